This design comes from an exercise in tuning for small area, a short achievable clock period and few clock cycles per item on the open sky130 flow, not from production work. Where RTL was checked, it was by simulation tests only, not by an equivalence proof against the original. The runs stand in the order in which they began. Some may have run side by side, so a run need not build on the results above it, and the first need not be the original design. Some runs may be left out. An edit can pass the tests and still lose a function that they never use. For runs 4 to 6, 8 to 12, 14 and 17, only the layout was checked, not whether the RTL still works. No activity file was given, so power comes from the tool's default toggle rates.

==> flow/design.v <==
module z20_align_add (
    input  wire        clk,
    input  wire        rst,           
    input  wire        in_valid,
    input  wire        in_sub,        
    input  wire [47:0] in_x,          
    input  wire [15:0] in_ex,         
    input  wire [5:0]  in_wx,         
    input  wire [47:0] in_y,
    input  wire [15:0] in_ey,
    input  wire [5:0]  in_wy,
    output reg         out_valid,
    output reg  [47:0] out_z,         
    output reg  [15:0] out_ez,        
    output reg         out_sat        
);
    localparam signed [47:0] S48_MAX = 48'sh7FFF_FFFF_FFFF;
    localparam signed [47:0] S48_MIN = -48'sh8000_0000_0000;
    reg               r_valid;
    reg               r_sub;
    reg signed [47:0] r_x, r_y;
    reg signed [15:0] r_ex, r_ey;
    reg        [5:0]  r_wx, r_wy;
    always @(posedge clk) begin
        if (rst) begin
            r_valid <= 1'b0;
        end else begin
            r_valid <= in_valid;
        end
        r_sub <= in_sub;
        r_x   <= in_x;
        r_ex  <= in_ex;
        r_wx  <= in_wx;
        r_y   <= in_y;
        r_ey  <= in_ey;
        r_wy  <= in_wy;
    end
    wire               neg_clamp = r_sub && (r_y == S48_MIN);
    wire signed [47:0] yn = !r_sub ? r_y : (neg_clamp ? S48_MAX : -r_y);
    wire               swap = (r_ex < r_ey);
    wire signed [47:0] a  = swap ? yn   : r_x;      
    wire signed [15:0] ea = swap ? r_ey : r_ex;
    wire        [5:0]  wa = swap ? r_wy : r_wx;
    wire signed [47:0] b  = swap ? r_x  : yn;       
    wire signed [15:0] eb = swap ? r_ex : r_ey;
    wire        [5:0]  g6 = (wa >= 6'd47) ? 6'd0 :
                            (wa <= 6'd31) ? 6'd16 : (6'd47 - wa);
    wire        [4:0]  g  = g6[4:0];
    wire signed [16:0] ea_g = {ea[15], ea} - $signed({12'd0, g});
    wire signed [16:0] eb17 = {eb[15], eb};
    wire signed [16:0] ez17 = (eb17 > ea_g) ? eb17 : ea_g;
    wire        [16:0] shl  = {ea[15], ea} - ez17;      
    wire        [16:0] s    = ez17 - eb17;              
    wire signed [64:0] a2 = $signed({{17{a[47]}}, a}) <<< shl[4:0];
    wire        [5:0]  sc = (s > 17'd48) ? 6'd48 : s[5:0];
    wire signed [47:0] q  = b >>> sc;
    wire        [47:0] rmask = (48'd1 << sc) - 48'd1;        
    wire        [47:0] r  = b & rmask;
    wire        [47:0] h  = (sc == 6'd0) ? 48'd0 : (48'd1 << (sc - 6'd1));
    wire               up = (sc != 6'd0) && ((r > h) || ((r == h) && q[0]));
    wire signed [64:0] b2 = $signed({{17{q[47]}}, q}) + $signed({64'd0, up});
    wire signed [64:0] sum = a2 + b2;
    wire               over  = (sum > $signed({{17{1'b0}}, S48_MAX}));
    wire               under = (sum < $signed({{17{1'b1}}, S48_MIN}));
    wire        [47:0] z = over ? S48_MAX : (under ? S48_MIN : sum[47:0]);
    always @(posedge clk) begin
        if (rst) begin
            out_valid <= 1'b0;
        end else begin
            out_valid <= r_valid;
        end
        out_z   <= z;
        out_ez  <= ez17[15:0];
        out_sat <= over || under || neg_clamp;
    end
endmodule
==> flow/run.sh <==
#!/bin/bash
# synth_recipe.tcl (not shown) runs the flow's synth.tcl, then flattens the netlist and writes it again
# the make line also repeats each setting of config.mk as NAME=value (left out here)
make -C /OpenROAD-flow-scripts/flow DESIGN_CONFIG=/design/flow/config.mk WORK_HOME=/design/flow/orfs CLKGATE_MAP_FILE= SYNTH_SCRIPT=/design/flow/synth_recipe.tcl finish
==> flow/config.mk <==
export PLATFORM = sky130hd
export DESIGN_NAME = z20_align_add
export DESIGN_NICKNAME = z20_align_add
export VERILOG_FILES = /design/flow/design.v
export SDC_FILE = /design/flow/constraint.sdc
export NUM_CORES = 4
export LEC_CHECK = 0
export CAP_MARGIN = 20
export CORE_MARGIN = 2
export CORE_UTILIZATION = 40
export SLEW_MARGIN = 20
==> flow/constraint.sdc <==
create_clock -name core_clock -period 17.0 [get_ports {clk}]
set_input_delay 3.4000 -clock core_clock [delete_from_list [all_inputs] [get_ports {clk}]]
set_output_delay 3.4000 -clock core_clock [all_outputs]
set_load 0.01 [all_outputs]
==> results of run 1 <==
[per-stage QoR]
step / hold slack [ns] / std cells / setup WS [ns] / TNS [ns]
6_report: 0.443 / 4188 / 0.708 / 0
4_1_cts: 0.450 / 4182 / 0.0330 / 0
2_1_floorplan: 0.414 / 3126 / 0.0975 / 0
3_3_place_gp: 0.431 / 4139 / 0.133 / 0
3_5_place_dp: 0.428 / 4139 / -0.183 / -6.24
5_1_grt: 0.462 / 4188 / -0.0277 / -0.305
[sequential cells by signal (all words and copies together), names as in the netlist, 6 cells and up]
| signal | count |
|---|---|
| out_ez | 16 |
| r_ex | 16 |
| r_y | 48 |
| r_ey | 16 |
| r_wx | 6 |
| out_z | 48 |
| r_wy | 6 |
| r_x | 48 |
[worst max-delay path: cells and delay by family, from the launching register on]
kind / cells / cell delay (ns)
AO/OA/AOI/OAI: 30 / 5.95
AND/OR/NAND/NOR: 23 / 4.18
buffers and inverters: 15 / 2.60
adder cells (fa/ha/maj): 6 / 1.88
XOR/XNOR: 3 / 0.58
multiplexers: 2 / 0.48
flip-flops: 1 / 0.38
[cell families after synthesis]
group                      Yosys count  synth area share [%]
and+or+nand+nor                   1013                  20.5
AOI/OAI and AO/OA                  959                  26.3
muxes                              346                  15.4
buffers and inverters              277                  4.65
DFF                                208                  17.9
adders and majority gates          175                  9.60
xor gates and xnor gates           148                  5.65
[final cells by class]
cell class | instances | area (µm²) | share of cell area [%]
sequential | 208 | 4170 | 14.6
clock buffer | 30 | 662 | 2.31
inverter | 88 | 330 | 1.15
tap | 765 | 957 | 3.35
antenna | 1 | 2.50 | 0.00875
clock inverter | 12 | 204 | 0.713
multi-input combinational | 2641 | 18400 | 64.2
timing repair buffer | 443 | 3920 | 13.7
[worst paths after layout]
check,from,end,slack (ns),cells after the start
setup / recovery,r_ey[13]$_DFF_P_,out_z[5]$_SDFF_PN1_,0.71,79
hold / removal,r_valid$_SDFF_PP0_,out_valid$_SDFF_PP0_,0.44,1
setup reg to reg,r_ey[13]$_DFF_P_,out_z[5]$_SDFF_PN1_,0.71,79
hold reg to reg,r_valid$_SDFF_PP0_,out_valid$_SDFF_PP0_,0.44,1
[per-layer routing]
metal	routed length (µm)	GRT usage, %	up-vias
met5	0	0	-
met4	6420	17.8	0
met3	11200	8.01	342
met2	49900	57.9	1599
met1	47500	48.0	12700
li1	-	-	12100
[cells in the final DEF (no fill, tap or decap), types with 25 or more instances in the layout]
master	netlist	routed
sky130_fd_sc_hd__a211oi_1	38	34
sky130_fd_sc_hd__ha_1	170	169
sky130_fd_sc_hd__nor3_1	69	65
sky130_fd_sc_hd__nor2b_1	34	34
sky130_fd_sc_hd__xor2_1	91	86
sky130_fd_sc_hd__nand2_1	306	304
sky130_fd_sc_hd__a21oi_1	301	296
sky130_fd_sc_hd__nor2_1	296	294
sky130_fd_sc_hd__mux2i_1	321	319
sky130_fd_sc_hd__clkdlybuf4s50_1	0	209
sky130_fd_sc_hd__xnor2_1	55	49
sky130_fd_sc_hd__o22ai_1	25	25
sky130_fd_sc_hd__nand4_1	44	44
sky130_fd_sc_hd__o211ai_1	29	29
sky130_fd_sc_hd__a21o_1	56	56
sky130_fd_sc_hd__dfxtp_1	208	204
sky130_fd_sc_hd__o21ai_0	218	213
sky130_fd_sc_hd__inv_1	85	83
sky130_fd_sc_hd__nand2b_1	32	31
sky130_fd_sc_hd__a31oi_1	38	38
sky130_fd_sc_hd__buf_4	3	227
sky130_fd_sc_hd__nand3_1	82	81
sky130_fd_sc_hd__o21a_1	25	25
[repair_timing]
item | CTS | global route
setup buffers | 1 | 5
gates cloned | 0 | 0
pin swaps | 1 | 15
gates resized for setup | 5 | 53
setup endpoints to repair | 49 | 49
==> reports/summary.md, run 1 <==
• post-synthesis instance area: 0.0232 mm²
• CTS Hold Bufs: 0
• status: finished clean
• clock period minus final worst setup slack: 16.29 ns
• kind of start point of the critical path: flip-flop
• remaining routing DRC violations: 0
• largest stage delay on the critical path: 0.69 ns
• starting density of the core: 40.4%
• leading cell type by number of instances after synthesis: sky130_fd_sc_hd__mux2i_1
• number of sinks on the clock net: 208
• worst setup skew after layout: 0.0205 ns
• Yosys warning total: 1
• sort of element at the end of the critical path: flip-flop
• share of layout cells above drive strength 1: 11.9%
• crit-path most repeated cell: sky130_fd_sc_hd__buf_4
• Core Rows: 88
• post-synthesis sequential element count: 208
• total iterations of the first detailed-routing run: 6
• ys flop type: sky130_fd_sc_hd__dfxtp_1
• most frequent cells after synthesis: sky130_fd_sc_hd__mux2i_1, sky130_fd_sc_hd__nand2_1, sky130_fd_sc_hd__a21oi_1, sky130_fd_sc_hd__nor2_1, sky130_fd_sc_hd__o21ai_0
• Reg clk slew, reported paths: 0.06 ns
• final core utilization: 49.8%
• average wire per standard cell: 27.5 µm
• Min-Delay Path Class: flip-flop to flip-flop
• number of filler instances in the final layout: 5,701
• count of buffers from port buffering: 209
• pins over their slew limit: 0
• Area contributors post-synth: sky130_fd_sc_hd__dfxtp_1, sky130_fd_sc_hd__mux2i_1, sky130_fd_sc_hd__ha_1
• relative slew slack: 16.3%
• initial antenna violation count: 2
• buffer levels on the longest clock path: 3
• Post-Syn Area per Cell: 7.42 µm²
• Max Freq: 61.4 MHz
• WP data arrival: 16.74 ns
• final clock period utilization by the worst path: 95.8%
• async set or reset register ratio after synthesis: 0%
• clock latency at the later pin of the worst-skew pair: 0.58 ns
• Worst Setup Path Type: flip-flop to flip-flop
• Area Growth Syn to Fin: 23.3%
• final design area excluding fillers: 0.0286 mm²
• post-synth cell types: 92
• syn_nets: 3,445
• number of global-route vias before repair: 25,600
• post-synth top area share: 17.9%
• placement-stage cell area: 0.0275 mm²
• clock tree root buffer cell: sky130_fd_sc_hd__clkbuf_16
• overall routing resource usage: 36.9%
• hpwl dp: 93,300 µm
• via count: 26,800
• net count of the finished layout: 3,724
• width of the die: 245 µm
• final hold violation count: 0
• IO Pins: 210
• post-synthesis sequential area ratio: 17.9%
• biggest area consumer among synthesized cells: sky130_fd_sc_hd__dfxtp_1
• synthesized instance count: 3,126
• count of flip-flops with a built-in enable after synthesis: 0
• slowest stage cell, crit path: sky130_fd_sc_hd__or4b_1
• max-cap violation count: 0
• number of buffers created by CTS: 23
• Final setup violation count: 0
• TritonCTS clock tree: built
• area of the placeable core: 0.0575 mm²
• sum of routed wire length over all layers: 115,000 µm
• Critical Path Fanout Max: 30
• floorplan die area: 0.0599 mm²
• grt total ovfl: 0
• level count of the clock H-tree: 1
• Detail Route Antenna Nets: 0
• routability congestion estimate: 1.09
• first-pass GRT wire length: 167,000 µm
• maximum number of pins on one net before global-route repair: 57
• Required @ worst endpoint: 17.45 ns
• overall die height: 245 µm
• iteration-0 DRC count of the detailed router: 3,136
• Least-Margin Pin Slew: 1.22 ns
• detailed-route vias per instance: 6.40
Testbench counts, summed over its fixed seeds: cycles 3,216, items 3,200.
Power of run 1 is not shown: default switching activity piles up to over one toggle a cycle in this logic, so the estimate is an artifact.
==> inputs of run 2 (changes only) <==
==> flow/design.v (replaced) <==
module z20_align_add (
    input  wire        clk,
    input  wire        rst,           
    input  wire        in_valid,
    input  wire        in_sub,        
    input  wire [47:0] in_x,          
    input  wire [15:0] in_ex,         
    input  wire [5:0]  in_wx,         
    input  wire [47:0] in_y,
    input  wire [15:0] in_ey,
    input  wire [5:0]  in_wy,
    output reg         out_valid,
    output reg  [47:0] out_z,         
    output reg  [15:0] out_ez,        
    output reg         out_sat        
);
    function [4:0] guard_of(input [5:0] w);
        guard_of = (w >= 6'd47) ? 5'd0 : (w <= 6'd31) ? 5'd16 : (5'd15 - w[4:0]);
    endfunction
    wire [16:0] dxy  = {in_ex[15], in_ex} - {in_ey[15], in_ey};
    wire        swap = dxy[16];                               
    wire [6:0]  dyx7 = in_ey[6:0] - in_ex[6:0];
    wire        dbig = swap ? ~((&dxy[16:7]) & (|dxy[6:0])) : (|dxy[15:7]);
    wire [6:0]  d7   = dbig ? 7'd127 : (swap ? dyx7 : dxy[6:0]);
    wire [4:0]  g    = swap ? guard_of(in_wy) : guard_of(in_wx);
    wire [4:0]  shl  = (d7 < {2'd0, g}) ? d7[4:0] : g;         
    wire [6:0]  s7   = d7 - {2'd0, shl};                      
    wire [5:0]  s    = (s7 >= 7'd48) ? 6'd48 : s7[5:0];
    wire        ymin = in_y[47] & ~(|in_y[46:0]);
    wire        nclamp = in_sub & ymin;
    wire [47:0] yn   = (in_y ^ {48{in_sub}}) + {47'd0, in_sub & ~ymin};
    reg         r1_valid;
    reg  [47:0] r1_a, r1_b;
    reg  [15:0] r1_ea;
    reg  [4:0]  r1_shl;
    reg  [5:0]  r1_s;
    reg         r1_clamp;
    always @(posedge clk) begin
        if (rst) r1_valid <= 1'b0;
        else     r1_valid <= in_valid;
        r1_a     <= swap ? yn : in_x;
        r1_b     <= swap ? in_x : yn;
        r1_ea    <= swap ? in_ey : in_ex;
        r1_shl   <= shl;
        r1_s     <= s;
        r1_clamp <= nclamp;
    end
    wire [48:0] a49  = {r1_a[47], r1_a} << r1_shl;
    wire [16:0] diff = {17{r1_a[47]}} ^ {r1_a[47:31]};         
    reg         abig;
    integer k;
    always @(*) begin
        abig = 1'b0;
        for (k = 1; k <= 16; k = k + 1)
            if (k < r1_shl && diff[16 - k]) abig = 1'b1;
    end
    reg  [48:0] v;       
    reg         sticky;
    always @(*) begin
        v = {r1_b, 1'b0};
        sticky = 1'b0;
        if (r1_s[5]) begin sticky = sticky | (|v[31:0]); v = {{32{v[48]}}, v[48:32]}; end
        if (r1_s[4]) begin sticky = sticky | (|v[15:0]); v = {{16{v[48]}}, v[48:16]}; end
        if (r1_s[3]) begin sticky = sticky | (|v[7:0]);  v = {{8{v[48]}},  v[48:8]};  end
        if (r1_s[2]) begin sticky = sticky | (|v[3:0]);  v = {{4{v[48]}},  v[48:4]};  end
        if (r1_s[1]) begin sticky = sticky | (|v[1:0]);  v = {{2{v[48]}},  v[48:2]};  end
        if (r1_s[0]) begin sticky = sticky | v[0];       v = {v[48], v[48:1]};        end
    end
    wire        up = v[0] & (sticky | v[1]);
    reg         r2_valid;
    reg  [48:0] r2_a;
    reg         r2_abig;
    reg         r2_asgn;
    reg  [47:0] r2_q;
    reg         r2_up;
    reg  [15:0] r2_ez;
    reg         r2_clamp;
    always @(posedge clk) begin
        if (rst) r2_valid <= 1'b0;
        else     r2_valid <= r1_valid;
        r2_a     <= a49;
        r2_abig  <= abig;
        r2_asgn  <= r1_a[47];
        r2_q     <= v[48:1];
        r2_up    <= up;
        r2_ez    <= r1_ea - {11'd0, r1_shl};
        r2_clamp <= r1_clamp;
    end
    wire [49:0] sum  = {r2_a[48], r2_a} + {{2{r2_q[47]}}, r2_q} + {49'd0, r2_up};
    wire        ovf  = r2_abig | (sum[49:47] != {3{sum[49]}});
    wire        neg  = r2_abig ? r2_asgn : sum[49];
    wire [47:0] z    = ovf ? {neg, {47{~neg}}} : sum[47:0];
    always @(posedge clk) begin
        if (rst) out_valid <= 1'b0;
        else     out_valid <= r2_valid;
        out_z   <= z;
        out_ez  <= r2_ez;
        out_sat <= ovf | r2_clamp;
    end
endmodule
==> reports/summary.md, run 2 <==
• status: finished clean
• final cell count without fillers: 3,297, -21%
• Post-Syn Area per Cell: 8.29 µm², +12%
• Required @ worst endpoint: 17.41 ns, -0.04 ns
• destination of the critical timing path: r1_s[0]$_SDFF_PP0_
• via count: 18,300, -32%
• clock period minus final worst setup slack: 10.72 ns, -5.58 ns
• post-synthesis sequential area ratio: 30.1%, +12 points
• count of buffers from port buffering: 209, unchanged
• count of placed standard cells including taps: 3,236, -22%
• overall routing resource usage: 23.1%, -14 points
• worst setup skew after layout: 0.0302 ns, +0.00975 ns
• Detail Route Antenna Nets: 0, unchanged
• final hold violation count: 0, unchanged
• most frequent cells after synthesis: sky130_fd_sc_hd__nand2_1, sky130_fd_sc_hd__dfxtp_1, sky130_fd_sc_hd__o21ai_0, sky130_fd_sc_hd__nor2_1, sky130_fd_sc_hd__a21oi_1
• max reg flops: 49
• sum of routed wire length over all layers: 62,600 µm, -46%
• initial antenna violation count: 2, unchanged
• overall die height: 231 µm, -5.8%
• Critical Path Fanout Max: 102, +240%
• iteration-0 DRC count of the detailed router: 1,610, -49%
• floorplan die area: 0.0532 mm², -11%
• CTS Hold Bufs: 0, unchanged
• Global Route met2 Usage: 34.1%, -24 points
• post-synthesis sequential element count: 309, +49%
• starting density of the core: 40.3%, -0.10 points
• final antenna diode count: 0, -1
• syn_nets: 2,710, -21%
• share of layout cells above drive strength 1: 9.13%, -2.8 points
• biggest area consumer among synthesized cells: sky130_fd_sc_hd__dfxtp_1
• average wire per standard cell: 19.0 µm, -31%
• area of the placeable core: 0.0510 mm², -11%
• reg2reg end: out_z[10]$_DFF_P_
• GRT Max-Usage Layer: met2
• maximum number of pins on one net before global-route repair: 137, +140%
• Power per Cell Area: 126 mW/mm²
• largest stage delay on the critical path: 0.77 ns, +0.08 ns
• async set or reset register ratio after synthesis: 0%, unchanged
• minimum hold slack: 0.321 ns, -0.122 ns
• Yosys warning total: 1, unchanged
• grt total ovfl: 0, unchanged
• post-synth top area share: 30.1%, +12 points
• highest-count cells in the layout ignoring fill and taps: sky130_fd_sc_hd__nand2_1, sky130_fd_sc_hd__dfxtp_1, sky130_fd_sc_hd__o21ai_0, sky130_fd_sc_hd__clkdlybuf4s50_1, sky130_fd_sc_hd__nor2_1
• ys flop type: sky130_fd_sc_hd__dfxtp_1
• GR Layer Usage met3: 4.72%, -3.3 points
• post-synth cell types: 104, +13%
• max-cap violation count: 0, unchanged
• Core Rows: 83, -5.7%
• Worst Setup Path Type: input pin to flip-flop
• register containing the most flip-flops in the final layout: r2_a
• crit-path most repeated cell: sky130_fd_sc_hd__ha_1
• post-cts resize count: 0, -5
• buffer levels on the longest clock path: 3, unchanged
• post-CTS setup buffer count: 0, -1
• pins over their slew limit: 0, unchanged
• width of the die: 231 µm, -5.8%
• level count of the clock H-tree: 2, +1
• clock latency at the later pin of the worst-skew pair: 0.55 ns, -0.03 ns
• WP data arrival: 11.13 ns, -5.61 ns
• Least-Margin Pin Slew: 1.02 ns, -0.198 ns
• leading cell type by number of instances after synthesis: sky130_fd_sc_hd__nand2_1
• remaining routing DRC violations: 0, unchanged
• number of sinks on the clock net: 309, +49%
• worst-case setup margin in the final layout: 6.28 ns, +5.58 ns
• kind of start point of the critical path: input pin
• IO Pins: 210, unchanged
• post-synthesis instance area: 0.0205 mm², -12%
• Final setup violation count: 0, unchanged
• Area Growth Syn to Fin: 17.5%
• number of global-route vias before repair: 17,100, -33%
• first-pass GRT wire length: 97,000 µm, -42%
• peak supply drop: 0.0757 mV
• unrepaired setup endpoints after global routing: no
• Reg-to-Reg Start: r2_a[0]$_SDFF_PP0_
• detailed-route vias per instance: 5.55, -13%
• relative slew slack: 31.8%, +16 points
• Max Freq: 93.3 MHz, +52%
• Reg clk slew, reported paths: 0.06 ns, about the same
• sort of element at the end of the critical path: flip-flop
• clock tree root buffer cell: sky130_fd_sc_hd__clkbuf_16
• Power, Total: 3.05 mW
• synthesized instance count: 2,476, -21%
• critical path launch point: in_ex[0]
• Min-Delay Path Class: flip-flop to flip-flop
• final clock period utilization by the worst path: 63.0%, -33 points
• worst setup slack for register-to-register paths: 12.10 ns, +11.39 ns
• setup TNS: 0 ns, unchanged
• Leak Pwr: 10.1 nW
• count of flip-flops with a built-in enable after synthesis: 0, unchanged
• TritonCTS clock tree: built
• met1 routing resource usage after global routing: 33.3%, -15 points
• net count of the finished layout: 2,827, -24%
• most common cell after layout, fill and taps aside: sky130_fd_sc_hd__nand2_1
• hpwl dp: 50,100 µm, -46%
• slowest stage cell, crit path: sky130_fd_sc_hd__a31oi_2
• routability congestion estimate: 0.917, -16%
• number of buffers created by CTS: 34, +48%
• Area contributors post-synth: sky130_fd_sc_hd__dfxtp_1, sky130_fd_sc_hd__mux2i_1, sky130_fd_sc_hd__nand2_1
• depth of the worst register-to-register path: 15, -81%
• total iterations of the first detailed-routing run: 6, unchanged
• post-placement worst setup slack: 5.81 ns, +6.00 ns
==> run 2: changes by cell type after synthesis, sizes merged, moves of 39 or more <==
cell and change:
a21oi -107, clkbuf -39, dfxtp +101, ha -86
mux2i -163, mux4 +42, nand3 -49, nor2 -106
==> run 2: worst min-delay path by stage <==
stage                           start                 end  cells after the start
floorplan            r2_ez[0]$_DFF_P_   out_ez[0]$_DFF_P_                      0
global placement     r2_ez[8]$_DFF_P_   out_ez[8]$_DFF_P_                      0
detailed placement  r2_ez[11]$_DFF_P_  out_ez[11]$_DFF_P_                      0
CTS                  r2_ez[7]$_DFF_P_   out_ez[7]$_DFF_P_                      0
global route        r2_ez[10]$_DFF_P_  out_ez[10]$_DFF_P_                      0
finish              r2_ez[10]$_DFF_P_  out_ez[10]$_DFF_P_                      0
==> run 2: cells by family after synthesis <==
group	synth area share, %
xor+xnor	5.67
buf+inv	4.58
fa+ha+maj	5.70
flops	30.1
simple gates	17.1
compound gates	21.3
mux	15.5
==> run 2: area by class of cell <==
class | instances | area, µm²
clock buffer | 41 | 918
clock inverter | 19 | 175
fill | 4905 | 26900
inverter | 86 | 323
multi-input combinational | 1934 | 13400
sequential | 309 | 6190
tap | 680 | 851
timing repair buffer | 228 | 2250
==> run 2: layer usage <==
metal | up-vias | wire length (µm) | share of wire [%]
met4 | 2 | 2330 | 3.7
met1 | 8411 | 30000 | 48
met3 | 130 | 4510 | 7.2
met5 | - | 13 | 0.021
met2 | 695 | 25700 | 41
li1 | 9058 | - | -
==> run 2: where the power goes <==
| group | leakage, nW | switching (mW) | internal [mW] |
|---|---|---|---|
| registers | 2.60 | 0.121 | 0.899 |
| logic | 6.99 | 0.742 | 0.570 |
| clock network | 0.540 | 0.306 | 0.408 |
==> run 2: metrics by stage <==
stage,util (%),instance area (µm²)
final,47.3,24100
after global routing,47.3,24100
after CTS,47.3,24100
after detailed placement,45.1,23000
after global placement,45.1,23000
after floorplan,-,20500
==> run 2: worst max-delay path: cells and delay by family <==
family,cells,cell delay [ns]
compound gates,12,3.12
fa+ha+maj,5,1.44
buf+inv,3,1.24
mux,1,0.28
simple gates,7,1.62
Testbench counts for the RTL of run 2, summed over its fixed seeds: cycles 3,224, items 3,200.
==> inputs of run 3 (changes only) <==
==> flow/design.v (replaced) <==
module z20_align_add (
    input  wire        clk,
    input  wire        rst,           
    input  wire        in_valid,
    input  wire        in_sub,        
    input  wire [47:0] in_x,          
    input  wire [15:0] in_ex,         
    input  wire [5:0]  in_wx,         
    input  wire [47:0] in_y,
    input  wire [15:0] in_ey,
    input  wire [5:0]  in_wy,
    output reg         out_valid,
    output reg  [47:0] out_z,         
    output reg  [15:0] out_ez,        
    output reg         out_sat        
);
    function [4:0] guard_of(input [5:0] w);
        guard_of = (w >= 6'd47) ? 5'd0 : (w <= 6'd31) ? 5'd16 : (5'd15 - w[4:0]);
    endfunction
    wire [16:0] dxy  = {in_ex[15], in_ex} - {in_ey[15], in_ey};
    wire        swap = dxy[16];                               
    wire [6:0]  dyx7 = in_ey[6:0] - in_ex[6:0];
    wire        dbig = swap ? ~((&dxy[16:7]) & (|dxy[6:0])) : (|dxy[15:7]);
    wire [6:0]  d7   = dbig ? 7'd127 : (swap ? dyx7 : dxy[6:0]);
    reg  [47:0] nz;
    integer i;
    always @(*) begin
        nz[0] = 1'b0;
        for (i = 1; i < 48; i = i + 1) nz[i] = nz[i-1] | in_y[i-1];
    end
    wire        ymin = in_y[47] & ~nz[47];
    wire [47:0] yn   = in_y ^ ({48{in_sub}} & (nz | {48{ymin}}));
    reg         r1_valid;
    reg  [47:0] r1_x, r1_y;
    reg         r1_swap;
    reg  [6:0]  r1_d;
    reg  [4:0]  r1_g;
    reg  [15:0] r1_ea;
    reg         r1_clamp;
    always @(posedge clk) begin
        if (rst) r1_valid <= 1'b0;
        else     r1_valid <= in_valid;
        r1_x     <= in_x;
        r1_y     <= yn;
        r1_swap  <= swap;
        r1_d     <= d7;
        r1_g     <= swap ? guard_of(in_wy) : guard_of(in_wx);
        r1_ea    <= swap ? in_ey : in_ex;
        r1_clamp <= in_sub & ymin;
    end
    wire [47:0] a    = r1_swap ? r1_y : r1_x;                 
    wire [47:0] b    = r1_swap ? r1_x : r1_y;
    wire [7:0]  t    = {1'b0, r1_d} - {3'd0, r1_g};
    wire [4:0]  shl  = t[7] ? r1_d[4:0] : r1_g;               
    wire [5:0]  s    = t[7] ? 6'd0 : (t[6:0] >= 7'd48) ? 6'd48 : t[5:0];
    wire [48:0] a49  = {a[47], a} << shl;
    reg         abig;
    integer k;
    always @(*) begin
        abig = 1'b0;
        for (k = 1; k < 16; k = k + 1)
            if (k < shl && (a[47] ^ a[47-k])) abig = 1'b1;
    end
    reg  [48:0] v;       
    reg         sticky;
    always @(*) begin
        v = {b, 1'b0};
        sticky = 1'b0;
        if (s[5]) begin sticky = sticky | (|v[31:0]); v = {{32{v[48]}}, v[48:32]}; end
        if (s[4]) begin sticky = sticky | (|v[15:0]); v = {{16{v[48]}}, v[48:16]}; end
        if (s[3]) begin sticky = sticky | (|v[7:0]);  v = {{8{v[48]}},  v[48:8]};  end
        if (s[2]) begin sticky = sticky | (|v[3:0]);  v = {{4{v[48]}},  v[48:4]};  end
        if (s[1]) begin sticky = sticky | (|v[1:0]);  v = {{2{v[48]}},  v[48:2]};  end
        if (s[0]) begin sticky = sticky | v[0];       v = {v[48], v[48:1]};        end
    end
    wire        up = v[0] & (sticky | v[1]);
    reg         r2_valid;
    reg  [48:0] r2_a;
    reg         r2_abig;
    reg         r2_asgn;
    reg  [47:0] r2_q;
    reg         r2_up;
    reg  [15:0] r2_ez;
    reg         r2_clamp;
    always @(posedge clk) begin
        if (rst) r2_valid <= 1'b0;
        else     r2_valid <= r1_valid;
        r2_a     <= a49;
        r2_abig  <= abig;
        r2_asgn  <= a[47];
        r2_q     <= v[48:1];
        r2_up    <= up;
        r2_ez    <= r1_ea - {11'd0, shl};
        r2_clamp <= r1_clamp;
    end
    wire [49:0] sum  = {r2_a[48], r2_a} + {{2{r2_q[47]}}, r2_q} + {49'd0, r2_up};
    wire        ovf  = r2_abig | (sum[49:47] != {3{sum[49]}});
    wire        neg  = r2_abig ? r2_asgn : sum[49];
    wire [47:0] z    = ovf ? {neg, {47{~neg}}} : sum[47:0];
    always @(posedge clk) begin
        if (rst) out_valid <= 1'b0;
        else     out_valid <= r2_valid;
        out_z   <= z;
        out_ez  <= r2_ez;
        out_sat <= ovf | r2_clamp;
    end
endmodule
==> flow/flow/run.sh (new file) <==
#!/bin/bash
# Standard ORFS layout (standard.sh, unchanged synthesis), with:
#  - port buffers of sky130_fd_sc_hd__buf_1 instead of the default choice
#  - timing repair aiming for 12 ns of setup slack at the design's period
set -euo pipefail
bash standard.sh SETUP_SLACK_MARGIN=12 "BUFFER_PORTS_ARGS=-buffer_cell sky130_fd_sc_hd__buf_1" finish > make_finish.log 2>&1
==> flow/standard.sh (new file) <==
#!/bin/bash
# synth_recipe.tcl (not shown) runs the flow's synth.tcl, then flattens the netlist and writes it again
# the make line also repeats each setting of config.mk as NAME=value (left out here)
make -C /OpenROAD-flow-scripts/flow DESIGN_CONFIG=/design/flow/config.mk WORK_HOME=/design/flow/orfs CLKGATE_MAP_FILE= SYNTH_SCRIPT=/design/flow/synth_recipe.tcl "${@:-finish}"
removed: flow/run.sh
==> reports/summary.md, run 3 <==
• kind of start point of the critical path: input pin
• post-synthesis sequential element count: 311, +0.65%
• iteration-0 DRC count of the detailed router: 1,481, -8.0%
• syn_nets: 2,476, -8.6%
• synthesized instance count: 2,246, -9.3%
• overall routing resource usage: 24.0%, +0.83 points
• post-synthesis instance area: 0.0193 mm², -5.8%
• final design area excluding fillers: 0.0229 mm², -5.0%
• first-pass GRT wire length: 94,000 µm, -3.1%
• placement-stage cell area: 0.0208 mm², -9.7%
• floorplan die area: 0.0501 mm², -5.7%
• maximum number of pins on one net before global-route repair: 84, -39%
• pins over their slew limit: 0, unchanged
• width of the die: 224 µm, -2.9%
• share of layout cells above drive strength 1: 12.5%, +3.3 points
• largest stage delay on the critical path: 0.55 ns, -0.22 ns
• highest-count cells in the layout ignoring fill and taps: sky130_fd_sc_hd__dfxtp_1, sky130_fd_sc_hd__nand2_1, sky130_fd_sc_hd__mux2i_1, sky130_fd_sc_hd__buf_1, sky130_fd_sc_hd__a21oi_1
• leading cell type by number of instances after synthesis: sky130_fd_sc_hd__dfxtp_1
• WP data arrival: 6.50 ns, -4.63 ns
• routability congestion estimate: 0.945, +3.1%
• Max Freq: 166 MHz, +78%
• ordered cell list for the critical path: buf_6 -> or4_4 -> nor4b_4 -> and4b_2 -> nand3_4 -> or4_4 -> nor4_4 -> nand3b_4 -> or3_4 -> buf_12 -> o21ai_2 -> xor2_1
• max-cap violation count: 0, unchanged
• post-synthesis sequential area ratio: 32.2%, +2.1 points
• Least-Margin Pin Slew: 1.27 ns, +0.242 ns
• ys flop type: sky130_fd_sc_hd__dfxtp_1
• initial antenna violation count: 1, -1
• Required @ worst endpoint: 17.47 ns, +0.06 ns
• sum of routed wire length over all layers: 61,700 µm, -1.3%
• Area contributors post-synth: sky130_fd_sc_hd__dfxtp_1, sky130_fd_sc_hd__mux2i_1, sky130_fd_sc_hd__nand2_1
• IO Pins: 210, unchanged
• most common cell after layout, fill and taps aside: sky130_fd_sc_hd__dfxtp_1
• final antenna diode count: 0, unchanged
• area of the placeable core: 0.0477 mm², -6.4%
• Critical Path Fanout Max: 6, -94%
• crit-path most repeated cell: sky130_fd_sc_hd__or4_4
• net count of the finished layout: 2,663, -5.8%
• buffer levels on the longest clock path: 3, unchanged
• Core Rows: 80, -3.6%
• worst setup slack for register-to-register paths: 12.30 ns, +0.20 ns
• Detail Route Antenna Nets: 0, unchanged
• level count of the clock H-tree: 2, unchanged
• Power per Cell Area: 121 mW/mm², -4.1%
• clock period minus final worst setup slack: 6.03 ns, -4.68 ns
• post-placement worst setup slack: 10.02 ns, +4.21 ns
• via count: 17,600, -4.0%
• biggest area consumer among synthesized cells: sky130_fd_sc_hd__dfxtp_1
• number of sinks on the clock net: 311, +0.65%
• post-synth cell types: 83, -20%
• count of buffers from port buffering: 209, unchanged
• Min-Delay Path Class: flip-flop to flip-flop
• worst-case setup margin in the final layout: 10.97 ns, +4.68 ns
• count of flip-flops with a built-in enable after synthesis: 0, unchanged
• detailed-route vias per instance: 5.72, +3.0%
• clock latency at the later pin of the worst-skew pair: 0.56 ns, about the same
• async set or reset register ratio after synthesis: 0%, unchanged
• slowest stage cell, crit path: sky130_fd_sc_hd__or4_4
• status: finished clean
• Final setup violation count: 0, unchanged
• starting density of the core: 40.5%, +0.23 points
• number of buffers created by CTS: 35, +2.9%
• register containing the most flip-flops in the final layout: r2_a
• Leak Pwr: 9.83 nW, -2.9%
• hpwl dp: 47,200 µm, -5.6%
• clock tree root buffer cell: sky130_fd_sc_hd__clkbuf_16
• post-synth top area share: 32.2%, +2.1 points
• sort of element at the end of the critical path: flip-flop
• peak supply drop: 0.0638 mV, -16%
• Post-Syn Area per Cell: 8.61 µm², +3.8%
• Reg clk slew, reported paths: 0.06 ns, about the same
• Power, Total: 2.78 mW, -8.8%
• worst setup skew after layout: 0.0154 ns, -0.0148 ns
• Worst Setup Path Type: input pin to flip-flop
• grt total ovfl: 0, unchanged
• TritonCTS clock tree: built
• final hold violation count: 0, unchanged
• number of global-route vias before repair: 16,500, -3.8%
• total iterations of the first detailed-routing run: 5, -1
• final clock period utilization by the worst path: 35.5%, -28 points
• setup TNS: 0 ns, unchanged
• CTS Hold Bufs: 0, unchanged
• Area Growth Syn to Fin: 18.6%
• relative slew slack: 13.2%, -19 points
• average wire per standard cell: 20.1 µm, +5.9%
• number of filler instances in the final layout: 4,608, -6.1%
• unrepaired setup endpoints after global routing: yes
• max reg flops: 49, unchanged
• overall die height: 224 µm, -2.9%
• Yosys warning total: 1, unchanged
• remaining routing DRC violations: 0, unchanged
• most frequent cells after synthesis: sky130_fd_sc_hd__dfxtp_1, sky130_fd_sc_hd__nand2_1, sky130_fd_sc_hd__mux2i_1, sky130_fd_sc_hd__a21oi_1, sky130_fd_sc_hd__o21ai_0
-- run 3: changes by cell type in the layout (fill, tap and decap cells not counted), moves of 35 or more --
cell	previous run	this run
sky130_fd_sc_hd__clkdlybuf4s50_1	208	0
sky130_fd_sc_hd__a21oi_1	189	154
sky130_fd_sc_hd__nand2_1	313	274
sky130_fd_sc_hd__o21ai_0	214	116
sky130_fd_sc_hd__mux2i_1	158	236
sky130_fd_sc_hd__nor2_1	190	110
sky130_fd_sc_hd__buf_1	0	203
-- run 3: area by class of cell --
class	instances	area [µm²]	share of cell area, %
multi-input cells	1743	12900	56.1
flip-flops and latches	311	6230	27.2
repair buffers	278	1590	6.92
clock buffers	42	943	4.11
well taps	615	769	3.36
inverters	64	268	1.17
clock inverters	19	258	1.12
-- run 3: final timing paths --
path / depth (start not counted) / from / to
max: 12 / in_y[3] / r1_y[3]$_DFF_P_
min: 0 / r2_ez[3]$_DFF_P_ / out_ez[3]$_DFF_P_
max reg2reg: 13 / r1_g[1]$_DFF_P_ / r2_a[31]$_DFF_P_
min reg2reg: 0 / r2_ez[3]$_DFF_P_ / out_ez[3]$_DFF_P_
-- run 3: cell families (layout without fill, tap and decap cells) --
logic type,count (synthesis),after routing,synth area share (%)
AND/OR/NAND/NOR,646,648,15.6
adder cells (fa/ha/maj),86,86,5.80
flip-flops,311,311,32.2
buffers and inverters,194,403,4.02
XOR/XNOR,121,121,5.48
AO/OA/AOI/OAI,593,593,19.5
multiplexers,295,295,17.4
-- run 3: report_power, final --
part	internal, mW	switching (mW)
Clock	0.475	0.313
Combinational	0.429	0.639
Sequential	0.863	0.0588
Total	1.77	1.01
-- run 3: timing repair --
item / 4_1_cts / 5_1_grt
pin swaps: 29 / 15
resized for setup: 67 / 51
endpoints found under the setup margin: 92 / 172
gates cloned: 6 / 1
setup buffers: 28 / 7
-- run 3: routing by layer --
layer  share of wire, %  routed length [µm]  GRT usage (%)  up-vias
li1                   -                   -              -     8525
met1                 47               29100           34.2     8260
met2                 43               26300           36.1      642
met3                7.3                4530           4.84      130
met4                3.0                1850           7.76        2
met5              0.021                  13              0        -
-- run 3: stage by stage --
step                      hold WS [ns]  std cells  util, %
after floorplan                  0.310       2246        -
after global placement           0.311       2967     43.5
after detailed placement         0.312       2968     43.5
after CTS                        0.327       3063     47.2
after global routing             0.330       3072     48.0
final                            0.326       3072     48.0
-- run 3: worst max-delay path: cells and delay by family --
family / cells / cell delay [ns]
AND/OR/NAND/NOR: 8 / 2.61
buffers and inverters: 2 / 0.26
XOR/XNOR: 1 / 0.17
AO/OA/AOI/OAI: 1 / 0.05
Testbench counts for the RTL of run 3, summed over its fixed seeds: cycles 3,224, items 3,200.
==> inputs of run 4 (changes only) <==
--- a/flow/design.v
+++ b/flow/design.v
@@ -22,34 +22,34 @@
     wire [6:0]  dyx7 = in_ey[6:0] - in_ex[6:0];
     wire        dbig = swap ? ~((&dxy[16:7]) & (|dxy[6:0])) : (|dxy[15:7]);
     wire [6:0]  d7   = dbig ? 7'd127 : (swap ? dyx7 : dxy[6:0]);
+    reg         r1_valid;
+    reg  [47:0] r1_x, r1_y;
+    reg         r1_sub;
+    reg         r1_swap;
+    reg  [6:0]  r1_d;
+    reg  [4:0]  r1_g;
+    reg  [15:0] r1_ea;
+    always @(posedge clk) begin
+        if (rst) r1_valid <= 1'b0;
+        else     r1_valid <= in_valid;
+        r1_x     <= in_x;
+        r1_y     <= in_y;
+        r1_sub   <= in_sub;
+        r1_swap  <= swap;
+        r1_d     <= d7;
+        r1_g     <= swap ? guard_of(in_wy) : guard_of(in_wx);
+        r1_ea    <= swap ? in_ey : in_ex;
+    end
     reg  [47:0] nz;
     integer i;
     always @(*) begin
         nz[0] = 1'b0;
-        for (i = 1; i < 48; i = i + 1) nz[i] = nz[i-1] | in_y[i-1];
+        for (i = 1; i < 48; i = i + 1) nz[i] = nz[i-1] | r1_y[i-1];
     end
-    wire        ymin = in_y[47] & ~nz[47];
-    wire [47:0] yn   = in_y ^ ({48{in_sub}} & (nz | {48{ymin}}));
-    reg         r1_valid;
-    reg  [47:0] r1_x, r1_y;
-    reg         r1_swap;
-    reg  [6:0]  r1_d;
-    reg  [4:0]  r1_g;
-    reg  [15:0] r1_ea;
-    reg         r1_clamp;
-    always @(posedge clk) begin
-        if (rst) r1_valid <= 1'b0;
-        else     r1_valid <= in_valid;
-        r1_x     <= in_x;
-        r1_y     <= yn;
-        r1_swap  <= swap;
-        r1_d     <= d7;
-        r1_g     <= swap ? guard_of(in_wy) : guard_of(in_wx);
-        r1_ea    <= swap ? in_ey : in_ex;
-        r1_clamp <= in_sub & ymin;
-    end
-    wire [47:0] a    = r1_swap ? r1_y : r1_x;                 
-    wire [47:0] b    = r1_swap ? r1_x : r1_y;
+    wire        ymin = r1_y[47] & ~nz[47];
+    wire [47:0] yn   = r1_y ^ ({48{r1_sub}} & (nz | {48{ymin}}));
+    wire [47:0] a    = r1_swap ? yn : r1_x;                 
+    wire [47:0] b    = r1_swap ? r1_x : yn;
     wire [7:0]  t    = {1'b0, r1_d} - {3'd0, r1_g};
     wire [4:0]  shl  = t[7] ? r1_d[4:0] : r1_g;               
     wire [5:0]  s    = t[7] ? 6'd0 : (t[6:0] >= 7'd48) ? 6'd48 : t[5:0];
@@ -91,7 +91,7 @@
         r2_q     <= v[48:1];
         r2_up    <= up;
         r2_ez    <= r1_ea - {11'd0, shl};
-        r2_clamp <= r1_clamp;
+        r2_clamp <= r1_sub & ymin;
     end
     wire [49:0] sum  = {r2_a[48], r2_a} + {{2{r2_q[47]}}, r2_q} + {49'd0, r2_up};
     wire        ovf  = r2_abig | (sum[49:47] != {3{sum[49]}});
==> reports/summary.md, run 4 <==
• depth of the worst register-to-register path: 12, -1
• sum of routed wire length over all layers: 76,800 µm, +24%
• TritonCTS clock tree: built
• Post-Syn Area per Cell: 8.11 µm², -5.8%
• Detail Route Antenna Nets: 0, unchanged
• pins over their slew limit: 0, unchanged
• total iterations of the first detailed-routing run: 6, +1
• detailed-route vias per instance: 5.97, +4.4%
• WP data arrival: 6.13 ns, -0.37 ns
• first-pass GRT wire length: 115,000 µm, +23%
• worst setup skew after layout: 0.0262 ns, +0.0109 ns
• Critical Path Fanout Max: 6, unchanged
• placement-stage cell area: 0.0224 mm², +8.1%
• number of sinks on the clock net: 311, unchanged
• Power per Cell Area: 120 mW/mm², -1.1%
• highest-count cells in the layout ignoring fill and taps: sky130_fd_sc_hd__dfxtp_1, sky130_fd_sc_hd__nor2_1, sky130_fd_sc_hd__buf_1, sky130_fd_sc_hd__nand2_1, sky130_fd_sc_hd__o21ai_0
• Min-Delay Path Class: flip-flop to flip-flop
• most frequent cells after synthesis: sky130_fd_sc_hd__dfxtp_1, sky130_fd_sc_hd__nor2_1, sky130_fd_sc_hd__o21ai_0, sky130_fd_sc_hd__nand2_1, sky130_fd_sc_hd__mux2i_1
• remaining routing DRC violations: 0, unchanged
• ys flop type: sky130_fd_sc_hd__dfxtp_1
• synthesized instance count: 2,595, +16%
• number of global-route vias before repair: 18,900, +14%
• final antenna diode count: 0, unchanged
• final clock period utilization by the worst path: 33.4%, -2.1 points
• post-synthesis sequential area ratio: 29.6%, -2.6 points
• count of buffers from port buffering: 209, unchanged
• number of filler instances in the final layout: 5,172, +12%
• biggest area consumer among synthesized cells: sky130_fd_sc_hd__dfxtp_1
• Leak Pwr: 9.78 nW, -0.47%
• Required @ worst endpoint: 17.45 ns, -0.02 ns
• width of the die: 233 µm, +4.2%
• peak supply drop: 0.0840 mV, +32%
• final design area excluding fillers: 0.0242 mm², +5.4%
• count of flip-flops with a built-in enable after synthesis: 0, unchanged
• Yosys warning total: 1, unchanged
• overall die height: 233 µm, +4.2%
• kind of start point of the critical path: input pin
• max reg flops: 49, unchanged
• clock tree root buffer cell: sky130_fd_sc_hd__clkbuf_16
• number of buffers created by CTS: 35, unchanged
• Area Growth Syn to Fin: 14.9%
• average wire per standard cell: 22.3 µm, +11%
• initial antenna violation count: 0, -1
• area of all sequential standard cells: 0.00623 mm², about the same
• buffer levels on the longest clock path: 3, unchanged
• post-synthesis sequential element count: 311, unchanged
• most common cell after layout, fill and taps aside: sky130_fd_sc_hd__dfxtp_1
• unrepaired setup endpoints after global routing: yes
• share of layout cells above drive strength 1: 10.3%, -2.1 points
• hpwl dp: 58,500 µm, +24%
• setup TNS: 0 ns, unchanged
• leading cell type by number of instances after synthesis: sky130_fd_sc_hd__dfxtp_1
• Max Freq: 176 MHz, +6.3%
• Final setup violation count: 0, unchanged
• Hold Path Cell Cnt: 0, unchanged
• syn_nets: 2,825, +14%
• sort of element at the end of the critical path: flip-flop
• max-cap violation count: 0, unchanged
• area of the placeable core: 0.0522 mm², +9.4%
• relative slew slack: 21.5%, +8.3 points
• level count of the clock H-tree: 2, unchanged
• post-synth cell types: 86, +3.6%
• IO Pins: 210, unchanged
• net count of the finished layout: 2,961, +11%
• area of the multi-input gates: 0.0143 mm², +11%
• register containing the most flip-flops in the final layout: r2_a
• async set or reset register ratio after synthesis: 0%, unchanged
• via count: 20,500, +17%
• clock period minus final worst setup slack: 5.67 ns, -0.359 ns
• Worst Setup Path Type: input pin to flip-flop
• starting density of the core: 40.3%, -0.22 points
• overall routing resource usage: 27.5%, +3.6 points
• grt total ovfl: 0, unchanged
• Core Rows: 84, +5.0%
• clock latency at the later pin of the worst-skew pair: 0.56 ns, about the same
• floorplan die area: 0.0544 mm², +8.6%
• final hold violation count: 0, unchanged
• post-synth top area share: 29.6%, -2.6 points
• Reg clk slew, reported paths: 0.07 ns, about the same
• status: finished clean
• routability congestion estimate: 1.01, +6.7%
• maximum number of pins on one net before global-route repair: 74, -12%
• iteration-0 DRC count of the detailed router: 2,044, +38%
• post-synthesis instance area: 0.0210 mm², +8.8%
• Least-Margin Pin Slew: 1.14 ns, -0.121 ns
• CTS Hold Bufs: 0, unchanged
• Area contributors post-synth: sky130_fd_sc_hd__dfxtp_1, sky130_fd_sc_hd__mux2i_1, sky130_fd_sc_hd__o21ai_0
## run 4: cell count changes after synthesis, moves of 28 or more
cell	delta
sky130_fd_sc_hd__nor2_1	+134
sky130_fd_sc_hd__o21ai_0	+62
sky130_fd_sc_hd__nand2_1	-94
sky130_fd_sc_hd__clkbuf_1	+53
sky130_fd_sc_hd__o31ai_1	+28
sky130_fd_sc_hd__mux2i_1	-50
sky130_fd_sc_hd__mux2_2	+29
sky130_fd_sc_hd__a21o_1	-30
## run 4: per-layer routing
metal  global-route usage, %  vias to the layer above  wire, µm
met5                       0                        -         0
met4                    10.8                        0      3370
met3                    4.85                      155      5820
met2                    43.8                      886     34300
met1                    36.9                     9665     33300
li1                        -                     9841         -
## run 4: stage by stage
step / hold slack (ns) / worst slack, ns / total power [mW] / utilization [%] / cells
3_5_place_dp: 0.313 / 10.01 / 2.09 / 43.0 / 3358
5_1_grt: 0.333 / 11.20 / 3.07 / 46.3 / 3443
2_1_floorplan: 0.310 / 11.13 / 1.73 / - / 2595
4_1_cts: 0.320 / 11.40 / 2.89 / 45.8 / 3434
3_3_place_gp: 0.313 / 10.09 / 2.08 / 42.9 / 3358
6_report: 0.315 / 11.33 / 2.90 / 46.3 / 3443
## run 4: path summary, 6_finish.rpt
kind               startpoint            endpoint  slack [ns]
max reg2reg  r1_y[18]$_DFF_P_       r2_up$_DFF_P_       12.05
min reg2reg  r2_ez[4]$_DFF_P_   out_ez[4]$_DFF_P_        0.32
min          r2_ez[4]$_DFF_P_   out_ez[4]$_DFF_P_        0.32
max                  in_ex[0]  r1_d[4]$_SDFF_PP1_       11.33
## run 4: cells by family (layout without fill, tap and decap cells)
kind of cell | after synthesis | in the layout | synth area share, %
DFF | 311 | 311 | 29.6
adders and majority gates | 86 | 86 | 5.33
buffers and inverters | 257 | 414 | 4.71
xor gates and xnor gates | 93 | 93 | 3.87
AOI/OAI and AO/OA | 804 | 807 | 25.2
and+or+nand+nor | 790 | 790 | 18.2
muxes | 254 | 254 | 13.0
## run 4: power by group
group	internal, mW	switching, mW	leakage (nW)
clock	0.433	0.304	0.555
combinational	0.458	0.751	6.61
sequential	0.880	0.0689	2.62
## run 4: cell type report
| class | count | area share, % |
|---|---|---|
| Inverter | 84 | 1.36 |
| Clock buffer | 47 | 4.15 |
| Timing Repair Buffer | 269 | 5.50 |
| Multi-Input combinational cell | 2030 | 59.1 |
| Clock inverter | 14 | 0.538 |
| Sequential cell | 311 | 25.8 |
| Tap cell | 688 | 3.56 |
## run 4: worst max-delay path: stages
cell	delay [ns]
sky130_fd_sc_hd__buf_12	0.09
sky130_fd_sc_hd__inv_12	0.03
sky130_fd_sc_hd__ha_4	0.15
sky130_fd_sc_hd__fa_2	0.40
sky130_fd_sc_hd__nor2b_2	0.13
sky130_fd_sc_hd__o21ai_2	0.08
sky130_fd_sc_hd__a21boi_2	0.20
sky130_fd_sc_hd__o21ai_2	0.09
sky130_fd_sc_hd__a211o_1	0.32
sky130_fd_sc_hd__a31oi_4	0.22
sky130_fd_sc_hd__nand4_1	0.17
sky130_fd_sc_hd__nand3_4	0.14
sky130_fd_sc_hd__o22ai_4	0.11
sky130_fd_sc_hd__buf_12	0.17
sky130_fd_sc_hd__mux2i_2	0.17
sky130_fd_sc_hd__xor2_1	0.17
sky130_fd_sc_hd__nand2_1	0.06
## run 4: timing repair
item                       in CTS  in global routing
setup endpoints to repair      91                114
cloned                          3                  0
pin swaps                      23                 10
setup buffers                  12                  9
hold endpoints to repair        0                  0
resized for setup              42                 29
==> inputs of run 5 (changes only) <==
--- a/flow/config.mk
+++ b/flow/config.mk
@@ -5,6 +5,7 @@
 export SDC_FILE = /design/flow/constraint.sdc
 export NUM_CORES = 4
 export LEC_CHECK = 0
+export ABC_AREA = 1
 export CAP_MARGIN = 20
 export CORE_MARGIN = 2
 export CORE_UTILIZATION = 40
==> reports/summary.md, run 5 <==
• status: finished clean
• final clock period utilization by the worst path: 39.1%, +5.8 points
• total iterations of the first detailed-routing run: 9, +3
• share of the synthesized netlist area taken by xor and xnor gates: 3.70%, -0.17 points
• post-synthesis sequential area ratio: 31.3%, +1.7 points
• most frequent cells after synthesis: sky130_fd_sc_hd__nand2_1, sky130_fd_sc_hd__nand3_1, sky130_fd_sc_hd__dfxtp_1, sky130_fd_sc_hd__inv_1, sky130_fd_sc_hd__o21ai_0
• syn_nets: 3,231, +14%
• starting density of the core: 40.5%, +0.26 points
• area fraction in compound gates after synthesis: 13.6%, -12 points
• largest stage delay on the critical path: 0.36 ns, -0.04 ns
• remaining routing DRC violations: 0, unchanged
• setup TNS: 0 ns, unchanged
• initial antenna violation count: 2, +2
• Reg-to-Reg Start: r1_y[4]$_DFF_P_
• Yosys warning total: 1, unchanged
• net count of the finished layout: 3,704, +25%
• biggest area consumer among synthesized cells: sky130_fd_sc_hd__dfxtp_1
• async set or reset register ratio after synthesis: 0%, unchanged
• Min-Delay Path Class: flip-flop to flip-flop
• slowest stage cell, crit path: sky130_fd_sc_hd__dfxtp_1
• number of buffers created by CTS: 36, +2.9%
• sort of element at the end of the critical path: flip-flop
• Reg clk slew, reported paths: 0.07 ns, about the same
• via count: 24,100, +17%
• kind of start point of the critical path: flip-flop
• worst setup skew after layout: 0.0544 ns, +0.0282 ns
• ys flop type: sky130_fd_sc_hd__dfxtp_1
• share of synthesized cell area in and, or, nand and nor gates: 35.8%, +18 points
• IO Pins: 210, unchanged
• clock latency at the later pin of the worst-skew pair: 0.57 ns, about the same
• post-synthesis instance area: 0.0199 mm², -5.5%
• buffer levels on the longest clock path: 3, unchanged
• number of sinks on the clock net: 311, unchanged
• unrepaired setup endpoints after global routing: yes
• Worst Setup Path Type: flip-flop to flip-flop
• CTS Hold Bufs: 0, unchanged
• Core Rows: 81, -3.6%
• Area contributors post-synth: sky130_fd_sc_hd__dfxtp_1, sky130_fd_sc_hd__nand2_1, sky130_fd_sc_hd__nand3_1
• count of buffers from port buffering: 209, unchanged
• Power per Cell Area: 104 mW/mm², -14%
• routability congestion estimate: 0.968, -4.0%
• count of flip-flops with a built-in enable after synthesis: 0, unchanged
• Post-Syn Area per Cell: 6.63 µm², -18%
• synthesized instance count: 3,001, +16%
• hpwl dp: 51,900 µm, -11%
• iteration-0 DRC count of the detailed router: 2,862, +40%
• maximum number of pins on one net before global-route repair: 67, -9.5%
• post-synthesis sequential element count: 311, unchanged
• adder-cell share of the synthesized area: 5.64%, +0.31 points
• level count of the clock H-tree: 2, unchanged
• Leak Pwr: 14.0 nW, +43%
• share of layout cells above drive strength 1: 45.0%, +35 points
• Final setup violation count: 0, unchanged
• most common cell after layout, fill and taps aside: sky130_fd_sc_hd__nand2_1
• crit-path most repeated cell: sky130_fd_sc_hd__nor2_2
• overall routing resource usage: 30.2%, +2.7 points
• leading cell type by number of instances after synthesis: sky130_fd_sc_hd__nand2_1
• final cell count without fillers: 4,161, +21%
• critical path launch point: r1_y[4]$_DFF_P_
• highest-count cells in the layout ignoring fill and taps: sky130_fd_sc_hd__nand2_1, sky130_fd_sc_hd__dfxtp_1, sky130_fd_sc_hd__nand3_2, sky130_fd_sc_hd__nand2_2, sky130_fd_sc_hd__inv_1
• overall die height: 227 µm, -2.7%
• Max Freq: 150 MHz, -15%
• Detail Route Antenna Nets: 0, unchanged
• pins over their slew limit: 0, unchanged
• detailed-route vias per instance: 5.79, -3.0%
• mux cell area share after synthesis: 0.812%, -12 points
• number of global-route vias before repair: 22,100, +17%
• final core utilization: 64.6%, +18 points
• grt total ovfl: 0, unchanged
• Critical Path Fanout Max: 6, unchanged
• first-pass GRT wire length: 121,000 µm, +5.2%
• Least-Margin Pin Slew: 1.31 ns, +0.168 ns
• Required @ worst endpoint: 17.43 ns, -0.02 ns
• area of the placeable core: 0.0491 mm², -6.1%
• post-synth cell types: 64, -26%
• count of placed standard cells including taps: 3,749, +12%
• max reg flops: 49, unchanged
• Area Growth Syn to Fin: 59.5%
• clock tree root buffer cell: sky130_fd_sc_hd__clkbuf_16
• post-synth top area share: 31.3%, +1.7 points
• startpoint of the lowest-slack hold path: r2_ez[3]$_DFF_P_
• TritonCTS clock tree: built
• floorplan die area: 0.0515 mm², -5.4%
• sum of routed wire length over all layers: 88,900 µm, +16%
• relative slew slack: 12.5%, -9.0 points
• peak supply drop: 0.0808 mV, -3.8%
• width of the die: 227 µm, -2.7%
• max-cap violation count: 0, unchanged
• Power, Total: 3.28 mW, +13%
• largest family of logic cells by synthesized area: simple AND/OR/NAND/NOR gates
• clock period minus final worst setup slack: 6.66 ns, +0.982 ns
• WP data arrival: 7.08 ns, +0.95 ns
• final hold violation count: 0, unchanged
• register containing the most flip-flops in the final layout: r2_a
• average wire per standard cell: 21.4 µm, -4.3%
==> run 5: cell types whose count changed after synthesis, sizes merged, moves of 43 or more <==
cell / previous run / this run
nand2: 202 / 881
nand3: 52 / 488
mux2i: 192 / 15
inv: 82 / 255
nor2: 246 / 159
a21oi: 178 / 103
o21ai: 208 / 279
clkbuf: 136 / 71
mux2: 51 / 1
nor3: 55 / 6
a21o: 44 / 1
buf: 37 / 80
==> run 5: path summary, 6_finish.rpt <==
check	cells past startpoint	slack [ns]	endpoint
setup reg to reg	41	10.34	r2_up$_DFF_P_
hold reg to reg	0	0.32	out_ez[3]$_DFF_P_
setup / recovery	41	10.34	r2_up$_DFF_P_
hold / removal	0	0.32	out_ez[3]$_DFF_P_
==> run 5: layout make-up <==
class / instances / area [µm²]
antenna: 1 / 2.50
clock buffer: 48 / 1020
clock inverter: 12 / 118
fill: 3940 / 17300
inverter: 260 / 1010
multi-input combinational: 2297 / 17900
sequential: 311 / 6240
tap: 664 / 831
timing repair buffer: 568 / 4570
==> run 5: metal layers <==
layer	global-route usage [%]	vias up	share of wire (%)
li1	-	10900	-
met1	38.5	11300	39
met2	49.5	1337	45
met3	4.50	491	8.4
met4	16.1	0	7.5
met5	0	-	0
==> run 5: worst max-delay path, delay by kind of cell (launching register included) <==
| family | cells | cell delay (ns) |
|---|---|---|
| buf+inv | 4 | 0.55 |
| simple gates | 37 | 5.56 |
| flops | 1 | 0.36 |
==> run 5: cell families (layout without fill, tap and decap cells) <==
logic type | after synthesis | count (layout)
other cells | 0 | 1
fa+ha+maj | 86 | 86
compound gates | 474 | 474
simple gates | 1619 | 1637
flops | 311 | 311
xor+xnor | 84 | 84
mux | 16 | 16
buf+inv | 411 | 888
==> run 5: repair_timing <==
| action | 4_1_cts | 5_1_grt |
|---|---|---|
| setup buffers | 211 | 102 |
| resized for setup | 912 | 689 |
| gates cloned | 27 | 10 |
| setup endpoints to repair | 177 | 184 |
| pin swaps | 322 | 399 |
==> run 5: per-stage QoR <==
| stage | hold WS [ns] | cell area [µm²] | setup slack [ns] |
|---|---|---|---|
| 4_1_cts | 0.320 | 27800 | 10.62 |
| 5_1_grt | 0.329 | 31700 | 10.26 |
| 3_5_place_dp | 0.312 | 21000 | 9.42 |
| 3_3_place_gp | 0.311 | 21000 | 9.50 |
| 2_1_floorplan | 0.310 | 20000 | 10.56 |
| 6_report | 0.320 | 31700 | 10.34 |
==> run 5: power breakdown <==
part	leakage (nW)	switching [mW]	internal, mW
registers	2.62	0.0675	0.849
logic	10.8	0.957	0.651
clock network	0.567	0.308	0.449
total	14.0	1.33	1.95
==> inputs of run 6 (changes only) <==
--- a/flow/design.v
+++ b/flow/design.v
@@ -17,28 +17,30 @@
     function [4:0] guard_of(input [5:0] w);
         guard_of = (w >= 6'd47) ? 5'd0 : (w <= 6'd31) ? 5'd16 : (5'd15 - w[4:0]);
     endfunction
-    wire [16:0] dxy  = {in_ex[15], in_ex} - {in_ey[15], in_ey};
-    wire        swap = dxy[16];                               
-    wire [6:0]  dyx7 = in_ey[6:0] - in_ex[6:0];
-    wire        dbig = swap ? ~((&dxy[16:7]) & (|dxy[6:0])) : (|dxy[15:7]);
-    wire [6:0]  d7   = dbig ? 7'd127 : (swap ? dyx7 : dxy[6:0]);
+    wire [16:0] dxy = {in_ex[15], in_ex} - {in_ey[15], in_ey};
     reg         r1_valid;
     reg  [47:0] r1_x, r1_y;
     reg         r1_sub;
-    reg         r1_swap;
-    reg  [6:0]  r1_d;
-    reg  [4:0]  r1_g;
-    reg  [15:0] r1_ea;
+    reg  [15:0] r1_ex, r1_ey;
+    reg  [4:0]  r1_gx, r1_gy;
+    reg         r1_swap;          
+    reg  [6:0]  r1_dlo;           
+    reg         r1_hany;          
+    reg         r1_hall;          
     always @(posedge clk) begin
         if (rst) r1_valid <= 1'b0;
         else     r1_valid <= in_valid;
-        r1_x     <= in_x;
-        r1_y     <= in_y;
-        r1_sub   <= in_sub;
-        r1_swap  <= swap;
-        r1_d     <= d7;
-        r1_g     <= swap ? guard_of(in_wy) : guard_of(in_wx);
-        r1_ea    <= swap ? in_ey : in_ex;
+        r1_x    <= in_x;
+        r1_y    <= in_y;
+        r1_sub  <= in_sub;
+        r1_ex   <= in_ex;
+        r1_ey   <= in_ey;
+        r1_gx   <= guard_of(in_wx);
+        r1_gy   <= guard_of(in_wy);
+        r1_swap <= dxy[16];
+        r1_dlo  <= dxy[6:0];
+        r1_hany <= |dxy[15:7];
+        r1_hall <= &dxy[16:7];
     end
     reg  [47:0] nz;
     integer i;
@@ -48,11 +50,18 @@
     end
     wire        ymin = r1_y[47] & ~nz[47];
     wire [47:0] yn   = r1_y ^ ({48{r1_sub}} & (nz | {48{ymin}}));
-    wire [47:0] a    = r1_swap ? yn : r1_x;                 
-    wire [47:0] b    = r1_swap ? r1_x : yn;
-    wire [7:0]  t    = {1'b0, r1_d} - {3'd0, r1_g};
-    wire [4:0]  shl  = t[7] ? r1_d[4:0] : r1_g;               
-    wire [5:0]  s    = t[7] ? 6'd0 : (t[6:0] >= 7'd48) ? 6'd48 : t[5:0];
+    wire        swap = r1_swap;
+    wire [47:0] a    = swap ? yn : r1_x;                      
+    wire [47:0] b    = swap ? r1_x : yn;
+    wire [15:0] ea   = swap ? r1_ey : r1_ex;
+    wire [4:0]  g    = swap ? r1_gy : r1_gx;
+    wire        dbig = swap ? ~(r1_hall & (|r1_dlo)) : r1_hany;
+    wire [6:0]  d7   = swap ? -r1_dlo : r1_dlo;
+    wire [7:0]  t    = {1'b0, d7} - {3'd0, g};               
+    wire        tneg = t[7] & ~dbig;
+    wire [4:0]  shl  = tneg ? d7[4:0] : g;                   
+    wire [5:0]  s    = t[5:0] & {6{~t[7]}};                  
+    wire        kill = dbig | (~t[7] & t[6]);                
     wire [48:0] a49  = {a[47], a} << shl;
     reg         abig;
     integer k;
@@ -80,7 +89,8 @@
     reg         r2_asgn;
     reg  [47:0] r2_q;
     reg         r2_up;
-    reg  [15:0] r2_ez;
+    reg  [15:0] r2_ea;
+    reg  [4:0]  r2_shl;
     reg         r2_clamp;
     always @(posedge clk) begin
         if (rst) r2_valid <= 1'b0;
@@ -88,12 +98,36 @@
         r2_a     <= a49;
         r2_abig  <= abig;
         r2_asgn  <= a[47];
-        r2_q     <= v[48:1];
-        r2_up    <= up;
-        r2_ez    <= r1_ea - {11'd0, shl};
+        r2_q     <= v[48:1] & {48{~kill}};
+        r2_up    <= up & ~kill;
+        r2_ea    <= ea;
+        r2_shl   <= shl;
         r2_clamp <= r1_sub & ymin;
     end
-    wire [49:0] sum  = {r2_a[48], r2_a} + {{2{r2_q[47]}}, r2_q} + {49'd0, r2_up};
+    localparam N = 50;
+    wire [N-1:0] xa = {r2_a[48], r2_a};
+    wire [N-1:0] xb = {{2{r2_q[47]}}, r2_q};
+    wire [N-1:0] pp = xa ^ xb;
+    reg  [N-1:0] gg, gp;
+    reg  [N-1:0] c;          
+    integer j, l;
+    always @(*) begin
+        gg = xa & xb;
+        gp = pp;
+        gg[0] = gg[0] | (pp[0] & r2_up);
+        for (l = 1; l < 64; l = l * 2)
+            for (j = 2*l - 1; j < N; j = j + 2*l) begin
+                gg[j] = gg[j] | (gp[j] & gg[j-l]);
+                gp[j] = gp[j] & gp[j-l];
+            end
+        for (l = 16; l >= 1; l = l / 2)
+            for (j = 3*l - 1; j < N; j = j + 2*l) begin
+                gg[j] = gg[j] | (gp[j] & gg[j-l]);
+                gp[j] = gp[j] & gp[j-l];
+            end
+        c = {gg[N-2:0], r2_up};
+    end
+    wire [N-1:0] sum = pp ^ c;
     wire        ovf  = r2_abig | (sum[49:47] != {3{sum[49]}});
     wire        neg  = r2_abig ? r2_asgn : sum[49];
     wire [47:0] z    = ovf ? {neg, {47{~neg}}} : sum[47:0];
@@ -101,7 +135,7 @@
         if (rst) out_valid <= 1'b0;
         else     out_valid <= r2_valid;
         out_z   <= z;
-        out_ez  <= r2_ez;
+        out_ez  <= r2_ea - {11'd0, r2_shl};
         out_sat <= ovf | r2_clamp;
     end
 endmodule
--- a/flow/config.mk
+++ b/flow/config.mk
@@ -5,7 +5,6 @@
 export SDC_FILE = /design/flow/constraint.sdc
 export NUM_CORES = 4
 export LEC_CHECK = 0
-export ABC_AREA = 1
 export CAP_MARGIN = 20
 export CORE_MARGIN = 2
 export CORE_UTILIZATION = 40
==> reports/summary.md, run 6 <==
• setup TNS: 0 ns, unchanged
• area fraction in compound gates after synthesis: 20.2%, +6.6 points
• sum of routed wire length over all layers: 73,500 µm, -17%
• remaining routing DRC violations: 0, unchanged
• maximum number of pins on one net before global-route repair: 70, +4.5%
• first-pass GRT wire length: 108,000 µm, -11%
• worst setup skew after layout: 0.0198 ns, -0.0347 ns
• register containing the most flip-flops in the final layout: r2_a
• Min-Delay Path Class: flip-flop to flip-flop
• share of synthesized cell area in and, or, nand and nor gates: 14.7%, -21 points
• Post-Syn Area per Cell: 8.81 µm², +33%
• level count of the clock H-tree: 2, unchanged
• Max Freq: 181 MHz, +21%
• share of power burned in registers: 25.5%, -2.4 points
• Detail Route Antenna Nets: 0, unchanged
• critical path's top delay family: simple AND/OR/NAND/NOR gates
• Core Rows: 81, unchanged
• hpwl dp: 53,800 µm, +3.7%
• unrepaired setup endpoints after global routing: yes
• kind of start point of the critical path: input pin
• number of global-route vias before repair: 17,400, -21%
• net count of the finished layout: 2,727, -26%
• Area Growth Syn to Fin: 21.7%
• relative slew slack: 25.9%, +13 points
• starting density of the core: 40.6%, +0.10 points
• clock period minus final worst setup slack: 5.51 ns, -1.14 ns
• post-synthesis instance area: 0.0200 mm², +0.47%
• biggest area consumer among synthesized cells: sky130_fd_sc_hd__dfxtp_1
• reg2reg end: out_z[17]$_DFF_P_
• post-synth top area share: 34.0%, +2.7 points
• Worst Setup Path Type: input pin to flip-flop
• final antenna diode count: 0, -1
• adder-cell share of the synthesized area: 7.48%, +1.8 points
• floorplan die area: 0.0517 mm², +0.46%
• largest stage delay on the critical path: 0.55 ns, +0.19 ns
• area of the placeable core: 0.0492 mm², +0.21%
• total buffers and inverters traversed by the critical path: 3, -1
• syn_nets: 2,513, -22%
• post-synth cell types: 78, +22%
• peak supply drop: 0.109 mV, +35%
• depth of the worst register-to-register path: 27, -34%
• most frequent cells after synthesis: sky130_fd_sc_hd__dfxtp_1, sky130_fd_sc_hd__mux2i_1, sky130_fd_sc_hd__nand2_1, sky130_fd_sc_hd__nor2_1, sky130_fd_sc_hd__a21oi_1
• post-synthesis sequential element count: 339, +9.0%
• final hold violation count: 0, unchanged
• routability congestion estimate: 0.980, +1.2%
• overall die height: 227 µm, +0.23%
• Reg clk slew, reported paths: 0.06 ns, about the same
• Leak Pwr: 10.4 nW, -26%
• ys flop type: sky130_fd_sc_hd__dfxtp_1
• Power per Cell Area: 157 mW/mm², +52%
• grt total ovfl: 0, unchanged
• Cell Int Power: 2.13 mW, +9.0%
• startpoint of the lowest-slack hold path: r2_ea[15]$_DFF_P_
• Least-Margin Pin Slew: 1.11 ns, -0.202 ns
• worst setup slack for register-to-register paths: 11.86 ns, +1.52 ns
• final core utilization: 49.5%, -15 points
• clock tree root buffer cell: sky130_fd_sc_hd__clkbuf_16
• async set or reset register ratio after synthesis: 0%, unchanged
• overall routing resource usage: 27.5%, -2.7 points
• leading cell type by number of instances after synthesis: sky130_fd_sc_hd__dfxtp_1
• final clock period utilization by the worst path: 32.4%, -6.7 points
• slowest stage cell, crit path: sky130_fd_sc_hd__or4_4
• number of filler instances in the final layout: 4,615, +17%
• initial antenna violation count: 0, -2
• Reg-to-Reg Start: r2_up$_DFF_P_
• Area contributors post-synth: sky130_fd_sc_hd__dfxtp_1, sky130_fd_sc_hd__mux2i_1, sky130_fd_sc_hd__ha_1
• post-synthesis sequential area ratio: 34.0%, +2.7 points
• detailed-route vias per instance: 5.86, +1.1%
• Hold Path Cell Cnt: 1, +1
• WP data arrival: 5.94 ns, -1.14 ns
• capture endpoint of the worst hold path: out_ez[15]$_DFF_P_
• sort of element at the end of the critical path: flip-flop
• fraction of power consumed by the clock network: 21.3%, -1.8 points
• average wire per standard cell: 23.2 µm, +8.7%
• buffer levels on the longest clock path: 3, unchanged
• ordered cell list for the critical path: buf_8 -> inv_8 -> ha_4 -> fa_2 -> nor2b_2 -> o21ai_2 -> a21boi_2 -> o21ai_1 -> nand2_1 -> a21o_1 -> buf_6 -> a21oi_4 -> xnor2_2 -> or4_4 -> nor3_4 -> nand4_1
• via count: 18,600, -23%
• count of buffers from port buffering: 209, unchanged
• Power, Total: 3.81 mW, +16%
• Sw Share: 44.3%, +3.7 points
• total iterations of the first detailed-routing run: 7, -2
• share of the synthesized netlist area taken by xor and xnor gates: 4.52%, +0.82 points
• combinational fraction of design power: 53.3%, +4.3 points
• TritonCTS clock tree: built
• pins over their slew limit: 0, unchanged
• status: finished clean
• critical path launch point: in_ex[0]
• clock latency at the later pin of the worst-skew pair: 0.55 ns, -0.02 ns
• max reg flops: 49, unchanged
• Final setup violation count: 0, unchanged
• number of sinks on the clock net: 339, +9.0%
• max-cap violation count: 0, unchanged
• count of flip-flops with a built-in enable after synthesis: 0, unchanged
• Critical Path Fanout Max: 2, -4
• Required @ worst endpoint: 17.42 ns, about the same
• largest family of logic cells by synthesized area: compound AO/OA/AOI/OAI gates
• mux cell area share after synthesis: 15.0%, +14 points
• switching component of the power: 1.69 mW, +27%
• synthesized instance count: 2,267, -24%
• share of layout cells above drive strength 1: 15.2%, -30 points
• Yosys warning total: 1, unchanged
• highest-count cells in the layout ignoring fill and taps: sky130_fd_sc_hd__dfxtp_1, sky130_fd_sc_hd__mux2i_1, sky130_fd_sc_hd__buf_1, sky130_fd_sc_hd__nand2_1, sky130_fd_sc_hd__nor2_1
• width of the die: 227 µm, +0.23%
• most common cell after layout, fill and taps aside: sky130_fd_sc_hd__dfxtp_1
• IO Pins: 210, unchanged
• number of buffers created by CTS: 37, +2.8%
• iteration-0 DRC count of the detailed router: 1,836, -36%
-- run 6: cell count changes after synthesis, moves of 33 or more --
cell	previous run	this run
sky130_fd_sc_hd__nand2_1	875	197
sky130_fd_sc_hd__nand3_1	478	35
sky130_fd_sc_hd__mux2i_1	15	222
sky130_fd_sc_hd__inv_1	246	66
sky130_fd_sc_hd__o21ai_1	110	0
sky130_fd_sc_hd__clkbuf_1	58	115
sky130_fd_sc_hd__a21o_1	1	56
sky130_fd_sc_hd__mux2_2	1	53
sky130_fd_sc_hd__nor3_1	6	46
sky130_fd_sc_hd__a211oi_1	3	37
sky130_fd_sc_hd__o21ai_0	147	114
-- run 6: power by group through the flow --
stage	combinational (mW)	clock, mW	sequential, mW
final	2.03	0.811	0.972
after global routing	2.19	0.859	0.981
after CTS	1.89	0.827	0.972
after detailed placement	1.83	0	0.992
after global placement	1.83	0	0.992
after floorplan	1.29	0	0.977
-- run 6: logic make-up after synthesis --
group,count (synthesis)
buf+inv,215
xor+xnor,103
fa+ha+maj,102
compound gates,601
flops,339
mux,283
simple gates,624
-- run 6: worst max-delay path by stage --
| stage | end | slack, ns | cells after the start |
|---|---|---|---|
| floorplan | r1_hany$_DFF_P_ | 11.41 | 14 |
| global placement | r2_abig$_SDFF_PP1_ | 10.40 | 16 |
| detailed placement | r2_abig$_SDFF_PP1_ | 10.30 | 17 |
| CTS | r1_hany$_DFF_P_ | 11.48 | 16 |
| global route | r1_hany$_DFF_P_ | 11.39 | 16 |
| finish | r1_hany$_DFF_P_ | 11.49 | 16 |
-- run 6: cell type report --
type                    count  area (µm²)  share of cell area (%)
clock buffers              48        1040                    4.27
clock inverters            15         183                   0.751
inverters                  70         289                    1.19
multi-input cells        1716       13200                    54.1
flip-flops and latches    339        6790                    27.9
well taps                 664         831                    3.42
repair buffers            317        2020                    8.31
-- run 6: what timing repair did --
item                                   in CTS  in global routing
gates resized for setup                    70                147
pin swaps                                  25                 50
endpoints found under the hold margin       0                  0
gates cloned                                5                  9
setup endpoints to repair                 152                107
hold buffers                                0                  0
setup buffers                              39                 25
-- run 6: through the flow --
stage	worst slack (ns)	area (µm²)	std cells	hold WS (ns)
final	11.49	24300	3169	0.442
after global routing	11.39	24300	3169	0.466
after CTS	11.48	23300	3134	0.446
after detailed placement	10.30	21400	3027	0.423
after global placement	10.40	21400	3027	0.417
after floorplan	11.41	20000	2267	0.390
-- run 6: metal layers --
layer	vias to the layer above	wire (µm)	GRT usage [%]	share of wire (%)
met5	-	0	0	0
met1	8922	33000	39.3	45
met3	136	5430	4.13	7.4
met2	778	32700	42.6	45
li1	8721	-	-	-
met4	0	2330	8.67	3.2
==> inputs of run 7 (changes only) <==
==> flow/design.v: back to that of run 3 <==
==> flow/flow/run.sh (replaced) <==
#!/bin/bash
# Standard ORFS layout (standard.sh, unchanged synthesis), with:
#  - port buffers of sky130_fd_sc_hd__buf_1 instead of the default choice
#  - timing repair aiming for 11 ns of setup slack at the design's period
set -euo pipefail
bash standard.sh SETUP_SLACK_MARGIN=11 "BUFFER_PORTS_ARGS=-buffer_cell sky130_fd_sc_hd__buf_1" finish > make_finish.log 2>&1
==> reports/summary.md, run 7 <==
• post-synthesis instance area: 0.0193 mm², -3.2%
• minimum hold slack: 0.320 ns, -0.122 ns
• Leak Pwr: 9.60 nW, -7.6%
• Post-Syn Area per Cell: 8.61 µm², -2.3%
• async set or reset register ratio after synthesis: 0%, unchanged
• sum of routed wire length over all layers: 60,600 µm, -18%
• Critical Path Fanout Max: 7, +5
• final cell count without fillers: 3,066, -3.3%
• Yosys warning total: 1, unchanged
• syn_nets: 2,476, -1.5%
• Final setup violation count: 0, unchanged
• reg2reg end: r2_ez[12]$_DFF_P_
• iteration-0 DRC count of the detailed router: 1,574, -14%
• register containing the most flip-flops in the final layout: r2_a
• Area contributors post-synth: sky130_fd_sc_hd__dfxtp_1, sky130_fd_sc_hd__mux2i_1, sky130_fd_sc_hd__nand2_1
• peak supply drop: 0.0590 mV, -46%
• clock latency at the later pin of the worst-skew pair: 0.57 ns, +0.02 ns
• Least-Margin Pin Slew: 1.28 ns, +0.174 ns
• worst setup skew after layout: 0.0331 ns, +0.0133 ns
• detailed-route vias per instance: 5.72, -2.4%
• max-cap violation count: 0, unchanged
• grt total ovfl: 0, unchanged
• slowest stage cell, crit path: sky130_fd_sc_hd__or4_4
• width of the die: 224 µm, -1.6%
• max reg flops: 49, unchanged
• Required @ worst endpoint: 17.43 ns, about the same
• Min-Delay Path Class: flip-flop to flip-flop
• Power per Cell Area: 124 mW/mm², -21%
• highest-count cells in the layout ignoring fill and taps: sky130_fd_sc_hd__dfxtp_1, sky130_fd_sc_hd__nand2_1, sky130_fd_sc_hd__mux2i_1, sky130_fd_sc_hd__buf_1, sky130_fd_sc_hd__a21oi_1
• post-synth cell types: 83, +6.4%
• number of sinks on the clock net: 311, -8.3%
• kind of start point of the critical path: input pin
• hpwl dp: 46,700 µm, -13%
• most common cell after layout, fill and taps aside: sky130_fd_sc_hd__dfxtp_1
• capture endpoint of the worst hold path: out_ez[6]$_DFF_P_
• total iterations of the first detailed-routing run: 5, -2
• final clock period utilization by the worst path: 35.3%, +2.9 points
• worst-case setup margin in the final layout: 10.99 ns, -0.493 ns
• floorplan die area: 0.0501 mm², -3.1%
• most frequent cells after synthesis: sky130_fd_sc_hd__dfxtp_1, sky130_fd_sc_hd__nand2_1, sky130_fd_sc_hd__mux2i_1, sky130_fd_sc_hd__a21oi_1, sky130_fd_sc_hd__o21ai_0
• WP data arrival: 6.44 ns, +0.50 ns
• clock tree root buffer cell: sky130_fd_sc_hd__clkbuf_16
• synthesized instance count: 2,246, -0.93%
• leading cell type by number of instances after synthesis: sky130_fd_sc_hd__dfxtp_1
• average wire per standard cell: 19.8 µm, -15%
• area of the multi-input gates: 0.0126 mm², -3.9%
• area of the placeable core: 0.0477 mm², -2.9%
• startpoint of the lowest-slack hold path: r2_ez[6]$_DFF_P_
• Detail Route Antenna Nets: 0, unchanged
• unrepaired setup endpoints after global routing: yes
• relative slew slack: 11.9%, -14 points
• status: finished clean
• overall routing resource usage: 23.5%, -4.0 points
• Max Freq: 166 MHz, -8.2%
• net count of the finished layout: 2,654, -2.7%
• overall die height: 224 µm, -1.6%
• share of layout cells above drive strength 1: 10.3%, -4.9 points
• biggest area consumer among synthesized cells: sky130_fd_sc_hd__dfxtp_1
• level count of the clock H-tree: 2, unchanged
• ordered cell list for the critical path: buf_8 -> or4_4 -> nor4b_4 -> and4b_2 -> nand3_4 -> or4_4 -> nor4_4 -> nand3b_4 -> or3_4 -> clkinv_4 -> a21oi_1 -> xnor2_1
• critical path launch point: in_y[1]
• post-placement worst setup slack: 9.81 ns, -0.486 ns
• count of flip-flops with a built-in enable after synthesis: 0, unchanged
• depth of the worst register-to-register path: 18, -33%
• sort of element at the end of the critical path: flip-flop
• Reg-to-Reg Start: r1_g[3]$_DFF_P_
• final hold violation count: 0, unchanged
• maximum number of pins on one net before global-route repair: 69, -1.4%
• area of all sequential standard cells: 0.00623 mm², -8.3%
• worst setup slack for register-to-register paths: 11.61 ns, -0.25 ns
• via count: 17,500, -5.5%
• CTS Hold Bufs: 0, unchanged
• IO Pins: 210, unchanged
• starting density of the core: 40.5%, -0.14 points
• Worst Setup Path Type: input pin to flip-flop
• Core Rows: 80, -1.2%
• number of global-route vias before repair: 16,200, -6.7%
• number of filler instances in the final layout: 4,687, +1.6%
• ys flop type: sky130_fd_sc_hd__dfxtp_1
• count of placed standard cells including taps: 2,972, -1.8%
• post-synthesis sequential element count: 311, -8.3%
• Area Growth Syn to Fin: 15.8%
• clock period minus final worst setup slack: 6.01 ns, +0.493 ns
• TritonCTS clock tree: built
• Hold Path Cell Cnt: 0, -1
• initial antenna violation count: 1, +1
• routability congestion estimate: 0.943, -3.7%
• crit-path most repeated cell: sky130_fd_sc_hd__or4_4
• Reg clk slew, reported paths: 0.06 ns, about the same
• post-synthesis sequential area ratio: 32.2%, -1.8 points
• setup TNS: 0 ns, unchanged
• largest stage delay on the critical path: 0.55 ns, about the same
• count of buffers from port buffering: 209, unchanged
• first-pass GRT wire length: 93,000 µm, -14%
• remaining routing DRC violations: 0, unchanged
• post-synth top area share: 32.2%, -1.8 points
• buffer levels on the longest clock path: 3, unchanged
• number of buffers created by CTS: 38, +2.7%
• pins over their slew limit: 0, unchanged
==> run 7: changes by cell type in the layout (fill, tap and decap cells not counted), moves of 17 or more <==
cell / previous run / this run
sky130_fd_sc_hd__xnor2_1: 54 / 73
sky130_fd_sc_hd__fa_1: 25 / 5
sky130_fd_sc_hd__a21oi_1: 104 / 156
sky130_fd_sc_hd__o211ai_1: 29 / 12
sky130_fd_sc_hd__dfxtp_1: 336 / 310
sky130_fd_sc_hd__mux4_2: 8 / 31
sky130_fd_sc_hd__o21ai_0: 96 / 135
sky130_fd_sc_hd__mux2i_1: 211 / 237
sky130_fd_sc_hd__mux2_2: 51 / 22
sky130_fd_sc_hd__buf_6: 26 / 2
sky130_fd_sc_hd__nor2_1: 159 / 111
sky130_fd_sc_hd__a21o_1: 56 / 74
sky130_fd_sc_hd__nand2_1: 192 / 287
sky130_fd_sc_hd__o22ai_1: 36 / 7
==> run 7: timing repair <==
| item | 4_1_cts | 5_1_grt |
|---|---|---|
| gates resized for setup | 16 | 14 |
| setup endpoints to repair | 73 | 62 |
| setup buffers | 9 | 11 |
| gates cloned | 5 | 1 |
| pin swaps | 9 | 17 |
==> run 7: where the power goes <==
group / leakage, nW / internal [mW] / switching (mW) / total [mW]
combinational: 6.38 / 0.408 / 0.626 / 1.03
clock: 0.608 / 0.480 / 0.331 / 0.811
sequential: 2.62 / 0.863 / 0.0596 / 0.923
total: 9.60 / 1.75 / 1.02 / 2.77
==> run 7: cell type report <==
type,instances,share of cell area [%]
antenna,1,0.0112
clock buffer,45,4.54
clock inverter,21,1.08
inverter,64,1.14
multi-input combinational,1746,56.5
sequential,311,27.8
tap,615,3.44
timing repair buffer,262,5.48
timing repair inverter,1,0.0391
==> run 7: kinds of logic after synthesis <==
kind of cell,count (synthesis),synth area share [%]
buffers and inverters,194,4.02
muxes,295,17.4
DFF,311,32.2
AOI/OAI and AO/OA,593,19.5
and+or+nand+nor,646,15.6
adders and majority gates,86,5.80
xor gates and xnor gates,121,5.48
==> run 7: through the flow <==
| step | total power [mW] | util, % | instance area [µm²] |
|---|---|---|---|
| floorplan | 1.64 | - | 19500 |
| global placement | 1.93 | 43.5 | 20800 |
| detailed placement | 1.94 | 43.5 | 20800 |
| CTS | 2.77 | 46.5 | 22200 |
| global route | 2.93 | 46.9 | 22400 |
| finish | 2.77 | 46.9 | 22400 |
==> run 7: worst max path at each step <==
stage                          to  slack (ns)
2_1_floorplan    r1_y[14]$_DFF_P_       10.63
3_3_place_gp   r1_d[6]$_SDFF_PP1_        9.87
3_5_place_dp   r1_d[5]$_SDFF_PP1_        9.81
4_1_cts          r1_y[38]$_DFF_P_       10.93
5_1_grt        r1_d[0]$_SDFF_PP1_       10.92
6_report          r1_y[9]$_DFF_P_       10.99
==> run 7: critical path, delay by kind of cell <==
family | cells | cell delay (ns)
AND/OR/NAND/NOR | 8 | 2.60
XOR/XNOR | 1 | 0.15
AO/OA/AOI/OAI | 1 | 0.06
buffers and inverters | 2 | 0.22
==> run 7: per-layer routing <==
| metal | vias up | GRT usage (%) | wire, µm |
|---|---|---|---|
| met1 | 8212 | 33.8 | 28700 |
| met2 | 667 | 35.3 | 25400 |
| li1 | 8519 | - | - |
| met3 | 132 | 4.33 | 4270 |
| met4 | 0 | 8.06 | 2230 |
| met5 | - | 0 | 0 |
Testbench counts for the RTL of run 7, summed over its fixed seeds: cycles 3,224, items 3,200.
==> inputs of run 8 (changes only) <==
==> flow/design.v (replaced) <==
module z20_align_add (
    input  wire        clk,
    input  wire        rst,           
    input  wire        in_valid,
    input  wire        in_sub,        
    input  wire [47:0] in_x,          
    input  wire [15:0] in_ex,         
    input  wire [5:0]  in_wx,         
    input  wire [47:0] in_y,
    input  wire [15:0] in_ey,
    input  wire [5:0]  in_wy,
    output reg         out_valid,
    output reg  [47:0] out_z,         
    output reg  [15:0] out_ez,        
    output reg         out_sat        
);
    function [4:0] guard_of(input [5:0] w);
        guard_of = (w >= 6'd47) ? 5'd0 : (w <= 6'd31) ? 5'd16 : (5'd15 - w[4:0]);
    endfunction
    wire        swap1, dbig1;
    z20_exp_cmp u_cmp (.ex(in_ex), .ey(in_ey), .lt(swap1), .big(dbig1));
    reg         r1_valid;
    reg  [47:0] r1_x, r1_y;
    reg         r1_sub;
    reg  [15:0] r1_ex, r1_ey;
    reg  [4:0]  r1_gx, r1_gy;
    reg         r1_swap;          
    reg  [6:0]  r1_dlo;           
    reg         r1_dbig;          
    always @(posedge clk) begin
        if (rst) r1_valid <= 1'b0;
        else     r1_valid <= in_valid;
        r1_x    <= in_x;
        r1_y    <= in_y;
        r1_sub  <= in_sub;
        r1_ex   <= in_ex;
        r1_ey   <= in_ey;
        r1_gx   <= guard_of(in_wx);
        r1_gy   <= guard_of(in_wy);
        r1_swap <= swap1;
        r1_dlo  <= in_ex[6:0] - in_ey[6:0];
        r1_dbig <= dbig1;
    end
    wire [47:0] yn;
    wire        ymin;
    z20_neg u_neg (.y(r1_y), .sub(r1_sub), .yn(yn), .ymin(ymin));
    wire        swap = r1_swap;
    wire [47:0] a    = swap ? yn : r1_x;                      
    wire [47:0] b    = swap ? r1_x : yn;
    wire [15:0] ea   = swap ? r1_ey : r1_ex;
    wire [4:0]  g    = swap ? r1_gy : r1_gx;
    wire        dbig = r1_dbig;
    wire [6:0]  d7   = swap ? -r1_dlo : r1_dlo;
    wire [7:0]  t    = {1'b0, d7} - {3'd0, g};               
    wire        tneg = t[7] & ~dbig;
    wire [4:0]  shl  = tneg ? d7[4:0] : g;                   
    wire [5:0]  s    = t[5:0] & {6{~t[7]}};                  
    wire        kill = dbig | (~t[7] & t[6]);                
    wire [48:0] a49;
    wire        abig;
    z20_lsh u_lsh (.a(a), .sh(shl), .z(a49), .big(abig));
    wire [47:0] q;
    wire        up;
    z20_rsh_rne u_rsh (.b(b), .s(s), .q(q), .up(up));
    reg         r2_valid;
    reg  [48:0] r2_a;
    reg         r2_abig;
    reg         r2_asgn;
    reg  [47:0] r2_q;
    reg         r2_up;
    reg  [15:0] r2_ea;
    reg  [4:0]  r2_shl;
    reg         r2_clamp;
    always @(posedge clk) begin
        if (rst) r2_valid <= 1'b0;
        else     r2_valid <= r1_valid;
        r2_a     <= a49;
        r2_abig  <= abig;
        r2_asgn  <= a[47];
        r2_q     <= q & {48{~kill}};
        r2_up    <= up & ~kill;
        r2_ea    <= ea;
        r2_shl   <= shl;
        r2_clamp <= r1_sub & ymin;
    end
    wire [47:0] z;
    wire        ovf;
    z20_sum_sat u_sum (.a(r2_a), .big(r2_abig), .asgn(r2_asgn), .q(r2_q), .cin(r2_up),
                       .z(z), .ovf(ovf));
    always @(posedge clk) begin
        if (rst) out_valid <= 1'b0;
        else     out_valid <= r2_valid;
        out_z   <= z;
        out_ez  <= r2_ea - {11'd0, r2_shl};
        out_sat <= ovf | r2_clamp;
    end
endmodule
module z20_exp_cmp (
    input  wire [15:0] ex,
    input  wire [15:0] ey,
    output wire        lt,
    output wire        big
);
    wire [15:0] ua = {~ex[15], ex[14:0]};
    wire [15:0] ub = {~ey[15], ey[14:0]};
    reg  [15:0] l, e;
    integer i, k;
    always @(*) begin
        l = ~ua & ub;
        e = ~(ua ^ ub);
        for (k = 1; k < 16; k = k * 2)
            for (i = 0; i < 16; i = i + 2*k) begin
                l[i] = l[i+k] | (e[i+k] & l[i]);
                e[i] = e[i+k] & e[i];
            end
    end
    assign lt = l[0];
    wire [9:0]  hx = ua[15:6];
    wire [9:0]  hy = ub[15:6];
    reg  [9:0]  px, py;
    always @(*) begin
        px[0] = 1'b1;
        py[0] = 1'b1;
        for (i = 1; i < 10; i = i + 1) begin
            px[i] = px[i-1] & hx[i-1];
            py[i] = py[i-1] & hy[i-1];
        end
    end
    wire        e0  = (hx == hy);
    wire        exy = ((hx ^ hy) == py) & ~(&hy);           
    wire        eyx = ((hx ^ hy) == px) & ~(&hx);           
    assign big = ~(e0 | exy | eyx);
endmodule
module z20_neg (
    input  wire [47:0] y,
    input  wire        sub,
    output wire [47:0] yn,
    output wire        ymin
);
    reg  [47:0] nz;
    integer i;
    always @(*) begin
        nz[0] = 1'b0;
        for (i = 1; i < 48; i = i + 1) nz[i] = nz[i-1] | y[i-1];
    end
    assign ymin = y[47] & ~nz[47];
    assign yn   = y ^ ({48{sub}} & (nz | {48{ymin}}));
endmodule
module z20_lsh (
    input  wire [47:0] a,
    input  wire [4:0]  sh,
    output wire [48:0] z,
    output reg         big
);
    assign z = {a[47], a} << sh;
    integer k;
    always @(*) begin
        big = 1'b0;
        for (k = 1; k < 16; k = k + 1)
            if (k < sh && (a[47] ^ a[47-k])) big = 1'b1;
    end
endmodule
module z20_rsh_rne (
    input  wire [47:0] b,
    input  wire [5:0]  s,
    output wire [47:0] q,
    output wire        up
);
    reg  [48:0] v;       
    reg         sticky;
    always @(*) begin
        v = {b, 1'b0};
        sticky = 1'b0;
        if (s[5]) begin sticky = sticky | (|v[31:0]); v = {{32{v[48]}}, v[48:32]}; end
        if (s[4]) begin sticky = sticky | (|v[15:0]); v = {{16{v[48]}}, v[48:16]}; end
        if (s[3]) begin sticky = sticky | (|v[7:0]);  v = {{8{v[48]}},  v[48:8]};  end
        if (s[2]) begin sticky = sticky | (|v[3:0]);  v = {{4{v[48]}},  v[48:4]};  end
        if (s[1]) begin sticky = sticky | (|v[1:0]);  v = {{2{v[48]}},  v[48:2]};  end
        if (s[0]) begin sticky = sticky | v[0];       v = {v[48], v[48:1]};        end
    end
    assign q  = v[48:1];
    assign up = v[0] & (sticky | v[1]);
endmodule
module z20_sum_sat (
    input  wire [48:0] a,
    input  wire        big,
    input  wire        asgn,
    input  wire [47:0] q,
    input  wire        cin,
    output wire [47:0] z,
    output wire        ovf
);
    localparam N = 50;
    wire [N-1:0] xa = {a[48], a};
    wire [N-1:0] xb = {{2{q[47]}}, q};
    wire [N-1:0] pp = xa ^ xb;
    reg  [N-1:0] gg, gp;
    reg  [N-1:0] c;          
    integer j, l;
    always @(*) begin
        gg = xa & xb;
        gp = pp;
        gg[0] = gg[0] | (pp[0] & cin);
        for (l = 1; l < 64; l = l * 2)
            for (j = 2*l - 1; j < N; j = j + 2*l) begin
                gg[j] = gg[j] | (gp[j] & gg[j-l]);
                gp[j] = gp[j] & gp[j-l];
            end
        for (l = 16; l >= 1; l = l / 2)
            for (j = 3*l - 1; j < N; j = j + 2*l) begin
                gg[j] = gg[j] | (gp[j] & gg[j-l]);
                gp[j] = gp[j] & gp[j-l];
            end
        c = {gg[N-2:0], cin};
    end
    wire [N-1:0] sum = pp ^ c;
    wire         neg = big ? asgn : sum[49];
    assign ovf = big | (sum[49:47] != {3{sum[49]}});
    assign z   = ovf ? {neg, {47{~neg}}} : sum[47:0];
endmodule
==> flow/flow/run.sh (replaced) <==
#!/bin/bash
# Standard ORFS layout (standard.sh, unchanged synthesis), with:
#  - port buffers of sky130_fd_sc_hd__buf_1 instead of the default choice
#  - timing repair aiming for 12 ns of setup slack at the design's period
set -euo pipefail
bash standard.sh SETUP_SLACK_MARGIN=12 "BUFFER_PORTS_ARGS=-buffer_cell sky130_fd_sc_hd__buf_1" finish > make_finish.log 2>&1
--- a/flow/config.mk
+++ b/flow/config.mk
@@ -7,5 +7,6 @@
 export LEC_CHECK = 0
 export CAP_MARGIN = 20
 export CORE_MARGIN = 2
-export CORE_UTILIZATION = 40
+export CORE_UTILIZATION = 50
+export CTS_BUF_LIST = sky130_fd_sc_hd__clkbuf_8
 export SLEW_MARGIN = 20
==> reports/summary.md, run 8 <==
• maximum number of pins on one net before global-route repair: 93, +35%
• number of global-route vias before repair: 17,500, +8.0%
• share of power burned in registers: 27.0%, -6.3 points
• Area Growth Syn to Fin: 14.4%
• hpwl dp: 51,300 µm, +10%
• width of the die: 205 µm, -8.3%
• Required @ worst endpoint: 17.51 ns, +0.08 ns
• relative slew slack: 22.2%, +10 points
• worst setup skew after layout: 0.0288 ns, -0.00427 ns
• total iterations of the first detailed-routing run: 6, +1
• depth of the worst register-to-register path: 25, +7
• detailed-route vias per instance: 6.02, +5.3%
• Cell Int Power: 1.92 mW, +9.8%
• status: finished clean
• grt total ovfl: 0, unchanged
• sort of element at the end of the critical path: flip-flop
• kind of start point of the critical path: flip-flop
• most common cell after layout, fill and taps aside: sky130_fd_sc_hd__dfxtp_1
• worst setup slack for register-to-register paths: 11.97 ns, +0.36 ns
• WP data arrival: 5.55 ns, -0.89 ns
• reg2reg end: out_z[3]$_DFF_P_
• final hold violation count: 0, unchanged
• highest-count cells in the layout ignoring fill and taps: sky130_fd_sc_hd__dfxtp_1, sky130_fd_sc_hd__mux2i_1, sky130_fd_sc_hd__buf_1, sky130_fd_sc_hd__nand2_1, sky130_fd_sc_hd__nor2_1
• area of the placeable core: 0.0399 mm², -16%
• IO Pins: 210, unchanged
• most frequent cells after synthesis: sky130_fd_sc_hd__dfxtp_1, sky130_fd_sc_hd__mux2i_1, sky130_fd_sc_hd__nand2_1, sky130_fd_sc_hd__nor2_1, sky130_fd_sc_hd__a21oi_1
• final core utilization: 58.1%, +11 points
• starting density of the core: 50.8%, +10 points
• Worst Setup Path Type: flip-flop to flip-flop
• switching component of the power: 1.59 mW, +56%
• Area contributors post-synth: sky130_fd_sc_hd__dfxtp_1, sky130_fd_sc_hd__mux2i_1, sky130_fd_sc_hd__ha_1
• CTS Hold Bufs: 0, unchanged
• synthesized instance count: 2,313, +3.0%
• clock latency at the later pin of the worst-skew pair: 0.65 ns, +0.08 ns
• critical path launch point: r2_a[0]$_SDFF_PN0_
• biggest area consumer among synthesized cells: sky130_fd_sc_hd__dfxtp_1
• post-synth cell types: 96, +16%
• destination of the critical timing path: out_z[3]$_DFF_P_
• register containing the most flip-flops in the final layout: r2_a
• number of sinks on the clock net: 338, +8.7%
• Power per Cell Area: 151 mW/mm², +22%
• Core Rows: 73, -8.8%
• buffer levels on the longest clock path: 3, unchanged
• count of flip-flops with a built-in enable after synthesis: 0, unchanged
• average wire per standard cell: 22.2 µm, +12%
• Reg-to-Reg Start: r2_a[0]$_SDFF_PN0_
• count of buffers from port buffering: 209, unchanged
• clock period minus final worst setup slack: 5.03 ns, -0.973 ns
• Critical Path Fanout Max: 6, -1
• Detail Route Antenna Nets: 0, unchanged
• syn_nets: 2,565, +3.6%
• ys flop type: sky130_fd_sc_hd__dfxtp_1
• iteration-0 DRC count of the detailed router: 1,577, +0.19%
• number of buffers created by CTS: 54, +42%
• post-synthesis sequential element count: 338, +8.7%
• overall routing resource usage: 31.6%, +8.1 points
• number of filler instances in the final layout: 3,639, -22%
• Sw Share: 45.2%, +8.5 points
• Post-Syn Area per Cell: 8.77 µm², +1.8%
• max-cap violation count: 0, unchanged
• final clock period utilization by the worst path: 29.6%, -5.7 points
• Reg clk slew, reported paths: 0.07 ns, about the same
• share of layout cells above drive strength 1: 11.8%, +1.5 points
• clock tree root buffer cell: sky130_fd_sc_hd__clkbuf_8
• peak supply drop: 0.0685 mV, +16%
• Leak Pwr: 10.3 nW, +7.0%
• unrepaired setup endpoints after global routing: yes
• combinational fraction of design power: 53.1%, +16 points
• max reg flops: 49, unchanged
• net count of the finished layout: 2,750, +3.6%
• post-synthesis sequential area ratio: 33.4%, +1.2 points
• sum of routed wire length over all layers: 67,900 µm, +12%
• via count: 18,400, +5.2%
• Final setup violation count: 0, unchanged
• level count of the clock H-tree: 2, unchanged
• Yosys warning total: 6, +5
• fraction of power consumed by the clock network: 19.8%, -9.5 points
• TritonCTS clock tree: built
• setup TNS: 0 ns, unchanged
• routability congestion estimate: 0.964, +2.2%
• remaining routing DRC violations: 0, unchanged
• leading cell type by number of instances after synthesis: sky130_fd_sc_hd__dfxtp_1
• initial antenna violation count: 0, -1
• post-synthesis instance area: 0.0203 mm², +4.9%
• Least-Margin Pin Slew: 1.16 ns, -0.124 ns
• async set or reset register ratio after synthesis: 0%, unchanged
• Min-Delay Path Class: flip-flop to flip-flop
• pins over their slew limit: 0, unchanged
• Max Freq: 199 MHz, +19%
• post-synth top area share: 33.4%, +1.2 points
• floorplan die area: 0.0422 mm², -16%
• first-pass GRT wire length: 102,000 µm, +10%
• overall die height: 205 µm, -8.3%
==> run 8: metal layers <==
| layer | global-route usage, % | routed length [µm] |
|---|---|---|
| met1 | 41.3 | 28900 |
| met4 | 13.6 | 3180 |
| met2 | 51.2 | 30800 |
| met5 | 0 | 0 |
| met3 | 5.80 | 4960 |
==> run 8: worst min-delay path by stage <==
stage / from / to / slack, ns / cells past startpoint
after CTS: r2_ea[6]$_DFF_P_ / out_ez[6]$_DFF_P_ / 0.44 / 2
after floorplan: r2_clamp$_DFF_P_ / out_sat$_DFF_P_ / 0.39 / 1
after detailed placement: r1_valid$_SDFF_PP0_ / r2_valid$_SDFF_PP0_ / 0.43 / 1
after global routing: r2_ea[6]$_DFF_P_ / out_ez[6]$_DFF_P_ / 0.46 / 2
after global placement: r2_ea[15]$_DFF_P_ / out_ez[15]$_DFF_P_ / 0.42 / 1
final: r2_ea[6]$_DFF_P_ / out_ez[6]$_DFF_P_ / 0.44 / 2
==> run 8: timing repair <==
item,4_1_cts,5_1_grt
pin swaps,12,25
gates resized for setup,39,44
setup buffers,13,20
endpoints found under the setup margin,146,135
cloned,7,2
endpoints found under the hold margin,0,0
==> run 8: cell families (layout without fill, tap and decap cells) <==
group,count (synthesis),in the layout,synth area share (%)
adder cells (fa/ha/maj),108,108,7.74
flip-flops,338,338,33.4
AND/OR/NAND/NOR,662,667,16.0
XOR/XNOR,90,90,3.92
multiplexers,280,280,14.4
buffers and inverters,218,438,4.33
AO/OA/AOI/OAI,617,617,20.2
other,0,1,0
==> run 8: final cells by class <==
| class | count | area, µm² | share of cell area [%] |
|---|---|---|---|
| Tap cell | 525 | 657 | 2.83 |
| Clock buffer | 66 | 908 | 3.92 |
| Timing Repair Buffer | 272 | 1470 | 6.33 |
| Multi-Input combinational cell | 1762 | 12900 | 55.7 |
| Sequential cell | 338 | 6770 | 29.2 |
| Antenna cell | 1 | 2.50 | 0.0108 |
| Clock inverter | 30 | 190 | 0.820 |
| Inverter | 70 | 272 | 1.17 |
==> run 8: worst max-delay path: stages, from the launching register on <==
cell and delay, ns:
sky130_fd_sc_hd__dfxtp_1 0.31, sky130_fd_sc_hd__inv_2 0.05, sky130_fd_sc_hd__fa_2 0.20, sky130_fd_sc_hd__inv_2 0.04
sky130_fd_sc_hd__fa_2 0.36, sky130_fd_sc_hd__a21o_1 0.18, sky130_fd_sc_hd__a311o_1 0.40, sky130_fd_sc_hd__o2111ai_2 0.22
sky130_fd_sc_hd__a21oi_2 0.12, sky130_fd_sc_hd__o21ai_2 0.20, sky130_fd_sc_hd__a31o_2 0.21, sky130_fd_sc_hd__a31oi_4 0.11
sky130_fd_sc_hd__nand4_1 0.11, sky130_fd_sc_hd__nand3_2 0.09, sky130_fd_sc_hd__o41a_1 0.40, sky130_fd_sc_hd__a41oi_2 0.24
sky130_fd_sc_hd__nand2b_1 0.12, sky130_fd_sc_hd__fa_2 0.39, sky130_fd_sc_hd__xnor2_2 0.19, sky130_fd_sc_hd__nor2_2 0.08
sky130_fd_sc_hd__a21oi_4 0.22, sky130_fd_sc_hd__nor2_4 0.06, sky130_fd_sc_hd__buf_6 0.16, sky130_fd_sc_hd__nor2b_4 0.19
sky130_fd_sc_hd__buf_6 0.18, sky130_fd_sc_hd__a21oi_1 0.06
==> run 8: power by group through the flow <==
stage	combinational [mW]	sequential [mW]	clock, mW
floorplan	1.25	0.960	0
detailed placement	1.74	0.966	0
CTS	1.79	0.951	0.714
global route	2.01	0.958	0.746
finish	1.87	0.949	0.696
global placement	1.73	0.966	0
==> run 8: stage by stage <==
stage	cells	cell area (µm²)	total power, mW	worst slack [ns]	hold slack [ns]
final	3064	23200	3.51	11.97	0.440
after global routing	3063	23200	3.72	11.72	0.459
after CTS	3041	22800	3.45	12.01	0.442
after detailed placement	2925	21400	2.70	10.73	0.434
after global placement	2925	21400	2.70	10.86	0.420
after floorplan	2313	20300	2.21	12.02	0.390
==> inputs of run 9 (changes only) <==
--- a/flow/design.v
+++ b/flow/design.v
@@ -54,8 +54,9 @@
     wire [7:0]  t    = {1'b0, d7} - {3'd0, g};               
     wire        tneg = t[7] & ~dbig;
     wire [4:0]  shl  = tneg ? d7[4:0] : g;                   
-    wire [5:0]  s    = t[5:0] & {6{~t[7]}};                  
-    wire        kill = dbig | (~t[7] & t[6]);                
+    wire [5:0]  s    = {((t[5] | t[6]) & ~t[7]) | dbig,
+                        ((t[4] | t[6]) & ~t[7]) | dbig,
+                        t[3:0] & {4{~t[7]}}};
     wire [48:0] a49;
     wire        abig;
     z20_lsh u_lsh (.a(a), .sh(shl), .z(a49), .big(abig));
@@ -77,8 +78,8 @@
         r2_a     <= a49;
         r2_abig  <= abig;
         r2_asgn  <= a[47];
-        r2_q     <= q & {48{~kill}};
-        r2_up    <= up & ~kill;
+        r2_q     <= q;
+        r2_up    <= up;
         r2_ea    <= ea;
         r2_shl   <= shl;
         r2_clamp <= r1_sub & ymin;
@@ -152,7 +153,16 @@
     output wire [48:0] z,
     output reg         big
 );
-    assign z = {a[47], a} << sh;
+    reg  [48:0] v;
+    always @(*) begin
+        v = {a[47], a};
+        if (sh[0]) v = {v[47:0], 1'd0};
+        if (sh[1]) v = {v[46:0], 2'd0};
+        if (sh[2]) v = {v[44:0], 4'd0};
+        if (sh[3]) v = {v[40:0], 8'd0};
+        if (sh[4]) v = {a[32:0], 16'd0};
+    end
+    assign z = v;
     integer k;
     always @(*) begin
         big = 1'b0;
--- a/flow/config.mk
+++ b/flow/config.mk
@@ -10,3 +10,4 @@
 export CORE_UTILIZATION = 50
 export CTS_BUF_LIST = sky130_fd_sc_hd__clkbuf_8
 export SLEW_MARGIN = 20
+export SYNTH_HIERARCHICAL = 1
==> reports/summary.md, run 9 <==
• starting density of the core: 50.5%, -0.34 points
• final cell count without fillers: 2,806, -8.4%
• WP data arrival: 5.44 ns, -0.11 ns
• area of the placeable core: 0.0396 mm², -0.69%
• most common cell after layout, fill and taps aside: sky130_fd_sc_hd__dfxtp_1
• capture endpoint of the worst hold path: out_sat$_DFF_P_
• Min-Delay Path Class: flip-flop to flip-flop
• count of buffers from port buffering: 209, unchanged
• floorplan die area: 0.0416 mm², -1.3%
• count of flip-flops with a built-in enable after synthesis: 0, unchanged
• average wire per standard cell: 22.0 µm, -0.55%
• number of sinks on the clock net: 338, unchanged
• clock tree root buffer cell: sky130_fd_sc_hd__clkbuf_8
• startpoint of the lowest-slack hold path: r2_clamp$_DFF_P_
• Max Freq: 205 MHz, +3.1%
• GRT Max-Usage Layer: met2
• Core Rows: 73, unchanged
• share of layout cells above drive strength 1: 17.4%, +5.6 points
• Yosys warning total: 12, +6
• final clock period utilization by the worst path: 28.7%, -0.88 points
• overall routing resource usage: 29.1%, -2.5 points
• clock latency at the later pin of the worst-skew pair: 0.68 ns, +0.03 ns
• Post-Syn Area per Cell: 9.70 µm², +11%
• Critical Path Fanout Max: 9, +3
• via count: 16,300, -12%
• critical path's top delay family: simple AND/OR/NAND/NOR gates
• post-synthesis instance area: 0.0200 mm², -1.3%
• hpwl dp: 47,400 µm, -7.7%
• ordered cell list for the critical path: or4_4 -> or4_4 -> or4_4 -> nor3_1 -> o2bb2ai_1 -> mux2_2 -> mux2_2 -> o211ai_1 -> o31ai_1 -> mux4_2 -> or2_0 -> a221oi_2 -> nor2_1
• maximum number of pins on one net before global-route repair: 90, -3.2%
• kind of start point of the critical path: flip-flop
• Area contributors post-synth: sky130_fd_sc_hd__dfxtp_1, sky130_fd_sc_hd__mux2_2, sky130_fd_sc_hd__mux2i_1
• Hold Path Cell Cnt: 1, -1
• Worst Setup Path Type: flip-flop to flip-flop
• Reg-to-Reg Start: r1_y[31]$_DFF_P_
• iteration-0 DRC count of the detailed router: 1,374, -13%
• IO Pins: 210, unchanged
• net count of the finished layout: 2,486, -9.6%
• routability congestion estimate: 0.967, +0.32%
• worst setup skew after layout: 0.0315 ns, +0.00267 ns
• Required @ worst endpoint: 17.56 ns, +0.05 ns
• setup TNS: 0 ns, unchanged
• leading cell type by number of instances after synthesis: sky130_fd_sc_hd__dfxtp_1
• TritonCTS clock tree: built
• width of the die: 204 µm, -0.66%
• max-cap violation count: 0, unchanged
• Reg clk slew, reported paths: 0.07 ns, about the same
• number of filler instances in the final layout: 3,636, -0.082%
• post-synth top area share: 33.8%, +0.46 points
• met1 routing resource usage after global routing: 42.1%, +0.88 points
• post-synth cell types: 103, +7.3%
• pins over their slew limit: 0, unchanged
• Leak Pwr: 9.16 nW, -11%
• first-pass GRT wire length: 92,900 µm, -9.1%
• synthesized instance count: 2,062, -11%
• Power per Cell Area: 149 mW/mm², -1.6%
• Area Growth Syn to Fin: 12.4%
• buffer levels on the longest clock path: 3, unchanged
• grt total ovfl: 0, unchanged
• total buffers and inverters traversed by the critical path: 0, -4
• max reg flops: 49, unchanged
• depth of the worst register-to-register path: 13, -48%
• relative slew slack: 30.7%, +8.5 points
• crit-path most repeated cell: sky130_fd_sc_hd__or4_4
• CTS Hold Bufs: 0, unchanged
• initial antenna violation count: 1, +1
• post-synthesis sequential area ratio: 33.8%, +0.46 points
• post-synthesis sequential element count: 338, unchanged
• Detail Route Antenna Nets: 0, unchanged
• reg2reg end: r2_up$_DFF_P_
• peak supply drop: 0.0888 mV, +30%
• number of buffers created by CTS: 56, +3.7%
• largest stage delay on the critical path: 0.62 ns, +0.22 ns
• status: finished clean
• ys flop type: sky130_fd_sc_hd__dfxtp_1
• remaining routing DRC violations: 0, unchanged
• overall die height: 204 µm, -0.66%
• number of global-route vias before repair: 15,600, -11%
• final hold violation count: 0, unchanged
• Final setup violation count: 0, unchanged
• count of placed standard cells including taps: 2,695, -7.9%
• total iterations of the first detailed-routing run: 5, -1
• highest-count cells in the layout ignoring fill and taps: sky130_fd_sc_hd__dfxtp_1, sky130_fd_sc_hd__buf_1, sky130_fd_sc_hd__mux2_2, sky130_fd_sc_hd__mux2i_1, sky130_fd_sc_hd__nand2_1
• async set or reset register ratio after synthesis: 0%, unchanged
• unrepaired setup endpoints after global routing: no
• most frequent cells after synthesis: sky130_fd_sc_hd__dfxtp_1, sky130_fd_sc_hd__mux2_2, sky130_fd_sc_hd__mux2i_1, sky130_fd_sc_hd__nand2_1, sky130_fd_sc_hd__nor2_1
• syn_nets: 2,312, -9.9%
• GR Layer Usage met3: 4.86%, -0.93 points
• register containing the most flip-flops in the final layout: r2_a
• Global Route met2 Usage: 44.1%, -7.1 points
• slowest stage cell, crit path: sky130_fd_sc_hd__or4_4
• sum of routed wire length over all layers: 61,800 µm, -8.9%
• worst setup slack for register-to-register paths: 12.11 ns, +0.15 ns
• final antenna diode count: 0, -1
• Least-Margin Pin Slew: 1.03 ns, -0.128 ns
• clock period minus final worst setup slack: 4.89 ns, -0.149 ns
• biggest area consumer among synthesized cells: sky130_fd_sc_hd__dfxtp_1
• level count of the clock H-tree: 2, unchanged
• detailed-route vias per instance: 5.81, -3.5%
• sort of element at the end of the critical path: flip-flop
-- run 9: cell count changes in the layout (fill, tap and decap cells not counted), sizes merged, moves of 45 or more --
cell   before  now
a21oi     183  101
nor2      190  120
nand2     202  131
mux2       48  210
inv        80  125
mux2i     228  173
-- run 9: kinds of logic after synthesis --
logic type               share of synthesized area, %
multiplexers                                     22.7
flip-flops                                       33.8
buffers and inverters                            5.44
adder cells (fa/ha/maj)                          7.72
AND/OR/NAND/NOR                                  11.0
AO/OA/AOI/OAI                                    15.0
XOR/XNOR                                         4.24
-- run 9: repair_timing --
item / in CTS / in global routing
endpoints found under the setup margin: 46 / 123
setup buffers: 1 / 3
pin swaps: 0 / 3
resized for setup: 8 / 28
gates cloned: 0 / 4
-- run 9: layout make-up --
cell class | instances | area [µm²] | area share [%]
multi-input cells | 1494 | 12300 | 54.8
flip-flops and latches | 338 | 6770 | 30.1
repair buffers | 231 | 1030 | 4.58
clock buffers | 74 | 1020 | 4.53
well taps | 525 | 657 | 2.92
inverters | 113 | 433 | 1.93
clock inverters | 29 | 231 | 1.03
repair inverters | 2 | 12.5 | 0.0557
-- run 9: worst max path at each step --
stage	end	start	slack, ns	cells past startpoint
after floorplan	r1_dbig$_DFF_P_	in_ex[11]	12.16	5
after global placement	r2_abig$_DFF_P_	r1_swap$_DFF_P_	11.56	14
after detailed placement	r2_abig$_DFF_P_	r1_swap$_DFF_P_	11.37	14
after CTS	r2_up$_DFF_P_	r1_dlo[0]$_DFF_P_	12.04	17
after global routing	r2_up$_DFF_P_	r1_y[31]$_DFF_P_	12.00	13
final	r2_up$_DFF_P_	r1_y[31]$_DFF_P_	12.11	13
-- run 9: Yosys stat by module, one instance, submodules excluded --
module	flip-flops and latches	times used	cell area, µm²
z20_align_add	338	1	9390
z20_neg	0	1	1150
z20_rsh_rne	0	1	3270
z20_sum_sat	0	1	2480
z20_exp_cmp	0	1	706
z20_lsh	0	1	3000
-- run 9: through the flow --
stage / area, µm² / total power [mW] / setup WS [ns] / hold slack (ns) / util (%)
final: 22500 / 3.35 / 12.11 / 0.416 / 56.7
after global routing: 22500 / 3.58 / 12.00 / 0.443 / 56.7
after CTS: 22300 / 3.35 / 12.04 / 0.418 / 56.2
after detailed placement: 21000 / 2.55 / 11.37 / 0.404 / 52.9
after global placement: 21000 / 2.54 / 11.56 / 0.396 / 52.9
after floorplan: 20000 / 2.17 / 12.16 / 0.393 / -
-- run 9: where the power goes --
| group | internal [mW] | switching (mW) | total [mW] |
|---|---|---|---|
| Sequential | 0.937 | 0.0865 | 1.02 |
| Combinational | 0.662 | 0.886 | 1.55 |
| Clock | 0.438 | 0.338 | 0.775 |
| Total | 2.04 | 1.31 | 3.35 |
-- run 9: routing by layer --
metal  wire (µm)  up-vias
met1       28900     7710
met3        4230      121
met2       26600      629
met5           9        -
li1            -     7836
met4        2020        2
==> inputs of run 10 (changes only) <==
--- a/flow/design.v
+++ b/flow/design.v
@@ -17,6 +17,8 @@
     function [4:0] guard_of(input [5:0] w);
         guard_of = (w >= 6'd47) ? 5'd0 : (w <= 6'd31) ? 5'd16 : (5'd15 - w[4:0]);
     endfunction
+    wire [4:0]  gx = guard_of(in_wx);
+    wire [4:0]  gy = guard_of(in_wy);
     wire        swap1, dbig1;
     z20_exp_cmp u_cmp (.ex(in_ex), .ey(in_ey), .lt(swap1), .big(dbig1));
     reg         r1_valid;
@@ -25,7 +27,8 @@
     reg  [15:0] r1_ex, r1_ey;
     reg  [4:0]  r1_gx, r1_gy;
     reg         r1_swap;          
-    reg  [6:0]  r1_dlo;           
+    reg  [3:0]  r1_dlo;           
+    reg  [7:0]  r1_tx, r1_ty;     
     reg         r1_dbig;          
     always @(posedge clk) begin
         if (rst) r1_valid <= 1'b0;
@@ -35,10 +38,12 @@
         r1_sub  <= in_sub;
         r1_ex   <= in_ex;
         r1_ey   <= in_ey;
-        r1_gx   <= guard_of(in_wx);
-        r1_gy   <= guard_of(in_wy);
+        r1_gx   <= gx;
+        r1_gy   <= gy;
         r1_swap <= swap1;
-        r1_dlo  <= in_ex[6:0] - in_ey[6:0];
+        r1_dlo  <= in_ex[3:0] - in_ey[3:0];
+        r1_tx   <= in_ex[7:0] - in_ey[7:0] - {3'd0, gx};
+        r1_ty   <= in_ey[7:0] - in_ex[7:0] - {3'd0, gy};
         r1_dbig <= dbig1;
     end
     wire [47:0] yn;
@@ -50,10 +55,10 @@
     wire [15:0] ea   = swap ? r1_ey : r1_ex;
     wire [4:0]  g    = swap ? r1_gy : r1_gx;
     wire        dbig = r1_dbig;
-    wire [6:0]  d7   = swap ? -r1_dlo : r1_dlo;
-    wire [7:0]  t    = {1'b0, d7} - {3'd0, g};               
+    wire [7:0]  t    = swap ? r1_ty : r1_tx;
     wire        tneg = t[7] & ~dbig;
-    wire [4:0]  shl  = tneg ? d7[4:0] : g;                   
+    wire [3:0]  d4   = swap ? -r1_dlo : r1_dlo;              
+    wire [4:0]  shl  = tneg ? {1'b0, d4} : g;                
     wire [5:0]  s    = {((t[5] | t[6]) & ~t[7]) | dbig,
                         ((t[4] | t[6]) & ~t[7]) | dbig,
                         t[3:0] & {4{~t[7]}}};
@@ -212,15 +217,11 @@
         gp = pp;
         gg[0] = gg[0] | (pp[0] & cin);
         for (l = 1; l < 64; l = l * 2)
-            for (j = 2*l - 1; j < N; j = j + 2*l) begin
-                gg[j] = gg[j] | (gp[j] & gg[j-l]);
-                gp[j] = gp[j] & gp[j-l];
-            end
-        for (l = 16; l >= 1; l = l / 2)
-            for (j = 3*l - 1; j < N; j = j + 2*l) begin
-                gg[j] = gg[j] | (gp[j] & gg[j-l]);
-                gp[j] = gp[j] & gp[j-l];
-            end
+            for (j = N - 1; j >= 0; j = j - 1)
+                if (j & l) begin
+                    gg[j] = gg[j] | (gp[j] & gg[((j / l) * l) - 1]);
+                    gp[j] = gp[j] & gp[((j / l) * l) - 1];
+                end
         c = {gg[N-2:0], cin};
     end
     wire [N-1:0] sum = pp ^ c;
==> flow/flow/run.sh (replaced) <==
#!/bin/bash
# Standard ORFS layout (standard.sh, unchanged synthesis), with:
#  - port buffers of sky130_fd_sc_hd__buf_1 instead of the default choice
#  - timing repair aiming for 12.3 ns of setup slack at the design's period
set -euo pipefail
bash standard.sh SETUP_SLACK_MARGIN=12.3 "BUFFER_PORTS_ARGS=-buffer_cell sky130_fd_sc_hd__buf_1" finish > make_finish.log 2>&1
==> reports/summary.md, run 10 <==
• status: finished clean
• floorplan die area: 0.0436 mm², +4.7%
• Area Growth Syn to Fin: 13.6%
• setup TNS: 0 ns, unchanged
• post-synth cell types: 102, -0.97%
• number of sinks on the clock net: 351, +3.8%
• unrepaired setup endpoints after global routing: yes
• Area contributors post-synth: sky130_fd_sc_hd__dfxtp_1, sky130_fd_sc_hd__mux2_2, sky130_fd_sc_hd__mux2i_1
• Cell Int Power: 2.06 mW, +1.2%
• kind of start point of the critical path: input pin
• hpwl dp: 48,700 µm, +2.7%
• number of buffers created by CTS: 58, +3.6%
• capture endpoint of the worst hold path: out_sat$_DFF_P_
• final hold violation count: 0, unchanged
• Hold Path Cell Cnt: 1, unchanged
• leading cell type by number of instances after synthesis: sky130_fd_sc_hd__dfxtp_1
• worst setup slack for register-to-register paths: 12.24 ns, +0.13 ns
• area fraction in compound gates after synthesis: 16.2%, +1.1 points
• Power per Cell Area: 141 mW/mm², -5.6%
• share of power burned in registers: 31.4%, +0.8 points
• slowest stage cell, crit path: sky130_fd_sc_hd__fa_1
• combinational fraction of design power: 44.4%, -1.8 points
• clock latency at the later pin of the worst-skew pair: 0.65 ns, -0.03 ns
• maximum number of pins on one net before global-route repair: 68, -24%
• via count: 17,000, +4.6%
• share of layout cells above drive strength 1: 20.9%, +3.5 points
• Max Freq: 203 MHz, -0.72%
• clock tree root buffer cell: sky130_fd_sc_hd__clkbuf_8
• post-synthesis sequential area ratio: 33.5%, -0.31 points
• pins over their slew limit: 0, unchanged
• final clock period utilization by the worst path: 28.9%, +0.21 points
• area of all sequential standard cells: 0.00703 mm², +3.8%
• count of flip-flops with a built-in enable after synthesis: 0, unchanged
• level count of the clock H-tree: 2, unchanged
• first-pass GRT wire length: 95,200 µm, +2.4%
• total buffers and inverters traversed by the critical path: 2, +2
• area of the multi-input gates: 0.0132 mm², +7.1%
• Critical Path Fanout Max: 4, -5
• biggest area consumer among synthesized cells: sky130_fd_sc_hd__dfxtp_1
• post-synthesis sequential element count: 351, +3.8%
• sum of routed wire length over all layers: 63,000 µm, +1.8%
• Detail Route Antenna Nets: 0, unchanged
• starting density of the core: 50.3%, -0.15 points
• Worst Setup Path Type: input pin to flip-flop
• grt total ovfl: 0, unchanged
• Reg-to-Reg Start: r1_y[31]$_DFF_P_
• average wire per standard cell: 21.4 µm, -2.7%
• Min-Delay Path Class: flip-flop to flip-flop
• width of the die: 209 µm, +2.3%
• async set or reset register ratio after synthesis: 0%, unchanged
• minimum hold slack: 0.423 ns, +0.00737 ns
• overall die height: 209 µm, +2.3%
• Sw Share: 38.4%, -0.78 points
• remaining routing DRC violations: 0, unchanged
• Yosys warning total: 12, unchanged
• critical path's top delay family: adder cells
• max reg flops: 49, unchanged
• share of synthesized cell area in and, or, nand and nor gates: 10.7%, -0.28 points
• reg2reg end: r2_up$_DFF_P_
• post-synthesis instance area: 0.0210 mm², +4.8%
• relative slew slack: 37.2%, +6.6 points
• iteration-0 DRC count of the detailed router: 1,304, -5.1%
• total iterations of the first detailed-routing run: 8, +3
• syn_nets: 2,420, +4.7%
• depth of the worst register-to-register path: 13, unchanged
• most frequent cells after synthesis: sky130_fd_sc_hd__dfxtp_1, sky130_fd_sc_hd__mux2_2, sky130_fd_sc_hd__mux2i_1, sky130_fd_sc_hd__a21oi_1, sky130_fd_sc_hd__inv_1
• max-cap violation count: 0, unchanged
• ys flop type: sky130_fd_sc_hd__dfxtp_1
• worst setup skew after layout: 0.0295 ns, -0.00199 ns
• Least-Margin Pin Slew: 0.942 ns, -0.0904 ns
• IO Pins: 210, unchanged
• number of filler instances in the final layout: 3,790, +4.2%
• share of the synthesized netlist area taken by xor and xnor gates: 4.68%, +0.44 points
• number of global-route vias before repair: 16,800, +7.9%
• Final setup violation count: 0, unchanged
• area of the placeable core: 0.0417 mm², +5.1%
• switching component of the power: 1.28 mW, -2.0%
• Reg clk slew, reported paths: 0.06 ns, about the same
• register containing the most flip-flops in the final layout: r2_a
• post-synth top area share: 33.5%, -0.31 points
• largest stage delay on the critical path: 0.54 ns, -0.08 ns
• Required @ worst endpoint: 17.56 ns, about the same
• most common cell after layout, fill and taps aside: sky130_fd_sc_hd__dfxtp_1
• ordered cell list for the critical path: buf_1 -> nand2b_4 -> or2_4 -> fa_1 -> inv_1 -> ha_2 -> o211ai_1 -> nand2_1 -> a211o_1 -> a21oi_2 -> xnor2_1
• synthesized instance count: 2,164, +4.9%
• Leak Pwr: 9.72 nW, +6.2%
• WP data arrival: 5.48 ns, +0.04 ns
• detailed-route vias per instance: 5.80, about the same
• Power, Total: 3.35 mW, about the same
• buffer levels on the longest clock path: 3, unchanged
• fraction of power consumed by the clock network: 24.2%, +1.0 points
• sort of element at the end of the critical path: flip-flop
• initial antenna violation count: 3, +2
• Core Rows: 75, +2.7%
• Post-Syn Area per Cell: 9.69 µm², -0.14%
• count of buffers from port buffering: 209, unchanged
• net count of the finished layout: 2,605, +4.8%
• TritonCTS clock tree: built
• adder-cell share of the synthesized area: 7.36%, -0.35 points
• peak supply drop: 0.0849 mV, -4.4%
• startpoint of the lowest-slack hold path: r2_clamp$_DFF_P_
• mux cell area share after synthesis: 21.8%, -0.95 points
• highest-count cells in the layout ignoring fill and taps: sky130_fd_sc_hd__dfxtp_1, sky130_fd_sc_hd__buf_1, sky130_fd_sc_hd__mux2_2, sky130_fd_sc_hd__mux2i_1, sky130_fd_sc_hd__inv_1
• overall routing resource usage: 28.2%, -0.99 points
• largest family of logic cells by synthesized area: multiplexers
• clock period minus final worst setup slack: 4.92 ns, +0.0355 ns
• routability congestion estimate: 0.961, -0.59%
## run 10: cell types whose count changed after synthesis, sizes merged, moves of 9 or more
cell | before | now
clkbuf | 58 | 47
a21oi | 101 | 129
inv | 109 | 127
xor2 | 18 | 31
fa | 29 | 19
dfxtp | 338 | 351
ha | 77 | 93
buf | 60 | 76
or2 | 6 | 15
nand2 | 131 | 104
## run 10: kinds of logic after synthesis
family                   count (synthesis)
adder cells (fa/ha/maj)                112
multiplexers                           401
flip-flops                             351
AND/OR/NAND/NOR                        444
buffers and inverters                  254
XOR/XNOR                               112
AO/OA/AOI/OAI                          490
## run 10: worst max-delay path by stage
stage                        start               end  slack [ns]  depth (start not counted)
final                     in_wy[4]  r1_ty[7]$_DFF_P_       12.08                         11
after global routing      in_wy[4]  r1_ty[7]$_DFF_P_       12.03                         11
after CTS                 in_wy[4]  r1_ty[7]$_DFF_P_       12.08                         11
after detailed placement  in_wy[5]  r1_ty[7]$_DFF_P_       11.24                         11
after global placement    in_wy[5]  r1_ty[7]$_DFF_P_       11.30                         11
after floorplan           in_wy[4]  r1_ty[6]$_DFF_P_       11.60                          9
## run 10: routing by layer
layer | vias to the layer above | track usage, % | part of all wire [%]
li1 | 8255 | - | -
met1 | 8081 | 36.4 | 43
met2 | 568 | 46.7 | 46
met3 | 136 | 4.93 | 6.3
met4 | 0 | 11.4 | 3.9
met5 | - | 0 | 0
## run 10: worst register-to-register path, cell delays in order, from the launching register on
cell and delay [ns]:
sky130_fd_sc_hd__dfxtp_1 0.35, sky130_fd_sc_hd__or4_4 0.55, sky130_fd_sc_hd__or4_4 0.58, sky130_fd_sc_hd__or4_4 0.52, sky130_fd_sc_hd__nor3_2 0.21, sky130_fd_sc_hd__o2bb2ai_1 0.20, sky130_fd_sc_hd__mux2_2 0.42, sky130_fd_sc_hd__mux2_2 0.36
sky130_fd_sc_hd__o211ai_1 0.21, sky130_fd_sc_hd__o31ai_1 0.18, sky130_fd_sc_hd__mux4_2 0.52, sky130_fd_sc_hd__or2_0 0.27, sky130_fd_sc_hd__a221oi_2 0.22, sky130_fd_sc_hd__nor2_1 0.07
## run 10: modules after synthesis, one instance, submodules excluded
| module | copies in the design | area [µm²] | cells inside |
|---|---|---|---|
| z20_align_add | 1 | 10300 | 739 |
| z20_lsh | 1 | 3000 | 403 |
| z20_exp_cmp | 1 | 706 | 106 |
| z20_sum_sat | 1 | 2560 | 329 |
| z20_rsh_rne | 1 | 3270 | 428 |
| z20_neg | 1 | 1150 | 159 |
## run 10: area by class of cell
class | count | share of cell area, %
multi-input cells | 1560 | 55.4
flip-flops and latches | 351 | 29.5
repair buffers | 247 | 4.62
clock buffers | 73 | 4.22
well taps | 539 | 2.83
inverters | 131 | 2.11
clock inverters | 33 | 1.25
diodes | 2 | 0.0210
## run 10: what timing repair did
action,in CTS,in global routing
resized for setup,16,38
pin swaps,14,32
setup buffers,2,15
hold buffers,0,0
cloned,0,1
setup endpoints to repair,26,60
## run 10: power by group through the flow
stage	Clock [mW]	Sequential, mW	Combinational, mW
detailed placement	0	1.07	1.44
global route	0.863	1.06	1.62
global placement	0	1.06	1.42
finish	0.810	1.05	1.49
CTS	0.828	1.05	1.45
floorplan	0	1.05	1.08
## run 10: per-stage QoR
| step | util [%] | cells | area, µm² | setup WS, ns |
|---|---|---|---|---|
| 3_5_place_dp | 53.1 | 2810 | 22100 | 11.24 |
| 3_3_place_gp | 53.1 | 2810 | 22100 | 11.30 |
| 6_report | 57.1 | 2936 | 23800 | 12.08 |
| 4_1_cts | 56.5 | 2918 | 23500 | 12.08 |
| 5_1_grt | 57.1 | 2934 | 23800 | 12.03 |
| 2_1_floorplan | - | 2164 | 21200 | 11.60 |
==> inputs of run 11 (changes only) <==
--- a/flow/design.v
+++ b/flow/design.v
@@ -24,10 +24,11 @@
     reg         r1_valid;
     reg  [47:0] r1_x, r1_y;
     reg         r1_sub;
-    reg  [15:0] r1_ex, r1_ey;
-    reg  [4:0]  r1_gx, r1_gy;
+    reg         r1_clamp;         
+    reg  [15:0] r1_ea;            
+    reg  [4:0]  r1_g;             
     reg         r1_swap;          
-    reg  [3:0]  r1_dlo;           
+    reg  [3:0]  r1_d;             
     reg  [7:0]  r1_tx, r1_ty;     
     reg         r1_dbig;          
     always @(posedge clk) begin
@@ -36,29 +37,26 @@
         r1_x    <= in_x;
         r1_y    <= in_y;
         r1_sub  <= in_sub;
-        r1_ex   <= in_ex;
-        r1_ey   <= in_ey;
-        r1_gx   <= gx;
-        r1_gy   <= gy;
+        r1_clamp <= in_sub & in_y[47] & ~(|in_y[46:0]);
+        r1_ea   <= swap1 ? in_ey : in_ex;
+        r1_g    <= swap1 ? gy : gx;
         r1_swap <= swap1;
-        r1_dlo  <= in_ex[3:0] - in_ey[3:0];
+        r1_d    <= swap1 ? in_ey[3:0] - in_ex[3:0] : in_ex[3:0] - in_ey[3:0];
         r1_tx   <= in_ex[7:0] - in_ey[7:0] - {3'd0, gx};
         r1_ty   <= in_ey[7:0] - in_ex[7:0] - {3'd0, gy};
         r1_dbig <= dbig1;
     end
     wire [47:0] yn;
-    wire        ymin;
-    z20_neg u_neg (.y(r1_y), .sub(r1_sub), .yn(yn), .ymin(ymin));
+    z20_neg u_neg (.y(r1_y), .sub(r1_sub), .clamp(r1_clamp), .yn(yn));
     wire        swap = r1_swap;
     wire [47:0] a    = swap ? yn : r1_x;                      
     wire [47:0] b    = swap ? r1_x : yn;
-    wire [15:0] ea   = swap ? r1_ey : r1_ex;
-    wire [4:0]  g    = swap ? r1_gy : r1_gx;
+    wire [15:0] ea   = r1_ea;
+    wire [4:0]  g    = r1_g;
     wire        dbig = r1_dbig;
     wire [7:0]  t    = swap ? r1_ty : r1_tx;
     wire        tneg = t[7] & ~dbig;
-    wire [3:0]  d4   = swap ? -r1_dlo : r1_dlo;              
-    wire [4:0]  shl  = tneg ? {1'b0, d4} : g;                
+    wire [4:0]  shl  = tneg ? {1'b0, r1_d} : g;              
     wire [5:0]  s    = {((t[5] | t[6]) & ~t[7]) | dbig,
                         ((t[4] | t[6]) & ~t[7]) | dbig,
                         t[3:0] & {4{~t[7]}}};
@@ -87,7 +85,7 @@
         r2_up    <= up;
         r2_ea    <= ea;
         r2_shl   <= shl;
-        r2_clamp <= r1_sub & ymin;
+        r2_clamp <= r1_clamp;
     end
     wire [47:0] z;
     wire        ovf;
@@ -140,8 +138,8 @@
 module z20_neg (
     input  wire [47:0] y,
     input  wire        sub,
-    output wire [47:0] yn,
-    output wire        ymin
+    input  wire        clamp,
+    output wire [47:0] yn
 );
     reg  [47:0] nz;
     integer i;
@@ -149,8 +147,7 @@
         nz[0] = 1'b0;
         for (i = 1; i < 48; i = i + 1) nz[i] = nz[i-1] | y[i-1];
     end
-    assign ymin = y[47] & ~nz[47];
-    assign yn   = y ^ ({48{sub}} & (nz | {48{ymin}}));
+    assign yn = y ^ (({48{sub}} & nz) | {48{clamp}});
 endmodule
 module z20_lsh (
     input  wire [47:0] a,
==> flow/flow/run.sh (replaced) <==
#!/bin/bash
# Standard ORFS layout (standard.sh, unchanged synthesis), with:
#  - port buffers of sky130_fd_sc_hd__buf_1 instead of the default choice
#  - timing repair aiming for 12.3 ns of setup slack at the design's period
#  - clock tree: clkbuf_8 buffers, larger sink clusters, no dummy loads
set -euo pipefail
bash standard.sh SETUP_SLACK_MARGIN=12.3 \
  "BUFFER_PORTS_ARGS=-buffer_cell sky130_fd_sc_hd__buf_1" \
  "CTS_ARGS=-sink_clustering_enable -repair_clock_nets -buf_list sky130_fd_sc_hd__clkbuf_8 -sink_clustering_size 16 -sink_clustering_max_diameter 60 -dont_use_dummy_load" \
  finish > make_finish.log 2>&1
==> reports/summary.md, run 11 <==
• leading cell type by number of instances after synthesis: sky130_fd_sc_hd__dfxtp_1
• buffer levels on the longest clock path: 3, unchanged
• share of synthesized cell area in and, or, nand and nor gates: 11.7%, +1.0 points
• grt total ovfl: 0, unchanged
• level count of the clock H-tree: 1, -1
• highest-count cells in the layout ignoring fill and taps: sky130_fd_sc_hd__dfxtp_1, sky130_fd_sc_hd__buf_1, sky130_fd_sc_hd__mux2_2, sky130_fd_sc_hd__mux2i_1, sky130_fd_sc_hd__a21oi_1
• number of global-route vias before repair: 16,200, -3.7%
• slowest stage cell, crit path: sky130_fd_sc_hd__fa_2
• async set or reset register ratio after synthesis: 0%, unchanged
• area fraction in compound gates after synthesis: 15.8%, -0.35 points
• Min-Delay Path Class: flip-flop to flip-flop
• clock latency at the later pin of the worst-skew pair: 0.64 ns, about the same
• post-synth top area share: 32.2%, -1.3 points
• setup TNS: 0 ns, unchanged
• first-pass GRT wire length: 92,700 µm, -2.6%
• WP data arrival: 5.49 ns, about the same
• Worst Setup Path Type: input pin to flip-flop
• register containing the most flip-flops in the final layout: r2_a
• share of the synthesized netlist area taken by xor and xnor gates: 5.06%, +0.39 points
• post-synthesis instance area: 0.0206 mm², -1.8%
• syn_nets: 2,426, +0.25%
• CP Depth: 11, unchanged
• hpwl dp: 48,900 µm, +0.44%
• mux cell area share after synthesis: 22.0%, +0.16 points
• routability congestion estimate: 0.940, -2.2%
• peak supply drop: 0.0825 mV, -2.8%
• starting density of the core: 50.5%, +0.20 points
• unrepaired setup endpoints after global routing: yes
• Max Freq: 201 MHz, -0.98%
• Power, Total: 2.88 mW, -14%
• post-synth cell types: 101, -0.98%
• depth of the worst register-to-register path: 13, unchanged
• most common cell after layout, fill and taps aside: sky130_fd_sc_hd__dfxtp_1
• width of the die: 207 µm, -0.90%
• IO Pins: 210, unchanged
• remaining routing DRC violations: 0, unchanged
• relative slew slack: 31.3%, -6.0 points
• Detail Route Antenna Nets: 0, unchanged
• detailed-route vias per instance: 5.85, +0.78%
• synthesized instance count: 2,167, +0.14%
• Core Rows: 74, -1.3%
• Required @ worst endpoint: 17.52 ns, -0.04 ns
• total buffers and inverters traversed by the critical path: 2, unchanged
• number of filler instances in the final layout: 3,765, -0.66%
• post-synthesis sequential element count: 331, -5.7%
• biggest area consumer among synthesized cells: sky130_fd_sc_hd__dfxtp_1
• clock tree root buffer cell: sky130_fd_sc_hd__clkbuf_8
• Area Growth Syn to Fin: 10.7%
• ys flop type: sky130_fd_sc_hd__dfxtp_1
• via count: 16,800, -1.5%
• Power per Cell Area: 126 mW/mm², -10%
• Critical Path Fanout Max: 4, unchanged
• max-cap violation count: 0, unchanged
• sort of element at the end of the critical path: flip-flop
• Post-Syn Area per Cell: 9.50 µm², -2.0%
• overall die height: 207 µm, -0.90%
• average wire per standard cell: 21.5 µm, +0.22%
• kind of start point of the critical path: input pin
• number of buffers created by CTS: 30, -48%
• floorplan die area: 0.0428 mm², -1.8%
• Final setup violation count: 0, unchanged
• Yosys warning total: 12, unchanged
• final hold violation count: 0, unchanged
• TritonCTS clock tree: built
• Area contributors post-synth: sky130_fd_sc_hd__dfxtp_1, sky130_fd_sc_hd__mux2_2, sky130_fd_sc_hd__mux2i_1
• net count of the finished layout: 2,598, -0.27%
• share of layout cells above drive strength 1: 19.8%, -1.1 points
• Leak Pwr: 9.22 nW, -5.1%
• sum of routed wire length over all layers: 61,700 µm, -2.0%
• adder-cell share of the synthesized area: 7.72%, +0.36 points
• overall routing resource usage: 28.1%, about the same
• most frequent cells after synthesis: sky130_fd_sc_hd__dfxtp_1, sky130_fd_sc_hd__mux2_2, sky130_fd_sc_hd__mux2i_1, sky130_fd_sc_hd__a21oi_1, sky130_fd_sc_hd__nor2_1
• post-synthesis sequential area ratio: 32.2%, -1.3 points
• count of buffers from port buffering: 209, unchanged
• worst setup skew after layout: 0.0560 ns, +0.0265 ns
• maximum number of pins on one net before global-route repair: 80, +18%
• ordered cell list for the critical path: buf_1 -> nand2b_4 -> or2_2 -> fa_2 -> inv_1 -> ha_1 -> o211ai_1 -> nand2_1 -> a211o_1 -> a21oi_2 -> xnor2_1
• pins over their slew limit: 0, unchanged
• count of flip-flops with a built-in enable after synthesis: 0, unchanged
• Least-Margin Pin Slew: 1.03 ns, +0.0855 ns
• largest stage delay on the critical path: 0.55 ns, about the same
• status: finished clean
• iteration-0 DRC count of the detailed router: 1,290, -1.1%
• number of sinks on the clock net: 331, -5.7%
• worst setup slack for register-to-register paths: 12.54 ns, +0.30 ns
• max reg flops: 49, unchanged
• Reg clk slew, reported paths: 0.10 ns, +0.04 ns
• area of the placeable core: 0.0407 mm², -2.2%
• Hold Path Cell Cnt: 0, -1
• critical path's top delay family: adder cells
• largest family of logic cells by synthesized area: multiplexers
• final clock period utilization by the worst path: 29.2%, +0.29 points
• initial antenna violation count: 2, -1
• total iterations of the first detailed-routing run: 5, -3
• clock period minus final worst setup slack: 4.97 ns, +0.0487 ns
==> run 11: Yosys stat by module (local to each module, per instance) <==
module         times used  cells
z20_rsh_rne             1    428
z20_sum_sat             1    329
z20_lsh                 1    403
z20_align_add           1    729
z20_exp_cmp             1    106
z20_neg                 1    172
==> run 11: logic make-up after synthesis <==
kind of cell | count (synthesis)
AO/OA/AOI/OAI | 480
XOR/XNOR | 119
adder cells (fa/ha/maj) | 115
buffers and inverters | 241
flip-flops | 331
multiplexers | 400
AND/OR/NAND/NOR | 481
==> run 11: repair_timing <==
item                                    4_1_cts  5_1_grt
pin swaps                                    13       14
setup buffers                                25        8
cloned                                        0        1
resized for setup                            46       33
endpoints found under the setup margin       33       49
hold buffers                                  0        0
==> run 11: path summary, 6_finish.rpt <==
kind / startpoint / to
worst max-delay path: in_wy[4] / r1_ty[7]$_DFF_P_
worst min-delay path: r1_ea[6]$_DFF_P_ / r2_ea[6]$_DFF_P_
worst max register to register: r1_y[25]$_DFF_P_ / r2_up$_DFF_P_
worst min register to register: r1_ea[6]$_DFF_P_ / r2_ea[6]$_DFF_P_
==> run 11: layout make-up <==
cell class,count,area (µm²),area share (%)
multi-input combinational,1595,13300,58.3
inverter,119,455,2.00
clock buffer,30,413,1.81
antenna,2,5.00,0.0220
timing repair buffer,262,1340,5.87
tap,532,666,2.92
sequential,331,6630,29.1
==> run 11: worst register-to-register path, cell delays in order, from the launching register on <==
cell and delay (ns):
sky130_fd_sc_hd__dfxtp_1 0.37, sky130_fd_sc_hd__or4_1 0.70, sky130_fd_sc_hd__nand4b_2 0.41, sky130_fd_sc_hd__o31ai_1 0.33, sky130_fd_sc_hd__nand2_1 0.10, sky130_fd_sc_hd__xor2_1 0.22
sky130_fd_sc_hd__mux2_2 0.38, sky130_fd_sc_hd__mux2_2 0.34, sky130_fd_sc_hd__nor2_1 0.11, sky130_fd_sc_hd__o221ai_1 0.22, sky130_fd_sc_hd__o41ai_1 0.58, sky130_fd_sc_hd__nand4_1 0.25
sky130_fd_sc_hd__a221oi_2 0.23, sky130_fd_sc_hd__nor2_1 0.11
==> run 11: layer usage <==
layer / share of wire (%) / vias up / GRT usage, % / wire length [µm]
met3: 5.4 / 119 / 3.99 / 3340
met2: 47 / 519 / 48.0 / 29200
li1: - / 8163 / - / -
met1: 44 / 7991 / 36.3 / 27000
met5: 0 / - / 0 / 0
met4: 3.6 / 0 / 10.2 / 2210
==> run 11: power breakdown <==
group	switching (mW)	internal, mW	leakage [nW]
logic	0.859	0.618	6.22
clock network	0.241	0.156	0.216
registers	0.0730	0.932	2.79
total	1.17	1.71	9.22
==> run 11: stage by stage <==
stage	setup WS, ns	hold slack [ns]	std cells	utilization, %	area (µm²)
6_report	12.03	0.335	2871	55.9	22800
5_1_grt	11.96	0.343	2869	55.9	22800
4_1_cts	12.00	0.339	2860	55.3	22500
3_5_place_dp	10.81	0.315	2805	53.5	21800
3_3_place_gp	10.87	0.313	2805	53.5	21800
2_1_floorplan	11.52	0.310	2167	-	20900
==> inputs of run 12 (changes only) <==
--- a/flow/design.v
+++ b/flow/design.v
@@ -28,8 +28,7 @@
     reg  [15:0] r1_ea;            
     reg  [4:0]  r1_g;             
     reg         r1_swap;          
-    reg  [3:0]  r1_d;             
-    reg  [7:0]  r1_tx, r1_ty;     
+    reg  [7:0]  r1_d;             
     reg         r1_dbig;          
     always @(posedge clk) begin
         if (rst) r1_valid <= 1'b0;
@@ -41,9 +40,7 @@
         r1_ea   <= swap1 ? in_ey : in_ex;
         r1_g    <= swap1 ? gy : gx;
         r1_swap <= swap1;
-        r1_d    <= swap1 ? in_ey[3:0] - in_ex[3:0] : in_ex[3:0] - in_ey[3:0];
-        r1_tx   <= in_ex[7:0] - in_ey[7:0] - {3'd0, gx};
-        r1_ty   <= in_ey[7:0] - in_ex[7:0] - {3'd0, gy};
+        r1_d    <= swap1 ? in_ey[7:0] - in_ex[7:0] : in_ex[7:0] - in_ey[7:0];
         r1_dbig <= dbig1;
     end
     wire [47:0] yn;
@@ -54,9 +51,9 @@
     wire [15:0] ea   = r1_ea;
     wire [4:0]  g    = r1_g;
     wire        dbig = r1_dbig;
-    wire [7:0]  t    = swap ? r1_ty : r1_tx;
+    wire [7:0]  t    = r1_d - {3'd0, g};
     wire        tneg = t[7] & ~dbig;
-    wire [4:0]  shl  = tneg ? {1'b0, r1_d} : g;              
+    wire [4:0]  shl  = tneg ? {1'b0, r1_d[3:0]} : g;         
     wire [5:0]  s    = {((t[5] | t[6]) & ~t[7]) | dbig,
                         ((t[4] | t[6]) & ~t[7]) | dbig,
                         t[3:0] & {4{~t[7]}}};
==> flow/flow/run.sh (replaced) <==
#!/bin/bash
# Standard ORFS layout (standard.sh, unchanged synthesis), with:
#  - port buffers of sky130_fd_sc_hd__buf_1 instead of the default choice
#  - timing repair aiming for 12 ns of setup slack at the design's period
#  - clock tree: clkbuf_8 buffers, larger sink clusters, no dummy loads
set -euo pipefail
bash standard.sh SETUP_SLACK_MARGIN=12 \
  "BUFFER_PORTS_ARGS=-buffer_cell sky130_fd_sc_hd__buf_1" \
  "CTS_ARGS=-sink_clustering_enable -repair_clock_nets -buf_list sky130_fd_sc_hd__clkbuf_8 -sink_clustering_size 16 -sink_clustering_max_diameter 60 -dont_use_dummy_load" \
  finish > make_finish.log 2>&1
==> reports/summary.md, run 12 <==
• status: finished clean
• total iterations of the first detailed-routing run: 6, +1
• iteration-0 DRC count of the detailed router: 1,168, -9.5%
• Critical Path Fanout Max: 4, unchanged
• pins over their slew limit: 0, unchanged
• Power, Total: 3.00 mW, +4.1%
• Required @ worst endpoint: 17.51 ns, about the same
• peak supply drop: 0.0662 mV, -20%
• post-synth top area share: 32.1%, -0.080 points
• max-cap violation count: 0, unchanged
• number of sinks on the clock net: 319, -3.6%
• Reg clk slew, reported paths: 0.07 ns, -0.03 ns
• average wire per standard cell: 21.5 µm, about the same
• net count of the finished layout: 2,502, -3.7%
• highest-count cells in the layout ignoring fill and taps: sky130_fd_sc_hd__dfxtp_1, sky130_fd_sc_hd__buf_1, sky130_fd_sc_hd__mux2_2, sky130_fd_sc_hd__mux2i_1, sky130_fd_sc_hd__a21oi_1
• Worst Setup Path Type: input pin to flip-flop
• post-synthesis sequential area ratio: 32.1%, -0.080 points
• clock period minus final worst setup slack: 5.16 ns, +0.187 ns
• final clock period utilization by the worst path: 30.3%, +1.1 points
• share of layout cells above drive strength 1: 18.5%, -1.3 points
• most frequent cells after synthesis: sky130_fd_sc_hd__dfxtp_1, sky130_fd_sc_hd__mux2_2, sky130_fd_sc_hd__mux2i_1, sky130_fd_sc_hd__a21oi_1, sky130_fd_sc_hd__nor2_1
• biggest area consumer among synthesized cells: sky130_fd_sc_hd__dfxtp_1
• worst setup slack for register-to-register paths: 12.19 ns, -0.35 ns
• minimum hold slack: 0.331 ns, -0.00397 ns
• register containing the most flip-flops in the final layout: r2_a
• syn_nets: 2,345, -3.3%
• ordered cell list for the critical path: buf_8 -> inv_4 -> ha_4 -> nand4b_1 -> a21oi_1 -> a211o_1 -> a21o_1 -> a21o_4 -> buf_12 -> mux2i_4 -> a221o_1 -> a21oi_2 -> o21ai_2 -> xor2_1
• routability congestion estimate: 0.976, +3.8%
• Area Growth Syn to Fin: 9.83%
• slowest stage cell, crit path: sky130_fd_sc_hd__a221o_1
• share of power burned in registers: 32.4%, -2.5 points
• Power per Cell Area: 137 mW/mm², +8.6%
• count of buffers from port buffering: 209, unchanged
• post-synthesis sequential element count: 319, -3.6%
• number of global-route vias before repair: 15,400, -4.7%
• overall die height: 203 µm, -1.7%
• CTS Hold Bufs: 0, unchanged
• placement-stage cell area: 0.0210 mm², -3.8%
• floorplan die area: 0.0414 mm², -3.3%
• Yosys warning total: 12, unchanged
• async set or reset register ratio after synthesis: 0%, unchanged
• count of flip-flops with a built-in enable after synthesis: 0, unchanged
• final design area excluding fillers: 0.0218 mm², -4.1%
• detailed-route vias per instance: 5.88, +0.55%
• most common cell after layout, fill and taps aside: sky130_fd_sc_hd__dfxtp_1
• Least-Margin Pin Slew: 1.07 ns, +0.0381 ns
• initial antenna violation count: 3, +1
• starting density of the core: 50.4%, -0.13 points
• number of filler instances in the final layout: 3,706, -1.6%
• Min-Delay Path Class: flip-flop to flip-flop
• mux cell area share after synthesis: 22.5%, +0.52 points
• maximum number of pins on one net before global-route repair: 70, -13%
• final cell count without fillers: 2,784, -3.0%
• Core Rows: 73, -1.4%
• adder-cell share of the synthesized area: 6.52%, -1.2 points
• post-placement worst setup slack: 10.80 ns, -0.0116 ns
• unrepaired setup endpoints after global routing: yes
• share of the synthesized netlist area taken by xor and xnor gates: 4.98%, -0.087 points
• final core utilization: 55.3%, -0.58 points
• area of the placeable core: 0.0395 mm², -3.1%
• sum of routed wire length over all layers: 59,800 µm, -3.1%
• WP data arrival: 5.66 ns, +0.17 ns
• worst setup skew after layout: 0.0543 ns, -0.00173 ns
• leading cell type by number of instances after synthesis: sky130_fd_sc_hd__dfxtp_1
• relative slew slack: 28.7%, -2.6 points
• clock latency at the later pin of the worst-skew pair: 0.64 ns, about the same
• count of placed standard cells including taps: 2,739, -2.4%
• post-synth cell types: 105, +4.0%
• buffer levels on the longest clock path: 3, unchanged
• area fraction in compound gates after synthesis: 16.3%, +0.52 points
• Final setup violation count: 0, unchanged
• remaining routing DRC violations: 0, unchanged
• Sw Share: 42.7%, +1.9 points
• post-synthesis instance area: 0.0199 mm², -3.4%
• Post-Syn Area per Cell: 9.45 µm², -0.49%
• overall routing resource usage: 28.1%, -0.056 points
• switching component of the power: 1.28 mW, +9.0%
• Detail Route Antenna Nets: 0, unchanged
• ys flop type: sky130_fd_sc_hd__dfxtp_1
• combinational fraction of design power: 54.9%, +3.6 points
• setup TNS: 0 ns, unchanged
• largest stage delay on the critical path: 0.31 ns, -0.24 ns
• synthesized instance count: 2,104, -2.9%
• max reg flops: 49, unchanged
• Leak Pwr: 8.73 nW, -5.4%
• Cell Int Power: 1.72 mW, +0.79%
• kind of start point of the critical path: input pin
• hpwl dp: 47,100 µm, -3.6%
• Area contributors post-synth: sky130_fd_sc_hd__dfxtp_1, sky130_fd_sc_hd__mux2_2, sky130_fd_sc_hd__mux2i_1
• final hold violation count: 0, unchanged
• clock tree root buffer cell: sky130_fd_sc_hd__clkbuf_8
• Max Freq: 194 MHz, -3.6%
• first-pass GRT wire length: 90,200 µm, -2.6%
• grt total ovfl: 0, unchanged
• number of buffers created by CTS: 29, -3.3%
• IO Pins: 210, unchanged
• TritonCTS clock tree: built
• sort of element at the end of the critical path: flip-flop
• worst-case setup margin in the final layout: 11.84 ns, -0.187 ns
• share of synthesized cell area in and, or, nand and nor gates: 12.1%, +0.35 points
• final antenna diode count: 0, -2
• level count of the clock H-tree: 1, unchanged
• largest family of logic cells by synthesized area: multiplexers
• fraction of power consumed by the clock network: 12.7%, -1.1 points
• via count: 16,400, -2.5%
• width of the die: 203 µm, -1.7%
## run 12: cell count changes after synthesis, sizes merged, moves of 4 or more
cell / before / now
dfxtp: 331 / 319
clkbuf: 57 / 47
inv: 115 / 105
fa: 20 / 11
ha: 95 / 86
buf: 65 / 72
nand2b: 18 / 12
mux2i: 177 / 172
nor2b: 26 / 21
nand2: 122 / 126
o22ai: 14 / 18
xor2: 67 / 63
## run 12: area by class of cell
| type | count | area [µm²] | area share (%) |
|---|---|---|---|
| multi-input combinational | 1557 | 12800 | 58.5 |
| tap | 525 | 657 | 3.01 |
| inverter | 109 | 420 | 1.93 |
| clock buffer | 29 | 399 | 1.83 |
| timing repair buffer | 245 | 1200 | 5.51 |
| sequential | 319 | 6390 | 29.3 |
## run 12: final timing paths
kind / cells past startpoint / end / start
worst max-delay path: 14 / r1_d[6]$_DFF_P_ / in_ex[2]
worst min register to register: 0 / r2_ea[0]$_DFF_P_ / r1_ea[0]$_DFF_P_
worst min-delay path: 0 / r2_ea[0]$_DFF_P_ / r1_ea[0]$_DFF_P_
worst max register to register: 13 / r2_up$_DFF_P_ / r1_y[15]$_DFF_P_
## run 12: what timing repair did
action,4_1_cts,5_1_grt
pin swaps,18,14
endpoints found under the setup margin,10,13
setup buffers,11,3
gates cloned,2,0
resized for setup,45,31
## run 12: cells by family (layout without fill, tap and decap cells)
logic type,count (synthesis),after routing
AO/OA/AOI/OAI,477,477
AND/OR/NAND/NOR,475,475
adder cells (fa/ha/maj),97,97
XOR/XNOR,113,113
buffers and inverters,228,383
flip-flops,319,319
multiplexers,395,395
## run 12: power groups by stage
stage | clock (mW) | sequential, mW | combinational [mW]
finish | 0.382 | 0.972 | 1.64
floorplan | 0 | 0.973 | 1.19
CTS | 0.398 | 0.973 | 1.62
global placement | 0 | 0.987 | 1.58
detailed placement | 0 | 0.990 | 1.59
global route | 0.421 | 0.984 | 1.79
## run 12: Yosys stat by module, one instance, submodules excluded
module / copies in the design / flip-flops and latches / cell area [µm²] / cells inside
z20_sum_sat: 1 / 0 / 2560 / 329
z20_lsh: 1 / 0 / 3000 / 403
z20_exp_cmp: 1 / 0 / 706 / 106
z20_neg: 1 / 0 / 1090 / 172
z20_align_add: 1 / 319 / 9250 / 666
z20_rsh_rne: 1 / 0 / 3270 / 428
## run 12: worst max-delay path: cells and delay by family
kind	cells	cell delay [ns]
AOI/OAI and AO/OA	7	1.33
buffers and inverters	3	0.27
adders and majority gates	1	0.20
muxes	1	0.18
xor gates and xnor gates	1	0.17
and+or+nand+nor	1	0.11
## run 12: per-layer routing
metal	track usage [%]	vias up	part of all wire [%]
li1	-	7937	-
met1	39.9	7692	47
met2	42.7	635	42
met3	5.62	107	7.8
met4	9.12	2	3.2
met5	0	-	0.020
==> inputs of run 13 (changes only) <==
--- a/flow/design.v
+++ b/flow/design.v
@@ -25,10 +25,10 @@
     reg  [47:0] r1_x, r1_y;
     reg         r1_sub;
     reg         r1_clamp;         
-    reg  [15:0] r1_ea;            
-    reg  [4:0]  r1_g;             
+    reg  [15:0] r1_ex, r1_ey;
+    reg  [4:0]  r1_gx, r1_gy;
     reg         r1_swap;          
-    reg  [7:0]  r1_d;             
+    reg  [7:0]  r1_dxy, r1_dyx;   
     reg         r1_dbig;          
     always @(posedge clk) begin
         if (rst) r1_valid <= 1'b0;
@@ -37,10 +37,13 @@
         r1_y    <= in_y;
         r1_sub  <= in_sub;
         r1_clamp <= in_sub & in_y[47] & ~(|in_y[46:0]);
-        r1_ea   <= swap1 ? in_ey : in_ex;
-        r1_g    <= swap1 ? gy : gx;
+        r1_ex   <= in_ex;
+        r1_ey   <= in_ey;
+        r1_gx   <= gx;
+        r1_gy   <= gy;
         r1_swap <= swap1;
-        r1_d    <= swap1 ? in_ey[7:0] - in_ex[7:0] : in_ex[7:0] - in_ey[7:0];
+        r1_dxy  <= in_ex[7:0] - in_ey[7:0];
+        r1_dyx  <= in_ey[7:0] - in_ex[7:0];
         r1_dbig <= dbig1;
     end
     wire [47:0] yn;
@@ -48,12 +51,13 @@
     wire        swap = r1_swap;
     wire [47:0] a    = swap ? yn : r1_x;                      
     wire [47:0] b    = swap ? r1_x : yn;
-    wire [15:0] ea   = r1_ea;
-    wire [4:0]  g    = r1_g;
+    wire [15:0] ea   = swap ? r1_ey : r1_ex;
+    wire [4:0]  g    = swap ? r1_gy : r1_gx;
     wire        dbig = r1_dbig;
-    wire [7:0]  t    = r1_d - {3'd0, g};
+    wire [7:0]  d    = swap ? r1_dyx : r1_dxy;
+    wire [7:0]  t    = d - {3'd0, g};
     wire        tneg = t[7] & ~dbig;
-    wire [4:0]  shl  = tneg ? {1'b0, r1_d[3:0]} : g;         
+    wire [4:0]  shl  = tneg ? {1'b0, d[3:0]} : g;            
     wire [5:0]  s    = {((t[5] | t[6]) & ~t[7]) | dbig,
                         ((t[4] | t[6]) & ~t[7]) | dbig,
                         t[3:0] & {4{~t[7]}}};
==> reports/summary.md, run 13 <==
• synthesized instance count: 2,172, +3.2%
• max reg flops: 49, unchanged
• Worst Setup Path Type: flip-flop to flip-flop
• clock tree root buffer cell: sky130_fd_sc_hd__clkbuf_8
• Min-Delay Path Class: flip-flop to flip-flop
• startpoint of the lowest-slack hold path: r2_ea[12]$_DFF_P_
• critical path's top delay family: multiplexers
• Power per Cell Area: 137 mW/mm², -0.48%
• Critical Path Fanout Max: 29, +25
• Final setup violation count: 0, unchanged
• biggest area consumer among synthesized cells: sky130_fd_sc_hd__dfxtp_1
• Yosys warning total: 12, unchanged
• sort of element at the end of the critical path: flip-flop
• Reg clk slew, reported paths: 0.10 ns, +0.03 ns
• number of buffers created by CTS: 34, +17%
• total buffers and inverters traversed by the critical path: 2, -1
• detailed-route vias per instance: 5.93, +0.88%
• IO Pins: 210, unchanged
• post-synth top area share: 33.6%, +1.5 points
• leading cell type by number of instances after synthesis: sky130_fd_sc_hd__dfxtp_1
• ordered cell list for the critical path: buf_4 -> mux2_2 -> ha_1 -> nor2b_1 -> o31a_1 -> or4_1 -> a21oi_2 -> o21ai_4 -> buf_12 -> mux2_2 -> o21ai_0 -> mux2i_1 -> mux4_2 -> or2_0 -> a221oi_2 -> nor2_1
• post-synthesis sequential area ratio: 33.6%, +1.5 points
• overall die height: 207 µm, +1.9%
• number of sinks on the clock net: 347, +8.8%
• total iterations of the first detailed-routing run: 6, unchanged
• Leak Pwr: 9.00 nW, +3.2%
• share of layout cells above drive strength 1: 16.1%, -2.5 points
• clock latency at the later pin of the worst-skew pair: 0.61 ns, -0.03 ns
• Required @ worst endpoint: 17.46 ns, -0.05 ns
• final hold violation count: 0, unchanged
• number of filler instances in the final layout: 3,770, +1.7%
• floorplan die area: 0.0430 mm², +3.9%
• adder-cell share of the synthesized area: 6.27%, -0.25 points
• TritonCTS clock tree: built
• average wire per standard cell: 22.7 µm, +5.4%
• ys flop type: sky130_fd_sc_hd__dfxtp_1
• overall routing resource usage: 29.3%, +1.2 points
• share of power burned in registers: 34.4%, +2.0 points
• hpwl dp: 50,600 µm, +7.3%
• share of synthesized cell area in and, or, nand and nor gates: 12.1%, +0.068 points
• via count: 17,000, +3.6%
• first-pass GRT wire length: 98,500 µm, +9.1%
• Area Growth Syn to Fin: 7.95%
• status: finished clean
• clock period minus final worst setup slack: 4.79 ns, -0.366 ns
• WP data arrival: 5.25 ns, -0.41 ns
• most frequent cells after synthesis: sky130_fd_sc_hd__dfxtp_1, sky130_fd_sc_hd__mux2_2, sky130_fd_sc_hd__mux2i_1, sky130_fd_sc_hd__nor2_1, sky130_fd_sc_hd__a21oi_1
• Core Rows: 74, +1.4%
• fraction of power consumed by the clock network: 14.7%, +2.0 points
• sum of routed wire length over all layers: 64,700 µm, +8.2%
• share of the synthesized netlist area taken by xor and xnor gates: 4.74%, -0.23 points
• buffer levels on the longest clock path: 3, unchanged
• CTS Hold Bufs: 0, unchanged
• Least-Margin Pin Slew: 0.941 ns, -0.124 ns
• Sw Share: 41.7%, -0.95 points
• final cell count without fillers: 2,858, +2.7%
• post-synthesis instance area: 0.0207 mm², +4.0%
• post-synth cell types: 103, -1.9%
• starting density of the core: 50.6%, +0.25 points
• worst setup skew after layout: 0.0673 ns, +0.0131 ns
• width of the die: 207 µm, +1.9%
• setup TNS: 0 ns, unchanged
• net count of the finished layout: 2,567, +2.6%
• initial antenna violation count: 3, unchanged
• kind of start point of the critical path: flip-flop
• final clock period utilization by the worst path: 28.2%, -2.2 points
• largest family of logic cells by synthesized area: multiplexers
• mux cell area share after synthesis: 22.4%, -0.12 points
• count of flip-flops with a built-in enable after synthesis: 0, unchanged
• highest-count cells in the layout ignoring fill and taps: sky130_fd_sc_hd__dfxtp_1, sky130_fd_sc_hd__buf_1, sky130_fd_sc_hd__mux2_2, sky130_fd_sc_hd__mux2i_1, sky130_fd_sc_hd__nor2_1
• Detail Route Antenna Nets: 0, unchanged
• slowest stage cell, crit path: sky130_fd_sc_hd__or4_1
• pins over their slew limit: 0, unchanged
• switching component of the power: 1.27 mW, -0.55%
• Post-Syn Area per Cell: 9.52 µm², +0.74%
• iteration-0 DRC count of the detailed router: 1,397, +20%
• syn_nets: 2,413, +2.9%
• area fraction in compound gates after synthesis: 15.5%, -0.86 points
• Area contributors post-synth: sky130_fd_sc_hd__dfxtp_1, sky130_fd_sc_hd__mux2_2, sky130_fd_sc_hd__mux2i_1
• async set or reset register ratio after synthesis: 0%, unchanged
• count of buffers from port buffering: 209, unchanged
• largest stage delay on the critical path: 0.52 ns, +0.21 ns
• combinational fraction of design power: 50.9%, -4.0 points
• Reg-to-Reg Start: r1_swap$_DFF_P_
• Cell Int Power: 1.78 mW, +3.4%
• count of placed standard cells including taps: 2,813, +2.7%
• maximum number of pins on one net before global-route repair: 77, +10%
• Max Freq: 209 MHz, +7.6%
• peak supply drop: 0.0773 mV, +17%
• max-cap violation count: 0, unchanged
• remaining routing DRC violations: 0, unchanged
• number of global-route vias before repair: 16,500, +6.7%
• crit-path most repeated cell: sky130_fd_sc_hd__mux2_2
• critical path launch point: r1_swap$_DFF_P_
• relative slew slack: 36.6%, +7.9 points
• level count of the clock H-tree: 2, +1
• post-synthesis sequential element count: 347, +8.8%
• register containing the most flip-flops in the final layout: r2_a
• area of the placeable core: 0.0408 mm², +3.5%
• grt total ovfl: 0, unchanged
• routability congestion estimate: 0.973, -0.30%
• most common cell after layout, fill and taps aside: sky130_fd_sc_hd__dfxtp_1
• unrepaired setup endpoints after global routing: no
-- run 13: area by class of cell --
type / count / area [µm²] / area share [%]
inverter: 113 / 428 / 1.92
multi-input combinational: 1593 / 12800 / 57.1
tap: 532 / 666 / 2.98
clock buffer: 34 / 468 / 2.10
antenna: 2 / 5.00 / 0.0224
timing repair buffer: 237 / 1050 / 4.71
sequential: 347 / 6950 / 31.1
-- run 13: final timing paths --
kind	end	slack [ns]	cells after the start
setup / recovery	r2_up$_DFF_P_	12.21	16
hold / removal	out_ez[12]$_DFF_P_	0.42	1
setup reg to reg	r2_up$_DFF_P_	12.21	16
hold reg to reg	out_ez[12]$_DFF_P_	0.42	1
-- run 13: timing repair --
item                                    4_1_cts  5_1_grt
pin swaps                                     0        0
setup buffers                                 2        6
gates resized for setup                       8       14
endpoints found under the hold margin         0        0
cloned                                        0        1
endpoints found under the setup margin       93       55
-- run 13: modules after synthesis, one instance, submodules excluded --
module | cells | flops+latches | cell area (µm²)
z20_neg | 172 | 0 | 1090
z20_rsh_rne | 428 | 0 | 3270
z20_lsh | 403 | 0 | 3000
z20_sum_sat | 329 | 0 | 2560
z20_align_add | 734 | 347 | 10000
z20_exp_cmp | 106 | 0 | 706
-- run 13: cell families (layout without fill, tap and decap cells) --
group | after synthesis | after routing
buffers and inverters | 232 | 384
other | 0 | 2
muxes | 409 | 409
DFF | 347 | 347
xor gates and xnor gates | 112 | 112
and+or+nand+nor | 501 | 501
adders and majority gates | 97 | 97
AOI/OAI and AO/OA | 474 | 474
-- run 13: metrics by stage --
step | hold WS, ns | total power [mW] | util (%) | area [µm²] | setup WS (ns)
CTS | 0.424 | 3.04 | 54.4 | 22200 | 12.01
global route | 0.448 | 3.25 | 54.7 | 22300 | 12.04
global placement | 0.412 | 2.57 | 53.1 | 21700 | 11.20
detailed placement | 0.417 | 2.58 | 53.1 | 21700 | 11.25
floorplan | 0.329 | 2.18 | - | 20700 | 12.10
finish | 0.423 | 3.05 | 54.7 | 22300 | 12.21
-- run 13: metal layers --
layer | track usage, % | wire, µm | vias up
met5 | 0 | 11 | -
met2 | 47.7 | 30000 | 629
met3 | 4.57 | 3830 | 142
met1 | 38.5 | 28200 | 8036
li1 | - | - | 8147
met4 | 12.7 | 2700 | 2
-- run 13: power by group through the flow --
stage	logic [mW]	clock network [mW]	registers, mW
after floorplan	1.14	0	1.04
after global placement	1.50	0	1.07
after detailed placement	1.51	0	1.07
after CTS	1.53	0.465	1.05
after global routing	1.69	0.493	1.06
final	1.55	0.448	1.05
Testbench counts for the RTL of run 13, summed over its fixed seeds: cycles 3,224, items 3,200.
==> inputs of run 14 (changes only) <==
--- a/flow/design.v
+++ b/flow/design.v
@@ -55,7 +55,9 @@
     wire [4:0]  g    = swap ? r1_gy : r1_gx;
     wire        dbig = r1_dbig;
     wire [7:0]  d    = swap ? r1_dyx : r1_dxy;
-    wire [7:0]  t    = d - {3'd0, g};
+    wire [7:0]  tx   = r1_dxy - {3'd0, r1_gx};
+    wire [7:0]  ty   = r1_dyx - {3'd0, r1_gy};
+    wire [7:0]  t    = swap ? ty : tx;                       
     wire        tneg = t[7] & ~dbig;
     wire [4:0]  shl  = tneg ? {1'b0, d[3:0]} : g;            
     wire [5:0]  s    = {((t[5] | t[6]) & ~t[7]) | dbig,
==> reports/summary.md, run 14 <==
• status: finished clean
• Final setup violation count: 0, unchanged
• Post-Syn Area per Cell: 9.54 µm², +0.24%
• slowest stage cell, crit path: sky130_fd_sc_hd__mux4_2
• Least-Margin Pin Slew: 0.949 ns, +0.00800 ns
• overall routing resource usage: 27.5%, -1.8 points
• crit-path most repeated cell: sky130_fd_sc_hd__buf_4
• Power per Cell Area: 134 mW/mm², -1.8%
• Yosys warning total: 12, unchanged
• final core utilization: 54.6%, -0.082 points
• IO Pins: 210, unchanged
• ordered cell list for the critical path: inv_1 -> ha_1 -> nor2b_1 -> o31ai_1 -> a21boi_0 -> and3_1 -> nor4_4 -> buf_4 -> mux4_2 -> buf_4 -> nor2_2 -> nand3_1 -> a211oi_1 -> a311oi_1 -> or3_1
• relative slew slack: 36.7%, +0.060 points
• highest-count cells in the layout ignoring fill and taps: sky130_fd_sc_hd__dfxtp_1, sky130_fd_sc_hd__buf_1, sky130_fd_sc_hd__mux2_2, sky130_fd_sc_hd__mux2i_1, sky130_fd_sc_hd__a21oi_1
• kind of start point of the critical path: flip-flop
• Detail Route Antenna Nets: 0, unchanged
• WP data arrival: 5.34 ns, +0.09 ns
• Required @ worst endpoint: 17.41 ns, -0.05 ns
• level count of the clock H-tree: 2, unchanged
• Reg clk slew, reported paths: 0.10 ns, about the same
• clock tree root buffer cell: sky130_fd_sc_hd__clkbuf_8
• syn_nets: 2,430, +0.70%
• switching component of the power: 1.24 mW, -2.6%
• biggest area consumer among synthesized cells: sky130_fd_sc_hd__dfxtp_1
• buffer levels on the longest clock path: 3, unchanged
• critical path's top delay family: simple AND/OR/NAND/NOR gates
• final hold violation count: 0, unchanged
• post-synth cell types: 103, unchanged
• share of the synthesized netlist area taken by xor and xnor gates: 4.96%, +0.22 points
• final antenna diode count: 0, -2
• leading cell type by number of instances after synthesis: sky130_fd_sc_hd__dfxtp_1
• floorplan die area: 0.0433 mm², +0.73%
• post-synth top area share: 33.3%, -0.25 points
• Core Rows: 74, unchanged
• largest stage delay on the critical path: 0.49 ns, -0.03 ns
• Sw Share: 41.2%, -0.49 points
• peak supply drop: 0.0713 mV, -7.7%
• number of sinks on the clock net: 347, unchanged
• share of layout cells above drive strength 1: 15.4%, -0.69 points
• worst setup skew after layout: 0.0906 ns, +0.0233 ns
• most common cell after layout, fill and taps aside: sky130_fd_sc_hd__dfxtp_1
• pins over their slew limit: 0, unchanged
• total iterations of the first detailed-routing run: 6, unchanged
• post-synthesis sequential element count: 347, unchanged
• count of flip-flops with a built-in enable after synthesis: 0, unchanged
• ys flop type: sky130_fd_sc_hd__dfxtp_1
• overall die height: 208 µm, +0.37%
• post-synthesis instance area: 0.0208 mm², +0.75%
• share of synthesized cell area in and, or, nand and nor gates: 11.6%, -0.50 points
• Critical Path Fanout Max: 57, +97%
• Max Freq: 203 MHz, -2.7%
• detailed-route vias per instance: 5.93, about the same
• Hold Path Cell Cnt: 1, unchanged
• area of the placeable core: 0.0410 mm², +0.45%
• count of buffers from port buffering: 209, unchanged
• starting density of the core: 50.8%, +0.15 points
• total buffers and inverters traversed by the critical path: 3, +1
• maximum number of pins on one net before global-route repair: 78, +1.3%
• clock period minus final worst setup slack: 4.93 ns, +0.135 ns
• remaining routing DRC violations: 0, unchanged
• async set or reset register ratio after synthesis: 0%, unchanged
• depth of the worst register-to-register path: 15, -1
• final clock period utilization by the worst path: 29.0%, +0.80 points
• Area contributors post-synth: sky130_fd_sc_hd__dfxtp_1, sky130_fd_sc_hd__mux2_2, sky130_fd_sc_hd__mux2i_1
• clock latency at the later pin of the worst-skew pair: 0.62 ns, about the same
• Worst Setup Path Type: flip-flop to flip-flop
• number of filler instances in the final layout: 3,836, +1.8%
• Cell Int Power: 1.77 mW, -0.65%
• Area Growth Syn to Fin: 7.47%
• max reg flops: 49, unchanged
• hpwl dp: 47,900 µm, -5.2%
• Leak Pwr: 9.01 nW, about the same
• fraction of power consumed by the clock network: 14.8%, about the same
• width of the die: 208 µm, +0.37%
• most frequent cells after synthesis: sky130_fd_sc_hd__dfxtp_1, sky130_fd_sc_hd__mux2_2, sky130_fd_sc_hd__mux2i_1, sky130_fd_sc_hd__a21oi_1, sky130_fd_sc_hd__nor2_1
• register containing the most flip-flops in the final layout: r2_a
• unrepaired setup endpoints after global routing: yes
• Min-Delay Path Class: flip-flop to flip-flop
• iteration-0 DRC count of the detailed router: 1,606, +15%
• grt total ovfl: 0, unchanged
• initial antenna violation count: 0, -3
• area fraction in compound gates after synthesis: 16.0%, +0.52 points
• first-pass GRT wire length: 93,100 µm, -5.4%
• average wire per standard cell: 21.4 µm, -5.5%
• TritonCTS clock tree: built
• net count of the finished layout: 2,579, +0.47%
• sum of routed wire length over all layers: 61,300 µm, -5.3%
• number of buffers created by CTS: 34, unchanged
• CP Depth: 15, -1
• post-synthesis sequential area ratio: 33.3%, -0.25 points
• synthesized instance count: 2,183, +0.51%
• via count: 17,000, +0.15%
• routability congestion estimate: 0.966, -0.72%
• share of power burned in registers: 34.5%, about the same
• largest family of logic cells by synthesized area: multiplexers
• setup TNS: 0 ns, unchanged
• sort of element at the end of the critical path: flip-flop
• combinational fraction of design power: 50.7%, -0.2 points
• max-cap violation count: 0, unchanged
• mux cell area share after synthesis: 21.9%, -0.44 points
• number of global-route vias before repair: 16,000, -2.9%
• adder-cell share of the synthesized area: 6.62%, +0.35 points
==> run 14: changes by cell type after synthesis, moves of 4 or more <==
cell / before / now
sky130_fd_sc_hd__a211oi_1: 22 / 27
sky130_fd_sc_hd__buf_2: 36 / 27
sky130_fd_sc_hd__clkbuf_1: 45 / 55
sky130_fd_sc_hd__ha_1: 86 / 91
sky130_fd_sc_hd__inv_1: 106 / 117
sky130_fd_sc_hd__mux2_2: 189 / 184
sky130_fd_sc_hd__mux2i_1: 178 / 172
sky130_fd_sc_hd__nand2_1: 115 / 110
sky130_fd_sc_hd__nand3_1: 36 / 29
sky130_fd_sc_hd__nor2_1: 145 / 135
sky130_fd_sc_hd__o21bai_1: 4 / 8
sky130_fd_sc_hd__xnor2_1: 51 / 60
==> run 14: cell families after synthesis <==
kind of cell    count (synthesis)
compound gates                490
simple gates                  480
mux                           400
flops                         347
buf+inv                       245
xor+xnor                      118
fa+ha+maj                     103
==> run 14: modules after synthesis (local to each module, per instance) <==
module / flops+latches / times used
z20_align_add: 347 / 1
z20_rsh_rne: 0 / 1
z20_lsh: 0 / 1
z20_sum_sat: 0 / 1
z20_neg: 0 / 1
z20_exp_cmp: 0 / 1
==> run 14: layer usage <==
layer	part of all wire, %	GRT usage, %	up-vias
li1	-	-	8183
met3	6.8	3.55	104
met5	0	0	-
met4	2.9	8.76	0
met2	45	43.8	691
met1	46	38.5	8003
==> run 14: per-stage QoR <==
| step | hold WS [ns] | worst slack [ns] | area [µm²] | total power, mW | cells |
|---|---|---|---|---|---|
| floorplan | 0.329 | 12.16 | 20800 | 2.16 | 2183 |
| global placement | 0.421 | 11.87 | 21800 | 2.53 | 2824 |
| detailed placement | 0.431 | 11.83 | 21800 | 2.55 | 2824 |
| CTS | 0.390 | 12.04 | 22300 | 3.00 | 2858 |
| global route | 0.410 | 11.93 | 22400 | 3.21 | 2862 |
| finish | 0.399 | 12.07 | 22400 | 3.00 | 2862 |
==> run 14: power by group through the flow <==
stage | sequential (mW) | combinational [mW] | clock [mW]
after floorplan | 1.04 | 1.13 | 0
after global routing | 1.05 | 1.67 | 0.488
final | 1.04 | 1.52 | 0.444
after global placement | 1.06 | 1.47 | 0
after CTS | 1.04 | 1.50 | 0.460
after detailed placement | 1.06 | 1.49 | 0
==> run 14: final cells by class <==
type | instances | area, µm² | share of cell area [%]
multi-input combinational | 1591 | 12800 | 57.3
clock buffer | 34 | 468 | 2.09
inverter | 124 | 468 | 2.09
tap | 532 | 666 | 2.97
timing repair buffer | 234 | 1010 | 4.51
sequential | 347 | 6950 | 31.0
==> run 14: final timing paths <==
check / slack (ns) / end / start
max: 12.07 / r2_abig$_DFF_P_ / r1_gy[1]$_SDFF_PP0_
min: 0.40 / out_ez[15]$_DFF_P_ / r2_ea[15]$_DFF_P_
max reg2reg: 12.07 / r2_abig$_DFF_P_ / r1_gy[1]$_SDFF_PP0_
min reg2reg: 0.40 / out_ez[15]$_DFF_P_ / r2_ea[15]$_DFF_P_
==> run 14: what timing repair did <==
item / 4_1_cts / 5_1_grt
pin swaps: 0 / 1
setup buffers: 0 / 4
gates resized for setup: 2 / 9
hold buffers: 0 / 0
setup endpoints to repair: 2 / 28
gates cloned: 0 / 0
==> inputs of run 15 (changes only) <==
--- a/flow/design.v
+++ b/flow/design.v
@@ -20,15 +20,17 @@
     wire [4:0]  gx = guard_of(in_wx);
     wire [4:0]  gy = guard_of(in_wy);
     wire        swap1, dbig1;
+    wire [8:0]  dxy9 = in_ex[8:0] - in_ey[8:0];
+    wire        dneg = dxy9[8];
     z20_exp_cmp u_cmp (.ex(in_ex), .ey(in_ey), .lt(swap1), .big(dbig1));
     reg         r1_valid;
     reg  [47:0] r1_x, r1_y;
     reg         r1_sub;
     reg         r1_clamp;         
     reg  [15:0] r1_ex, r1_ey;
-    reg  [4:0]  r1_gx, r1_gy;
+    reg  [4:0]  r1_g;             
     reg         r1_swap;          
-    reg  [7:0]  r1_dxy, r1_dyx;   
+    reg  [7:0]  r1_d;             
     reg         r1_dbig;          
     always @(posedge clk) begin
         if (rst) r1_valid <= 1'b0;
@@ -39,11 +41,9 @@
         r1_clamp <= in_sub & in_y[47] & ~(|in_y[46:0]);
         r1_ex   <= in_ex;
         r1_ey   <= in_ey;
-        r1_gx   <= gx;
-        r1_gy   <= gy;
+        r1_g    <= swap1 ? gy : gx;
         r1_swap <= swap1;
-        r1_dxy  <= in_ex[7:0] - in_ey[7:0];
-        r1_dyx  <= in_ey[7:0] - in_ex[7:0];
+        r1_d    <= dneg ? in_ey[7:0] - in_ex[7:0] : in_ex[7:0] - in_ey[7:0];
         r1_dbig <= dbig1;
     end
     wire [47:0] yn;
@@ -52,14 +52,11 @@
     wire [47:0] a    = swap ? yn : r1_x;                      
     wire [47:0] b    = swap ? r1_x : yn;
     wire [15:0] ea   = swap ? r1_ey : r1_ex;
-    wire [4:0]  g    = swap ? r1_gy : r1_gx;
+    wire [4:0]  g    = r1_g;
     wire        dbig = r1_dbig;
-    wire [7:0]  d    = swap ? r1_dyx : r1_dxy;
-    wire [7:0]  tx   = r1_dxy - {3'd0, r1_gx};
-    wire [7:0]  ty   = r1_dyx - {3'd0, r1_gy};
-    wire [7:0]  t    = swap ? ty : tx;                       
+    wire [7:0]  t    = r1_d - {3'd0, g};
     wire        tneg = t[7] & ~dbig;
-    wire [4:0]  shl  = tneg ? {1'b0, d[3:0]} : g;            
+    wire [4:0]  shl  = tneg ? {1'b0, r1_d[3:0]} : g;         
     wire [5:0]  s    = {((t[5] | t[6]) & ~t[7]) | dbig,
                         ((t[4] | t[6]) & ~t[7]) | dbig,
                         t[3:0] & {4{~t[7]}}};
==> flow/flow/run.sh (replaced) <==
#!/bin/bash
# Standard ORFS layout (standard.sh, unchanged synthesis), with:
#  - port buffers of sky130_fd_sc_hd__buf_1 instead of the default choice
#  - timing repair aiming for 11.7 ns of setup slack at the design's period
#  - clock tree: clkbuf_8 buffers, larger sink clusters, no dummy loads
set -euo pipefail
bash standard.sh SETUP_SLACK_MARGIN=11.7 \
  "BUFFER_PORTS_ARGS=-buffer_cell sky130_fd_sc_hd__buf_1" \
  "CTS_ARGS=-sink_clustering_enable -repair_clock_nets -buf_list sky130_fd_sc_hd__clkbuf_8 -sink_clustering_size 16 -sink_clustering_max_diameter 60 -dont_use_dummy_load" \
  finish > make_finish.log 2>&1
==> reports/summary.md, run 15 <==
• status: finished clean
• average wire per standard cell: 21.0 µm, -2.1%
• final clock period utilization by the worst path: 30.6%, +1.6 points
• share of synthesized cell area in and, or, nand and nor gates: 11.7%, +0.024 points
• post-synthesis sequential element count: 335, -3.5%
• number of buffers created by CTS: 30, -12%
• largest family of logic cells by synthesized area: multiplexers
• overall die height: 205 µm, -1.3%
• starting density of the core: 50.8%, about the same
• most frequent cells after synthesis: sky130_fd_sc_hd__dfxtp_1, sky130_fd_sc_hd__mux2_2, sky130_fd_sc_hd__mux2i_1, sky130_fd_sc_hd__a21oi_1, sky130_fd_sc_hd__nor2_1
• first-pass GRT wire length: 90,300 µm, -3.1%
• WP data arrival: 5.68 ns, +0.34 ns
• maximum number of pins on one net before global-route repair: 69, -12%
• final core utilization: 54.4%, -0.22 points
• number of sinks on the clock net: 335, -3.5%
• Post-Syn Area per Cell: 9.58 µm², +0.36%
• Core Rows: 73, -1.4%
• post-synth top area share: 33.1%, -0.27 points
• combinational fraction of design power: 53.6%, +2.9 points
• final hold violation count: 0, unchanged
• area of the placeable core: 0.0399 mm², -2.7%
• IO Pins: 210, unchanged
• synthesized instance count: 2,117, -3.0%
• share of power burned in registers: 33.2%, -1.3 points
• Yosys warning total: 12, unchanged
• setup TNS: 0 ns, unchanged
• unrepaired setup endpoints after global routing: no
• grt total ovfl: 0, unchanged
• routability congestion estimate: 0.957, -0.91%
• Sw Share: 42.2%, +0.95 points
• clock tree root buffer cell: sky130_fd_sc_hd__clkbuf_8
• Power, Total: 3.02 mW, +0.40%
• Detail Route Antenna Nets: 0, unchanged
• Area contributors post-synth: sky130_fd_sc_hd__dfxtp_1, sky130_fd_sc_hd__mux2_2, sky130_fd_sc_hd__mux2i_1
• max-cap violation count: 0, unchanged
• total iterations of the first detailed-routing run: 6, unchanged
• share of layout cells above drive strength 1: 15.9%, +0.46 points
• width of the die: 205 µm, -1.3%
• Max Freq: 192 MHz, -5.3%
• ordered cell list for the critical path: buf_1 -> inv_8 -> ha_4 -> fa_2 -> nand2b_4 -> a21oi_2 -> o211ai_1 -> a32oi_4 -> mux2_4 -> xor2_2
• overall routing resource usage: 27.7%, +0.21 points
• fraction of power consumed by the clock network: 13.2%, -1.6 points
• pins over their slew limit: 0, unchanged
• via count: 16,300, -3.9%
• highest-count cells in the layout ignoring fill and taps: sky130_fd_sc_hd__dfxtp_1, sky130_fd_sc_hd__buf_1, sky130_fd_sc_hd__mux2_2, sky130_fd_sc_hd__mux2i_1, sky130_fd_sc_hd__a21oi_1
• share of the synthesized netlist area taken by xor and xnor gates: 4.88%, -0.086 points
• most common cell after layout, fill and taps aside: sky130_fd_sc_hd__dfxtp_1
• iteration-0 DRC count of the detailed router: 1,256, -22%
• sort of element at the end of the critical path: flip-flop
• switching component of the power: 1.27 mW, +2.7%
• initial antenna violation count: 2, +2
• number of global-route vias before repair: 15,600, -2.6%
• slowest stage cell, crit path: sky130_fd_sc_hd__a32oi_4
• post-synthesis instance area: 0.0203 mm², -2.7%
• Critical Path Fanout Max: 7, -88%
• Required @ worst endpoint: 17.48 ns, +0.07 ns
• Area Growth Syn to Fin: 7.03%
• post-synth cell types: 105, +1.9%
• Least-Margin Pin Slew: 1.12 ns, +0.172 ns
• CTS Hold Bufs: 0, unchanged
• sum of routed wire length over all layers: 58,300 µm, -4.9%
• Leak Pwr: 8.74 nW, -3.0%
• Cell Int Power: 1.75 mW, -1.2%
• adder-cell share of the synthesized area: 6.45%, -0.16 points
• relative slew slack: 25.0%, -12 points
• kind of start point of the critical path: input pin
• leading cell type by number of instances after synthesis: sky130_fd_sc_hd__dfxtp_1
• post-synthesis sequential area ratio: 33.1%, -0.27 points
• ys flop type: sky130_fd_sc_hd__dfxtp_1
• clock period minus final worst setup slack: 5.20 ns, +0.275 ns
• register containing the most flip-flops in the final layout: r2_a
• Reg clk slew, reported paths: 0.10 ns, about the same
• Min-Delay Path Class: flip-flop to flip-flop
• hpwl dp: 46,500 µm, -3.0%
• largest stage delay on the critical path: 0.41 ns, -0.08 ns
• Power per Cell Area: 139 mW/mm², +3.6%
• net count of the finished layout: 2,500, -3.1%
• async set or reset register ratio after synthesis: 0%, unchanged
• buffer levels on the longest clock path: 3, unchanged
• Final setup violation count: 0, unchanged
• count of flip-flops with a built-in enable after synthesis: 0, unchanged
• worst setup skew after layout: 0.0556 ns, -0.0350 ns
• count of buffers from port buffering: 209, unchanged
• post-CTS setup buffer count: 0, unchanged
• peak supply drop: 0.0728 mV, +2.1%
• clock latency at the later pin of the worst-skew pair: 0.63 ns, about the same
• max reg flops: 49, unchanged
• remaining routing DRC violations: 0, unchanged
• biggest area consumer among synthesized cells: sky130_fd_sc_hd__dfxtp_1
• level count of the clock H-tree: 1, -1
• area fraction in compound gates after synthesis: 15.9%, -0.13 points
• syn_nets: 2,359, -2.9%
• Worst Setup Path Type: input pin to flip-flop
• floorplan die area: 0.0422 mm², -2.6%
• detailed-route vias per instance: 5.87, -1.1%
• TritonCTS clock tree: built
• minimum hold slack: 0.439 ns, +0.0401 ns
• mux cell area share after synthesis: 22.7%, +0.79 points
==> run 15: changes by cell type in the layout (fill, tap and decap cells not counted), moves of 7 or more <==
cell                      delta
sky130_fd_sc_hd__dfxtp_1    -12
sky130_fd_sc_hd__ha_1        -7
sky130_fd_sc_hd__xnor2_1    -13
sky130_fd_sc_hd__o21ai_0     -9
sky130_fd_sc_hd__inv_1      -18
==> run 15: area by class of cell <==
| type | instances | area, µm² |
|---|---|---|
| fillers | 3699 | 18200 |
| multi-input cells | 1556 | 12600 |
| flip-flops and latches | 335 | 6710 |
| repair buffers | 227 | 920 |
| well taps | 525 | 657 |
| inverters | 108 | 415 |
| clock buffers | 30 | 413 |
| diodes | 1 | 2.50 |
==> run 15: worst max-delay path: cells and delay by family <==
kind                     cells  cell delay (ns)
AND/OR/NAND/NOR              1             0.16
XOR/XNOR                     1             0.16
adder cells (fa/ha/maj)      2             0.53
buffers and inverters        2             0.30
multiplexers                 1             0.36
AO/OA/AOI/OAI                3             0.76
==> run 15: metrics by stage <==
stage	instance area, µm²	setup WS [ns]	instances
after floorplan	20300	11.69	2117
after global placement	21300	11.23	2751
after detailed placement	21300	11.17	2751
after CTS	21700	11.83	2781
after global routing	21700	11.71	2782
final	21700	11.80	2782
==> run 15: cells by family (layout without fill, tap and decap cells) <==
logic type	count (synthesis)	after routing
compound gates	470	470
xor+xnor	112	112
other cells	0	1
flops	335	335
fa+ha+maj	98	98
mux	407	407
buf+inv	226	365
simple gates	469	469
==> run 15: final timing paths <==
path                     from          endpoint  slack, ns  cells after the start
min          r1_ey[3]$_DFF_P_  r2_ea[3]$_DFF_P_       0.44                      1
max reg2reg   r1_g[1]$_DFF_P_  r2_a[40]$_DFF_P_      12.06                     11
max                  in_ex[0]   r1_d[4]$_DFF_P_      11.80                     10
min reg2reg  r1_ey[3]$_DFF_P_  r2_ea[3]$_DFF_P_       0.44                      1
==> run 15: power groups by stage <==
stage	logic, mW	registers, mW	clock network (mW)
after CTS	1.60	1.00	0.418
after global placement	1.57	1.02	0
after detailed placement	1.59	1.02	0
after floorplan	1.18	1.01	0
final	1.62	1.00	0.398
after global routing	1.77	1.01	0.442
==> run 15: Yosys stat by module (local to each module, per instance) <==
module / flops+latches / area, µm² / cells inside
z20_exp_cmp: 0 / 706 / 106
z20_align_add: 335 / 9640 / 679
z20_lsh: 0 / 3000 / 403
z20_neg: 0 / 1090 / 172
z20_sum_sat: 0 / 2560 / 329
z20_rsh_rne: 0 / 3270 / 428
==> run 15: timing repair <==
| action | in CTS | in global routing |
|---|---|---|
| endpoints found under the setup margin | 0 | 18 |
| endpoints found under the hold margin | 0 | 0 |
| gates resized for setup | 0 | 2 |
==> run 15: per-layer routing <==
layer  GRT usage (%)  share of wire [%]
met4            8.17                3.2
met5               0                  0
met2            42.4                 42
met1            40.6                 48
met3            3.36                6.8
Testbench counts for the RTL of run 15, summed over its fixed seeds: cycles 3,224, items 3,200.
==> inputs of run 16 (changes only) <==
==> flow/flow/run.sh (replaced) <==
#!/bin/bash
# Standard ORFS layout (standard.sh, unchanged synthesis), with:
#  - port buffers of sky130_fd_sc_hd__buf_1 instead of the default choice
#  - timing repair aiming for 12 ns of setup slack at the design's period
#  - clock tree: clkbuf_8 buffers, larger sink clusters, no dummy loads
set -euo pipefail
bash standard.sh SETUP_SLACK_MARGIN=12 \
  "BUFFER_PORTS_ARGS=-buffer_cell sky130_fd_sc_hd__buf_1" \
  "CTS_ARGS=-sink_clustering_enable -repair_clock_nets -buf_list sky130_fd_sc_hd__clkbuf_8 -sink_clustering_size 16 -sink_clustering_max_diameter 60 -dont_use_dummy_load" \
  finish > make_finish.log 2>&1
==> reports/summary.md, run 16 <==
• most common cell after layout, fill and taps aside: sky130_fd_sc_hd__dfxtp_1
• biggest area consumer among synthesized cells: sky130_fd_sc_hd__dfxtp_1
• WP data arrival: 5.49 ns, -0.19 ns
• area of the multi-input gates: 0.0126 mm², +0.29%
• detailed-route vias per instance: 5.84, -0.44%
• total iterations of the first detailed-routing run: 5, -1
• post-synthesis sequential area ratio: 33.1%, unchanged
• iteration-0 DRC count of the detailed router: 1,330, +5.9%
• total buffers and inverters traversed by the critical path: 3, +1
• worst setup slack for register-to-register paths: 12.30 ns, +0.24 ns
• largest stage delay on the critical path: 0.36 ns, -0.05 ns
• peak supply drop: 0.0697 mV, -4.2%
• synthesized instance count: 2,117, unchanged
• buffer levels on the longest clock path: 3, unchanged
• relative slew slack: 36.8%, +12 points
• post-synth cell types: 105, unchanged
• final core utilization: 54.6%, +0.24 points
• Core Rows: 73, unchanged
• Reg clk slew, reported paths: 0.09 ns, about the same
• Max Freq: 204 MHz, +5.9%
• CP Depth: 11, +1
• final clock period utilization by the worst path: 28.9%, -1.7 points
• first-pass GRT wire length: 89,100 µm, -1.3%
• routability congestion estimate: 0.981, +2.5%
• starting density of the core: 50.8%, unchanged
• destination of the critical timing path: r1_d[7]$_DFF_P_
• Worst Setup Path Type: input pin to flip-flop
• TritonCTS clock tree: built
• status: finished clean
• clock period minus final worst setup slack: 4.91 ns, -0.288 ns
• register containing the most flip-flops in the final layout: r2_a
• average wire per standard cell: 20.9 µm, about the same
• Required @ worst endpoint: 17.57 ns, +0.09 ns
• critical path launch point: in_ex[0]
• floorplan die area: 0.0422 mm², unchanged
• post-synthesis sequential element count: 335, unchanged
• overall routing resource usage: 27.3%, -0.35 points
• Leak Pwr: 8.80 nW, +0.63%
• number of global-route vias before repair: 15,300, -1.9%
• count of flip-flops with a built-in enable after synthesis: 0, unchanged
• Post-Syn Area per Cell: 9.58 µm², unchanged
• worst-case setup margin in the final layout: 12.09 ns, +0.288 ns
• via count: 16,300, -0.22%
• share of layout cells above drive strength 1: 16.3%, +0.41 points
• count of buffers from port buffering: 209, unchanged
• sum of routed wire length over all layers: 58,400 µm, +0.12%
• Final setup violation count: 0, unchanged
• level count of the clock H-tree: 1, unchanged
• most frequent cells after synthesis: sky130_fd_sc_hd__dfxtp_1, sky130_fd_sc_hd__mux2_2, sky130_fd_sc_hd__mux2i_1, sky130_fd_sc_hd__a21oi_1, sky130_fd_sc_hd__nor2_1
• overall die height: 205 µm, unchanged
• sort of element at the end of the critical path: flip-flop
• max-cap violation count: 0, unchanged
• async set or reset register ratio after synthesis: 0%, unchanged
• post-synthesis instance area: 0.0203 mm², unchanged
• initial antenna violation count: 5, +3
• number of filler instances in the final layout: 3,777, +2.1%
• Power per Cell Area: 139 mW/mm², -0.33%
• Detail Route Antenna Nets: 0, unchanged
• pins over their slew limit: 0, unchanged
• ordered cell list for the critical path: buf_2 -> inv_8 -> ha_4 -> fa_2 -> nand2b_4 -> a21oi_4 -> o211ai_1 -> a32oi_4 -> buf_4 -> mux2i_1 -> xor2_1
• area of the placeable core: 0.0399 mm², unchanged
• highest-count cells in the layout ignoring fill and taps: sky130_fd_sc_hd__dfxtp_1, sky130_fd_sc_hd__buf_1, sky130_fd_sc_hd__mux2_2, sky130_fd_sc_hd__mux2i_1, sky130_fd_sc_hd__a21oi_1
• hpwl dp: 46,600 µm, +0.22%
• depth of the worst register-to-register path: 14, +3
• clock tree root buffer cell: sky130_fd_sc_hd__clkbuf_8
• number of buffers created by CTS: 31, +3.3%
• slowest stage cell, crit path: sky130_fd_sc_hd__fa_2
• syn_nets: 2,359, unchanged
• Min-Delay Path Class: flip-flop to flip-flop
• maximum number of pins on one net before global-route repair: 76, +10%
• worst setup skew after layout: 0.0833 ns, +0.0276 ns
• grt total ovfl: 0, unchanged
• width of the die: 205 µm, unchanged
• Reg-to-Reg Start: r1_g[1]$_DFF_P_
• max reg flops: 49, unchanged
• number of sinks on the clock net: 335, unchanged
• Critical Path Fanout Max: 4, -3
• net count of the finished layout: 2,504, +0.16%
• Least-Margin Pin Slew: 0.947 ns, -0.174 ns
• post-synth top area share: 33.1%, unchanged
• kind of start point of the critical path: input pin
• Area contributors post-synth: sky130_fd_sc_hd__dfxtp_1, sky130_fd_sc_hd__mux2_2, sky130_fd_sc_hd__mux2i_1
• setup TNS: 0 ns, unchanged
• final hold violation count: 0, unchanged
• Yosys warning total: 12, unchanged
• area of all sequential standard cells: 0.00671 mm², unchanged
• leading cell type by number of instances after synthesis: sky130_fd_sc_hd__dfxtp_1
• remaining routing DRC violations: 0, unchanged
• IO Pins: 210, unchanged
• reg2reg end: r2_a[48]$_DFF_P_
• ys flop type: sky130_fd_sc_hd__dfxtp_1
• post-placement worst setup slack: 11.16 ns, -0.00850 ns
• unrepaired setup endpoints after global routing: no
• critical path's top delay family: compound AO/OA/AOI/OAI gates
• Area Growth Syn to Fin: 7.50%
• Power, Total: 3.02 mW, +0.11%
• clock latency at the later pin of the worst-skew pair: 0.66 ns, +0.03 ns
## run 16: area by class of cell
type	instances	area share [%]
Antenna cell	3	0.0344
Clock buffer	31	1.96
Inverter	108	1.91
Multi-Input combinational cell	1556	57.9
Sequential cell	335	30.8
Tap cell	525	3.01
Timing Repair Buffer	230	4.40
## run 16: per-module statistics from Yosys (local to each module, per instance)
module,times used,cells inside
z20_sum_sat,1,329
z20_lsh,1,403
z20_neg,1,172
z20_rsh_rne,1,428
z20_align_add,1,679
z20_exp_cmp,1,106
## run 16: what timing repair did
action | 4_1_cts | 5_1_grt
setup buffers | 2 | 1
hold buffers | 0 | 0
endpoints found under the setup margin | 18 | 63
pin swaps | 1 | 1
resized for setup | 2 | 13
## run 16: per-stage QoR
step / area (µm²) / hold slack, ns / cells
after floorplan: 20300 / 0.329 / 2117
after global placement: 21300 / 0.421 / 2751
after detailed placement: 21300 / 0.441 / 2751
after CTS: 21700 / 0.441 / 2784
after global routing: 21800 / 0.435 / 2788
final: 21800 / 0.434 / 2788
## run 16: how the worst min path moves through the flow
stage / from / to / slack [ns] / cells past startpoint
after floorplan: r1_clamp$_DFF_P_ / r2_clamp$_DFF_P_ / 0.33 / 0
after global placement: r2_ea[15]$_DFF_P_ / out_ez[15]$_DFF_P_ / 0.42 / 1
after detailed placement: r1_ex[6]$_DFF_P_ / r2_ea[6]$_DFF_P_ / 0.44 / 1
after CTS: r1_valid$_SDFF_PP0_ / r2_valid$_SDFF_PP0_ / 0.44 / 1
after global routing: r1_ey[0]$_DFF_P_ / r2_ea[0]$_DFF_P_ / 0.44 / 1
final: r1_ey[0]$_DFF_P_ / r2_ea[0]$_DFF_P_ / 0.43 / 1
## run 16: kinds of logic after synthesis
kind of cell / count (synthesis) / share of synthesized area (%)
flops: 335 / 33.1
xor+xnor: 112 / 4.88
buf+inv: 226 / 5.36
simple gates: 469 / 11.7
mux: 407 / 22.7
fa+ha+maj: 98 / 6.45
compound gates: 470 / 15.9
## run 16: where the power goes
part / total, mW / internal [mW] / switching, mW / leakage (nW)
Clock: 0.406 / 0.161 / 0.245 / 0.223
Sequential: 1.00 / 0.933 / 0.0710 / 2.82
Combinational: 1.61 / 0.659 / 0.952 / 5.75
## run 16: per-layer routing
layer	vias to the layer above	GRT usage [%]	part of all wire (%)
li1	7952	-	-
met1	7707	39.8	48
met2	545	41.7	43
met3	82	3.80	6.8
met4	0	8.38	2.8
met5	-	0	0
==> inputs of run 17 (changes only) <==
--- a/flow/design.v
+++ b/flow/design.v
@@ -20,17 +20,15 @@
     wire [4:0]  gx = guard_of(in_wx);
     wire [4:0]  gy = guard_of(in_wy);
     wire        swap1, dbig1;
-    wire [8:0]  dxy9 = in_ex[8:0] - in_ey[8:0];
-    wire        dneg = dxy9[8];
     z20_exp_cmp u_cmp (.ex(in_ex), .ey(in_ey), .lt(swap1), .big(dbig1));
     reg         r1_valid;
     reg  [47:0] r1_x, r1_y;
     reg         r1_sub;
     reg         r1_clamp;         
-    reg  [15:0] r1_ex, r1_ey;
-    reg  [4:0]  r1_g;             
+    reg  [15:0] r1_ea;            
+    reg  [4:0]  r1_gx, r1_gy;
     reg         r1_swap;          
-    reg  [7:0]  r1_d;             
+    reg  [7:0]  r1_dxy, r1_dyx;   
     reg         r1_dbig;          
     always @(posedge clk) begin
         if (rst) r1_valid <= 1'b0;
@@ -39,11 +37,12 @@
         r1_y    <= in_y;
         r1_sub  <= in_sub;
         r1_clamp <= in_sub & in_y[47] & ~(|in_y[46:0]);
-        r1_ex   <= in_ex;
-        r1_ey   <= in_ey;
-        r1_g    <= swap1 ? gy : gx;
+        r1_ea   <= swap1 ? in_ey : in_ex;
+        r1_gx   <= gx;
+        r1_gy   <= gy;
         r1_swap <= swap1;
-        r1_d    <= dneg ? in_ey[7:0] - in_ex[7:0] : in_ex[7:0] - in_ey[7:0];
+        r1_dxy  <= in_ex[7:0] - in_ey[7:0];
+        r1_dyx  <= in_ey[7:0] - in_ex[7:0];
         r1_dbig <= dbig1;
     end
     wire [47:0] yn;
@@ -51,12 +50,13 @@
     wire        swap = r1_swap;
     wire [47:0] a    = swap ? yn : r1_x;                      
     wire [47:0] b    = swap ? r1_x : yn;
-    wire [15:0] ea   = swap ? r1_ey : r1_ex;
-    wire [4:0]  g    = r1_g;
+    wire [15:0] ea   = r1_ea;
+    wire [4:0]  g    = swap ? r1_gy : r1_gx;
     wire        dbig = r1_dbig;
-    wire [7:0]  t    = r1_d - {3'd0, g};
+    wire [7:0]  d    = swap ? r1_dyx : r1_dxy;
+    wire [7:0]  t    = d - {3'd0, g};
     wire        tneg = t[7] & ~dbig;
-    wire [4:0]  shl  = tneg ? {1'b0, r1_d[3:0]} : g;         
+    wire [4:0]  shl  = tneg ? {1'b0, d[3:0]} : g;            
     wire [5:0]  s    = {((t[5] | t[6]) & ~t[7]) | dbig,
                         ((t[4] | t[6]) & ~t[7]) | dbig,
                         t[3:0] & {4{~t[7]}}};
==> flow/flow/run.sh (replaced) <==
#!/bin/bash
# Standard ORFS layout (standard.sh, unchanged synthesis), with:
#  - port buffers of sky130_fd_sc_hd__buf_1 instead of the default choice
#  - timing repair aiming for 12.5 ns of setup slack at the design's period
#  - clock tree: clkbuf_8 buffers, larger sink clusters, no dummy loads
set -euo pipefail
bash standard.sh SETUP_SLACK_MARGIN=12.5 \
  "BUFFER_PORTS_ARGS=-buffer_cell sky130_fd_sc_hd__buf_1" \
  "CTS_ARGS=-sink_clustering_enable -repair_clock_nets -buf_list sky130_fd_sc_hd__clkbuf_8 -sink_clustering_size 16 -sink_clustering_max_diameter 60 -dont_use_dummy_load" \
  finish > make_finish.log 2>&1
==> reports/summary.md, run 17 <==
• final core utilization: 57.2%, +2.6 points
• max-cap violation count: 0, unchanged
• number of global-route vias before repair: 16,500, +7.6%
• pins over their slew limit: 0, unchanged
• Reg-to-Reg Start: r1_swap$_DFF_P_
• post-synthesis sequential area ratio: 32.6%, -0.45 points
• final clock period utilization by the worst path: 26.9%, -2.0 points
• hpwl dp: 46,800 µm, +0.51%
• detailed-route vias per instance: 5.95, +1.9%
• worst setup slack for register-to-register paths: 12.47 ns, +0.17 ns
• average wire per standard cell: 21.4 µm, +2.3%
• Required @ worst endpoint: 17.51 ns, -0.06 ns
• synthesized instance count: 2,158, +1.9%
• Hold Path Cell Cnt: 0, -1
• count of flip-flops with a built-in enable after synthesis: 0, unchanged
• combinational fraction of design power: 53.2%, about the same
• unrepaired setup endpoints after global routing: yes
• kind of start point of the critical path: input pin
• final design area excluding fillers: 0.0228 mm², +4.8%
• register containing the most flip-flops in the final layout: r2_a
• via count: 17,000, +4.1%
• switching component of the power: 1.24 mW, -2.2%
• Max Freq: 218 MHz, +7.2%
• overall routing resource usage: 28.2%, +0.92 points
• grt total ovfl: 0, unchanged
• largest stage delay on the critical path: 0.29 ns, -0.07 ns
• Reg clk slew, reported paths: 0.09 ns, about the same
• highest-count cells in the layout ignoring fill and taps: sky130_fd_sc_hd__dfxtp_1, sky130_fd_sc_hd__mux2_2, sky130_fd_sc_hd__mux2i_1, sky130_fd_sc_hd__nor2_1, sky130_fd_sc_hd__a21oi_1
• number of sinks on the clock net: 331, -1.2%
• fraction of power consumed by the clock network: 13.7%, +0.3 points
• Worst Setup Path Type: input pin to flip-flop
• IO Pins: 210, unchanged
• Detail Route Antenna Nets: 0, unchanged
• ys flop type: sky130_fd_sc_hd__dfxtp_1
• Cell Int Power: 1.77 mW, +0.96%
• area of the placeable core: 0.0399 mm², unchanged
• depth of the worst register-to-register path: 15, +1
• CTS Hold Bufs: 0, unchanged
• iteration-0 DRC count of the detailed router: 1,300, -2.3%
• sort of element at the end of the critical path: flip-flop
• share of power burned in registers: 33.1%, about the same
• capture endpoint of the worst hold path: r2_ea[6]$_DFF_P_
• width of the die: 206 µm, about the same
• maximum number of pins on one net before global-route repair: 77, +1.3%
• final hold violation count: 0, unchanged
• async set or reset register ratio after synthesis: 0%, unchanged
• syn_nets: 2,399, +1.7%
• Post-Syn Area per Cell: 9.41 µm², -1.7%
• level count of the clock H-tree: 1, unchanged
• Yosys warning total: 12, unchanged
• count of placed standard cells including taps: 2,795, +1.6%
• Sw Share: 41.2%, -0.77 points
• Area Growth Syn to Fin: 12.5%
• ordered cell list for the critical path: buf_8 -> ha_4 -> a21oi_4 -> a21oi_2 -> a211o_1 -> a21o_1 -> a21o_4 -> buf_8 -> mux2_4
• peak supply drop: 0.0707 mV, +1.4%
• sum of routed wire length over all layers: 61,000 µm, +4.5%
• max reg flops: 49, unchanged
• post-synth top area share: 32.6%, -0.45 points
• worst setup skew after layout: 0.0569 ns, -0.0263 ns
• net count of the finished layout: 2,565, +2.4%
• final cell count without fillers: 2,848, +2.2%
• count of buffers from port buffering: 209, unchanged
• Power per Cell Area: 132 mW/mm², -4.9%
• routability congestion estimate: 0.960, -2.1%
• first-pass GRT wire length: 92,900 µm, +4.2%
• relative slew slack: 39.2%, +2.3 points
• most frequent cells after synthesis: sky130_fd_sc_hd__dfxtp_1, sky130_fd_sc_hd__mux2_2, sky130_fd_sc_hd__mux2i_1, sky130_fd_sc_hd__nor2_1, sky130_fd_sc_hd__a21oi_1
• Min-Delay Path Class: flip-flop to flip-flop
• WP data arrival: 5.09 ns, -0.40 ns
• Area contributors post-synth: sky130_fd_sc_hd__dfxtp_1, sky130_fd_sc_hd__mux2_2, sky130_fd_sc_hd__mux2i_1
• setup TNS: 0 ns, unchanged
• Critical Path Fanout Max: 5, +1
• clock tree root buffer cell: sky130_fd_sc_hd__clkbuf_8
• minimum hold slack: 0.334 ns, -0.101 ns
• Final setup violation count: 0, unchanged
• clock period minus final worst setup slack: 4.58 ns, -0.332 ns
• slowest stage cell, crit path: sky130_fd_sc_hd__mux2_4
• post-synthesis instance area: 0.0203 mm², +0.17%
• total iterations of the first detailed-routing run: 5, unchanged
• share of layout cells above drive strength 1: 23.5%, +7.2 points
• most common cell after layout, fill and taps aside: sky130_fd_sc_hd__dfxtp_1
• overall die height: 206 µm, about the same
• initial antenna violation count: 3, -2
• status: finished clean
• clock latency at the later pin of the worst-skew pair: 0.64 ns, -0.02 ns
• number of buffers created by CTS: 31, unchanged
• post-synth cell types: 102, -2.9%
• post-synthesis sequential element count: 331, -1.2%
• remaining routing DRC violations: 0, unchanged
• leading cell type by number of instances after synthesis: sky130_fd_sc_hd__dfxtp_1
• floorplan die area: 0.0422 mm², +0.16%
• placement-stage cell area: 0.0215 mm², +1.1%
• buffer levels on the longest clock path: 3, unchanged
• starting density of the core: 50.9%, +0.085 points
• reg2reg end: r2_up$_DFF_P_
• crit-path most repeated cell: sky130_fd_sc_hd__buf_8
• Leak Pwr: 9.30 nW, +5.7%
• TritonCTS clock tree: built
• biggest area consumer among synthesized cells: sky130_fd_sc_hd__dfxtp_1
• Least-Margin Pin Slew: 0.912 ns, -0.0349 ns
• Core Rows: 73, unchanged
• startpoint of the lowest-slack hold path: r1_ea[6]$_DFF_P_
run 17: per-stage QoR:
| step | worst slack (ns) | total power, mW |
|---|---|---|
| floorplan | 12.05 | 2.15 |
| global placement | 10.97 | 2.51 |
| detailed placement | 10.96 | 2.53 |
| CTS | 12.42 | 2.98 |
| global route | 12.31 | 3.21 |
| finish | 12.42 | 3.01 |
run 17: worst max-delay path by stage:
stage                     from  slack (ns)           endpoint  depth (start not counted)
2_1_floorplan        in_ex[14]       12.05  r1_ea[12]$_DFF_P_                          8
3_3_place_gp          in_ex[1]       10.97  r1_ea[15]$_DFF_P_                          9
3_5_place_dp          in_ex[1]       10.96  r1_ea[15]$_DFF_P_                          9
4_1_cts               in_ex[2]       12.42   r1_ea[9]$_DFF_P_                         10
5_1_grt        r1_swap$_DFF_P_       12.31      r2_up$_DFF_P_                         17
6_report              in_ey[2]       12.42  r1_ea[11]$_DFF_P_                          9
run 17: final cells by class:
| class | count | area, µm² |
|---|---|---|
| clock buffer | 31 | 427 |
| sequential | 331 | 6670 |
| multi-input combinational | 1598 | 13100 |
| tap | 525 | 657 |
| antenna | 1 | 2.50 |
| fill | 3584 | 17100 |
| timing repair buffer | 250 | 1530 |
| inverter | 112 | 458 |
run 17: cell families (layout without fill, tap and decap cells):
kind of cell | after synthesis | after routing | synth area share (%)
adders and majority gates | 97 | 97 | 6.38
other | 0 | 1 | 0
buffers and inverters | 231 | 393 | 5.48
muxes | 402 | 403 | 22.4
AOI/OAI and AO/OA | 481 | 482 | 15.9
and+or+nand+nor | 505 | 505 | 12.4
xor gates and xnor gates | 111 | 111 | 4.79
DFF | 331 | 331 | 32.6
run 17: modules after synthesis (local to each module, per instance):
module	cells	area, µm²	times used
z20_lsh	403	3000	1
z20_sum_sat	329	2560	1
z20_align_add	720	9680	1
z20_neg	172	1090	1
z20_exp_cmp	106	706	1
z20_rsh_rne	428	3270	1
run 17: critical path, delay by kind of cell:
family	cells	cell delay, ns
AOI/OAI and AO/OA	5	0.92
adders and majority gates	1	0.24
buffers and inverters	2	0.25
muxes	1	0.29
run 17: metal layers:
| layer | global-route usage [%] | vias up | routed length [µm] |
|---|---|---|---|
| li1 | - | 8148 | - |
| met1 | 36.7 | 8041 | 26500 |
| met2 | 46.8 | 614 | 28200 |
| met3 | 4.13 | 143 | 3720 |
| met4 | 11.6 | 4 | 2560 |
| met5 | 0 | - | 28 |
run 17: timing repair:
item,in CTS,in global routing
setup endpoints to repair,180,154
pin swaps,10,13
resized for setup,145,96
gates cloned,2,1
setup buffers,13,5
hold endpoints to repair,0,0
run 17: power by group through the flow:
| stage | clock [mW] | sequential [mW] | combinational (mW) |
|---|---|---|---|
| floorplan | 0 | 0.999 | 1.15 |
| global placement | 0 | 1.01 | 1.50 |
| global route | 0.452 | 1.01 | 1.75 |
| finish | 0.412 | 0.996 | 1.60 |
| detailed placement | 0 | 1.01 | 1.52 |
| CTS | 0.427 | 0.992 | 1.56 |
==> inputs of run 18 (changes only) <==
--- a/flow/design.v
+++ b/flow/design.v
@@ -25,7 +25,7 @@
     reg  [47:0] r1_x, r1_y;
     reg         r1_sub;
     reg         r1_clamp;         
-    reg  [15:0] r1_ea;            
+    reg  [15:0] r1_ex, r1_ey;
     reg  [4:0]  r1_gx, r1_gy;
     reg         r1_swap;          
     reg  [7:0]  r1_dxy, r1_dyx;   
@@ -37,7 +37,8 @@
         r1_y    <= in_y;
         r1_sub  <= in_sub;
         r1_clamp <= in_sub & in_y[47] & ~(|in_y[46:0]);
-        r1_ea   <= swap1 ? in_ey : in_ex;
+        r1_ex   <= in_ex;
+        r1_ey   <= in_ey;
         r1_gx   <= gx;
         r1_gy   <= gy;
         r1_swap <= swap1;
@@ -50,7 +51,7 @@
     wire        swap = r1_swap;
     wire [47:0] a    = swap ? yn : r1_x;                      
     wire [47:0] b    = swap ? r1_x : yn;
-    wire [15:0] ea   = r1_ea;
+    wire [15:0] ea   = swap ? r1_ey : r1_ex;
     wire [4:0]  g    = swap ? r1_gy : r1_gx;
     wire        dbig = r1_dbig;
     wire [7:0]  d    = swap ? r1_dyx : r1_dxy;
==> flow/flow/run.sh (replaced) <==
#!/bin/bash
# Standard ORFS layout (standard.sh, unchanged synthesis), with:
#  - port buffers of sky130_fd_sc_hd__buf_1 instead of the default choice
#  - timing repair aiming for 12.8 ns of setup slack at the design's period
#  - clock tree: clkbuf_8 buffers, larger sink clusters, no dummy loads
set -euo pipefail
bash standard.sh SETUP_SLACK_MARGIN=12.8 \
  "BUFFER_PORTS_ARGS=-buffer_cell sky130_fd_sc_hd__buf_1" \
  "CTS_ARGS=-sink_clustering_enable -repair_clock_nets -buf_list sky130_fd_sc_hd__clkbuf_8 -sink_clustering_size 16 -sink_clustering_max_diameter 60 -dont_use_dummy_load" \
  finish > make_finish.log 2>&1
==> reports/summary.md, run 18 <==
• clock latency at the later pin of the worst-skew pair: 0.63 ns, about the same
• overall routing resource usage: 29.0%, +0.74 points
• Final setup violation count: 0, unchanged
• syn_nets: 2,413, +0.58%
• post-synthesis sequential element count: 347, +4.8%
• number of global-route vias before repair: 16,900, +2.8%
• leading cell type by number of instances after synthesis: sky130_fd_sc_hd__dfxtp_1
• peak supply drop: 0.0804 mV, +14%
• net count of the finished layout: 2,646, +3.2%
• post-synthesis instance area: 0.0207 mm², +1.8%
• final clock period utilization by the worst path: 26.4%, -0.57 points
• register containing the most flip-flops in the final layout: r2_a
• share of power burned in registers: 32.6%, -0.5 points
• Worst Setup Path Type: flip-flop to primary output
• pins over their slew limit: 0, unchanged
• average wire per standard cell: 22.1 µm, +3.4%
• Detail Route Antenna Nets: 0, unchanged
• capture endpoint of the worst hold path: out_valid$_SDFF_PP0_
• total iterations of the first detailed-routing run: 5, unchanged
• most frequent cells after synthesis: sky130_fd_sc_hd__dfxtp_1, sky130_fd_sc_hd__mux2_2, sky130_fd_sc_hd__mux2i_1, sky130_fd_sc_hd__nor2_1, sky130_fd_sc_hd__a21oi_1
• grt total ovfl: 0, unchanged
• ys flop type: sky130_fd_sc_hd__dfxtp_1
• ordered cell list for the critical path: buf_2
• final design area excluding fillers: 0.0244 mm², +6.9%
• clock tree root buffer cell: sky130_fd_sc_hd__clkbuf_8
• Yosys warning total: 12, unchanged
• Min-Delay Path Class: flip-flop to flip-flop
• IO Pins: 210, unchanged
• max-cap violation count: 0, unchanged
• Reg clk slew, reported paths: 0.10 ns, about the same
• iteration-0 DRC count of the detailed router: 1,410, +8.5%
• hpwl dp: 48,700 µm, +4.0%
• Post-Syn Area per Cell: 9.52 µm², +1.2%
• fraction of power consumed by the clock network: 13.9%, +0.2 points
• critical path's top delay family: flip-flops
• total buffers and inverters traversed by the critical path: 1, -1
• initial antenna violation count: 5, +2
• unrepaired setup endpoints after global routing: yes
• sum of routed wire length over all layers: 65,000 µm, +6.6%
• placement-stage cell area: 0.0220 mm², +2.2%
• TritonCTS clock tree: built
• width of the die: 207 µm, +0.89%
• final core utilization: 59.8%, +2.6 points
• post-synth top area share: 33.6%, +0.97 points
• area of all sequential standard cells: 0.00698 mm², +4.6%
• worst setup slack for register-to-register paths: 12.57 ns, +0.10 ns
• final hold violation count: 0, unchanged
• biggest area consumer among synthesized cells: sky130_fd_sc_hd__dfxtp_1
• WP data arrival: 1.08 ns, -4.01 ns
• CTS Hold Bufs: 0, unchanged
• Least-Margin Pin Slew: 0.921 ns, +0.00870 ns
• number of sinks on the clock net: 347, +4.8%
• floorplan die area: 0.0430 mm², +1.8%
• count of buffers from port buffering: 209, unchanged
• buffer levels on the longest clock path: 3, unchanged
• worst setup skew after layout: 0.0837 ns, +0.0268 ns
• first-pass GRT wire length: 97,400 µm, +4.9%
• starting density of the core: 50.6%, -0.24 points
• largest stage delay on the critical path: 0.33 ns, +0.04 ns
• Power per Cell Area: 131 mW/mm², -0.20%
• Hold Path Cell Cnt: 1, +1
• level count of the clock H-tree: 2, +1
• clock period minus final worst setup slack: 4.48 ns, -0.0964 ns
• reg2reg end: r2_up$_DFF_P_
• async set or reset register ratio after synthesis: 0%, unchanged
• depth of the worst register-to-register path: 17, +2
• maximum number of pins on one net before global-route repair: 81, +5.2%
• Area contributors post-synth: sky130_fd_sc_hd__dfxtp_1, sky130_fd_sc_hd__mux2_2, sky130_fd_sc_hd__mux2i_1
• max reg flops: 49, unchanged
• via count: 17,500, +3.0%
• detailed-route vias per instance: 5.94, -0.15%
• switching component of the power: 1.31 mW, +5.5%
• number of buffers created by CTS: 34, +9.7%
• number of filler instances in the final layout: 3,593, +0.25%
• status: finished clean
• count of flip-flops with a built-in enable after synthesis: 0, unchanged
• synthesized instance count: 2,172, +0.65%
• setup TNS: 0 ns, unchanged
• Max Freq: 223 MHz, +2.2%
• Sw Share: 40.8%, -0.44 points
• overall die height: 207 µm, +0.89%
• remaining routing DRC violations: 0, unchanged
• Required @ worst endpoint: 13.60 ns, -3.91 ns
• post-synth cell types: 103, +0.98%
• share of layout cells above drive strength 1: 29.3%, +5.8 points
• highest-count cells in the layout ignoring fill and taps: sky130_fd_sc_hd__dfxtp_1, sky130_fd_sc_hd__mux2_2, sky130_fd_sc_hd__mux2i_1, sky130_fd_sc_hd__nor2_1, sky130_fd_sc_hd__buf_1
• post-synthesis sequential area ratio: 33.6%, +0.97 points
• Leak Pwr: 9.89 nW, +6.4%
• area of the multi-input gates: 0.0136 mm², +4.2%
• Cell Int Power: 1.90 mW, +7.4%
• sort of element at the end of the critical path: primary output
• Critical Path Fanout Max: 1, -4
• area of the placeable core: 0.0408 mm², +2.3%
• kind of start point of the critical path: flip-flop
• minimum hold slack: 0.451 ns, +0.118 ns
• relative slew slack: 38.6%, -0.58 points
• Core Rows: 74, +1.4%
• most common cell after layout, fill and taps aside: sky130_fd_sc_hd__dfxtp_1
• routability congestion estimate: 1.02, +6.6%
• slowest stage cell, crit path: sky130_fd_sc_hd__dfxtp_1
• Area Growth Syn to Fin: 18.0%
• startpoint of the lowest-slack hold path: r2_valid$_SDFF_PP0_
• Reg-to-Reg Start: r1_swap$_DFF_P_
• combinational fraction of design power: 53.5%, +0.3 points
[run 18: cell types whose count changed in the layout (fill, tap and decap cells not counted), sizes merged, moves of 2 or more]
cell	delta
xnor2	+4
o21a	-2
nor2b	-2
nand3	+4
or3	-2
clkinvlp	+3
buf	+61
xor2	-3
nand2	-3
clkbuf	+7
o21ai	-6
mux2	+7
dfxtp	+16
nor3	-3
[run 18: area by class of cell]
cell class	instances	share of cell area, %
tap	532	2.73
inverter	113	2.08
sequential	347	28.6
multi-input combinational	1594	55.9
timing repair buffer	314	8.76
timing repair inverter	1	0.0205
antenna	2	0.0205
clock buffer	34	1.92
[run 18: through the flow]
stage / total power [mW] / worst slack, ns / std cells
after floorplan: 2.19 / 12.31 / 2172
after global placement: 2.55 / 11.28 / 2814
after detailed placement: 2.57 / 11.39 / 2815
after CTS: 3.09 / 12.49 / 2887
after global routing: 3.41 / 12.48 / 2935
final: 3.21 / 12.52 / 2937
[run 18: repair_timing]
action,4_1_cts,5_1_grt
endpoints found under the setup margin,211,161
gates resized for setup,200,157
setup buffers,35,43
pin swaps,29,24
gates cloned,3,5
[run 18: how the worst max path moves through the flow]
stage / cells after the start / from / to / slack, ns
floorplan: 8 / in_ex[14] / r1_dbig$_DFF_P_ / 12.31
finish: 1 / out_ez[13]$_DFF_P_ / out_ez[13] / 12.52
detailed placement: 16 / r1_swap$_DFF_P_ / r2_q[38]$_DFF_P_ / 11.39
CTS: 1 / out_z[7]$_DFF_P_ / out_z[7] / 12.49
global route: 1 / out_z[6]$_DFF_P_ / out_z[6] / 12.48
global placement: 14 / r1_swap$_DFF_P_ / r2_q[8]$_DFF_P_ / 11.28
[run 18: metal layers]
layer / GRT usage [%] / wire [µm]
met5: 0 / 27
met4: 13.3 / 3400
met1: 37.4 / 27600
met3: 4.96 / 4400
met2: 47.3 / 29600
[run 18: Yosys stat by module, one instance, submodules excluded]
module,flops+latches,times used
z20_sum_sat,0,1
z20_exp_cmp,0,1
z20_align_add,347,1
z20_lsh,0,1
z20_neg,0,1
z20_rsh_rne,0,1
[run 18: cell families (layout without fill, tap and decap cells)]
| logic type | after synthesis | count (layout) | synth area share, % |
|---|---|---|---|
| muxes | 409 | 410 | 22.4 |
| and+or+nand+nor | 501 | 501 | 12.1 |
| DFF | 347 | 347 | 33.6 |
| other | 0 | 2 | 0 |
| buffers and inverters | 232 | 462 | 5.42 |
| adders and majority gates | 97 | 97 | 6.27 |
| xor gates and xnor gates | 112 | 112 | 4.74 |
| AOI/OAI and AO/OA | 474 | 474 | 15.5 |
[run 18: power by group through the flow]
stage	logic, mW	registers, mW	clock network [mW]
after floorplan	1.16	1.04	0
after global placement	1.49	1.06	0
after detailed placement	1.51	1.06	0
after CTS	1.59	1.04	0.463
after global routing	1.86	1.06	0.489
final	1.72	1.05	0.446
Testbench counts for the RTL of run 18, summed over its fixed seeds: cycles 3,224, items 3,200.
==> inputs of run 19 (changes only) <==
==> flow/flow/run.sh (replaced) <==
#!/bin/bash
# Standard ORFS layout (standard.sh, unchanged synthesis), with:
#  - port buffers of sky130_fd_sc_hd__buf_1 instead of the default choice
#  - timing repair aiming for 12.5 ns of setup slack at the design's period
#  - clock tree: clkbuf_8 buffers, larger sink clusters, no dummy loads
set -euo pipefail
bash standard.sh SETUP_SLACK_MARGIN=12.5 \
  "BUFFER_PORTS_ARGS=-buffer_cell sky130_fd_sc_hd__buf_1" \
  "CTS_ARGS=-sink_clustering_enable -repair_clock_nets -buf_list sky130_fd_sc_hd__clkbuf_8 -sink_clustering_size 16 -sink_clustering_max_diameter 60 -dont_use_dummy_load" \
  finish > make_finish.log 2>&1
--- a/flow/config.mk
+++ b/flow/config.mk
@@ -7,7 +7,7 @@
 export LEC_CHECK = 0
 export CAP_MARGIN = 20
 export CORE_MARGIN = 2
-export CORE_UTILIZATION = 50
+export CORE_UTILIZATION = 62
 export CTS_BUF_LIST = sky130_fd_sc_hd__clkbuf_8
 export SLEW_MARGIN = 20
 export SYNTH_HIERARCHICAL = 1
==> reports/summary.md, run 19 <==
• status: finished clean
• Yosys warning total: 12, unchanged
• Core Rows: 66, -11%
• Area Growth Syn to Fin: 12.5%
• Max Freq: 222 MHz, -0.29%
• grt total ovfl: 0, unchanged
• WP data arrival: 4.92 ns, +3.84 ns
• async set or reset register ratio after synthesis: 0%, unchanged
• overall die height: 187 µm, -10%
• Reg clk slew, reported paths: 0.09 ns, about the same
• fraction of power consumed by the clock network: 14.3%, +0.4 points
• post-synthesis instance area: 0.0207 mm², unchanged
• peak supply drop: 0.0800 mV, -0.48%
• post-synthesis sequential element count: 347, unchanged
• clock latency at the later pin of the worst-skew pair: 0.57 ns, -0.06 ns
• Cell Int Power: 1.83 mW, -3.8%
• Detail Route Antenna Nets: 0, unchanged
• number of global-route vias before repair: 16,600, -1.7%
• final design area excluding fillers: 0.0233 mm², -4.7%
• Post-Syn Area per Cell: 9.52 µm², unchanged
• level count of the clock H-tree: 2, unchanged
• average wire per standard cell: 22.1 µm, about the same
• Final setup violation count: 0, unchanged
• most frequent cells after synthesis: sky130_fd_sc_hd__dfxtp_1, sky130_fd_sc_hd__mux2_2, sky130_fd_sc_hd__mux2i_1, sky130_fd_sc_hd__nor2_1, sky130_fd_sc_hd__a21oi_1
• synthesized instance count: 2,172, unchanged
• kind of start point of the critical path: input pin
• Leak Pwr: 9.36 nW, -5.3%
• overall routing resource usage: 33.7%, +4.7 points
• width of the die: 187 µm, -10%
• Min-Delay Path Class: flip-flop to flip-flop
• Area contributors post-synth: sky130_fd_sc_hd__dfxtp_1, sky130_fd_sc_hd__mux2_2, sky130_fd_sc_hd__mux2i_1
• relative slew slack: 41.5%, +3.0 points
• Sw Share: 41.4%, +0.63 points
• initial antenna violation count: 0, -5
• TritonCTS clock tree: built
• share of power burned in registers: 33.3%, +0.7 points
• starting density of the core: 63.2%, +13 points
• max-cap violation count: 0, unchanged
• iteration-0 DRC count of the detailed router: 1,847, +31%
• post-synthesis sequential area ratio: 33.6%, unchanged
• worst setup skew after layout: 0.0814 ns, -0.00234 ns
• post-synth cell types: 103, unchanged
• number of sinks on the clock net: 347, unchanged
• area of the placeable core: 0.0327 mm², -20%
• Critical Path Fanout Max: 4, +3
• sort of element at the end of the critical path: flip-flop
• number of filler instances in the final layout: 2,524, -30%
• mux cell area share after synthesis: 22.4%, unchanged
• final clock period utilization by the worst path: 26.5%, +0.075 points
• clock tree root buffer cell: sky130_fd_sc_hd__clkbuf_8
• number of buffers created by CTS: 34, unchanged
• share of synthesized cell area in and, or, nand and nor gates: 12.1%, unchanged
• hpwl dp: 45,700 µm, -6.0%
• leading cell type by number of instances after synthesis: sky130_fd_sc_hd__dfxtp_1
• most common cell after layout, fill and taps aside: sky130_fd_sc_hd__dfxtp_1
• Worst Setup Path Type: input pin to flip-flop
• maximum number of pins on one net before global-route repair: 71, -12%
• ys flop type: sky130_fd_sc_hd__dfxtp_1
• syn_nets: 2,413, unchanged
• buffer levels on the longest clock path: 3, unchanged
• combinational fraction of design power: 52.4%, -1.1 points
• share of the synthesized netlist area taken by xor and xnor gates: 4.74%, unchanged
• count of buffers from port buffering: 209, unchanged
• highest-count cells in the layout ignoring fill and taps: sky130_fd_sc_hd__dfxtp_1, sky130_fd_sc_hd__mux2_2, sky130_fd_sc_hd__buf_1, sky130_fd_sc_hd__mux2i_1, sky130_fd_sc_hd__nor2_1
• switching component of the power: 1.29 mW, -1.3%
• minimum hold slack: 0.406 ns, -0.0452 ns
• post-synth top area share: 33.6%, unchanged
• floorplan die area: 0.0348 mm², -19%
• final hold violation count: 0, unchanged
• largest family of logic cells by synthesized area: multiplexers
• area fraction in compound gates after synthesis: 15.5%, unchanged
• net count of the finished layout: 2,607, -1.5%
• sum of routed wire length over all layers: 62,100 µm, -4.4%
• routability congestion estimate: 0.973, -5.0%
• share of layout cells above drive strength 1: 21.7%, -7.6 points
• clock period minus final worst setup slack: 4.50 ns, +0.0128 ns
• Least-Margin Pin Slew: 0.868 ns, -0.0535 ns
• setup TNS: 0 ns, unchanged
• final antenna diode count: 0, -2
• pins over their slew limit: 0, unchanged
• count of flip-flops with a built-in enable after synthesis: 0, unchanged
• via count: 17,600, +0.96%
• Required @ worst endpoint: 17.42 ns, +3.82 ns
• total iterations of the first detailed-routing run: 7, +2
• max reg flops: 49, unchanged
• CTS Hold Bufs: 0, unchanged
• unrepaired setup endpoints after global routing: yes
• IO Pins: 210, unchanged
• remaining routing DRC violations: 0, unchanged
• first-pass GRT wire length: 93,700 µm, -3.8%
• biggest area consumer among synthesized cells: sky130_fd_sc_hd__dfxtp_1
• register containing the most flip-flops in the final layout: r2_a
• detailed-route vias per instance: 6.28, +5.7%
• placement-stage cell area: 0.0218 mm², -1.0%
• Power per Cell Area: 134 mW/mm², +2.0%
• adder-cell share of the synthesized area: 6.27%, unchanged
==> run 19: cell counts after synthesis <==
Identical to the previous run, type by type.
==> run 19: worst paths after layout <==
| check | from | to | slack (ns) | cells after the start |
|---|---|---|---|---|
| max | in_ex[13] | r1_dbig$_DFF_P_ | 12.50 | 8 |
| min | r1_valid$_SDFF_PP0_ | r2_valid$_SDFF_PP0_ | 0.41 | 1 |
| max reg2reg | r1_swap$_DFF_P_ | r2_a[39]$_DFF_P_ | 12.52 | 16 |
| min reg2reg | r1_valid$_SDFF_PP0_ | r2_valid$_SDFF_PP0_ | 0.41 | 1 |
==> run 19: per-stage QoR <==
stage | cells | util, % | worst slack (ns) | total power, mW
floorplan | 2172 | - | 12.31 | 2.19
global placement | 2723 | 66.6 | 11.27 | 2.53
detailed placement | 2723 | 66.6 | 11.23 | 2.56
CTS | 2768 | 68.8 | 12.32 | 3.03
global route | 2806 | 71.1 | 12.31 | 3.30
finish | 2806 | 71.1 | 12.50 | 3.12
==> run 19: layout make-up <==
type / instances / area [µm²] / area share (%)
timing repair buffer: 276 / 1530 / 6.57
clock buffer: 34 / 468 / 2.01
inverter: 113 / 484 / 2.08
sequential: 347 / 6950 / 29.9
multi-input combinational: 1594 / 13300 / 57.1
tap: 442 / 553 / 2.38
==> run 19: cell families (layout without fill, tap and decap cells) <==
kind of cell	after synthesis	after routing
AND/OR/NAND/NOR	501	501
AO/OA/AOI/OAI	474	474
multiplexers	409	410
flip-flops	347	347
buffers and inverters	232	423
XOR/XNOR	112	112
adder cells (fa/ha/maj)	97	97
==> run 19: repair_timing <==
item                       4_1_cts  5_1_grt
setup endpoints to repair      103       84
resized for setup               39      113
cloned                           1        5
setup buffers                   10       33
pin swaps                        2       20
==> run 19: per-layer routing <==
layer,global-route usage [%],up-vias,routed length (µm)
met3,4.89,192,5360
met2,53.7,901,27400
met1,46.0,8283,26300
li1,-,8245,-
met5,0,-,0
met4,13.8,0,3070
==> run 19: power groups by stage <==
stage               sequential, mW  combinational [mW]  clock (mW)
finish                        1.04                1.64       0.445
global route                  1.05                1.77       0.482
CTS                           1.04                1.53       0.453
detailed placement            1.06                1.50           0
global placement              1.06                1.47           0
floorplan                     1.04                1.15           0
==> run 19: worst max-delay path: stages <==
cell	delay (ns)
sky130_fd_sc_hd__buf_2	0.12
sky130_fd_sc_hd__inv_2	0.06
sky130_fd_sc_hd__ha_4	0.29
sky130_fd_sc_hd__a31oi_4	0.10
sky130_fd_sc_hd__o41ai_4	0.36
sky130_fd_sc_hd__o31ai_4	0.15
sky130_fd_sc_hd__a2111oi_4	0.36
sky130_fd_sc_hd__nor3_2	0.09
==> run 19: Yosys stat by module, one instance, submodules excluded <==
module	cells	flip-flops and latches	times used	cell area [µm²]
z20_align_add	734	347	1	10000
z20_exp_cmp	106	0	1	706
z20_lsh	403	0	1	3000
z20_neg	172	0	1	1090
z20_rsh_rne	428	0	1	3270
z20_sum_sat	329	0	1	2560
==> inputs of run 20 (changes only) <==
--- a/flow/config.mk
+++ b/flow/config.mk
@@ -7,7 +7,7 @@
 export LEC_CHECK = 0
 export CAP_MARGIN = 20
 export CORE_MARGIN = 2
-export CORE_UTILIZATION = 62
+export CORE_UTILIZATION = 50
 export CTS_BUF_LIST = sky130_fd_sc_hd__clkbuf_8
 export SLEW_MARGIN = 20
 export SYNTH_HIERARCHICAL = 1
==> reports/summary.md, run 20 <==
• pins over their slew limit: 0, unchanged
• Power, Total: 3.07 mW, -1.4%
• syn_nets: 2,413, unchanged
• buffer levels on the longest clock path: 3, unchanged
• depth of the worst register-to-register path: 15, -1
• post-synthesis instance area: 0.0207 mm², unchanged
• Final setup violation count: 0, unchanged
• Leak Pwr: 9.27 nW, -0.96%
• remaining routing DRC violations: 0, unchanged
• floorplan die area: 0.0430 mm², +23%
• share of layout cells above drive strength 1: 20.7%, -0.95 points
• Required @ worst endpoint: 17.46 ns, +0.04 ns
• clock tree root buffer cell: sky130_fd_sc_hd__clkbuf_8
• ys flop type: sky130_fd_sc_hd__dfxtp_1
• first-pass GRT wire length: 95,900 µm, +2.4%
• grt total ovfl: 0, unchanged
• reg2reg end: r2_up$_DFF_P_
• Power per Cell Area: 134 mW/mm², +0.17%
• post-synth cell types: 103, unchanged
• area of the placeable core: 0.0408 mm², +25%
• minimum hold slack: 0.430 ns, +0.0241 ns
• overall die height: 207 µm, +11%
• CTS Hold Bufs: 0, unchanged
• number of global-route vias before repair: 16,400, -1.2%
• sort of element at the end of the critical path: flip-flop
• destination of the critical timing path: r2_up$_DFF_P_
• via count: 17,000, -3.4%
• max reg flops: 49, unchanged
• detailed-route vias per instance: 5.94, -5.4%
• level count of the clock H-tree: 2, unchanged
• highest-count cells in the layout ignoring fill and taps: sky130_fd_sc_hd__dfxtp_1, sky130_fd_sc_hd__mux2_2, sky130_fd_sc_hd__mux2i_1, sky130_fd_sc_hd__buf_1, sky130_fd_sc_hd__nor2_1
• overall routing resource usage: 28.5%, -5.2 points
• iteration-0 DRC count of the detailed router: 1,485, -20%
• most frequent cells after synthesis: sky130_fd_sc_hd__dfxtp_1, sky130_fd_sc_hd__mux2_2, sky130_fd_sc_hd__mux2i_1, sky130_fd_sc_hd__nor2_1, sky130_fd_sc_hd__a21oi_1
• width of the die: 207 µm, +11%
• count of buffers from port buffering: 209, unchanged
• post-synth top area share: 33.6%, unchanged
• Reg-to-Reg Start: r1_swap$_DFF_P_
• routed wl met3: 4310 µm, -20%
• synthesized instance count: 2,172, unchanged
• relative slew slack: 36.3%, -5.3 points
• worst setup slack for register-to-register paths: 12.47 ns, -0.05 ns
• Area contributors post-synth: sky130_fd_sc_hd__dfxtp_1, sky130_fd_sc_hd__mux2_2, sky130_fd_sc_hd__mux2i_1
• post-synthesis sequential element count: 347, unchanged
• Max Freq: 221 MHz, -0.70%
• post-synthesis sequential area ratio: 33.6%, unchanged
• count of flip-flops with a built-in enable after synthesis: 0, unchanged
• average wire per standard cell: 22.1 µm, -0.31%
• status: finished clean
• Critical Path Fanout Max: 29, +25
• topmost layer with routed signal wires: met5
• final hold violation count: 0, unchanged
• leading cell type by number of instances after synthesis: sky130_fd_sc_hd__dfxtp_1
• maximum number of pins on one net before global-route repair: 59, -17%
• Least-Margin Pin Slew: 0.955 ns, +0.0870 ns
• hpwl dp: 49,100 µm, +7.3%
• async set or reset register ratio after synthesis: 0%, unchanged
• kind of start point of the critical path: flip-flop
• net count of the finished layout: 2,576, -1.2%
• Yosys warning total: 12, unchanged
• clock latency at the later pin of the worst-skew pair: 0.61 ns, +0.04 ns
• Core Rows: 74, +12%
• WP data arrival: 4.99 ns, +0.07 ns
• starting density of the core: 50.6%, -13 points
• setup TNS: 0 ns, unchanged
• final clock period utilization by the worst path: 26.6%, +0.19 points
• routability congestion estimate: 0.954, -2.0%
• Detail Route met2 WL: 29,000 µm, +5.8%
• Reg clk slew, reported paths: 0.08 ns, about the same
• TritonCTS clock tree: built
• biggest area consumer among synthesized cells: sky130_fd_sc_hd__dfxtp_1
• number of sinks on the clock net: 347, unchanged
• Min-Delay Path Class: flip-flop to flip-flop
• critical path launch point: r1_swap$_DFF_P_
• most common cell after layout, fill and taps aside: sky130_fd_sc_hd__dfxtp_1
• total iterations of the first detailed-routing run: 6, -1
• number of buffers created by CTS: 35, +2.9%
• sum of routed wire length over all layers: 63,300 µm, +1.8%
• Area Growth Syn to Fin: 10.7%
• unrepaired setup endpoints after global routing: yes
• number of filler instances in the final layout: 3,742, +48%
• wl on met1: 27,400 µm, +4.2%
• max-cap violation count: 0, unchanged
• initial antenna violation count: 1, +1
• clock period minus final worst setup slack: 4.53 ns, +0.0315 ns
• IO Pins: 210, unchanged
• register containing the most flip-flops in the final layout: r2_a
• worst setup skew after layout: 0.0783 ns, -0.00309 ns
• Post-Syn Area per Cell: 9.52 µm², unchanged
• Detail Route Antenna Nets: 0, unchanged
• Worst Setup Path Type: flip-flop to flip-flop
• peak supply drop: 0.0658 mV, -18%
[run 20: through the flow]
step	util [%]	setup WS, ns	area, µm²	std cells
after global placement	53.6	11.60	21900	2815
after floorplan	-	12.31	20900	2172
final	56.0	12.47	22900	2866
after global routing	56.0	12.30	22900	2865
after CTS	55.4	12.48	22600	2855
after detailed placement	53.6	11.60	21900	2815
[run 20: cell type report]
type	instances	area (µm²)	area share, %
multi-input combinational	1593	13000	56.9
sequential	347	6960	30.4
timing repair buffer	245	1270	5.56
tap	532	666	2.91
clock buffer	35	482	2.11
inverter	113	478	2.09
antenna	1	2.50	0.0109
[run 20: worst min path at each step]
stage / slack (ns) / startpoint / endpoint / cells after the start
2_1_floorplan: 0.33 / r1_clamp$_DFF_P_ / r2_clamp$_DFF_P_ / 0
3_3_place_gp: 0.41 / r2_ea[15]$_DFF_P_ / out_ez[15]$_DFF_P_ / 1
3_5_place_dp: 0.42 / r2_ea[15]$_DFF_P_ / out_ez[15]$_DFF_P_ / 1
4_1_cts: 0.44 / r2_ea[15]$_DFF_P_ / out_ez[15]$_DFF_P_ / 1
5_1_grt: 0.46 / r1_ex[3]$_DFF_P_ / r2_ea[3]$_DFF_P_ / 1
6_report: 0.43 / r2_ea[15]$_DFF_P_ / out_ez[15]$_DFF_P_ / 1
[run 20: worst max-delay path, stage by stage, from the launching register on]
cell and delay [ns]:
sky130_fd_sc_hd__dfxtp_4 0.44, sky130_fd_sc_hd__mux2_2 0.39, sky130_fd_sc_hd__ha_1 0.34, sky130_fd_sc_hd__nor2b_2 0.19, sky130_fd_sc_hd__o31a_1 0.28, sky130_fd_sc_hd__or4_1 0.52, sky130_fd_sc_hd__a21oi_2 0.19, sky130_fd_sc_hd__o21ai_4 0.12
sky130_fd_sc_hd__bufbuf_16 0.33, sky130_fd_sc_hd__and3b_1 0.21, sky130_fd_sc_hd__a211oi_2 0.22, sky130_fd_sc_hd__a21oi_1 0.12, sky130_fd_sc_hd__mux4_2 0.51, sky130_fd_sc_hd__or2_0 0.23, sky130_fd_sc_hd__a221oi_2 0.23, sky130_fd_sc_hd__nor2_1 0.08
[run 20: what timing repair did]
| action | CTS | global route |
|---|---|---|
| setup buffers | 4 | 8 |
| endpoints found under the hold margin | 0 | 0 |
| gates resized for setup | 72 | 57 |
| pin swaps | 1 | 2 |
| endpoints found under the setup margin | 133 | 85 |
| gates cloned | 1 | 2 |
[run 20: kinds of logic after synthesis]
kind of cell | share of synthesized area (%)
XOR/XNOR | 4.74
adder cells (fa/ha/maj) | 6.27
AND/OR/NAND/NOR | 12.1
flip-flops | 33.6
buffers and inverters | 5.42
multiplexers | 22.4
AO/OA/AOI/OAI | 15.5
[run 20: power breakdown]
group,internal (mW),switching [mW],total [mW]
Clock,0.184,0.266,0.450
Sequential,0.963,0.0782,1.04
Combinational,0.661,0.923,1.58
Total,1.81,1.27,3.07
[run 20: routing by layer]
layer	vias to the layer above	track usage, %
li1	8172	-
met1	7994	37.9
met2	718	46.7
met3	139	3.96
met4	2	11.6
met5	-	0
[run 20: Yosys stat by module (local to each module, per instance)]
module         flops+latches  copies in the design  area [µm²]
z20_align_add            347                     1       10000
z20_rsh_rne                0                     1        3270
z20_lsh                    0                     1        3000
z20_sum_sat                0                     1        2560
z20_neg                    0                     1        1090
z20_exp_cmp                0                     1         706
==> inputs of run 21 (changes only) <==
--- a/flow/design.v
+++ b/flow/design.v
@@ -215,11 +215,15 @@
         gp = pp;
         gg[0] = gg[0] | (pp[0] & cin);
         for (l = 1; l < 64; l = l * 2)
-            for (j = N - 1; j >= 0; j = j - 1)
-                if (j & l) begin
-                    gg[j] = gg[j] | (gp[j] & gg[((j / l) * l) - 1]);
-                    gp[j] = gp[j] & gp[((j / l) * l) - 1];
-                end
+            for (j = 2*l - 1; j < N; j = j + 2*l) begin
+                gg[j] = gg[j] | (gp[j] & gg[j-l]);
+                gp[j] = gp[j] & gp[j-l];
+            end
+        for (l = 16; l >= 1; l = l / 2)
+            for (j = 3*l - 1; j < N; j = j + 2*l) begin
+                gg[j] = gg[j] | (gp[j] & gg[j-l]);
+                gp[j] = gp[j] & gp[j-l];
+            end
         c = {gg[N-2:0], cin};
     end
     wire [N-1:0] sum = pp ^ c;
--- a/flow/config.mk
+++ b/flow/config.mk
@@ -7,7 +7,7 @@
 export LEC_CHECK = 0
 export CAP_MARGIN = 20
 export CORE_MARGIN = 2
-export CORE_UTILIZATION = 50
+export CORE_UTILIZATION = 40
 export CTS_BUF_LIST = sky130_fd_sc_hd__clkbuf_8
 export SLEW_MARGIN = 20
 export SYNTH_HIERARCHICAL = 1
==> reports/summary.md, run 21 <==
• Area Growth Syn to Fin: 14.8%
• sort of element at the end of the critical path: flip-flop
• worst-case setup margin in the final layout: 12.50 ns, +0.0293 ns
• peak supply drop: 0.0546 mV, -17%
• total iterations of the first detailed-routing run: 6, unchanged
• width of the die: 231 µm, +11%
• Core Rows: 83, +12%
• final hold violation count: 0, unchanged
• area of the placeable core: 0.0511 mm², +25%
• biggest area consumer among synthesized cells: sky130_fd_sc_hd__dfxtp_1
• grt total ovfl: 0, unchanged
• share of layout cells above drive strength 1: 22.0%, +1.3 points
• relative slew slack: 36.1%, -0.15 points
• TritonCTS clock tree: built
• iteration-0 DRC count of the detailed router: 1,633, +10%
• unrepaired setup endpoints after global routing: yes
• count of flip-flops with a built-in enable after synthesis: 0, unchanged
• overall routing resource usage: 24.5%, -4.0 points
• IO Pins: 210, unchanged
• overall die height: 231 µm, +11%
• post-synth cell types: 100, -2.9%
• final cell count without fillers: 3,029, +5.7%
• final design area excluding fillers: 0.0236 mm², +3.3%
• Final setup violation count: 0, unchanged
• Critical Path Fanout Max: 7, -76%
• Hold Path Cell Cnt: 1, unchanged
• average wire per standard cell: 22.4 µm, +1.2%
• final clock period utilization by the worst path: 26.5%, -0.17 points
• net count of the finished layout: 2,608, +1.2%
• Least-Margin Pin Slew: 0.949 ns, -0.00549 ns
• Required @ worst endpoint: 17.44 ns, -0.02 ns
• syn_nets: 2,414, +0.041%
• via count: 17,200, +0.98%
• largest family of logic cells by synthesized area: multiplexers
• post-synth top area share: 33.7%, +0.12 points
• number of buffers created by CTS: 37, +5.7%
• count of buffers from port buffering: 209, unchanged
• status: finished clean
• leading cell type by number of instances after synthesis: sky130_fd_sc_hd__dfxtp_1
• Max Freq: 222 MHz, +0.65%
• post-synthesis sequential element count: 347, unchanged
• depth of the worst register-to-register path: 20, +5
• Post-Syn Area per Cell: 9.56 µm², +0.42%
• Detail Route Antenna Nets: 0, unchanged
• post-synthesis sequential area ratio: 33.7%, +0.12 points
• Yosys warning total: 12, unchanged
• level count of the clock H-tree: 2, unchanged
• post-synthesis instance area: 0.0206 mm², -0.37%
• count of placed standard cells including taps: 2,944, +4.6%
• sum of routed wire length over all layers: 67,700 µm, +7.0%
• async set or reset register ratio after synthesis: 0%, unchanged
• mux cell area share after synthesis: 22.5%, +0.14 points
• hpwl dp: 51,300 µm, +4.5%
• highest-count cells in the layout ignoring fill and taps: sky130_fd_sc_hd__dfxtp_1, sky130_fd_sc_hd__mux2_2, sky130_fd_sc_hd__buf_1, sky130_fd_sc_hd__mux2i_1, sky130_fd_sc_hd__nand2_1
• Worst Setup Path Type: flip-flop to flip-flop
• first-pass GRT wire length: 101,000 µm, +4.8%
• Min-Delay Path Class: flip-flop to flip-flop
• clock tree root buffer cell: sky130_fd_sc_hd__clkbuf_8
• ys flop type: sky130_fd_sc_hd__dfxtp_1
• adder-cell share of the synthesized area: 8.08%, +1.8 points
• most common cell after layout, fill and taps aside: sky130_fd_sc_hd__dfxtp_1
• number of sinks on the clock net: 347, unchanged
• detailed-route vias per instance: 5.68, -4.5%
• Leak Pwr: 9.54 nW, +2.9%
• share of synthesized cell area in and, or, nand and nor gates: 12.1%, about the same
• setup TNS: 0 ns, unchanged
• WP data arrival: 4.94 ns, -0.05 ns
• most frequent cells after synthesis: sky130_fd_sc_hd__dfxtp_1, sky130_fd_sc_hd__mux2_2, sky130_fd_sc_hd__mux2i_1, sky130_fd_sc_hd__nand2_1, sky130_fd_sc_hd__nor2_1
• number of global-route vias before repair: 16,700, +1.5%
• register containing the most flip-flops in the final layout: r2_a
• post-placement worst setup slack: 11.26 ns, -0.335 ns
• max-cap violation count: 0, unchanged
• floorplan die area: 0.0533 mm², +24%
• placement-stage cell area: 0.0220 mm², +0.59%
• area fraction in compound gates after synthesis: 13.9%, -1.6 points
• Power per Cell Area: 131 mW/mm², -2.2%
• Area contributors post-synth: sky130_fd_sc_hd__dfxtp_1, sky130_fd_sc_hd__mux2_2, sky130_fd_sc_hd__mux2i_1
• max reg flops: 49, unchanged
• share of the synthesized netlist area taken by xor and xnor gates: 4.17%, -0.58 points
• Reg clk slew, reported paths: 0.10 ns, +0.02 ns
• remaining routing DRC violations: 0, unchanged
• starting density of the core: 40.3%, -10 points
• worst setup skew after layout: 0.129 ns, +0.0510 ns
• maximum number of pins on one net before global-route repair: 70, +19%
• clock latency at the later pin of the worst-skew pair: 0.65 ns, +0.04 ns
• buffer levels on the longest clock path: 3, unchanged
• routability congestion estimate: 0.954, about the same
• pins over their slew limit: 0, unchanged
• initial antenna violation count: 3, +2
• kind of start point of the critical path: flip-flop
• clock period minus final worst setup slack: 4.50 ns, -0.0293 ns
• synthesized instance count: 2,155, -0.78%
[run 21: cell count changes in the layout (fill, tap and decap cells not counted), sizes merged, moves of 5 or more]
cell,previous run,this run
a21oi,139,114
a31oi,12,7
buf,231,262
fa,11,30
inv,111,120
nand2,117,148
nor2,148,138
nor3,43,38
xor2,61,51
[run 21: area by class of cell]
cell class	instances	area, µm²
clock buffer	37	509
fill	4960	27500
sequential	347	6970
multi-input combinational	1567	13200
tap	680	851
timing repair buffer	270	1600
inverter	125	526
timing repair inverter	1	7.51
antenna	2	5.00
[run 21: worst max-delay path, cell delays in order, from the launching register on]
cell	delay, ns
sky130_fd_sc_hd__dfxtp_2	0.33
sky130_fd_sc_hd__inv_2	0.05
sky130_fd_sc_hd__fa_2	0.18
sky130_fd_sc_hd__inv_2	0.04
sky130_fd_sc_hd__fa_2	0.40
sky130_fd_sc_hd__a211oi_2	0.26
sky130_fd_sc_hd__o211ai_1	0.11
sky130_fd_sc_hd__buf_4	0.16
sky130_fd_sc_hd__nor4b_4	0.13
sky130_fd_sc_hd__o311a_4	0.40
sky130_fd_sc_hd__o21ai_4	0.18
sky130_fd_sc_hd__o21ai_2	0.09
sky130_fd_sc_hd__a31o_1	0.22
sky130_fd_sc_hd__a31o_1	0.23
sky130_fd_sc_hd__fa_1	0.52
sky130_fd_sc_hd__nand3b_1	0.20
sky130_fd_sc_hd__a21oi_2	0.15
sky130_fd_sc_hd__buf_6	0.16
sky130_fd_sc_hd__clkinvlp_4	0.11
sky130_fd_sc_hd__buf_12	0.15
sky130_fd_sc_hd__or2_4	0.21
[run 21: per-layer routing]
metal,track usage (%),wire (µm),vias up
met4,8.04,2690,2
met2,41.5,31900,712
met3,3.38,4170,152
met5,0,13,-
li1,-,-,8094
met1,32.0,28900,8232
[run 21: path summary, 6_finish.rpt]
check             slack, ns              end        startpoint
hold reg to reg        0.43  out_sat$_DFF_P_  r2_clamp$_DFF_P_
setup reg to reg      12.50  out_sat$_DFF_P_   r2_a[0]$_DFF_P_
hold / removal         0.43  out_sat$_DFF_P_  r2_clamp$_DFF_P_
setup / recovery      12.50  out_sat$_DFF_P_   r2_a[0]$_DFF_P_
[run 21: cells by family (layout without fill, tap and decap cells)]
logic type,count (synthesis),after routing
simple gates,504,504
other cells,0,2
xor+xnor,98,98
compound gates,438,438
buf+inv,243,433
mux,410,412
fa+ha+maj,115,115
flops,347,347
[run 21: power breakdown]
group	total [mW]	internal, mW	switching [mW]
Combinational	1.60	0.698	0.902
Clock	0.459	0.194	0.266
Sequential	1.05	0.963	0.0851
[run 21: stage by stage]
step / utilization (%) / hold slack (ns) / power [mW]
floorplan: - / 0.329 / 2.13
global placement: 43.1 / 0.403 / 2.49
detailed placement: 43.1 / 0.402 / 2.52
CTS: 45.1 / 0.417 / 3.03
global route: 46.3 / 0.446 / 3.32
finish: 46.3 / 0.426 / 3.11
[run 21: what timing repair did]
action,4_1_cts,5_1_grt
hold buffers,0,0
gates cloned,3,4
setup buffers,14,25
endpoints found under the setup margin,170,103
pin swaps,2,19
resized for setup,97,118
[run 21: Yosys stat by module (local to each module, per instance)]
module	cell area [µm²]	flip-flops and latches
z20_align_add	10000	347
z20_exp_cmp	706	0
z20_lsh	3000	0
z20_neg	1090	0
z20_rsh_rne	3270	0
z20_sum_sat	2480	0
Testbench counts for the RTL of run 21, summed over its fixed seeds: cycles 3,224, items 3,200.
==> inputs of run 22 (changes only) <==
--- a/flow/flow/run.sh
+++ b/flow/flow/run.sh
@@ -6,5 +6,5 @@
 set -euo pipefail
 bash standard.sh SETUP_SLACK_MARGIN=12.5 \
   "BUFFER_PORTS_ARGS=-buffer_cell sky130_fd_sc_hd__buf_1" \
-  "CTS_ARGS=-sink_clustering_enable -repair_clock_nets -buf_list sky130_fd_sc_hd__clkbuf_8 -sink_clustering_size 16 -sink_clustering_max_diameter 60 -dont_use_dummy_load" \
+  "CTS_ARGS=-sink_clustering_enable -repair_clock_nets -buf_list sky130_fd_sc_hd__clkbuf_8 -sink_clustering_size 22 -sink_clustering_max_diameter 60 -dont_use_dummy_load" \
   finish > make_finish.log 2>&1
--- a/flow/config.mk
+++ b/flow/config.mk
@@ -7,7 +7,7 @@
 export LEC_CHECK = 0
 export CAP_MARGIN = 20
 export CORE_MARGIN = 2
-export CORE_UTILIZATION = 40
+export CORE_UTILIZATION = 45
 export CTS_BUF_LIST = sky130_fd_sc_hd__clkbuf_8
 export SLEW_MARGIN = 20
 export SYNTH_HIERARCHICAL = 1
==> reports/summary.md, run 22 <==
• Post-Syn Area per Cell: 9.56 µm², unchanged
• total buffers and inverters traversed by the critical path: 1, -5
• Hold Path Cell Cnt: 1, unchanged
• peak supply drop: 0.0766 mV, +40%
• count of placed standard cells including taps: 2,868, -2.6%
• sum of routed wire length over all layers: 63,100 µm, -6.9%
• unrepaired setup endpoints after global routing: yes
• share of layout cells above drive strength 1: 21.6%, -0.40 points
• overall routing resource usage: 25.8%, +1.3 points
• ordered cell list for the critical path: buf_6
• slowest stage cell, crit path: sky130_fd_sc_hd__dfxtp_2
• starting density of the core: 45.5%, +5.2 points
• async set or reset register ratio after synthesis: 0%, unchanged
• average wire per standard cell: 21.6 µm, -3.6%
• critical path launch point: out_ez[6]$_DFF_P_
• highest-count cells in the layout ignoring fill and taps: sky130_fd_sc_hd__dfxtp_1, sky130_fd_sc_hd__mux2_2, sky130_fd_sc_hd__mux2i_1, sky130_fd_sc_hd__nand2_1, sky130_fd_sc_hd__buf_1
• worst setup skew after layout: 0.118 ns, -0.0112 ns
• register containing the most flip-flops in the final layout: r2_a
• hpwl dp: 49,000 µm, -4.5%
• post-synthesis instance area: 0.0206 mm², unchanged
• clock tree root buffer cell: sky130_fd_sc_hd__clkbuf_8
• reg2reg end: r2_q[18]$_DFF_P_
• leading cell type by number of instances after synthesis: sky130_fd_sc_hd__dfxtp_1
• clock period minus final worst setup slack: 4.55 ns, +0.0499 ns
• grt total ovfl: 0, unchanged
• post-synth top area share: 33.7%, unchanged
• Critical Path Fanout Max: 1, -6
• remaining routing DRC violations: 0, unchanged
• Reg-to-Reg Start: r1_swap$_DFF_P_
• overall die height: 218 µm, -5.6%
• final hold violation count: 0, unchanged
• max-cap violation count: 0, unchanged
• Least-Margin Pin Slew: 0.821 ns, -0.128 ns
• Required @ worst endpoint: 13.60 ns, -3.84 ns
• post-placement worst setup slack: 11.67 ns, +0.407 ns
• width of the die: 218 µm, -5.6%
• Reg clk slew, reported paths: 0.12 ns, +0.02 ns
• Power per Cell Area: 129 mW/mm², -2.1%
• via count: 16,800, -2.1%
• post-synthesis sequential element count: 347, unchanged
• count of buffers from port buffering: 209, unchanged
• number of filler instances in the final layout: 4,331, -13%
• status: finished clean
• total iterations of the first detailed-routing run: 7, +1
• sort of element at the end of the critical path: primary output
• Detail Route Antenna Nets: 0, unchanged
• maximum number of pins on one net before global-route repair: 65, -7.1%
• routability congestion estimate: 0.950, -0.49%
• max reg flops: 49, unchanged
• level count of the clock H-tree: 1, -1
• met1 routing resource usage after global routing: 33.0%, +1.0 points
• worst setup slack for register-to-register paths: 12.59 ns, +0.09 ns
• Min-Delay Path Class: flip-flop to flip-flop
• Worst Setup Path Type: flip-flop to primary output
• depth of the worst register-to-register path: 15, -25%
• GRT Max-Usage Layer: met2
• ys flop type: sky130_fd_sc_hd__dfxtp_1
• largest stage delay on the critical path: 0.35 ns, -0.17 ns
• most common cell after layout, fill and taps aside: sky130_fd_sc_hd__dfxtp_1
• worst-case setup margin in the final layout: 12.45 ns, -0.0499 ns
• final clock period utilization by the worst path: 26.8%, +0.29 points
• number of buffers created by CTS: 31, -16%
• floorplan die area: 0.0475 mm², -11%
• buffer levels on the longest clock path: 3, unchanged
• biggest area consumer among synthesized cells: sky130_fd_sc_hd__dfxtp_1
• relative slew slack: 44.7%, +8.5 points
• number of global-route vias before repair: 16,500, -1.2%
• synthesized instance count: 2,155, unchanged
• number of sinks on the clock net: 347, unchanged
• final cell count without fillers: 2,925, -3.4%
• most frequent cells after synthesis: sky130_fd_sc_hd__dfxtp_1, sky130_fd_sc_hd__mux2_2, sky130_fd_sc_hd__mux2i_1, sky130_fd_sc_hd__nand2_1, sky130_fd_sc_hd__nor2_1
• Area contributors post-synth: sky130_fd_sc_hd__dfxtp_1, sky130_fd_sc_hd__mux2_2, sky130_fd_sc_hd__mux2i_1
• count of flip-flops with a built-in enable after synthesis: 0, unchanged
• Global Route met2 Usage: 43.5%, +2.0 points
• iteration-0 DRC count of the detailed router: 1,254, -23%
• area of the placeable core: 0.0453 mm², -11%
• Max Freq: 220 MHz, -1.1%
• WP data arrival: 1.15 ns, -3.79 ns
• GR Layer Usage met3: 3.95%, +0.56 points
• Area Growth Syn to Fin: 12.6%
• Leak Pwr: 9.45 nW, -1.0%
• capture endpoint of the worst hold path: out_sat$_DFF_P_
• Core Rows: 78, -6.0%
• net count of the finished layout: 2,582, -1.0%
• kind of start point of the critical path: flip-flop
• critical path's top delay family: flip-flops
• IO Pins: 210, unchanged
• Final setup violation count: 0, unchanged
• startpoint of the lowest-slack hold path: r2_clamp$_DFF_P_
• initial antenna violation count: 9, +6
• syn_nets: 2,414, unchanged
• detailed-route vias per instance: 5.76, +1.4%
• clock latency at the later pin of the worst-skew pair: 0.69 ns, +0.04 ns
• post-synth cell types: 100, unchanged
• Yosys warning total: 12, unchanged
• post-synthesis sequential area ratio: 33.7%, unchanged
• first-pass GRT wire length: 95,000 µm, -5.6%
• pins over their slew limit: 0, unchanged
• TritonCTS clock tree: built
• Power, Total: 2.98 mW, -3.9%
• setup TNS: 0 ns, unchanged
-- run 22: final cells by class --
class,count,area (µm²),share of cell area (%)
multi-input cells,1565,13000,56.2
diodes,4,10.0,0.0432
repair buffers,252,1460,6.30
flip-flops and latches,347,6980,30.1
well taps,600,751,3.24
inverters,125,529,2.28
clock buffers,31,427,1.84
repair inverters,1,7.51,0.0324
-- run 22: logic make-up (layout without fill, tap and decap cells) --
group / after synthesis / in the layout / synth area share, %
and+or+nand+nor: 504 / 504 / 12.1
AOI/OAI and AO/OA: 438 / 438 / 13.9
DFF: 347 / 347 / 33.7
adders and majority gates: 115 / 115 / 8.08
buffers and inverters: 243 / 409 / 5.49
xor gates and xnor gates: 98 / 98 / 4.17
other: 0 / 4 / 0
muxes: 410 / 410 / 22.5
-- run 22: where the power goes --
group / switching [mW] / leakage (nW) / internal (mW) / total [mW]
registers: 0.0806 / 2.92 / 0.963 / 1.04
logic: 0.856 / 6.30 / 0.666 / 1.52
clock network: 0.259 / 0.223 / 0.161 / 0.420
-- run 22: repair_timing --
item / in CTS / in global routing
cloned: 2 / 2
hold buffers: 0 / 0
setup endpoints to repair: 198 / 174
resized for setup: 108 / 90
setup buffers: 8 / 10
pin swaps: 1 / 9
-- run 22: how the worst max path moves through the flow --
| stage | cells past startpoint | slack [ns] | endpoint |
|---|---|---|---|
| finish | 1 | 12.45 | out_ez[6] |
| global route | 16 | 12.40 | r2_up$_DFF_P_ |
| CTS | 1 | 12.40 | out_ez[5] |
| detailed placement | 7 | 11.67 | r1_dbig$_DFF_P_ |
| global placement | 7 | 11.69 | r1_dbig$_DFF_P_ |
| floorplan | 8 | 12.31 | r1_dbig$_DFF_P_ |
-- run 22: modules after synthesis, one instance, submodules excluded --
module | area [µm²] | cells | times used
z20_align_add | 10000 | 734 | 1
z20_exp_cmp | 706 | 106 | 1
z20_lsh | 3000 | 403 | 1
z20_neg | 1090 | 172 | 1
z20_rsh_rne | 3270 | 428 | 1
z20_sum_sat | 2480 | 312 | 1
-- run 22: metal layers --
metal	vias to the layer above	routed length, µm
met5	-	37
met2	606	29600
met1	8050	26700
met3	127	4020
met4	6	2600
li1	8049	-
-- run 22: per-stage QoR --
stage | utilization (%) | area (µm²) | hold WS (ns)
floorplan | - | 20900 | 0.329
global placement | 48.5 | 21900 | 0.404
detailed placement | 48.5 | 21900 | 0.402
CTS | 50.2 | 22800 | 0.427
global route | 51.2 | 23200 | 0.443
finish | 51.2 | 23200 | 0.421
==> inputs of run 23 (changes only) <==
--- a/flow/flow/run.sh
+++ b/flow/flow/run.sh
@@ -6,5 +6,5 @@
 set -euo pipefail
 bash standard.sh SETUP_SLACK_MARGIN=12.5 \
   "BUFFER_PORTS_ARGS=-buffer_cell sky130_fd_sc_hd__buf_1" \
-  "CTS_ARGS=-sink_clustering_enable -repair_clock_nets -buf_list sky130_fd_sc_hd__clkbuf_8 -sink_clustering_size 22 -sink_clustering_max_diameter 60 -dont_use_dummy_load" \
+  "CTS_ARGS=-sink_clustering_enable -repair_clock_nets -buf_list sky130_fd_sc_hd__clkbuf_8 -sink_clustering_size 16 -sink_clustering_max_diameter 60 -dont_use_dummy_load" \
   finish > make_finish.log 2>&1
==> reports/summary.md, run 23 <==
• status: finished clean
• kind of start point of the critical path: flip-flop
• count of buffers from port buffering: 209, unchanged
• worst setup skew after layout: 0.0635 ns, -0.0546 ns
• final hold violation count: 0, unchanged
• number of buffers created by CTS: 34, +9.7%
• worst setup slack for register-to-register paths: 12.56 ns, -0.03 ns
• grt total ovfl: 0, unchanged
• maximum number of pins on one net before global-route repair: 65, unchanged
• pins over their slew limit: 0, unchanged
• setup TNS: 0 ns, unchanged
• net count of the finished layout: 2,589, +0.27%
• number of filler instances in the final layout: 4,348, +0.39%
• Post-Syn Area per Cell: 9.56 µm², unchanged
• clock period minus final worst setup slack: 4.46 ns, -0.0844 ns
• initial antenna violation count: 9, unchanged
• minimum hold slack: 0.419 ns, -0.00188 ns
• average wire per standard cell: 21.4 µm, -0.64%
• highest-count cells in the layout ignoring fill and taps: sky130_fd_sc_hd__dfxtp_1, sky130_fd_sc_hd__mux2_2, sky130_fd_sc_hd__mux2i_1, sky130_fd_sc_hd__buf_1, sky130_fd_sc_hd__nand2_1
• count of flip-flops with a built-in enable after synthesis: 0, unchanged
• critical path's top delay family: flip-flops
• starting density of the core: 45.5%, unchanged
• Power per Cell Area: 129 mW/mm², +0.61%
• Core Rows: 78, unchanged
• max reg flops: 49, unchanged
• Detail Route Antenna Nets: 0, unchanged
• sort of element at the end of the critical path: primary output
• level count of the clock H-tree: 2, +1
• WP data arrival: 1.06 ns, -0.09 ns
• area of the placeable core: 0.0453 mm², unchanged
• sum of routed wire length over all layers: 62,800 µm, -0.37%
• Reg clk slew, reported paths: 0.09 ns, -0.03 ns
• final cell count without fillers: 2,933, +0.27%
• Yosys warning total: 12, unchanged
• first-pass GRT wire length: 95,200 µm, +0.27%
• Critical Path Fanout Max: 1, unchanged
• buffer levels on the longest clock path: 3, unchanged
• clock latency at the later pin of the worst-skew pair: 0.62 ns, -0.07 ns
• async set or reset register ratio after synthesis: 0%, unchanged
• total iterations of the first detailed-routing run: 6, -1
• via count: 16,800, -0.31%
• total buffers and inverters traversed by the critical path: 1, unchanged
• register containing the most flip-flops in the final layout: r2_a
• ys flop type: sky130_fd_sc_hd__dfxtp_1
• syn_nets: 2,414, unchanged
• Area Growth Syn to Fin: 12.4%
• peak supply drop: 0.0886 mV, +16%
• synthesized instance count: 2,155, unchanged
• leading cell type by number of instances after synthesis: sky130_fd_sc_hd__dfxtp_1
• width of the die: 218 µm, unchanged
• hpwl dp: 49,000 µm, unchanged
• ordered cell list for the critical path: buf_6
• post-synth cell types: 100, unchanged
• count of placed standard cells including taps: 2,868, unchanged
• final clock period utilization by the worst path: 26.3%, -0.50 points
• floorplan die area: 0.0475 mm², unchanged
• Leak Pwr: 9.43 nW, -0.15%
• TritonCTS clock tree: built
• post-synthesis sequential area ratio: 33.7%, unchanged
• area of all sequential standard cells: 0.00696 mm², -0.20%
• max-cap violation count: 0, unchanged
• Power, Total: 3.00 mW, +0.47%
• overall routing resource usage: 26.1%, +0.26 points
• Worst Setup Path Type: flip-flop to primary output
• post-synthesis instance area: 0.0206 mm², unchanged
• most frequent cells after synthesis: sky130_fd_sc_hd__dfxtp_1, sky130_fd_sc_hd__mux2_2, sky130_fd_sc_hd__mux2i_1, sky130_fd_sc_hd__nand2_1, sky130_fd_sc_hd__nor2_1
• Least-Margin Pin Slew: 0.803 ns, -0.0180 ns
• Area contributors post-synth: sky130_fd_sc_hd__dfxtp_1, sky130_fd_sc_hd__mux2_2, sky130_fd_sc_hd__mux2i_1
• unrepaired setup endpoints after global routing: yes
• number of sinks on the clock net: 347, unchanged
• most common cell after layout, fill and taps aside: sky130_fd_sc_hd__dfxtp_1
• IO Pins: 210, unchanged
• Max Freq: 224 MHz, +1.9%
• remaining routing DRC violations: 0, unchanged
• post-synth top area share: 33.7%, unchanged
• number of global-route vias before repair: 16,600, +0.37%
• Min-Delay Path Class: flip-flop to flip-flop
• detailed-route vias per instance: 5.72, -0.58%
• routability congestion estimate: 0.950, unchanged
• Required @ worst endpoint: 13.60 ns, about the same
• largest stage delay on the critical path: 0.33 ns, -0.02 ns
• Final setup violation count: 0, unchanged
• post-synthesis sequential element count: 347, unchanged
• iteration-0 DRC count of the detailed router: 1,286, +2.6%
• biggest area consumer among synthesized cells: sky130_fd_sc_hd__dfxtp_1
• clock tree root buffer cell: sky130_fd_sc_hd__clkbuf_8
• area of the multi-input gates: 0.0130 mm², about the same
• slowest stage cell, crit path: sky130_fd_sc_hd__dfxtp_2
• share of layout cells above drive strength 1: 20.5%, -1.1 points
• overall die height: 218 µm, unchanged
• relative slew slack: 45.9%, +1.2 points
• CTS Hold Bufs: 0, unchanged
==> run 23: timing repair <==
action                                  CTS  global route
setup buffers                             8            15
cloned                                    2             1
pin swaps                                 0            16
gates resized for setup                  66            86
endpoints found under the setup margin  161           142
==> run 23: cell type report <==
type,count,area share (%)
Antenna cell,5,0.0540
Clock buffer,34,2.02
Inverter,125,2.29
Multi-Input combinational cell,1565,56.3
Sequential cell,347,30.1
Tap cell,600,3.24
Timing Repair Buffer,256,6.03
Timing Repair inverter,1,0.0324
==> run 23: through the flow <==
step,cell area (µm²),util (%),setup slack [ns]
2_1_floorplan,20900,-,12.31
4_1_cts,22700,50.2,12.49
3_3_place_gp,21900,48.5,11.69
3_5_place_dp,21900,48.5,11.67
6_report,23200,51.1,12.54
5_1_grt,23200,51.1,12.38
==> run 23: cells by family after synthesis <==
| logic type | Yosys count | synth area share [%] |
|---|---|---|
| xor+xnor | 98 | 4.17 |
| buf+inv | 243 | 5.49 |
| compound gates | 438 | 13.9 |
| fa+ha+maj | 115 | 8.08 |
| flops | 347 | 33.7 |
| simple gates | 504 | 12.1 |
| mux | 410 | 22.5 |
==> run 23: final timing paths <==
check,from,to,depth (start not counted)
hold reg to reg,r2_clamp$_DFF_P_,out_sat$_DFF_P_,1
setup / recovery,out_ez[6]$_DFF_P_,out_ez[6],1
hold / removal,r2_clamp$_DFF_P_,out_sat$_DFF_P_,1
setup reg to reg,r1_swap$_DFF_P_,r2_q[9]$_DFF_P_,15
==> run 23: metal layers <==
layer | up-vias | GRT usage [%] | routed length (µm)
met3 | 124 | 4.91 | 4130
met4 | 6 | 11.8 | 2830
met1 | 7994 | 32.9 | 26400
met5 | - | 0 | 35
met2 | 598 | 43.1 | 29500
li1 | 8064 | - | -
==> run 23: modules after synthesis (local to each module, per instance) <==
module / times used / cell area (µm²)
z20_align_add: 1 / 10000
z20_exp_cmp: 1 / 706
z20_lsh: 1 / 3000
z20_neg: 1 / 1090
z20_rsh_rne: 1 / 3270
z20_sum_sat: 1 / 2480
==> run 23: where the power goes <==
part / leakage (nW) / internal (mW) / total (mW) / switching (mW)
Clock: 0.244 / 0.179 / 0.447 / 0.268
Combinational: 6.27 / 0.659 / 1.51 / 0.852
Sequential: 2.92 / 0.962 / 1.04 / 0.0793
Total: 9.43 / 1.80 / 3.00 / 1.20
==> inputs of run 24 (changes only) <==
==> flow/flow/run.sh (replaced) <==
#!/bin/bash
# Standard ORFS layout (standard.sh, unchanged synthesis), with:
#  - port buffers of sky130_fd_sc_hd__buf_1 instead of the default choice
#  - timing repair aiming for 12.4 ns of setup slack at the design's period
#  - clock tree: clkbuf_8 buffers, larger sink clusters, no dummy loads
set -euo pipefail
bash standard.sh SETUP_SLACK_MARGIN=12.4 \
  "BUFFER_PORTS_ARGS=-buffer_cell sky130_fd_sc_hd__buf_1" \
  "CTS_ARGS=-sink_clustering_enable -repair_clock_nets -buf_list sky130_fd_sc_hd__clkbuf_8 -sink_clustering_size 16 -sink_clustering_max_diameter 60 -dont_use_dummy_load" \
  finish > make_finish.log 2>&1
==> reports/summary.md, run 24 <==
• Area contributors post-synth: sky130_fd_sc_hd__dfxtp_1, sky130_fd_sc_hd__mux2_2, sky130_fd_sc_hd__mux2i_1
• Required @ worst endpoint: 17.43 ns, +3.83 ns
• max-cap violation count: 0, unchanged
• final core utilization: 51.0%, -0.16 points
• largest stage delay on the critical path: 0.52 ns, +0.19 ns
• total iterations of the first detailed-routing run: 7, +1
• overall die height: 218 µm, unchanged
• ys flop type: sky130_fd_sc_hd__dfxtp_1
• Critical Path Fanout Max: 29, +28
• Yosys warning total: 12, unchanged
• iteration-0 DRC count of the detailed router: 1,228, -4.5%
• biggest area consumer among synthesized cells: sky130_fd_sc_hd__dfxtp_1
• WP data arrival: 4.98 ns, +3.92 ns
• syn_nets: 2,414, unchanged
• Cell Int Power: 1.80 mW, +0.14%
• crit-path most repeated cell: sky130_fd_sc_hd__buf_4
• via count: 16,900, +0.41%
• clock latency at the later pin of the worst-skew pair: 0.62 ns, about the same
• switching component of the power: 1.22 mW, +2.1%
• net count of the finished layout: 2,595, +0.23%
• detailed-route vias per instance: 5.74, +0.30%
• Post-Syn Area per Cell: 9.56 µm², unchanged
• clock tree root buffer cell: sky130_fd_sc_hd__clkbuf_8
• final clock period utilization by the worst path: 26.8%, +0.49 points
• Detail Route Antenna Nets: 0, unchanged
• TritonCTS clock tree: built
• first-pass GRT wire length: 98,300 µm, +3.3%
• worst setup skew after layout: 0.0769 ns, +0.0134 ns
• peak supply drop: 0.0859 mV, -3.0%
• post-synthesis instance area: 0.0206 mm², unchanged
• most frequent cells after synthesis: sky130_fd_sc_hd__dfxtp_1, sky130_fd_sc_hd__mux2_2, sky130_fd_sc_hd__mux2i_1, sky130_fd_sc_hd__nand2_1, sky130_fd_sc_hd__nor2_1
• final hold violation count: 0, unchanged
• number of filler instances in the final layout: 4,311, -0.85%
• starting density of the core: 45.5%, unchanged
• setup TNS: 0 ns, unchanged
• leading cell type by number of instances after synthesis: sky130_fd_sc_hd__dfxtp_1
• post-synthesis sequential element count: 347, unchanged
• Global Route met2 Usage: 44.9%, +1.8 points
• floorplan die area: 0.0475 mm², unchanged
• level count of the clock H-tree: 2, unchanged
• fraction of power consumed by the clock network: 14.6%, -0.3 points
• post-synth cell types: 100, unchanged
• Reg clk slew, reported paths: 0.09 ns, about the same
• Area Growth Syn to Fin: 12.1%
• number of sinks on the clock net: 347, unchanged
• overall routing resource usage: 27.0%, +0.99 points
• combinational fraction of design power: 50.8%, +0.4 points
• GR Layer Usage met3: 4.28%, -0.63 points
• clock period minus final worst setup slack: 4.55 ns, +0.0834 ns
• Worst Setup Path Type: flip-flop to flip-flop
• buffer levels on the longest clock path: 3, unchanged
• hpwl dp: 50,100 µm, +2.3%
• Leak Pwr: 9.33 nW, -1.1%
• slowest stage cell, crit path: sky130_fd_sc_hd__or4_1
• average wire per standard cell: 22.3 µm, +4.2%
• maximum number of pins on one net before global-route repair: 63, -3.1%
• met1 routing resource usage after global routing: 35.3%, +2.4 points
• share of layout cells above drive strength 1: 18.1%, -2.4 points
• Max Freq: 220 MHz, -1.8%
• width of the die: 218 µm, unchanged
• ordered cell list for the critical path: buf_4 -> buf_4 -> mux2i_2 -> ha_4 -> o21a_1 -> o31a_1 -> or4_1 -> a21oi_2 -> o21ai_4 -> bufbuf_16 -> and3b_1 -> a211oi_2 -> a21oi_1 -> mux4_2 -> or2_0 -> a221oi_2 -> nor2_1
• status: finished clean
• post-synthesis sequential area ratio: 33.7%, unchanged
• most common cell after layout, fill and taps aside: sky130_fd_sc_hd__dfxtp_1
• pins over their slew limit: 0, unchanged
• sum of routed wire length over all layers: 65,500 µm, +4.3%
• number of buffers created by CTS: 34, unchanged
• highest-count cells in the layout ignoring fill and taps: sky130_fd_sc_hd__dfxtp_1, sky130_fd_sc_hd__buf_1, sky130_fd_sc_hd__mux2_2, sky130_fd_sc_hd__mux2i_1, sky130_fd_sc_hd__nand2_1
• grt total ovfl: 0, unchanged
• async set or reset register ratio after synthesis: 0%, unchanged
• kind of start point of the critical path: flip-flop
• number of global-route vias before repair: 16,500, -0.24%
• routability congestion estimate: 0.951, +0.14%
• post-synth top area share: 33.7%, unchanged
• GRT Max-Usage Layer: met2
• Min-Delay Path Class: flip-flop to flip-flop
• remaining routing DRC violations: 0, unchanged
• Power per Cell Area: 131 mW/mm², +1.3%
• critical path's top delay family: compound AO/OA/AOI/OAI gates
• Least-Margin Pin Slew: 0.793 ns, -0.0101 ns
• count of flip-flops with a built-in enable after synthesis: 0, unchanged
• count of buffers from port buffering: 209, unchanged
• total buffers and inverters traversed by the critical path: 3, +2
• Sw Share: 40.5%, +0.48 points
• sort of element at the end of the critical path: flip-flop
• synthesized instance count: 2,155, unchanged
• area of the placeable core: 0.0453 mm², unchanged
• relative slew slack: 46.6%, +0.68 points
• initial antenna violation count: 4, -5
• Final setup violation count: 0, unchanged
• register containing the most flip-flops in the final layout: r2_a
• share of power burned in registers: 34.6%, about the same
• IO Pins: 210, unchanged
• unrepaired setup endpoints after global routing: yes
• Core Rows: 78, unchanged
• max reg flops: 49, unchanged
[run 24: cell count changes in the layout (fill, tap and decap cells not counted), moves of 3 or more]
cell and delta:
sky130_fd_sc_hd__buf_6 -12, sky130_fd_sc_hd__buf_1 +46, sky130_fd_sc_hd__dfxtp_2 -9, sky130_fd_sc_hd__dfxtp_1 +9, sky130_fd_sc_hd__buf_8 +3, sky130_fd_sc_hd__clkbuf_2 -16
sky130_fd_sc_hd__diode_2 -3, sky130_fd_sc_hd__buf_12 +3, sky130_fd_sc_hd__ha_1 +4, sky130_fd_sc_hd__buf_2 -21
[run 24: cell type report]
type / instances / area [µm²] / share of cell area, %
sequential: 347 / 6950 / 30.1
multi-input combinational: 1565 / 13000 / 56.2
tap: 600 / 751 / 3.25
clock buffer: 34 / 468 / 2.03
antenna: 2 / 5.00 / 0.0217
timing repair inverter: 1 / 7.51 / 0.0325
timing repair buffer: 262 / 1410 / 6.11
inverter: 125 / 527 / 2.28
[run 24: through the flow]
| stage | cells | total power, mW | cell area, µm² | hold slack (ns) | setup WS (ns) |
|---|---|---|---|---|---|
| after floorplan | 2155 | 2.12 | 20800 | 0.329 | 12.31 |
| after global placement | 2865 | 2.49 | 21900 | 0.403 | 11.31 |
| after detailed placement | 2865 | 2.51 | 21900 | 0.405 | 11.24 |
| after CTS | 2911 | 2.98 | 22600 | 0.419 | 12.40 |
| after global routing | 2934 | 3.24 | 23100 | 0.441 | 12.34 |
| final | 2936 | 3.03 | 23100 | 0.418 | 12.45 |
[run 24: cell families (layout without fill, tap and decap cells)]
group	Yosys count	after routing	synth area share (%)
other	0	2	0
adder cells (fa/ha/maj)	115	115	8.08
multiplexers	410	410	22.5
AO/OA/AOI/OAI	438	438	13.9
XOR/XNOR	98	98	4.17
buffers and inverters	243	422	5.49
flip-flops	347	347	33.7
AND/OR/NAND/NOR	504	504	12.1
[run 24: routing by layer]
metal  share of wire (%)  vias to the layer above
li1                    -                     8066
met1                  43                     8022
met2                  47                      646
met3                 6.5                      116
met4                 3.6                        4
met5               0.035                        -
[run 24: final timing paths]
| kind | start | endpoint | slack (ns) | cells past startpoint |
|---|---|---|---|---|
| worst max-delay path | r1_swap$_DFF_P_ | r2_up$_DFF_P_ | 12.45 | 17 |
| worst min-delay path | r2_clamp$_DFF_P_ | out_sat$_DFF_P_ | 0.42 | 1 |
| worst max register to register | r1_swap$_DFF_P_ | r2_up$_DFF_P_ | 12.45 | 17 |
| worst min register to register | r2_clamp$_DFF_P_ | out_sat$_DFF_P_ | 0.42 | 1 |
[run 24: repair_timing]
action	in CTS	in global routing
pin swaps	1	6
setup endpoints to repair	132	116
setup buffers	10	19
cloned	2	4
hold buffers	0	0
resized for setup	25	58
[run 24: per-module statistics from Yosys (local to each module, per instance)]
module / times used / flip-flops and latches / cells / area [µm²]
z20_neg: 1 / 0 / 172 / 1090
z20_align_add: 1 / 347 / 734 / 10000
z20_exp_cmp: 1 / 0 / 106 / 706
z20_sum_sat: 1 / 0 / 312 / 2480
z20_rsh_rne: 1 / 0 / 428 / 3270
z20_lsh: 1 / 0 / 403 / 3000
[run 24: worst register-to-register path: cells and delay by family, from the launching register on]
family | cells | cell delay (ns)
AND/OR/NAND/NOR | 4 | 1.02
adder cells (fa/ha/maj) | 1 | 0.27
flip-flops | 1 | 0.42
buffers and inverters | 3 | 0.68
multiplexers | 2 | 0.82
AO/OA/AOI/OAI | 7 | 1.16
[run 24: power groups by stage]
stage	logic, mW	registers (mW)	clock network, mW
final	1.54	1.05	0.443
after global routing	1.69	1.06	0.493
after CTS	1.47	1.05	0.463
after detailed placement	1.44	1.07	0
after global placement	1.42	1.07	0
after floorplan	1.08	1.05	0

-- static timing again, ports no longer ideal --
The results above use ideal ports. As a check the final layouts listed here were re-extracted and re-timed, cells and wires unchanged.
Step 1 assumes that a clkbuf_16 drives the clock port and a buf_2 every other input.
Step 2 adds t to the input delays and takes it off the output delays; t is the mean of the earliest and latest rising clock arrival at the registers after step 1. Input paths then give back, and output paths get back, about the clock's delay inside the block.
Slacks: ideal ports / drivers / drivers and shift; pairs: ideal ports / drivers.
| run | t, ns | setup WS [ns] | worst hold slack (ns) | worst register clock-pin slew, ns |
|---|---|---|---|---|
| run 1 | 0.640 | 0.708 / 0.708 / 0.708 | 0.443 / 0.443 / 0.443 | 0.07 / 0.07 |
| run 2 | 0.597 | 6.283 / 6.303 / 5.707 | 0.321 / 0.321 / 0.321 | 0.07 / 0.07 |
| run 3 | 0.605 | 10.968 / 10.986 / 10.381 | 0.326 / 0.326 / 0.326 | 0.07 / 0.07 |
| run 4 | 0.611 | 11.326 / 11.326 / 10.715 | 0.315 / 0.315 / 0.315 | 0.07 / 0.07 |
| run 5 | 0.613 | 10.345 / 10.345 / 10.052 | 0.320 / 0.320 / 0.320 | 0.08 / 0.08 |
| run 6 | 0.601 | 11.485 / 11.485 / 10.884 | 0.442 / 0.442 / 0.442 | 0.07 / 0.07 |
| run 7 | 0.603 | 10.992 / 11.006 / 10.404 | 0.320 / 0.320 / 0.320 | 0.07 / 0.07 |
| run 8 | 0.691 | 11.965 / 11.965 / 11.672 | 0.440 / 0.440 / 0.440 | 0.07 / 0.07 |
| run 9 | 0.715 | 12.115 / 12.115 / 11.711 | 0.416 / 0.416 / 0.416 | 0.07 / 0.07 |
| run 10 | 0.696 | 12.079 / 12.116 / 11.420 | 0.423 / 0.423 / 0.423 | 0.08 / 0.08 |
| run 11 | 0.663 | 12.030 / 12.062 / 11.399 | 0.335 / 0.335 / 0.335 | 0.10 / 0.10 |
| run 12 | 0.664 | 11.844 / 11.852 / 11.188 | 0.331 / 0.331 / 0.331 | 0.10 / 0.10 |
| run 13 | 0.637 | 12.210 / 12.210 / 11.610 | 0.423 / 0.423 / 0.423 | 0.10 / 0.10 |
| run 14 | 0.628 | 12.075 / 12.075 / 11.774 | 0.399 / 0.399 / 0.399 | 0.10 / 0.10 |
| run 15 | 0.651 | 11.800 / 11.829 / 11.178 | 0.439 / 0.439 / 0.439 | 0.10 / 0.10 |
| run 16 | 0.674 | 12.088 / 12.119 / 11.445 | 0.434 / 0.434 / 0.434 | 0.10 / 0.10 |
| run 17 | 0.670 | 12.420 / 12.426 / 11.755 | 0.334 / 0.334 / 0.334 | 0.10 / 0.10 |
| run 18 | 0.644 | 12.516 / 12.464 / 11.983 | 0.451 / 0.451 / 0.451 | 0.10 / 0.10 |
| run 19 | 0.578 | 12.503 / 12.496 / 11.929 | 0.406 / 0.406 / 0.406 | 0.10 / 0.10 |
| run 20 | 0.629 | 12.472 / 12.472 / 11.910 | 0.430 / 0.430 / 0.430 | 0.10 / 0.10 |
| run 21 | 0.638 | 12.501 / 12.454 / 11.922 | 0.426 / 0.426 / 0.426 | 0.10 / 0.10 |
| run 22 | 0.688 | 12.451 / 12.396 / 11.888 | 0.421 / 0.421 / 0.421 | 0.12 / 0.12 |
| run 23 | 0.643 | 12.536 / 12.482 / 11.929 | 0.419 / 0.419 / 0.419 | 0.10 / 0.10 |
| run 24 | 0.635 | 12.452 / 12.430 / 11.893 | 0.418 / 0.418 / 0.418 | 0.10 / 0.10 |
After both steps every run listed still meets setup and hold. For run 17, which loses most, drivers alone change the setup slack by +0.006 ns; drivers and shift together by -0.665 ns.
